Source: an optimization exercise on an open RTL-to-GDS flow (aim: small area, a short achievable clock period and few clock cycles per item). Production flows keep margins and buffers that such runs may drop. RTL that was checked went through simulation tests only; none was proved equivalent to the original. The runs stand in the order in which they began. Some may have run side by side, so a run need not build on the results above it, and the first need not be the original design. The series may have gaps, and a smaller design here may also do less where the tests do not look. For runs 2 and 3, only the layout was checked, not whether the RTL still works.

--- flow/config.mk ---
export PLATFORM = sky130hd
export DESIGN_NAME = amihel_muldiv
export DESIGN_NICKNAME = amihel_muldiv
export VERILOG_FILES = /design/flow/design.v
export SDC_FILE = /design/flow/constraint.sdc
export NUM_CORES = 4
export LEC_CHECK = 0
export CAP_MARGIN = 20
export CORE_MARGIN = 2
export CORE_UTILIZATION = 40
export SLEW_MARGIN = 20
--- flow/constraint.sdc ---
create_clock -name core_clock -period 8.0 [get_ports {clk}]
set_input_delay 1.6000 -clock core_clock [delete_from_list [all_inputs] [get_ports {clk}]]
set_output_delay 1.6000 -clock core_clock [all_outputs]
set_load 0.01 [all_outputs]
--- flow/design.v ---
module amihel_muldiv (
    input  wire        clk,
    input  wire        rst,         
    input  wire        req_valid,
    output wire        req_ready,
    input  wire [3:0]  req_fn,
    input  wire [63:0] req_a,
    input  wire [63:0] req_b,
    output reg         res_valid,
    output reg  [63:0] res
);
    localparam S_IDLE = 2'd0;
    localparam S_RUN  = 2'd1;
    localparam S_FIX  = 2'd2;
    reg [1:0]   state;
    reg [127:0] acc;         
    reg [63:0]  opb;         
    reg [6:0]   count;
    reg [3:0]   fn;
    reg         neg_q;       
    reg         neg_r;       
    reg         bzero;       
    reg [63:0]  a_keep;      
    assign req_ready = (state == S_IDLE);
    wire        is_div  = req_fn[2] | req_fn[3];
    wire        is_w    = req_fn[3] | (req_fn == 4'd3);
    wire        signed_op = (req_fn == 4'd1) || (req_fn == 4'd4) || (req_fn == 4'd6) ||
                            (req_fn == 4'd8) || (req_fn == 4'd10);
    wire [63:0] a_ext   = is_w ? (signed_op ? {{32{req_a[31]}}, req_a[31:0]} : {32'd0, req_a[31:0]}) : req_a;
    wire [63:0] b_ext   = is_w ? (signed_op ? {{32{req_b[31]}}, req_b[31:0]} : {32'd0, req_b[31:0]}) : req_b;
    wire        a_neg   = signed_op & a_ext[63];
    wire        b_neg   = signed_op & b_ext[63];
    wire [63:0] a_mag   = a_neg ? (~a_ext + 64'd1) : a_ext;
    wire [63:0] b_mag   = b_neg ? (~b_ext + 64'd1) : b_ext;
    wire [64:0]  mul_sum  = {1'b0, acc[127:64]} + (acc[0] ? {1'b0, opb} : 65'd0);
    wire [127:0] mul_next = {mul_sum, acc[63:1]};
    wire [127:0] div_sh   = {acc[126:0], 1'b0};
    wire [64:0]  div_try  = {1'b0, div_sh[127:64]} - {1'b0, opb};
    wire         div_fits = ~div_try[64] | acc[127];
    wire [127:0] div_next = div_fits ? {div_try[63:0], div_sh[63:1], 1'b1} : div_sh;
    wire         f_div  = fn[2] | fn[3];
    wire         f_w    = fn[3] | (fn == 4'd3);
    wire [127:0] prod_s = neg_q ? (~acc + 128'd1) : acc;
    wire [63:0]  quo    = f_w ? {32'd0, acc[31:0]} : acc[63:0];
    wire [63:0]  rem    = f_w ? {32'd0, acc[95:64]} : acc[127:64];
    wire [63:0]  quo_s  = neg_q ? (~quo + 64'd1) : quo;
    wire [63:0]  rem_s  = neg_r ? (~rem + 64'd1) : rem;
    reg  [63:0]  fix;
    always @(*) begin
        fix = 64'd0;
        if (!f_div) begin
            case (fn[1:0])
                2'd0: fix = acc[63:0];
                2'd1: fix = prod_s[127:64];
                2'd2: fix = acc[127:64];
                default: fix = {{32{acc[63]}}, acc[63:32]};
            endcase
        end else if (!fn[1]) begin
            fix = bzero ? 64'hFFFF_FFFF_FFFF_FFFF : quo_s;
        end else begin
            fix = bzero ? a_keep : rem_s;
        end
        if (f_div && f_w) fix = {{32{fix[31]}}, fix[31:0]};
    end
    always @(posedge clk) begin
        if (rst) begin
            state     <= S_IDLE;
            res_valid <= 1'b0;
        end else begin
            res_valid <= 1'b0;
            case (state)
                S_IDLE: begin
                    if (req_valid) begin
                        fn     <= req_fn;
                        opb    <= is_div ? b_mag : a_mag;
                        acc    <= (is_div && is_w) ? {64'd0, a_mag[31:0], 32'd0}
                                                   : {64'd0, is_div ? a_mag : b_mag};
                        count  <= is_w ? 7'd32 : 7'd64;
                        neg_q  <= a_neg ^ b_neg;
                        neg_r  <= a_neg;
                        bzero  <= (b_ext == 64'd0);
                        a_keep <= a_ext;
                        state  <= S_RUN;
                    end
                end
                S_RUN: begin
                    acc   <= f_div ? div_next : mul_next;
                    count <= count - 7'd1;
                    if (count == 7'd1) state <= S_FIX;
                end
                S_FIX: begin
                    res       <= fix;
                    res_valid <= 1'b1;
                    state     <= S_IDLE;
                end
                default: state <= S_IDLE;
            endcase
        end
    end
endmodule
--- flow/run.sh ---
#!/bin/bash
# synth_recipe.tcl (not shown) runs the flow's synth.tcl, then flattens the netlist and writes it again
# the make line also repeats each setting of config.mk as NAME=value (left out here)
make -C /OpenROAD-flow-scripts/flow DESIGN_CONFIG=/design/flow/config.mk WORK_HOME=/design/flow/orfs CLKGATE_MAP_FILE= SYNTH_SCRIPT=/design/flow/synth_recipe.tcl finish
==> results of run 1 <==
==> metrics by stage <==
stage	instances	hold WS [ns]	setup slack [ns]
after global routing	5623	0.643	1.94
after CTS	5623	0.609	2.21
after global placement	5547	0.595	1.65
final	5625	0.597	2.13
after floorplan	4495	0.534	0.612
after detailed placement	5547	0.601	1.61
==> cell families (layout without fill, tap and decap cells) <==
| family | after synthesis | in the layout | share of synthesized area |
|---|---|---|---|
| multiplexers | 130 | 130 | 0.0432 |
| AO/OA/AOI/OAI | 1462 | 1462 | 0.264 |
| adder cells (fa/ha/maj) | 136 | 136 | 0.0493 |
| buffers and inverters | 518 | 491 | 0.0562 |
| AND/OR/NAND/NOR | 1551 | 1551 | 0.207 |
| XOR/XNOR | 361 | 361 | 0.0908 |
| flip-flops | 337 | 337 | 0.290 |
| other | 0 | 2 | 0 |
==> cells in the mapped netlist, types with 57 or more instances <==
cell type    n  area share
xnor2_1    204       0.051
a211oi_1    64       0.014
clkbuf_1   309       0.033
a31oi_1     71       0.013
inv_1      154       0.017
mux2i_1    102       0.029
nor2_1     427       0.046
a21o_1      94       0.020
xor2_1     157       0.039
edfxtp_1   334        0.29
a21oi_1    439       0.063
nor3_1      83       0.012
nand3_1     79       0.011
o31ai_1     57       0.012
ha_1       134       0.048
o21ai_0    341       0.049
nand2_1    583       0.063
==> how the worst min path moves through the flow <==
stage | startpoint | end | slack, ns | cells past startpoint
3_5_place_dp | count[6] | state[1] | 0.60 | 2
2_1_floorplan | count[6] | state[1] | 0.53 | 2
4_1_cts | count[6] | state[1] | 0.61 | 2
6_report | count[6] | state[1] | 0.60 | 2
3_3_place_gp | count[4] | count[4] | 0.60 | 2
5_1_grt | count[4] | count[4] | 0.64 | 2
==> final cells by class <==
class / instances / area, µm² / area share
flip-flops and latches: 337 / 10100 / 0.259
clock buffers: 49 / 1080 / 0.0277
repair buffers: 261 / 2530 / 0.0650
well taps: 1155 / 1450 / 0.0372
clock inverters: 27 / 250 / 0.00643
diodes: 2 / 5.00 / 0.000129
multi-input cells: 3640 / 22900 / 0.589
inverters: 154 / 578 / 0.0149
==> state kept, by name, summed over array words and instances (netlist names) <==
register,count
state,2
a_keep,64
opb,64
count,7
fn,4
res_valid,1
acc,128
neg_q,1
bzero,1
neg_r,1
res,64
==> metal layers <==
metal	part of all wire	up-vias	track usage
li1	-	16400	-
met1	0.40	17200	0.461
met2	0.43	2268	0.504
met3	0.11	369	0.0666
met4	0.058	4	0.165
met5	0.00026	-	0
==> critical path, cell delays in order, from the launching register on <==
cell and delay [ns]:
edfxtp_1 0.32, buf_4 0.23, inv_1 0.22, ha_1 0.30, fa_1 0.41, nand2b_1 0.20
a21oi_1 0.33, o21ai_0 0.40, nand4_1 0.31, a32o_1 0.33, o21ai_0 0.26, o21ai_0 0.73
a31o_4 0.70, buf_4 0.30, nand2b_1 0.07, mux2_2 0.27, a221oi_1 0.28
==> results.sh, run 1 <==
export IMPL_status="finished clean"
export IMPL_utilization=0.450
export IMPL_cts_setup_buffers=0
export IMPL_min_period_ns=5.87
export IMPL_fin_nets=4706
export IMPL_setup_violations=0
export IMPL_rrSetupSlack_ns=2.13
export IMPL_cap_violations=0
export IMPL_critPathRequiredTime_ns=8.41
export IMPL_worstPathArrival_ns=6.28
export IMPL_hold_violations=0
export IMPL_maxSlewViolCount=0
export IMPL_syn_avg_cell_area_um2=7.75
export IMPL_ys_seq_elements=337
export IMPL_place_hpwl_um=118000
export IMPL_cts_sinks=337
export IMPL_hold_path_class="reg2reg"
export IMPL_detail_route_wl_per_cell_um=27.7
export IMPL_die_height_um=299
export IMPL_reg2reg_to="acc[125]"
export IMPL_worstSetupPathType="reg2reg"
export IMPL_design_area_um2=38900
export IMPL_endpoint="acc[125]"
export IMPL_grt_pass1_vias=33600
export IMPL_cts_tree="done"
export IMPL_routed_via_density=6.45
export IMPL_yosysWarningCount=1
export IMPL_synth_edf_count=334
export IMPL_cts_hold_buffers_added=0
export IMPL_final_common_cell="nand2_1"
export IMPL_worst_setup_path_end_kind="register"
export IMPL_layout_common_cells="583 x nand2_1, 438 x a21oi_1, 423 x nor2_1"
export IMPL_critPathLaunch="acc[63]"
export IMPL_drtIter0Drc=4607
export IMPL_drive_gt1_frac=0.0497
export IMPL_synth_ff_type="edfxtp_1"
export IMPL_vias=36300
export IMPL_portBuffers=200
export IMPL_drc=0
export IMPL_cts_resized=0
export IMPL_r2r_cells=16
export IMPL_rsz0062_at_grt="no"
export IMPL_ios=201
export IMPL_relSlewSlack=0.243
export IMPL_placed_area_um2=37600
export IMPL_htreeDepth=2
export IMPL_synthDistinctLibCells=88
export IMPL_synth_nets=4766
export IMPL_crit_fanout=55
export IMPL_routed_wl_um=156000
export IMPL_fp_dieW_um=299
export IMPL_synth_area_um2=34800
export IMPL_core_area_um2=86500
export IMPL_synthCells=4495
export IMPL_die_area_um2=89500
export IMPL_setup_tns_ns=0
export IMPL_grt_max_degree=136
export IMPL_initial_core_util=0.403
export IMPL_root_buffer="clkbuf_16"
export IMPL_fillCellCount=8823
export IMPL_startpoint_type="register"
export IMPL_grt_pass1_wl_um=227000
export IMPL_max_freq_mhz=170
export IMPL_fin_crit_sh=0.734
export IMPL_clkSlewWorstSetupHoldPaths_ns=0.06
export IMPL_clk_latency_ns=0.64
export IMPL_area_growth_pct=11.7
export IMPL_detail_route_antenna_nets=0
export IMPL_rows=108
export IMPL_worstReg2RegStart="acc[63]"
export IMPL_synth_async_reset_ratio=0
export IMPL_finClkSkew_ns=0.0414
export IMPL_first_pass_iters=7
export IMPL_seq_area_frac_synth=0.290
export IMPL_cts_made_buffers=41
export IMPL_tightestPinTransition_ns=1.13
export IMPL_grt_remaining_overflow=0
export IMPL_cts_buffer_depth=3
export IMPL_gp_congestion=0.996
export IMPL_gr_usage_all_layers=0.336
export IMPL_antenna_found_initial=6
Testbench counts, summed over its fixed seeds: cycles 170,728, ops 3,200.
Power of run 1 is not shown: the default activity estimate is doubtful for this run.
==> run 2: changes to the inputs <==
==> flow/design.v (replaced) <==
module amihel_muldiv (
    input  wire        clk,
    input  wire        rst,         
    input  wire        req_valid,
    output wire        req_ready,
    input  wire [3:0]  req_fn,
    input  wire [63:0] req_a,
    input  wire [63:0] req_b,
    output reg         res_valid,
    output wire [63:0] res
);
    localparam W = 76;               
    localparam ST_IDLE  = 3'd0;
    localparam ST_MUL   = 3'd1;
    localparam ST_FINM  = 3'd2;
    localparam ST_LZ    = 3'd3;
    localparam ST_NEG2  = 3'd4;
    localparam ST_SHIFT = 3'd5;
    localparam ST_DIV   = 3'd6;
    localparam ST_FIND  = 3'd7;
    reg [2:0]    state;
    reg [W-1:0]  S;                  
    reg [W-1:0]  C;                  
    reg [65:0]   M;                  
    reg [63:0]   Q;                  
    reg          qprev;              
    reg          qfill;              
    reg          nprev;              
    reg          hmode;              
    reg          wop;                
    reg          isrem;
    reg          na, nb;             
    reg          pa, pb;             
    reg          bz;                 
    reg [6:0]    cnt;
    reg [6:0]    sft;
    assign req_ready = (state == ST_IDLE);
    assign res = S[63:0];
    wire        r_div    = req_fn[2] | req_fn[3];
    wire        r_w      = req_fn[3] | (req_fn == 4'd3);
    wire        r_dsgn   = r_div & ~req_fn[0];
    wire        r_sext   = r_w & (~r_div | ~req_fn[0]);      
    wire [63:0] a_ext    = r_w ? {{32{r_sext & req_a[31]}}, req_a[31:0]} : req_a;
    wire [63:0] b_ext    = r_w ? {{32{r_sext & req_b[31]}}, req_b[31:0]} : req_b;
    wire        r_uns    = (req_fn[1:0] == 2'd2);             
    wire [65:0] Mx = {M[64], M[64:0]};    
    wire [8:0]  qb = {Q[7:0], qprev};
    reg  [W-1:0] pp [0:3];
    reg  [3:0]   ng;
    integer j;
    always @(*) begin
        for (j = 0; j < 4; j = j + 1) begin : booth
            reg b0, b1, b2, one, two, neg;
            reg [65:0] mag;
            b0  = qb[2*j];
            b1  = qb[2*j+1];
            b2  = qb[2*j+2];
            neg = b2 & ~(b1 & b0);
            one = b1 ^ b0;
            two = (b2 & ~b1 & ~b0) | (~b2 & b1 & b0);
            mag = ({66{one}} & Mx) | ({66{two}} & {Mx[64:0], 1'b0});
            mag = mag ^ {66{neg}};
            pp[j] = {{(W-66){mag[65]}}, mag} << (2*j);
            ng[j] = neg;
        end
    end
    wire [W-1:0] Sa = hmode ? {{8{S[W-1]}}, S[W-1:8]} : S;
    wire [W-1:0] Ca = hmode ? {{8{C[W-1]}}, C[W-1:8]} : C;
    wire [9:0]   lowsum = {2'b0, S[7:0]} + {2'b0, C[7:0]} + {3'b0, nprev, 6'b0};
    wire [1:0]   cy = hmode ? lowsum[9:8] : 2'b00;
    wire [W-1:0] v0 = Sa;
    wire [W-1:0] v1 = Ca;
    wire [W-1:0] v2 = pp[0];
    wire [W-1:0] v3 = pp[1] | {{(W-2){1'b0}}, cy[1], ng[0]};
    wire [W-1:0] v4 = pp[2] | {{(W-3){1'b0}}, ng[1], 1'b0, cy[0]};
    wire [W-1:0] v5 = pp[3] | {{(W-5){1'b0}}, ng[2], 4'b0};
    wire [W-1:0] v6 = {{(W-7){1'b0}}, ng[3] & ~hmode, 6'b0};
    wire [W-1:0] s1 = v0 ^ v1 ^ v2;
    wire [W-1:0] c1 = ((v0 & v1) | (v0 & v2) | (v1 & v2)) << 1;
    wire [W-1:0] s2 = v3 ^ v4 ^ v5;
    wire [W-1:0] c2 = ((v3 & v4) | (v3 & v5) | (v4 & v5)) << 1;
    wire [W-1:0] s3 = s1 ^ c1 ^ s2;
    wire [W-1:0] c3 = ((s1 & c1) | (s1 & s2) | (c1 & s2)) << 1;
    wire [W-1:0] s4 = c2 ^ v6 ^ s3;
    wire [W-1:0] c4 = ((c2 & v6) | (c2 & s3) | (v6 & s3)) << 1;
    wire [W-1:0] s5 = s4 ^ c4 ^ c3;
    wire [W-1:0] c5 = ((s4 & c4) | (s4 & c3) | (c4 & c3)) << 1;
    wire mul_last = hmode ? (cnt == 7'd0) : (&Q[63:7] | ~|Q[63:7]);
    reg         xen, xinv, yinv, cin;
    reg  [1:0]  ysel;    
    wire        negres = isrem ? na : (na ^ nb) | bz;
    always @(*) begin
        xen = 1'b0; xinv = 1'b0; yinv = 1'b0; cin = 1'b0; ysel = 2'd0;
        case (state)
            ST_FINM: begin xen = 1'b1; ysel = 2'd2; end
            ST_LZ, ST_NEG2: begin
                if (pa) begin xen = 1'b1; xinv = 1'b1; cin = 1'b1; end
                else begin ysel = 2'd1; yinv = 1'b1; cin = 1'b1; end
            end
            ST_DIV: begin xen = 1'b1; ysel = 2'd1; yinv = 1'b1; cin = 1'b1; end
            ST_FIND: begin
                if (isrem) begin xen = 1'b1; xinv = negres; end
                else begin ysel = 2'd3; yinv = negres; end
                cin = negres;
            end
            default: ;
        endcase
    end
    wire [63:0] ax = ({64{xen}} & S[63:0]) ^ {64{xinv}};
    wire [63:0] ay = (ysel == 2'd1 ? M[63:0] : ysel == 2'd2 ? C[63:0] : ysel == 2'd3 ? Q : 64'd0) ^ {64{yinv}};
    wire [64:0] asum = {1'b0, ax} + {1'b0, ay} + {64'd0, cin};
    wire        fits = asum[64] & ~|M[65:64];
    wire [63:0] aout = wop ? {{32{asum[31]}}, asum[31:0]} : asum[63:0];
    wire [63:0] xs = S[63:0] ^ {64{na}};
    wire [63:0] xm = M[63:0] ^ {64{nb}};
    reg  [6:0]  bits_s, bits_m;
    integer k;
    always @(*) begin
        bits_s = 7'd0;
        bits_m = 7'd0;
        for (k = 0; k < 64; k = k + 1) begin
            if (xs[k]) bits_s = k + 1;
            if (xm[k]) bits_m = k + 1;
        end
    end
    wire [7:0]  dbits = {1'b0, bits_s} + {7'd0, na} - {1'b0, bits_m};
    wire [6:0]  sft_n = (dbits[7] | bz_n) ? 7'd0 : (dbits[6:0] + {6'd0, dbits[0]});
    wire        bz_n  = ~|M[63:0];
    always @(posedge clk) begin
        if (rst) begin
            state     <= ST_IDLE;
            res_valid <= 1'b0;
        end else begin
            res_valid <= 1'b0;
            case (state)
                ST_IDLE: if (req_valid) begin
                    wop   <= r_w;
                    isrem <= req_fn[1];
                    hmode <= ~r_div & (req_fn[0] ^ req_fn[1]);
                    qprev <= 1'b0;
                    nprev <= 1'b0;
                    cnt   <= 7'd8;
                    C     <= {W{1'b0}};
                    if (r_div) begin
                        S     <= {{(W-64){1'b0}}, a_ext};
                        M     <= {{2{r_dsgn & b_ext[63]}}, b_ext};
                        Q     <= 64'd0;
                        na    <= r_dsgn & a_ext[63];
                        nb    <= r_dsgn & b_ext[63];
                        pa    <= r_dsgn & a_ext[63];
                        pb    <= r_dsgn & b_ext[63];
                        state <= ST_LZ;
                    end else begin
                        S     <= {W{1'b0}};
                        M     <= {1'b0, ~r_uns & a_ext[63], a_ext};
                        Q     <= b_ext;
                        qfill <= ~r_uns & b_ext[63];
                        na    <= 1'b0;
                        nb    <= 1'b0;
                        state <= ST_MUL;
                    end
                end
                ST_MUL: begin
                    S     <= s5;
                    C     <= c5;
                    Q     <= {{8{qfill}}, Q[63:8]};
                    qprev <= Q[7];
                    nprev <= ng[3];
                    if (!hmode) M <= {M[57:0], 8'd0};
                    cnt   <= cnt - 7'd1;
                    if (mul_last) state <= ST_FINM;
                end
                ST_FINM: begin
                    S[63:0]   <= aout;
                    res_valid <= 1'b1;
                    state     <= ST_IDLE;
                end
                ST_LZ: begin
                    sft <= sft_n;
                    bz  <= bz_n;
                    if (pa) begin
                        S  <= {{(W-64){1'b0}}, asum[63:0]};
                        pa <= 1'b0;
                        state <= pb ? ST_NEG2 : ST_SHIFT;
                    end else begin
                        if (pb) M <= {2'b00, asum[63:0]};
                        pb <= 1'b0;
                        state <= ST_SHIFT;
                    end
                end
                ST_NEG2: begin
                    M     <= {2'b00, asum[63:0]};
                    pb    <= 1'b0;
                    state <= ST_SHIFT;
                end
                ST_SHIFT: begin
                    M     <= M << sft;
                    cnt   <= sft;
                    state <= ST_DIV;
                end
                ST_DIV: begin
                    if (fits) S <= {{(W-64){1'b0}}, asum[63:0]};
                    Q     <= {Q[62:0], fits};
                    M     <= {1'b0, M[65:1]};
                    cnt   <= cnt - 7'd1;
                    if (cnt == 7'd0) state <= ST_FIND;
                end
                ST_FIND: begin
                    S[63:0]   <= aout;
                    res_valid <= 1'b1;
                    state     <= ST_IDLE;
                end
                default: state <= ST_IDLE;
            endcase
        end
    end
endmodule
==> run 2 against run 1 <==
  * Maximum frequency is 17% lower
  * Flip-flop and latch count is 29 lower
  * Cell area rose by 24%
  * First-iteration DRC count increased by 89%
  * Non-clock buffer count up 96
  * Still clean
  * Register-to-register slack lost 1.2 ns
==> results.sh, run 2 <==
export IMPL_drive_gt1_frac=0.0689
export IMPL_reg_largest_list="S: 76 flops, C: 74 flops, M: 66 flops"
export IMPL_cts_made_buffers=42
export IMPL_detail_route_wl_per_cell_um=34.4
export IMPL_cts_buffer_depth=3
export IMPL_grt_max_degree=124
export IMPL_layout_common_cells="424 x nand2_1, 369 x inv_1, 306 x a22oi_1"
export IMPL_dp_cells=6341
export IMPL_place_hpwl_um=164000
export IMPL_synth_area_um2=44000
export IMPL_finClkSkew_ns=0.0380
export IMPL_r2r_cells=16
export IMPL_root_buffer="clkbuf_16"
export IMPL_synthDistinctLibCells=86
export IMPL_rows=121
export IMPL_max_flop_register="S"
export IMPL_grt_pass1_vias=41200
export IMPL_gp_congestion=1.07
export IMPL_relSlewSlack=0.191
export IMPL_syn_avg_cell_area_um2=8.51
export IMPL_gr_usage_all_layers=0.382
export IMPL_yosysMostFrequentCell="clkbuf_1"
export IMPL_hold_violations=0
export IMPL_synth_top_cells_by_count="451 x clkbuf_1, 424 x nand2_1, 369 x inv_1"
export IMPL_worstPathArrival_ns=7.34
export IMPL_cts_setup_buffers=0
export IMPL_clkSlewWorstSetupHoldPaths_ns=0.06
export IMPL_tightestPinTransition_ns=1.21
export IMPL_fp_dieW_um=336
export IMPL_cts_resized=0
export IMPL_fin_nets=5568
export IMPL_setup_tns_ns=0
export IMPL_detail_route_antenna_nets=0
export IMPL_critPathRequiredTime_ns=8.25
export IMPL_portBuffers=200
export IMPL_utilization=0.444
export IMPL_clk_latency_ns=0.62
export IMPL_worstHoldPathCells=1
export IMPL_antenna_found_initial=8
export IMPL_synthTopCellsByArea="edfxtp_1 21%, fa_1 13%, a22oi_1 5.2%"
export IMPL_synth_nets=5766
export IMPL_fin_crit_sh=0.886
export IMPL_seq_area_frac_synth=0.209
export IMPL_synth_async_reset_ratio=0
export IMPL_final_cell_count_no_fill=6425
export IMPL_worst_setup_path_end_kind="register"
export IMPL_first_pass_iters=12
export IMPL_maxSlewViolCount=0
export IMPL_status="finished clean"
export IMPL_die_height_um=336
export IMPL_startpoint_type="register"
export IMPL_crit_fanout=67
export IMPL_drtIter0Drc=8694
export IMPL_routed_via_density=6.89
export IMPL_rsz0062_at_grt="no"
export IMPL_hold_path_class="reg2reg"
export IMPL_grt_remaining_overflow=0
export IMPL_initial_core_util=0.404
export IMPL_routed_wl_um=221000
export IMPL_yosysWarningCount=2
export IMPL_synth_top_area_cell="edfxtp_1"
export IMPL_core_area_um2=109000
export IMPL_grt_pass1_wl_um=311000
export IMPL_vias=44300
export IMPL_min_period_ns=7.09
export IMPL_cts_tree="done"
export IMPL_max_freq_mhz=141
export IMPL_largest_reg_flops=76
export IMPL_worstSetupPathType="reg2reg"
export IMPL_synth_ff_type="edfxtp_1"
export IMPL_cap_violations=0
export IMPL_synth_edf_count=304
export IMPL_final_common_cell="nand2_1"
export IMPL_fillCellCount=10600
export IMPL_setup_violations=0
export IMPL_post_place_ws_ns=1.27
export IMPL_cts_sinks=308
export IMPL_cts_hold_buffers_added=0
export IMPL_synthCells=5170
export IMPL_ios=201
export IMPL_synth_top_area_share=0.207
export IMPL_area_growth_pct=9.93
export IMPL_die_area_um2=113000
export IMPL_drc=0
export IMPL_htreeDepth=2
export IMPL_ys_seq_elements=308
export IMPL_finalWorstSetupSlack_ns=0.911
-- run 2: changes by cell type in the layout (fill, tap and decap cells not counted), moves of 94 or more --
cell	delta
a21oi_1	-151
a22oi_1	+298
buf_4	+94
fa_1	+289
inv_1	+217
mux2i_1	+102
nand2_1	-159
nor2_1	-142
-- run 2: cell families (layout without fill, tap and decap cells) --
group | Yosys count | count (layout) | synth area share
XOR/XNOR | 401 | 401 | 0.0798
other | 0 | 6 | 0
buffers and inverters | 972 | 807 | 0.0886
multiplexers | 255 | 255 | 0.0699
AO/OA/AOI/OAI | 1572 | 1572 | 0.244
AND/OR/NAND/NOR | 1201 | 1201 | 0.128
flip-flops | 308 | 308 | 0.209
adder cells (fa/ha/maj) | 461 | 461 | 0.181
-- run 2: final cells by class --
type	count	area, µm²	share of cell area
flip-flops and latches	308	9220	0.191
inverters	373	1400	0.0289
multi-input cells	3890	31200	0.644
clock buffers	46	1090	0.0225
diodes	6	15.0	0.000310
repair buffers	357	3280	0.0677
well taps	1414	1770	0.0366
clock inverters	31	435	0.00900
-- run 2: final timing paths --
kind | from | to | slack [ns]
min reg2reg | cnt[0] | cnt[0] | 0.62
max | state[2] | S[21] | 0.91
max reg2reg | state[2] | S[21] | 0.91
min | cnt[0] | cnt[0] | 0.62
-- run 2: critical path, cell delays in order (launching register included) --
cell      delay (ns)
dfxtp_4         0.60
buf_4           0.62
nor2_1          0.25
a22oi_1         1.00
o21ai_0         0.23
ha_1            0.41
o21a_1          0.14
o211ai_1        0.09
o21ai_0         0.56
a311oi_4        0.23
o211ai_4        0.36
nand2_2         0.11
o211ai_2        0.39
a221o_1         0.23
and3_1          0.20
o211a_4         0.69
buf_4           0.47
-- run 2: per-layer routing --
metal | global-route usage | vias up | part of all wire
met5 | 0 | - | 0.00042
met4 | 0.181 | 14 | 0.058
met3 | 0.124 | 653 | 0.15
met2 | 0.540 | 3617 | 0.41
met1 | 0.523 | 21700 | 0.39
li1 | - | 18300 | -
-- run 2: metrics by stage --
step,area [µm²],hold slack (ns)
final,48400,0.619
after global routing,48400,0.654
after CTS,48300,0.621
after detailed placement,46800,0.615
after global placement,46800,0.596
after floorplan,44000,0.540
Power of run 2 is left out: the tool's default activity adds up to more than one toggle a clock period on the data nets, which glitch-free logic cannot reach.
==> run 3: changes to the inputs <==
--- a/flow/design.v
+++ b/flow/design.v
@@ -9,7 +9,7 @@
     output reg         res_valid,
     output wire [63:0] res
 );
-    localparam W = 76;               
+    localparam W = 75;               
     localparam ST_IDLE  = 3'd0;
     localparam ST_MUL   = 3'd1;
     localparam ST_FINM  = 3'd2;
@@ -86,28 +86,10 @@
     wire [W-1:0] s5 = s4 ^ c4 ^ c3;
     wire [W-1:0] c5 = ((s4 & c4) | (s4 & c3) | (c4 & c3)) << 1;
     wire mul_last = hmode ? (cnt == 7'd0) : (&Q[63:7] | ~|Q[63:7]);
-    reg         xen, xinv, yinv, cin;
-    reg  [1:0]  ysel;    
+    reg         xen, xinv, ym, yc, yq, yinv, cin;
     wire        negres = isrem ? na : (na ^ nb) | bz;
-    always @(*) begin
-        xen = 1'b0; xinv = 1'b0; yinv = 1'b0; cin = 1'b0; ysel = 2'd0;
-        case (state)
-            ST_FINM: begin xen = 1'b1; ysel = 2'd2; end
-            ST_LZ, ST_NEG2: begin
-                if (pa) begin xen = 1'b1; xinv = 1'b1; cin = 1'b1; end
-                else begin ysel = 2'd1; yinv = 1'b1; cin = 1'b1; end
-            end
-            ST_DIV: begin xen = 1'b1; ysel = 2'd1; yinv = 1'b1; cin = 1'b1; end
-            ST_FIND: begin
-                if (isrem) begin xen = 1'b1; xinv = negres; end
-                else begin ysel = 2'd3; yinv = negres; end
-                cin = negres;
-            end
-            default: ;
-        endcase
-    end
     wire [63:0] ax = ({64{xen}} & S[63:0]) ^ {64{xinv}};
-    wire [63:0] ay = (ysel == 2'd1 ? M[63:0] : ysel == 2'd2 ? C[63:0] : ysel == 2'd3 ? Q : 64'd0) ^ {64{yinv}};
+    wire [63:0] ay = (({64{ym}} & M[63:0]) | ({64{yc}} & C[63:0]) | ({64{yq}} & Q)) ^ {64{yinv}};
     wire [64:0] asum = {1'b0, ax} + {1'b0, ay} + {64'd0, cin};
     wire        fits = asum[64] & ~|M[65:64];
     wire [63:0] aout = wop ? {{32{asum[31]}}, asum[31:0]} : asum[63:0];
@@ -130,34 +112,40 @@
         if (rst) begin
             state     <= ST_IDLE;
             res_valid <= 1'b0;
+            begin xen <= 1'b0; xinv <= 1'b0; ym <= 1'b0; yc <= 1'b0; yq <= 1'b0; yinv <= 1'b0; cin <= 1'b0; end
         end else begin
             res_valid <= 1'b0;
             case (state)
-                ST_IDLE: if (req_valid) begin
-                    wop   <= r_w;
-                    isrem <= req_fn[1];
-                    hmode <= ~r_div & (req_fn[0] ^ req_fn[1]);
-                    qprev <= 1'b0;
-                    nprev <= 1'b0;
-                    cnt   <= 7'd8;
-                    C     <= {W{1'b0}};
-                    if (r_div) begin
-                        S     <= {{(W-64){1'b0}}, a_ext};
-                        M     <= {{2{r_dsgn & b_ext[63]}}, b_ext};
-                        Q     <= 64'd0;
-                        na    <= r_dsgn & a_ext[63];
-                        nb    <= r_dsgn & b_ext[63];
-                        pa    <= r_dsgn & a_ext[63];
-                        pb    <= r_dsgn & b_ext[63];
-                        state <= ST_LZ;
-                    end else begin
-                        S     <= {W{1'b0}};
-                        M     <= {1'b0, ~r_uns & a_ext[63], a_ext};
-                        Q     <= b_ext;
-                        qfill <= ~r_uns & b_ext[63];
-                        na    <= 1'b0;
-                        nb    <= 1'b0;
-                        state <= ST_MUL;
+                ST_IDLE: begin
+                    begin xen <= 1'b0; xinv <= 1'b0; ym <= 1'b0; yc <= 1'b0; yq <= 1'b0; yinv <= 1'b0; cin <= 1'b0; end
+                    if (req_valid) begin
+                        wop   <= r_w;
+                        isrem <= req_fn[1];
+                        hmode <= ~r_div & (req_fn[0] ^ req_fn[1]);
+                        qprev <= 1'b0;
+                        nprev <= 1'b0;
+                        cnt   <= 7'd8;
+                        C     <= {W{1'b0}};
+                        if (r_div) begin
+                            S     <= {{(W-64){1'b0}}, a_ext};
+                            M     <= {{2{r_dsgn & b_ext[63]}}, b_ext};
+                            Q     <= 64'd0;
+                            na    <= r_dsgn & a_ext[63];
+                            nb    <= r_dsgn & b_ext[63];
+                            pa    <= r_dsgn & a_ext[63];
+                            pb    <= r_dsgn & b_ext[63];
+                            if (r_dsgn & a_ext[63]) begin xen <= 1'b1; xinv <= 1'b1; ym <= 1'b0; yc <= 1'b0; yq <= 1'b0; yinv <= 1'b0; cin <= 1'b1; end
+                            else if (r_dsgn & b_ext[63]) begin xen <= 1'b0; xinv <= 1'b0; ym <= 1'b1; yc <= 1'b0; yq <= 1'b0; yinv <= 1'b1; cin <= 1'b1; end
+                            state <= ST_LZ;
+                        end else begin
+                            S     <= {W{1'b0}};
+                            M     <= {1'b0, ~r_uns & a_ext[63], a_ext};
+                            Q     <= b_ext;
+                            qfill <= ~r_uns & b_ext[63];
+                            na    <= 1'b0;
+                            nb    <= 1'b0;
+                            state <= ST_MUL;
+                        end
                     end
                 end
                 ST_MUL: begin
@@ -168,12 +156,16 @@
                     nprev <= ng[3];
                     if (!hmode) M <= {M[57:0], 8'd0};
                     cnt   <= cnt - 7'd1;
-                    if (mul_last) state <= ST_FINM;
+                    if (mul_last) begin
+                        state <= ST_FINM;
+                        xen <= 1'b1; yc <= 1'b1;
+                    end
                 end
                 ST_FINM: begin
                     S[63:0]   <= aout;
                     res_valid <= 1'b1;
                     state     <= ST_IDLE;
+                    begin xen <= 1'b0; xinv <= 1'b0; ym <= 1'b0; yc <= 1'b0; yq <= 1'b0; yinv <= 1'b0; cin <= 1'b0; end
                 end
                 ST_LZ: begin
                     sft <= sft_n;
@@ -181,36 +173,55 @@
                     if (pa) begin
                         S  <= {{(W-64){1'b0}}, asum[63:0]};
                         pa <= 1'b0;
-                        state <= pb ? ST_NEG2 : ST_SHIFT;
+                        if (pb) begin
+                            state <= ST_NEG2;
+                            begin xen <= 1'b0; xinv <= 1'b0; ym <= 1'b1; yc <= 1'b0; yq <= 1'b0; yinv <= 1'b1; cin <= 1'b1; end
+                        end else begin
+                            state <= ST_SHIFT;
+                            begin xen <= 1'b0; xinv <= 1'b0; ym <= 1'b0; yc <= 1'b0; yq <= 1'b0; yinv <= 1'b0; cin <= 1'b0; end
+                        end
                     end else begin
                         if (pb) M <= {2'b00, asum[63:0]};
                         pb <= 1'b0;
                         state <= ST_SHIFT;
+                        begin xen <= 1'b0; xinv <= 1'b0; ym <= 1'b0; yc <= 1'b0; yq <= 1'b0; yinv <= 1'b0; cin <= 1'b0; end
                     end
                 end
                 ST_NEG2: begin
                     M     <= {2'b00, asum[63:0]};
                     pb    <= 1'b0;
                     state <= ST_SHIFT;
+                    begin xen <= 1'b0; xinv <= 1'b0; ym <= 1'b0; yc <= 1'b0; yq <= 1'b0; yinv <= 1'b0; cin <= 1'b0; end
                 end
                 ST_SHIFT: begin
                     M     <= M << sft;
                     cnt   <= sft;
                     state <= ST_DIV;
+                    begin xen <= 1'b1; xinv <= 1'b0; ym <= 1'b1; yc <= 1'b0; yq <= 1'b0; yinv <= 1'b1; cin <= 1'b1; end
                 end
                 ST_DIV: begin
                     if (fits) S <= {{(W-64){1'b0}}, asum[63:0]};
                     Q     <= {Q[62:0], fits};
                     M     <= {1'b0, M[65:1]};
                     cnt   <= cnt - 7'd1;
-                    if (cnt == 7'd0) state <= ST_FIND;
+                    if (cnt == 7'd0) begin
+                        state <= ST_FIND;
+                        xen  <= isrem; xinv <= isrem & negres;
+                        ym   <= 1'b0; yc <= 1'b0;
+                        yq   <= ~isrem; yinv <= ~isrem & negres;
+                        cin  <= negres;
+                    end
                 end
                 ST_FIND: begin
                     S[63:0]   <= aout;
                     res_valid <= 1'b1;
                     state     <= ST_IDLE;
-                end
-                default: state <= ST_IDLE;
+                    begin xen <= 1'b0; xinv <= 1'b0; ym <= 1'b0; yc <= 1'b0; yq <= 1'b0; yinv <= 1'b0; cin <= 1'b0; end
+                end
+                default: begin
+                    state <= ST_IDLE;
+                    begin xen <= 1'b0; xinv <= 1'b0; ym <= 1'b0; yc <= 1'b0; yq <= 1'b0; yinv <= 1'b0; cin <= 1'b0; end
+                end
             endcase
         end
     end
--- a/flow/config.mk
+++ b/flow/config.mk
@@ -5,7 +5,9 @@
 export SDC_FILE = /design/flow/constraint.sdc
 export NUM_CORES = 4
 export LEC_CHECK = 0
+export ABC_CLOCK_PERIOD_IN_PS = 3500
 export CAP_MARGIN = 20
 export CORE_MARGIN = 2
 export CORE_UTILIZATION = 40
+export SETUP_SLACK_MARGIN = 4.0
 export SLEW_MARGIN = 20
==> run 3 against run 2 <==
  * Still clean
  * Clock skew up 0.0092 ns
  * Cell area rose by 16%
  * Worst hold slack lost 0.023 ns
  * Count of clock-buffer cells in the layout increased by 6
  * Worst setup slack better by 2.0 ns
  * Core utilization is 8.4 points higher
  * Register-to-register slack gained 2.0 ns
  * Die area decreased by 2.4%
  * Wire length grew 13%
  * Sequential share of layout area decreased by 2.5 points
  * Critical path type unchanged
  * Largest cell class unchanged
==> results.sh, run 3 <==
export IMPL_place_hpwl_um=163000
export IMPL_synth_nets=5507
export IMPL_syn_avg_cell_area_um2=8.74
export IMPL_worstPathArrival_ns=5.46
export IMPL_cts_hold_buffers_added=0
export IMPL_tightestPinTransition_ns=1.28
export IMPL_die_height_um=332
export IMPL_rrSetupSlack_ns=2.92
export IMPL_ios=201
export IMPL_hold_violations=0
export IMPL_antenna_found_initial=24
export IMPL_clk_latency_ns=0.70
export IMPL_r2r_cells=19
export IMPL_synth_edf_count=302
export IMPL_finClkSkew_ns=0.0472
export IMPL_setup_violations=0
export IMPL_htreeDepth=2
export IMPL_reg_largest_list="S: 75 flops, C: 73 flops, M: 66 flops"
export IMPL_reg2reg_to="S[9]"
export IMPL_status="finished clean"
export IMPL_cts_made_buffers=43
export IMPL_maxSlewViolCount=0
export IMPL_fin_crit_sh=0.635
export IMPL_synth_area_um2=42900
export IMPL_muxShareOfSynthArea=0.0653
export IMPL_clkSlewWorstSetupHoldPaths_ns=0.06
export IMPL_synthSimpleGateAreaFrac=0.126
export IMPL_worstReg2RegStart="ym"
export IMPL_grt_pass1_vias=43300
export IMPL_crit_chain="buf_12, buf_16, buf_4, a222oi_1, xnor2_1, ha_1, and3_1, nand3_1, nor2_2, and3_1, o2111ai_4, a21oi_4, o21ai_4, a31oi_4, a21oi_4, a2111oi_4, buf_6, buf_6, buf_16"
export IMPL_synth_compound_area_frac=0.226
export IMPL_seq_area_frac_synth=0.216
export IMPL_grt_max_degree=144
export IMPL_worstHoldEndpoint="cnt[0]"
export IMPL_vias=46700
export IMPL_cpPeakStageDelay_ns=0.42
export IMPL_slowest_stage="ha_1"
export IMPL_relSlewSlack=0.146
export IMPL_grt_remaining_overflow=0
export IMPL_worst_setup_path_end_kind="register"
export IMPL_fp_dieW_um=332
export IMPL_area_growth_pct=31.1
export IMPL_hold_path_class="reg2reg"
export IMPL_synthDistinctLibCells=90
export IMPL_final_common_cell="nand2_1"
export IMPL_startpoint_type="register"
export IMPL_first_pass_iters=14
export IMPL_gp_congestion=1.04
export IMPL_rsz0062_at_grt="yes"
export IMPL_synth_top_cells_by_count="431 x clkbuf_1, 419 x nand2_1, 339 x inv_1"
export IMPL_drive_gt1_frac=0.251
export IMPL_synth_top_area_share=0.211
export IMPL_synthTopCellsByArea="edfxtp_1 21%, fa_1 13%, a22oi_1 5.2%"
export IMPL_die_area_um2=110000
export IMPL_routed_wl_um=250000
export IMPL_yosysMostFrequentCell="clkbuf_1"
export IMPL_core_area_um2=107000
export IMPL_synth_async_reset_ratio=0
export IMPL_worstSetupPathType="reg2reg"
export IMPL_synth_comb_area_leader="compound AO/OA/AOI/OAI gates"
export IMPL_critPathLaunch="ym"
export IMPL_fillCellCount=9468
export IMPL_synth_ff_type="edfxtp_1"
export IMPL_gr_usage_all_layers=0.435
export IMPL_crit_fanout=5
export IMPL_hold_start="cnt[0]"
export IMPL_synth_top_area_cell="edfxtp_1"
export IMPL_synth_xor_area_frac=0.0961
export IMPL_cap_violations=0
export IMPL_largest_reg_flops=75
export IMPL_drc=0
export IMPL_cts_sinks=313
export IMPL_routed_via_density=7.09
export IMPL_drtIter0Drc=9476
export IMPL_portBuffers=200
export IMPL_setup_tns_ns=0
export IMPL_detail_route_wl_per_cell_um=38.0
export IMPL_critPathRequiredTime_ns=8.37
export IMPL_ys_seq_elements=313
export IMPL_cts_buffer_depth=3
export IMPL_cts_tree="done"
export IMPL_min_period_ns=5.08
export IMPL_detail_route_antenna_nets=0
export IMPL_yosysWarningCount=2
export IMPL_layout_common_cells="406 x nand2_1, 307 x buf_4, 302 x edfxtp_1"
export IMPL_grt_pass1_wl_um=341000
export IMPL_initial_core_util=0.402
export IMPL_fin_nets=5734
export IMPL_root_buffer="clkbuf_16"
export IMPL_max_flop_register="S"
export IMPL_synthCells=4915
export IMPL_synthAdderAreaFrac=0.183
export IMPL_worstHoldPathCells=1
export IMPL_max_freq_mhz=197
export IMPL_rows=120
[run 3: changes by cell type after synthesis, moves of 58 or more]
cell	change
xnor2_1	+61
a222oi_1	+58
a22o_1	-63
o21ai_0	-160
and2_1	-92
nor2_1	-82
and3_1	+106
[run 3: worst max-delay path: cells and delay by family, from the launching register on]
kind            cells  cell delay (ns)
fa+ha+maj           1             0.42
flops               1             0.41
buf+inv             6             1.00
compound gates      7             1.64
simple gates        4             1.16
xor+xnor            1             0.11
[run 3: kinds of logic (layout without fill, tap and decap cells)]
kind of cell / after synthesis / in the layout
AND/OR/NAND/NOR: 1134 / 1135
flip-flops: 313 / 313
adder cells (fa/ha/maj): 457 / 457
other: 0 / 9
AO/OA/AOI/OAI: 1388 / 1388
XOR/XNOR: 471 / 471
buffers and inverters: 928 / 1187
multiplexers: 224 / 224
[run 3: repair_timing]
action,in CTS,in global routing
setup buffers,288,80
pin swaps,492,347
gates cloned,35,6
gates resized for setup,633,264
hold endpoints to repair,0,0
setup endpoints to repair,315,285
[run 3: worst max path at each step]
stage / to / slack, ns / cells after the start
4_1_cts: sft[5] / 3.00 / 24
5_1_grt: sft[6] / 2.71 / 25
6_report: S[9] / 2.92 / 19
3_3_place_gp: sft[6] / 2.52 / 25
3_5_place_dp: S[6] / 2.51 / 19
2_1_floorplan: S[0] / 2.06 / 20
[run 3: cell type report]
class | instances | area [µm²] | area share
Multi-Input combinational cell | 3675 | 33900 | 0.602
Timing Repair Buffer | 766 | 8620 | 0.153
Clock inverter | 26 | 288 | 0.00511
Clock buffer | 52 | 1110 | 0.0197
Sequential cell | 313 | 9320 | 0.166
Tap cell | 1403 | 1760 | 0.0312
Inverter | 343 | 1290 | 0.0230
Antenna cell | 9 | 22.5 | 0.000400
[run 3: layer usage]
| metal | GRT usage | vias to the layer above | part of all wire |
|---|---|---|---|
| li1 | - | 18300 | - |
| met1 | 0.547 | 22700 | 0.35 |
| met2 | 0.590 | 4542 | 0.39 |
| met3 | 0.202 | 1196 | 0.17 |
| met4 | 0.291 | 22 | 0.087 |
| met5 | 0.00564 | - | 0.0010 |
[run 3: metrics by stage]
stage,hold slack [ns],cells,utilization,instance area [µm²],setup WS (ns)
floorplan,0.497,4915,-,43400,2.06
global placement,0.580,6087,0.430,45900,2.52
detailed placement,0.602,6091,0.431,46000,2.51
CTS,0.611,6492,0.507,54100,3.00
global route,0.639,6578,0.527,56300,2.71
finish,0.596,6587,0.527,56300,2.92
Power of run 3 is not shown: the default activity estimate is doubtful for this run.
==> run 4: changes to the inputs <==
--- a/flow/design.v
+++ b/flow/design.v
@@ -13,8 +13,7 @@
     localparam ST_IDLE  = 3'd0;
     localparam ST_MUL   = 3'd1;
     localparam ST_FINM  = 3'd2;
-    localparam ST_LZ    = 3'd3;
-    localparam ST_NEG2  = 3'd4;
+    localparam ST_NEG   = 3'd3;
     localparam ST_SHIFT = 3'd5;
     localparam ST_DIV   = 3'd6;
     localparam ST_FIND  = 3'd7;
@@ -33,7 +32,7 @@
     reg          pa, pb;             
     reg          bz;                 
     reg [6:0]    cnt;
-    reg [6:0]    sft;
+    reg [6:0]    ba, bb;             
     assign req_ready = (state == ST_IDLE);
     assign res = S[63:0];
     wire        r_div    = req_fn[2] | req_fn[3];
@@ -93,21 +92,22 @@
     wire [64:0] asum = {1'b0, ax} + {1'b0, ay} + {64'd0, cin};
     wire        fits = asum[64] & ~|M[65:64];
     wire [63:0] aout = wop ? {{32{asum[31]}}, asum[31:0]} : asum[63:0];
-    wire [63:0] xs = S[63:0] ^ {64{na}};
-    wire [63:0] xm = M[63:0] ^ {64{nb}};
-    reg  [6:0]  bits_s, bits_m;
+    wire        r_na = r_dsgn & a_ext[63];
+    wire        r_nb = r_dsgn & b_ext[63];
+    wire [63:0] xa = a_ext ^ {64{r_na}};
+    wire [63:0] xb = b_ext ^ {64{r_nb}};
+    reg  [6:0]  bits_a, bits_b;
     integer k;
     always @(*) begin
-        bits_s = 7'd0;
-        bits_m = 7'd0;
+        bits_a = 7'd0;
+        bits_b = 7'd0;
         for (k = 0; k < 64; k = k + 1) begin
-            if (xs[k]) bits_s = k + 1;
-            if (xm[k]) bits_m = k + 1;
+            if (xa[k]) bits_a = k + 1;
+            if (xb[k]) bits_b = k + 1;
         end
     end
-    wire [7:0]  dbits = {1'b0, bits_s} + {7'd0, na} - {1'b0, bits_m};
-    wire [6:0]  sft_n = (dbits[7] | bz_n) ? 7'd0 : (dbits[6:0] + {6'd0, dbits[0]});
-    wire        bz_n  = ~|M[63:0];
+    wire [7:0]  dbits = {1'b0, ba} - {1'b0, bb};
+    wire [6:0]  sft   = (dbits[7] | bz) ? 7'd0 : (dbits[6:0] + {6'd0, dbits[0]});
     always @(posedge clk) begin
         if (rst) begin
             state     <= ST_IDLE;
@@ -130,13 +130,16 @@
                             S     <= {{(W-64){1'b0}}, a_ext};
                             M     <= {{2{r_dsgn & b_ext[63]}}, b_ext};
                             Q     <= 64'd0;
-                            na    <= r_dsgn & a_ext[63];
-                            nb    <= r_dsgn & b_ext[63];
-                            pa    <= r_dsgn & a_ext[63];
-                            pb    <= r_dsgn & b_ext[63];
-                            if (r_dsgn & a_ext[63]) begin xen <= 1'b1; xinv <= 1'b1; ym <= 1'b0; yc <= 1'b0; yq <= 1'b0; yinv <= 1'b0; cin <= 1'b1; end
-                            else if (r_dsgn & b_ext[63]) begin xen <= 1'b0; xinv <= 1'b0; ym <= 1'b1; yc <= 1'b0; yq <= 1'b0; yinv <= 1'b1; cin <= 1'b1; end
-                            state <= ST_LZ;
+                            na    <= r_na;
+                            nb    <= r_nb;
+                            pa    <= r_na;
+                            pb    <= r_nb;
+                            ba    <= bits_a + {6'd0, r_na};
+                            bb    <= bits_b;
+                            bz    <= ~|b_ext;
+                            if (r_na) begin xen <= 1'b1; xinv <= 1'b1; ym <= 1'b0; yc <= 1'b0; yq <= 1'b0; yinv <= 1'b0; cin <= 1'b1; end
+                            else if (r_nb) begin xen <= 1'b0; xinv <= 1'b0; ym <= 1'b1; yc <= 1'b0; yq <= 1'b0; yinv <= 1'b1; cin <= 1'b1; end
+                            state <= (r_na | r_nb) ? ST_NEG : ST_SHIFT;
                         end else begin
                             S     <= {W{1'b0}};
                             M     <= {1'b0, ~r_uns & a_ext[63], a_ext};
@@ -167,31 +170,21 @@
                     state     <= ST_IDLE;
                     begin xen <= 1'b0; xinv <= 1'b0; ym <= 1'b0; yc <= 1'b0; yq <= 1'b0; yinv <= 1'b0; cin <= 1'b0; end
                 end
-                ST_LZ: begin
-                    sft <= sft_n;
-                    bz  <= bz_n;
+                ST_NEG: begin
                     if (pa) begin
                         S  <= {{(W-64){1'b0}}, asum[63:0]};
                         pa <= 1'b0;
-                        if (pb) begin
-                            state <= ST_NEG2;
-                            begin xen <= 1'b0; xinv <= 1'b0; ym <= 1'b1; yc <= 1'b0; yq <= 1'b0; yinv <= 1'b1; cin <= 1'b1; end
-                        end else begin
+                        if (pb) begin xen <= 1'b0; xinv <= 1'b0; ym <= 1'b1; yc <= 1'b0; yq <= 1'b0; yinv <= 1'b1; cin <= 1'b1; end
+                        else begin
                             state <= ST_SHIFT;
                             begin xen <= 1'b0; xinv <= 1'b0; ym <= 1'b0; yc <= 1'b0; yq <= 1'b0; yinv <= 1'b0; cin <= 1'b0; end
                         end
                     end else begin
-                        if (pb) M <= {2'b00, asum[63:0]};
+                        M  <= {2'b00, asum[63:0]};
                         pb <= 1'b0;
                         state <= ST_SHIFT;
                         begin xen <= 1'b0; xinv <= 1'b0; ym <= 1'b0; yc <= 1'b0; yq <= 1'b0; yinv <= 1'b0; cin <= 1'b0; end
                     end
-                end
-                ST_NEG2: begin
-                    M     <= {2'b00, asum[63:0]};
-                    pb    <= 1'b0;
-                    state <= ST_SHIFT;
-                    begin xen <= 1'b0; xinv <= 1'b0; ym <= 1'b0; yc <= 1'b0; yq <= 1'b0; yinv <= 1'b0; cin <= 1'b0; end
                 end
                 ST_SHIFT: begin
                     M     <= M << sft;
--- a/flow/config.mk
+++ b/flow/config.mk
@@ -5,9 +5,8 @@
 export SDC_FILE = /design/flow/constraint.sdc
 export NUM_CORES = 4
 export LEC_CHECK = 0
-export ABC_CLOCK_PERIOD_IN_PS = 3500
 export CAP_MARGIN = 20
 export CORE_MARGIN = 2
 export CORE_UTILIZATION = 40
-export SETUP_SLACK_MARGIN = 4.0
+export SETUP_SLACK_MARGIN = 3.25
 export SLEW_MARGIN = 20
==> run 4 against run 3 <==
  * Still clean on timing, DRC and antenna
  * Non-clock buffer count decreased by 326
  * Clock skew decreased by 0.0088 ns
  * Core utilization decreased by 6.5 points
  * First-iteration DRC count decreased by 10%
  * Synthesized cell count increased by 2.3%
  * Critical path type unchanged
  * Critical endpoint is now S[10]
  * Largest cell class unchanged
  * Highest routed layer unchanged
==> results.sh, run 4 <==
export IMPL_antenna_found_initial=20
export IMPL_r2r_cells=17
export IMPL_seq_area_frac_synth=0.215
export IMPL_hold_start="cin"
export IMPL_synth_edf_count=310
export IMPL_worstSetupPathType="reg2reg"
export IMPL_grt_pass1_wl_um=325000
export IMPL_maxSlewViolCount=0
export IMPL_cap_violations=0
export IMPL_rsz0062_at_grt="yes"
export IMPL_routed_via_density=7.01
export IMPL_drc=0
export IMPL_ios=201
export IMPL_tightestPinTransition_ns=1.25
export IMPL_yosysWarningCount=2
export IMPL_max_freq_mhz=208
export IMPL_fp_dieW_um=337
export IMPL_hold_violations=0
export IMPL_htreeDepth=2
export IMPL_gr_usage_all_layers=0.402
export IMPL_synth_nets=5616
export IMPL_setup_tns_ns=0
export IMPL_synth_async_reset_ratio=0
export IMPL_min_period_ns=4.82
export IMPL_root_buffer="clkbuf_16"
export IMPL_crit_fanout=8
export IMPL_synth_ff_type="edfxtp_1"
export IMPL_finClkSkew_ns=0.0385
export IMPL_grt_max_degree=115
export IMPL_critPathRequiredTime_ns=8.35
export IMPL_critPathLaunch="Q[0]"
export IMPL_detail_route_antenna_nets=0
export IMPL_worst_setup_path_end_kind="register"
export IMPL_syn_avg_cell_area_um2=8.79
export IMPL_rows=121
export IMPL_portBuffers=200
export IMPL_cts_sinks=321
export IMPL_startpoint_type="register"
export IMPL_max_flop_register="S"
export IMPL_synth_top_cells_by_count="382 x nand2_1, 348 x clkbuf_1, 321 x inv_1"
export IMPL_worstHoldPathCells=1
export IMPL_relSlewSlack=0.161
export IMPL_initial_core_util=0.405
export IMPL_hold_path_class="reg2reg"
export IMPL_final_common_cell="nand2_1"
export IMPL_yosysMostFrequentCell="nand2_1"
export IMPL_clk_latency_ns=0.68
export IMPL_synth_top_area_share=0.210
export IMPL_fin_crit_sh=0.602
export IMPL_clkSlewWorstSetupHoldPaths_ns=0.06
export IMPL_largest_reg_flops=75
export IMPL_worstReg2RegStart="Q[0]"
export IMPL_synthCells=5029
export IMPL_synthTopCellsByArea="edfxtp_1 21%, fa_1 13%, mux2i_1 7.1%"
export IMPL_first_pass_iters=13
export IMPL_setup_violations=0
export IMPL_ys_seq_elements=321
export IMPL_synthDistinctLibCells=97
export IMPL_grt_pass1_vias=42500
export IMPL_die_height_um=337
export IMPL_reg_largest_list="S: 75 flops, C: 73 flops, M: 66 flops"
export IMPL_cts_made_buffers=47
export IMPL_drive_gt1_frac=0.0985
export IMPL_core_area_um2=109000
export IMPL_cts_tree="done"
export IMPL_routed_wl_um=238000
export IMPL_worstPathArrival_ns=5.17
export IMPL_drtIter0Drc=8513
export IMPL_place_hpwl_um=169000
export IMPL_gp_congestion=1.08
export IMPL_fin_nets=5575
export IMPL_die_area_um2=113000
export IMPL_detail_route_wl_per_cell_um=36.6
export IMPL_vias=45700
export IMPL_grt_remaining_overflow=0
export IMPL_synth_top_area_cell="edfxtp_1"
export IMPL_status="finished clean"
export IMPL_cts_buffer_depth=3
export IMPL_layout_common_cells="377 x nand2_1, 317 x inv_1, 313 x a22oi_1"
export IMPL_cts_hold_buffers_added=0
export IMPL_area_growth_pct=14.4
export IMPL_synth_area_um2=44200
==> run 4: repair_timing <==
action | 4_1_cts | 5_1_grt
pin swaps | 11 | 46
endpoints found under the hold margin | 0 | 0
gates resized for setup | 71 | 82
setup endpoints to repair | 185 | 172
cloned | 3 | 8
setup buffers | 44 | 82
==> run 4: area by class of cell <==
type / count / area [µm²]
inverters: 323 / 1230
multi-input cells: 3855 / 31900
clock inverters: 28 / 369
repair buffers: 440 / 4360
flip-flops and latches: 321 / 9560
fillers: 10700 / 58700
clock buffers: 60 / 1260
diodes: 13 / 32.5
well taps: 1476 / 1850
==> run 4: path summary, 6_finish.rpt <==
path	endpoint	slack, ns
hold reg to reg	cin	0.58
hold / removal	cin	0.58
setup / recovery	S[10]	3.18
setup reg to reg	S[10]	3.18
==> run 4: worst max-delay path, cell delays in order (launching register included) <==
cell and delay [ns]:
edfxtp_1 0.52, a22oi_2 0.28, xnor2_2 0.16, fa_2 0.26, inv_2 0.04, fa_2 0.37, nor2b_4 0.14, o31ai_2 0.09
a21oi_2 0.29, a41o_2 0.32, a31oi_4 0.20, a2111oi_4 0.47, nor3_4 0.07, nor3b_4 0.33, o31ai_4 0.13, a211oi_4 0.34
buf_6 0.26, buf_12 0.20
==> run 4: logic make-up (layout without fill, tap and decap cells) <==
group,count (synthesis),count (layout),synth area share
buf+inv,858,851,0.0811
fa+ha+maj,452,452,0.177
mux,332,332,0.0762
compound gates,1462,1465,0.233
xor+xnor,467,467,0.0931
flops,321,321,0.215
simple gates,1137,1139,0.125
other cells,0,13,0
==> run 4: per-layer routing <==
| metal | wire length [µm] | track usage | up-vias | share of wire |
|---|---|---|---|---|
| li1 | - | - | 18400 | - |
| met1 | 86400 | 0.514 | 22400 | 0.36 |
| met2 | 95300 | 0.567 | 3930 | 0.40 |
| met3 | 37700 | 0.165 | 927 | 0.16 |
| met4 | 18700 | 0.232 | 22 | 0.078 |
| met5 | 249 | 0 | - | 0.0010 |
==> run 4: through the flow <==
step / instance area (µm²) / setup WS (ns) / utilization / hold WS, ns / std cells
after CTS: 49400 / 3.15 / 0.452 / 0.568 / 6413
after global placement: 47000 / 1.27 / 0.430 / 0.568 / 6278
after floorplan: 44400 / 2.66 / - / 0.496 / 5029
after detailed placement: 47000 / 1.63 / 0.430 / 0.551 / 6278
final: 50600 / 3.18 / 0.463 / 0.579 / 6516
after global routing: 50600 / 3.15 / 0.463 / 0.592 / 6503
Testbench counts for the RTL of run 4, summed over its fixed seeds: cycles 28,952, ops 3,200.
Power of run 4 is left out: the tool's default activity adds up to more than one toggle a clock period on the data nets, which glitch-free logic cannot reach.
==> run 5: changes to the inputs <==
--- a/flow/design.v
+++ b/flow/design.v
@@ -33,8 +33,12 @@
     reg          bz;                 
     reg [6:0]    cnt;
     reg [6:0]    ba, bb;             
+    reg          rq;                 
+    reg          rw;                 
     assign req_ready = (state == ST_IDLE);
-    assign res = S[63:0];
+    wire [31:0] res_lo = rq ? Q[31:0] : S[31:0];
+    wire [31:0] res_hi = rw ? {32{res_lo[31]}} : (rq ? Q[63:32] : S[63:32]);
+    assign res = {res_hi, res_lo};
     wire        r_div    = req_fn[2] | req_fn[3];
     wire        r_w      = req_fn[3] | (req_fn == 4'd3);
     wire        r_dsgn   = r_div & ~req_fn[0];
@@ -107,6 +111,23 @@
         end
     end
     wire [7:0]  dbits = {1'b0, ba} - {1'b0, bb};
+    wire [63:0] ma = a_ext ^ {64{a_ext[63]}};
+    wire [63:0] mb = b_ext ^ {64{b_ext[63]}};
+    wire [7:0]  nza, nzb;
+    genvar g;
+    generate
+        for (g = 0; g < 8; g = g + 1) begin : bytes
+            assign nza[g] = |ma[8*g+7:8*g];
+            assign nzb[g] = |mb[8*g+7:8*g];
+        end
+    endgenerate
+    reg r_swap;
+    integer h;
+    always @(*) begin
+        r_swap = 1'b0;
+        for (h = 0; h < 8; h = h + 1)
+            if (nzb[h] && !(|(nza >> h))) r_swap = 1'b1;
+    end
     wire [6:0]  sft   = (dbits[7] | bz) ? 7'd0 : (dbits[6:0] + {6'd0, dbits[0]});
     always @(posedge clk) begin
         if (rst) begin
@@ -120,6 +141,8 @@
                     begin xen <= 1'b0; xinv <= 1'b0; ym <= 1'b0; yc <= 1'b0; yq <= 1'b0; yinv <= 1'b0; cin <= 1'b0; end
                     if (req_valid) begin
                         wop   <= r_w;
+                    rq    <= 1'b0;
+                    rw    <= 1'b0;
                         isrem <= req_fn[1];
                         hmode <= ~r_div & (req_fn[0] ^ req_fn[1]);
                         qprev <= 1'b0;
@@ -139,12 +162,19 @@
                             bz    <= ~|b_ext;
                             if (r_na) begin xen <= 1'b1; xinv <= 1'b1; ym <= 1'b0; yc <= 1'b0; yq <= 1'b0; yinv <= 1'b0; cin <= 1'b1; end
                             else if (r_nb) begin xen <= 1'b0; xinv <= 1'b0; ym <= 1'b1; yc <= 1'b0; yq <= 1'b0; yinv <= 1'b1; cin <= 1'b1; end
+                            else begin xen <= 1'b1; xinv <= 1'b0; ym <= 1'b1; yc <= 1'b0; yq <= 1'b0; yinv <= 1'b1; cin <= 1'b1; end
                             state <= (r_na | r_nb) ? ST_NEG : ST_SHIFT;
                         end else begin
                             S     <= {W{1'b0}};
-                            M     <= {1'b0, ~r_uns & a_ext[63], a_ext};
-                            Q     <= b_ext;
-                            qfill <= ~r_uns & b_ext[63];
+                            if (r_swap & ~(req_fn[1] ^ req_fn[0])) begin
+                                M     <= {{2{b_ext[63]}}, b_ext};
+                                Q     <= a_ext;
+                                qfill <= a_ext[63];
+                            end else begin
+                                M     <= {1'b0, ~r_uns & a_ext[63], a_ext};
+                                Q     <= b_ext;
+                                qfill <= ~r_uns & b_ext[63];
+                            end
                             na    <= 1'b0;
                             nb    <= 1'b0;
                             state <= ST_MUL;
@@ -177,32 +207,40 @@
                         if (pb) begin xen <= 1'b0; xinv <= 1'b0; ym <= 1'b1; yc <= 1'b0; yq <= 1'b0; yinv <= 1'b1; cin <= 1'b1; end
                         else begin
                             state <= ST_SHIFT;
-                            begin xen <= 1'b0; xinv <= 1'b0; ym <= 1'b0; yc <= 1'b0; yq <= 1'b0; yinv <= 1'b0; cin <= 1'b0; end
+                            begin xen <= 1'b1; xinv <= 1'b0; ym <= 1'b1; yc <= 1'b0; yq <= 1'b0; yinv <= 1'b1; cin <= 1'b1; end
                         end
                     end else begin
                         M  <= {2'b00, asum[63:0]};
                         pb <= 1'b0;
                         state <= ST_SHIFT;
-                        begin xen <= 1'b0; xinv <= 1'b0; ym <= 1'b0; yc <= 1'b0; yq <= 1'b0; yinv <= 1'b0; cin <= 1'b0; end
-                    end
-                end
-                ST_SHIFT: begin
-                    M     <= M << sft;
-                    cnt   <= sft;
-                    state <= ST_DIV;
-                    begin xen <= 1'b1; xinv <= 1'b0; ym <= 1'b1; yc <= 1'b0; yq <= 1'b0; yinv <= 1'b1; cin <= 1'b1; end
-                end
-                ST_DIV: begin
-                    if (fits) S <= {{(W-64){1'b0}}, asum[63:0]};
-                    Q     <= {Q[62:0], fits};
-                    M     <= {1'b0, M[65:1]};
-                    cnt   <= cnt - 7'd1;
-                    if (cnt == 7'd0) begin
-                        state <= ST_FIND;
-                        xen  <= isrem; xinv <= isrem & negres;
-                        ym   <= 1'b0; yc <= 1'b0;
-                        yq   <= ~isrem; yinv <= ~isrem & negres;
-                        cin  <= negres;
+                        begin xen <= 1'b1; xinv <= 1'b0; ym <= 1'b1; yc <= 1'b0; yq <= 1'b0; yinv <= 1'b1; cin <= 1'b1; end
+                    end
+                end
+                ST_SHIFT, ST_DIV: begin
+                    if (state == ST_SHIFT && sft != 7'd0) begin
+                        M     <= M << sft;
+                        cnt   <= sft;
+                        state <= ST_DIV;
+                    end else begin
+                        if (fits) S <= {{(W-64){1'b0}}, asum[63:0]};
+                        Q     <= {Q[62:0], fits};
+                        M     <= {1'b0, M[65:1]};
+                        cnt   <= cnt - 7'd1;
+                        if (state == ST_SHIFT || cnt == 7'd0) begin
+                            if (!negres) begin
+                                state     <= ST_IDLE;
+                                res_valid <= 1'b1;
+                                rq        <= ~isrem;
+                                rw        <= wop;
+                                begin xen <= 1'b0; xinv <= 1'b0; ym <= 1'b0; yc <= 1'b0; yq <= 1'b0; yinv <= 1'b0; cin <= 1'b0; end
+                            end else begin
+                                state <= ST_FIND;
+                                xen  <= isrem; xinv <= isrem & negres;
+                                ym   <= 1'b0; yc <= 1'b0;
+                                yq   <= ~isrem; yinv <= ~isrem & negres;
+                                cin  <= negres;
+                            end
+                        end
                     end
                 end
                 ST_FIND: begin
==> run 5 against run 4 <==
  * Still clean
  * Sequential share of layout area decreased by 1.4 points
  * Via count is 7.4% higher
  * Non-clock buffer count rose by 89
  * Worst hold slack improved by 0.059 ns
  * Core utilization grew 1.7 points
  * Critical path depth rose by 5
  * Final cell count is 6.8% higher
  * Cell area up 8.4%
  * Critical endpoint is now S[34]
==> results.sh, run 5 <==
export IMPL_status="finished clean"
export IMPL_rsz0062_at_grt="yes"
export IMPL_cts_buffer_depth=3
export IMPL_critPathLaunch="Q[0]"
export IMPL_synth_edf_count=312
export IMPL_drt_met1_wl_um=88800
export IMPL_maxSlewViolCount=0
export IMPL_core_area_um2=114000
export IMPL_synth_async_reset_ratio=0
export IMPL_detail_route_antenna_nets=0
export IMPL_relSlewSlack=0.143
export IMPL_worstSetupPathType="reg2reg"
export IMPL_routed_via_density=7.04
export IMPL_place_hpwl_um=172000
export IMPL_slowest_stage="edfxtp_1"
export IMPL_yosysMostFrequentCell="clkbuf_1"
export IMPL_reg_largest_list="S: 75 flops, C: 73 flops, M: 66 flops"
export IMPL_ios=201
export IMPL_fin_crit_sh=0.643
export IMPL_synthCells=5326
export IMPL_cts_made_buffers=45
export IMPL_grt_remaining_overflow=0
export IMPL_synthDistinctLibCells=91
export IMPL_antenna_found_initial=18
export IMPL_design_area_um2=54800
export IMPL_largest_reg_flops=75
export IMPL_cts_tree="done"
export IMPL_fp_dieW_um=343
export IMPL_worstReg2RegStart="Q[0]"
export IMPL_area_growth_pct=19.3
export IMPL_layout_common_cells="379 x nand2_1, 357 x a22oi_1, 351 x mux2i_1"
export IMPL_initial_core_util=0.402
export IMPL_post_place_ws_ns=1.28
export IMPL_finalWorstSetupSlack_ns=2.86
export IMPL_cpPeakStageDelay_ns=0.52
export IMPL_yosysWarningCount=2
export IMPL_routed_wl_um=251000
export IMPL_endpoint="S[34]"
export IMPL_wl_met3_um=40000
export IMPL_synth_ff_type="edfxtp_1"
export IMPL_root_buffer="clkbuf_16"
export IMPL_clk_latency_ns=0.69
export IMPL_portBuffers=200
export IMPL_synth_top_area_cell="edfxtp_1"
export IMPL_drc=0
export IMPL_syn_avg_cell_area_um2=8.63
export IMPL_ys_seq_elements=323
export IMPL_crit_fanout=8
export IMPL_grt_pass1_wl_um=344000
export IMPL_synth_top_cells_by_count="410 x clkbuf_1, 392 x nand2_1, 358 x a22oi_1, 358 x mux2i_1, 346 x a21oi_1"
export IMPL_fin_nets=5985
export IMPL_detail_route_wl_per_cell_um=36.1
export IMPL_fillCellCount=10900
export IMPL_rows=124
export IMPL_finClkSkew_ns=0.0594
export IMPL_max_flop_register="S"
export IMPL_max_freq_mhz=195
export IMPL_synth_area_um2=46000
export IMPL_setup_tns_ns=0
export IMPL_die_height_um=343
export IMPL_first_pass_iters=8
export IMPL_synth_nets=5914
export IMPL_seq_area_frac_synth=0.209
export IMPL_grt_pass1_vias=45400
export IMPL_cpMostUsedCell="buf_4"
export IMPL_clkSlewWorstSetupHoldPaths_ns=0.07
export IMPL_drive_gt1_frac=0.142
export IMPL_startpoint_type="register"
export IMPL_reg2reg_to="S[34]"
export IMPL_gp_congestion=1.06
export IMPL_r2r_cells=22
export IMPL_worstPathArrival_ns=5.47
export IMPL_worst_setup_path_end_kind="register"
export IMPL_cap_violations=0
export IMPL_routed_top_layer="met5"
export IMPL_gr_usage_all_layers=0.407
export IMPL_setup_violations=0
export IMPL_drtIter0Drc=7828
export IMPL_rrSetupSlack_ns=2.86
export IMPL_synthTopCellsByArea="edfxtp_1 20%, fa_1 13%, mux2i_1 7.8%"
export IMPL_tightestPinTransition_ns=1.27
export IMPL_hold_path_class="reg2reg"
export IMPL_synth_top_area_share=0.204
export IMPL_hold_violations=0
export IMPL_whs_ns=0.637
export IMPL_cts_sinks=323
export IMPL_min_period_ns=5.14
export IMPL_grt_max_degree=78
export IMPL_wl_met2_um=101000
export IMPL_placed_area_um2=49300
export IMPL_critPathRequiredTime_ns=8.33
export IMPL_final_common_cell="nand2_1"
export IMPL_htreeDepth=2
export IMPL_vias=49000
export IMPL_crit_chain="a22oi_2, xnor2_2, fa_2, inv_2, fa_2, nor2b_2, o21ai_2, a2111oi_4, o22ai_1, buf_4, o21a_4, o211ai_1, buf_4, o211ai_1, buf_4, o21ai_4, nand3_2, a2111oi_4, buf_6, o21ai_4, buf_12, nand2_8"
export IMPL_die_area_um2=118000
run 5: changes by cell type in the layout (fill, tap and decap cells not counted), sizes merged, moves of 22 or more:
cell / before / now
a21oi: 295 / 346
a222oi: 125 / 74
a22oi: 315 / 358
and2: 21 / 108
and3: 131 / 27
buf: 234 / 319
clkdlybuf4s50: 194 / 127
dlymetal6s2s: 2 / 43
inv: 322 / 300
mux2: 17 / 81
mux2i: 313 / 358
nor2: 214 / 296
o21ai: 226 / 269
run 5: cells by family (layout without fill, tap and decap cells):
kind of cell / count (synthesis) / count (layout) / share of synthesized area
adders and majority gates: 453 / 453 / 0.170
buffers and inverters: 816 / 912 / 0.0672
xor gates and xnor gates: 469 / 469 / 0.0897
muxes: 447 / 447 / 0.102
AOI/OAI and AO/OA: 1580 / 1581 / 0.234
other: 0 / 12 / 0
DFF: 323 / 323 / 0.209
and+or+nand+nor: 1238 / 1249 / 0.129
run 5: through the flow:
stage,std cells,utilization
CTS,6870,0.466
global route,6950,0.480
detailed placement,6658,0.432
finish,6958,0.480
global placement,6658,0.432
floorplan,5326,-
run 5: worst min path at each step:
stage | from | endpoint | slack (ns) | cells past startpoint
finish | pb | state[0] | 0.64 | 2
global route | cin | cin | 0.68 | 2
CTS | pb | state[0] | 0.63 | 2
detailed placement | pb | state[0] | 0.62 | 2
global placement | pb | state[0] | 0.61 | 2
floorplan | cin | cin | 0.50 | 2
run 5: area by class of cell:
class                           instances  area, µm²  area share
Antenna cell                           12       30.0    0.000548
Clock buffer                           58       1250      0.0229
Clock inverter                         26        307     0.00559
Inverter                              299       1130      0.0206
Multi-Input combinational cell       4199      34900       0.636
Sequential cell                       323       9610       0.175
Tap cell                             1512       1890      0.0345
Timing Repair Buffer                  529       5710       0.104
run 5: what timing repair did:
| action | in CTS | in global routing |
|---|---|---|
| setup buffers | 105 | 66 |
| resized for setup | 240 | 234 |
| pin swaps | 58 | 79 |
| hold buffers | 0 | 0 |
| cloned | 23 | 9 |
| setup endpoints to repair | 451 | 298 |
run 5: routing by layer:
layer / global-route usage / vias up
li1: - / 19700
met1: 0.508 / 23900
met2: 0.571 / 4289
met3: 0.170 / 1038
met4: 0.272 / 14
met5: 0 / -
run 5: critical path, delay by kind of cell (launching register included):
kind / cells / cell delay, ns
xor+xnor: 1 / 0.15
buf+inv: 6 / 1.00
flops: 1 / 0.52
compound gates: 10 / 2.02
simple gates: 3 / 0.49
fa+ha+maj: 2 / 0.59
Testbench counts for the RTL of run 5, summed over its fixed seeds: cycles 25,934, ops 3,200.
Power of run 5 is left out for the same reason.
==> run 6: changes to the inputs <==
--- a/flow/design.v
+++ b/flow/design.v
@@ -94,7 +94,7 @@
     wire [63:0] ax = ({64{xen}} & S[63:0]) ^ {64{xinv}};
     wire [63:0] ay = (({64{ym}} & M[63:0]) | ({64{yc}} & C[63:0]) | ({64{yq}} & Q)) ^ {64{yinv}};
     wire [64:0] asum = {1'b0, ax} + {1'b0, ay} + {64'd0, cin};
-    wire        fits = asum[64] & ~|M[65:64];
+    wire        fits = ({1'b0, S[63:0]} >= {1'b0, M[63:0]}) & ~|M[65:64];
     wire [63:0] aout = wop ? {{32{asum[31]}}, asum[31:0]} : asum[63:0];
     wire        r_na = r_dsgn & a_ext[63];
     wire        r_nb = r_dsgn & b_ext[63];
==> run 6 against run 5 <==
  * Still clean
  * Non-clock buffer count increased by 6
  * Clock skew about the same
  * Sequential share of layout area is 0.12 points lower
  * Final cell count grew 2.5%
  * Synthesized cell count increased by 3.0%
  * Global-route usage is 2.3 points lower
  * Count of clock-buffer cells in the layout fell by 3
  * Wire length down 2.3%
==> results.sh, run 6 <==
export IMPL_synth_nets=6138
export IMPL_core_area_um2=118000
export IMPL_area_growth_pct=16.8
export IMPL_fp_dieW_um=348
export IMPL_global_route_usage_met1=0.526
export IMPL_root_buffer="clkbuf_16"
export IMPL_synth_area_um2=47300
export IMPL_relSlewSlack=0.184
export IMPL_grt_remaining_overflow=0
export IMPL_drive_gt1_frac=0.122
export IMPL_routed_wl_um=245000
export IMPL_finalWorstSetupSlack_ns=3.23
export IMPL_status="finished clean"
export IMPL_synth_top_cells_by_count="407 x clkbuf_1, 391 x mux2i_1, 378 x nand2_1"
export IMPL_reg_largest_list="S: 75 flops, C: 73 flops, M: 66 flops"
export IMPL_synthTopCellsByArea="edfxtp_1 20%, fa_1 12%, mux2i_1 8.3%"
export IMPL_largest_reg_flops=75
export IMPL_synthCells=5487
export IMPL_grt_max_degree=172
export IMPL_yosysWarningCount=2
export IMPL_final_common_cell="mux2i_1"
export IMPL_worstPathArrival_ns=5.08
export IMPL_rsz0062_at_grt="yes"
export IMPL_seq_area_frac_synth=0.203
export IMPL_setup_violations=0
export IMPL_ys_seq_elements=323
export IMPL_rows=126
export IMPL_place_hpwl_um=175000
export IMPL_grt_use_met3=0.128
export IMPL_finClkSkew_ns=0.0590
export IMPL_cts_buffer_depth=3
export IMPL_gp_congestion=1.06
export IMPL_layout_common_cells="385 x mux2i_1, 370 x nand2_1, 369 x inv_1"
export IMPL_worst_setup_path_end_kind="register"
export IMPL_ios=201
export IMPL_die_height_um=348
export IMPL_worstSetupPathType="reg2reg"
export IMPL_fin_nets=6200
export IMPL_hold_violations=0
export IMPL_reg2reg_to="S[45]"
export IMPL_grt_pass1_vias=45800
export IMPL_clkSlewWorstSetupHoldPaths_ns=0.06
export IMPL_met2_usage=0.540
export IMPL_htreeDepth=2
export IMPL_clk_latency_ns=0.68
export IMPL_grt_pass1_wl_um=340000
export IMPL_post_place_ws_ns=1.22
export IMPL_detail_route_wl_per_cell_um=34.3
export IMPL_cap_violations=0
export IMPL_hold_start="xen"
export IMPL_synthDistinctLibCells=96
export IMPL_r2r_cells=16
export IMPL_worstHoldEndpoint="xen"
export IMPL_routed_via_density=6.90
export IMPL_antenna_found_initial=16
export IMPL_worstReg2RegStart="M[1]"
export IMPL_utilization=0.470
export IMPL_drtIter0Drc=8204
export IMPL_crit_fanout=46
export IMPL_synth_edf_count=312
export IMPL_layout_area_seq_um2=9620
export IMPL_worstHoldPathCells=2
export IMPL_top_usage_layer="met2"
export IMPL_rrSetupSlack_ns=3.23
export IMPL_fin_crit_sh=0.597
export IMPL_portBuffers=200
export IMPL_yosysMostFrequentCell="clkbuf_1"
export IMPL_first_pass_iters=10
export IMPL_die_area_um2=121000
export IMPL_max_flop_register="S"
export IMPL_synth_ff_type="edfxtp_1"
export IMPL_tightestPinTransition_ns=1.22
export IMPL_maxSlewViolCount=0
export IMPL_setup_tns_ns=0
export IMPL_vias=49200
export IMPL_synth_top_area_cell="edfxtp_1"
export IMPL_initial_core_util=0.402
export IMPL_synth_async_reset_ratio=0
export IMPL_fillCellCount=11300
export IMPL_startpoint_type="register"
export IMPL_hold_path_class="reg2reg"
export IMPL_synth_top_area_share=0.198
export IMPL_drc=0
export IMPL_syn_avg_cell_area_um2=8.62
export IMPL_max_freq_mhz=209
export IMPL_multi_input_area_um2=35300
export IMPL_cts_tree="done"
export IMPL_cts_sinks=323
export IMPL_detail_route_antenna_nets=0
export IMPL_gr_usage_all_layers=0.384
export IMPL_min_period_ns=4.77
export IMPL_critPathRequiredTime_ns=8.30
export IMPL_cts_made_buffers=45
## run 6: cell types whose count changed in the layout (fill, tap and decap cells not counted), sizes merged, moves of 18 or more
| cell | delta |
|---|---|
| a21o | +36 |
| and2 | -91 |
| and3 | +91 |
| ha | +63 |
| inv | +73 |
| mux2i | +33 |
| nand2 | -21 |
| nand4 | +18 |
| nor2b | -19 |
## run 6: worst max-delay path by stage
stage	from	end	slack (ns)	cells after the start
after CTS	Q[5]	S[8]	3.24	10
after detailed placement	req_fn[0]	M[22]	1.22	16
after floorplan	req_fn[0]	M[57]	3.03	21
after global placement	req_fn[0]	M[48]	1.30	16
after global routing	yq	M[55]	3.16	18
final	M[1]	S[45]	3.23	16
## run 6: worst max-delay path, cell delays in order, from the launching register on
cell and delay [ns]:
edfxtp_1 0.45, buf_4 0.34, inv_1 0.22, ha_1 0.33, a21o_1 0.13, a21o_1 0.12, a21o_1 0.12, a21o_1 0.10
a21o_1 0.17, a21oi_1 0.10, o211ai_1 0.34, nand4_1 0.28, a41oi_4 0.53, o221ai_2 0.21, a211oi_4 0.21, buf_6 0.35
buf_16 0.29
## run 6: final cells by class
| cell class | count | area share |
|---|---|---|
| antenna | 14 | 0.000634 |
| inverter | 375 | 0.0256 |
| sequential | 323 | 0.174 |
| timing repair buffer | 535 | 0.0973 |
| multi-input combinational | 4269 | 0.639 |
| clock inverter | 27 | 0.00738 |
| tap | 1536 | 0.0348 |
| clock buffer | 55 | 0.0216 |
## run 6: kinds of logic (layout without fill, tap and decap cells)
group / count (synthesis) / after routing / synth area share
simple gates: 1207 / 1212 / 0.122
xor+xnor: 475 / 475 / 0.0879
flops: 323 / 323 / 0.203
fa+ha+maj: 516 / 516 / 0.182
mux: 466 / 466 / 0.101
compound gates: 1600 / 1600 / 0.232
other cells: 0 / 14 / 0
buf+inv: 900 / 992 / 0.0733
## run 6: timing repair
action / 4_1_cts / 5_1_grt
setup buffers: 47 / 107
setup endpoints to repair: 345 / 265
gates resized for setup: 152 / 180
hold buffers: 0 / 0
pin swaps: 20 / 72
cloned: 7 / 8
## run 6: layer usage
layer / share of wire / vias up
met4: 0.065 / 8
li1: - / 20300
met2: 0.40 / 4120
met5: 0.00021 / -
met3: 0.15 / 782
met1: 0.38 / 24100
## run 6: per-stage QoR
step | cell area [µm²] | hold WS (ns) | cells
2_1_floorplan | 47500 | 0.497 | 5487
3_5_place_dp | 51000 | 0.484 | 6868
6_report | 55200 | 0.577 | 7134
5_1_grt | 55200 | 0.578 | 7122
4_1_cts | 53600 | 0.511 | 7004
3_3_place_gp | 51000 | 0.482 | 6867
Testbench counts for the RTL of run 6, summed over its fixed seeds: cycles 25,934, ops 3,200.
Power of run 6 is left out for the same reason.
==> run 7: changes to the inputs <==
--- a/flow/design.v
+++ b/flow/design.v
@@ -35,7 +35,10 @@
     reg [6:0]    ba, bb;             
     reg          rq;                 
     reg          rw;                 
-    assign req_ready = (state == ST_IDLE);
+    reg          rdy;                
+    reg          first;              
+    reg          uns;                
+    assign req_ready = rdy;
     wire [31:0] res_lo = rq ? Q[31:0] : S[31:0];
     wire [31:0] res_hi = rw ? {32{res_lo[31]}} : (rq ? Q[63:32] : S[63:32]);
     assign res = {res_hi, res_lo};
@@ -95,11 +98,11 @@
     wire [63:0] ay = (({64{ym}} & M[63:0]) | ({64{yc}} & C[63:0]) | ({64{yq}} & Q)) ^ {64{yinv}};
     wire [64:0] asum = {1'b0, ax} + {1'b0, ay} + {64'd0, cin};
     wire        fits = ({1'b0, S[63:0]} >= {1'b0, M[63:0]}) & ~|M[65:64];
-    wire [63:0] aout = wop ? {{32{asum[31]}}, asum[31:0]} : asum[63:0];
     wire        r_na = r_dsgn & a_ext[63];
     wire        r_nb = r_dsgn & b_ext[63];
-    wire [63:0] xa = a_ext ^ {64{r_na}};
-    wire [63:0] xb = b_ext ^ {64{r_nb}};
+    wire        r_mhs = ~r_div & (req_fn[1:0] == 2'd1);           
+    wire [63:0] xa = a_ext ^ {64{r_na | r_mhs & a_ext[63]}};
+    wire [63:0] xb = b_ext ^ {64{r_nb | r_mhs & b_ext[63]}};
     reg  [6:0]  bits_a, bits_b;
     integer k;
     always @(*) begin
@@ -111,6 +114,10 @@
         end
     end
     wire [7:0]  dbits = {1'b0, ba} - {1'b0, bb};
+    wire        qzero = dbits[7];                        
+    wire [7:0]  hbits = {1'b0, ba} + {1'b0, bb};
+    wire        hsmall = uns ? (hbits <= 8'd64) : (hbits <= 8'd63);
+    wire        hneg = (na ^ nb) & ~(~|ba & ~na) & ~(~|bb & ~nb);
     wire [63:0] ma = a_ext ^ {64{a_ext[63]}};
     wire [63:0] mb = b_ext ^ {64{b_ext[63]}};
     wire [7:0]  nza, nzb;
@@ -132,6 +139,7 @@
     always @(posedge clk) begin
         if (rst) begin
             state     <= ST_IDLE;
+            rdy       <= 1'b1;
             res_valid <= 1'b0;
             begin xen <= 1'b0; xinv <= 1'b0; ym <= 1'b0; yc <= 1'b0; yq <= 1'b0; yinv <= 1'b0; cin <= 1'b0; end
         end else begin
@@ -140,9 +148,14 @@
                 ST_IDLE: begin
                     begin xen <= 1'b0; xinv <= 1'b0; ym <= 1'b0; yc <= 1'b0; yq <= 1'b0; yinv <= 1'b0; cin <= 1'b0; end
                     if (req_valid) begin
+                        rdy   <= 1'b0;
+                        first <= 1'b1;
+                        uns   <= r_uns;
+                        ba    <= bits_a + {6'd0, r_na};
+                        bb    <= bits_b;
                         wop   <= r_w;
-                    rq    <= 1'b0;
-                    rw    <= 1'b0;
+                        rq    <= 1'b0;
+                        rw    <= 1'b0;
                         isrem <= req_fn[1];
                         hmode <= ~r_div & (req_fn[0] ^ req_fn[1]);
                         qprev <= 1'b0;
@@ -157,8 +170,6 @@
                             nb    <= r_nb;
                             pa    <= r_na;
                             pb    <= r_nb;
-                            ba    <= bits_a + {6'd0, r_na};
-                            bb    <= bits_b;
                             bz    <= ~|b_ext;
                             if (r_na) begin xen <= 1'b1; xinv <= 1'b1; ym <= 1'b0; yc <= 1'b0; yq <= 1'b0; yinv <= 1'b0; cin <= 1'b1; end
                             else if (r_nb) begin xen <= 1'b0; xinv <= 1'b0; ym <= 1'b1; yc <= 1'b0; yq <= 1'b0; yinv <= 1'b1; cin <= 1'b1; end
@@ -175,13 +186,20 @@
                                 Q     <= b_ext;
                                 qfill <= ~r_uns & b_ext[63];
                             end
-                            na    <= 1'b0;
-                            nb    <= 1'b0;
+                            na    <= r_mhs & a_ext[63];
+                            nb    <= r_mhs & b_ext[63];
                             state <= ST_MUL;
                         end
                     end
                 end
-                ST_MUL: begin
+                ST_MUL: if (hmode && first && hsmall) begin
+                    S[63:0]   <= {64{hneg}};
+                    res_valid <= 1'b1;
+                    state     <= ST_IDLE;
+                    rdy       <= 1'b1;
+                    first     <= 1'b0;
+                end else begin
+                    first <= 1'b0;
                     S     <= s5;
                     C     <= c5;
                     Q     <= {{8{qfill}}, Q[63:8]};
@@ -195,12 +213,23 @@
                     end
                 end
                 ST_FINM: begin
-                    S[63:0]   <= aout;
-                    res_valid <= 1'b1;
-                    state     <= ST_IDLE;
-                    begin xen <= 1'b0; xinv <= 1'b0; ym <= 1'b0; yc <= 1'b0; yq <= 1'b0; yinv <= 1'b0; cin <= 1'b0; end
-                end
-                ST_NEG: begin
+                    S[63:0]   <= asum[63:0];
+                    rw        <= wop;
+                    res_valid <= 1'b1;
+                    state     <= ST_IDLE;
+                    rdy       <= 1'b1;
+                    begin xen <= 1'b0; xinv <= 1'b0; ym <= 1'b0; yc <= 1'b0; yq <= 1'b0; yinv <= 1'b0; cin <= 1'b0; end
+                end
+                ST_NEG, ST_SHIFT, ST_DIV: if (first && qzero) begin
+                    res_valid <= 1'b1;
+                    state     <= ST_IDLE;
+                    rdy       <= 1'b1;
+                    first     <= 1'b0;
+                    rq        <= ~isrem;
+                    rw        <= wop;
+                    begin xen <= 1'b0; xinv <= 1'b0; ym <= 1'b0; yc <= 1'b0; yq <= 1'b0; yinv <= 1'b0; cin <= 1'b0; end
+                end else if (state == ST_NEG) begin
+                    first <= 1'b0;
                     if (pa) begin
                         S  <= {{(W-64){1'b0}}, asum[63:0]};
                         pa <= 1'b0;
@@ -216,7 +245,8 @@
                         begin xen <= 1'b1; xinv <= 1'b0; ym <= 1'b1; yc <= 1'b0; yq <= 1'b0; yinv <= 1'b1; cin <= 1'b1; end
                     end
                 end
-                ST_SHIFT, ST_DIV: begin
+                else begin
+                    first <= 1'b0;
                     if (state == ST_SHIFT && sft != 7'd0) begin
                         M     <= M << sft;
                         cnt   <= sft;
@@ -229,6 +259,7 @@
                         if (state == ST_SHIFT || cnt == 7'd0) begin
                             if (!negres) begin
                                 state     <= ST_IDLE;
+                                rdy       <= 1'b1;
                                 res_valid <= 1'b1;
                                 rq        <= ~isrem;
                                 rw        <= wop;
@@ -244,13 +275,16 @@
                     end
                 end
                 ST_FIND: begin
-                    S[63:0]   <= aout;
-                    res_valid <= 1'b1;
-                    state     <= ST_IDLE;
+                    S[63:0]   <= asum[63:0];
+                    rw        <= wop;
+                    res_valid <= 1'b1;
+                    state     <= ST_IDLE;
+                    rdy       <= 1'b1;
                     begin xen <= 1'b0; xinv <= 1'b0; ym <= 1'b0; yc <= 1'b0; yq <= 1'b0; yinv <= 1'b0; cin <= 1'b0; end
                 end
                 default: begin
                     state <= ST_IDLE;
+                    rdy   <= 1'b1;
                     begin xen <= 1'b0; xinv <= 1'b0; ym <= 1'b0; yc <= 1'b0; yq <= 1'b0; yinv <= 1'b0; cin <= 1'b0; end
                 end
             endcase
--- a/flow/config.mk
+++ b/flow/config.mk
@@ -7,6 +7,6 @@
 export LEC_CHECK = 0
 export CAP_MARGIN = 20
 export CORE_MARGIN = 2
-export CORE_UTILIZATION = 40
+export CORE_UTILIZATION = 55
 export SETUP_SLACK_MARGIN = 3.25
 export SLEW_MARGIN = 20
==> run 7 against run 6 <==
  * Cell area rose by 1.7%
  * Maximum frequency down 3.1%
  * Worst hold slack worse by 0.047 ns
  * Critical endpoint is now S[41]
  * Register-to-register slack got worse by 0.15 ns
  * First-iteration DRC count is 46% higher
  * Clock skew is 0.021 ns lower
  * Critical path depth is 3 lower
  * Still clean
  * Wire length up 9.7%
  * Via count rose by 12%
==> results.sh, run 7 <==
export IMPL_drc=0
export IMPL_crit_chain="buf_4, nand2_1, o21ai_4, buf_12, a22oi_1, xor2_1, fa_1, fa_1, inv_1, ha_1, fa_1, o21ai_1, o211ai_1"
export IMPL_finalWorstSetupSlack_ns=3.07
export IMPL_drtIter0Drc=11900
export IMPL_wl_met2_um=100000
export IMPL_yosysWarningCount=2
export IMPL_grt_remaining_overflow=0
export IMPL_cpMostUsedCell="fa_1"
export IMPL_cpPeakStageDelay_ns=0.67
export IMPL_detail_route_wl_per_cell_um=38.1
export IMPL_synth_nets=6446
export IMPL_drt_met1_wl_um=89700
export IMPL_post_place_ws_ns=1.19
export IMPL_slowest_stage="edfxtp_1"
export IMPL_vias=55200
export IMPL_max_flop_register="S"
export IMPL_synth_ff_type="edfxtp_1"
export IMPL_root_buffer="clkbuf_16"
export IMPL_fp_dieW_um=301
export IMPL_status="finished clean"
export IMPL_grt_pass1_wl_um=371000
export IMPL_routed_top_layer="met5"
export IMPL_synth_edf_count=314
export IMPL_rrSetupSlack_ns=3.07
export IMPL_synth_async_reset_ratio=0
export IMPL_htreeDepth=2
export IMPL_final_common_cell="nand2_1"
export IMPL_gp_congestion=1.14
export IMPL_relSlewSlack=0.136
export IMPL_synthCells=5784
export IMPL_synth_top_area_share=0.194
export IMPL_first_pass_iters=15
export IMPL_grt_max_degree=73
export IMPL_clkSlewWorstSetupHoldPaths_ns=0.06
export IMPL_setup_tns_ns=0
export IMPL_synth_area_um2=48600
export IMPL_portBuffers=200
export IMPL_area_growth_pct=15.7
export IMPL_r2r_cells=13
export IMPL_synth_top_cells_by_count="454 x nand2_1, 415 x clkbuf_1, 378 x a21oi_1"
export IMPL_ios=201
export IMPL_min_period_ns=4.93
export IMPL_antenna_found_initial=33
export IMPL_detail_route_antenna_nets=0
export IMPL_worstHoldEndpoint="rdy"
export IMPL_core_area_um2=87200
export IMPL_finClkSkew_ns=0.0380
export IMPL_worst_setup_path_end_kind="register"
export IMPL_rows=108
export IMPL_worstSetupPathType="reg2reg"
export IMPL_cts_hold_buffers_added=0
export IMPL_startpoint_type="register"
export IMPL_reg_largest_list="S: 75 flops, C: 73 flops, M: 66 flops"
export IMPL_worstReg2RegStart="Q[5]"
export IMPL_tightestPinTransition_ns=1.29
export IMPL_layout_common_cells="444 x nand2_1, 365 x a22oi_1, 357 x inv_1"
export IMPL_critPathRequiredTime_ns=8.34
export IMPL_crit_fanout=57
export IMPL_maxSlewViolCount=0
export IMPL_yosysMostFrequentCell="nand2_1"
export IMPL_drive_gt1_frac=0.122
export IMPL_largest_reg_flops=75
export IMPL_die_area_um2=90700
export IMPL_die_height_um=301
export IMPL_synth_top_area_cell="edfxtp_1"
export IMPL_place_hpwl_um=191000
export IMPL_fin_crit_sh=0.616
export IMPL_rsz0062_at_grt="yes"
export IMPL_fin_nets=6496
export IMPL_cts_buffer_depth=3
export IMPL_utilization=0.645
export IMPL_initial_core_util=0.557
export IMPL_hold_start="rdy"
export IMPL_routed_via_density=7.82
export IMPL_cts_sinks=326
export IMPL_synthTopCellsByArea="edfxtp_1 19%, fa_1 12%, ha_1 6.1%"
export IMPL_grt_pass1_vias=50600
export IMPL_ys_seq_elements=326
export IMPL_reg2reg_to="S[41]"
export IMPL_cts_tree="done"
export IMPL_gr_usage_all_layers=0.569
export IMPL_cts_made_buffers=45
export IMPL_setup_violations=0
export IMPL_worstPathArrival_ns=5.27
export IMPL_wl_met3_um=52300
export IMPL_hold_path_class="reg2reg"
export IMPL_hold_violations=0
export IMPL_max_freq_mhz=203
export IMPL_seq_area_frac_synth=0.199
export IMPL_cap_violations=0
export IMPL_routed_wl_um=269000
export IMPL_clk_latency_ns=0.65
export IMPL_worstHoldPathCells=1
export IMPL_synthDistinctLibCells=98
export IMPL_syn_avg_cell_area_um2=8.40
-- run 7: cells by family after synthesis --
| family | synth area share |
|---|---|
| fa+ha+maj | 0.181 |
| buf+inv | 0.0725 |
| compound gates | 0.250 |
| simple gates | 0.143 |
| mux | 0.0698 |
| xor+xnor | 0.0849 |
| flops | 0.199 |
-- run 7: area by class of cell --
cell class | count | area, µm²
diodes | 30 | 75.1
flip-flops and latches | 326 | 9690
well taps | 1155 | 1450
clock inverters | 21 | 235
fillers | 7408 | 31000
inverters | 367 | 1400
multi-input cells | 4558 | 36700
clock buffers | 62 | 1240
repair inverters | 1 | 5.00
repair buffers | 535 | 5380
-- run 7: timing repair --
item                                    in CTS  in global routing
endpoints found under the setup margin     315                214
setup buffers                               76                 69
pin swaps                                   27                 42
gates resized for setup                    182                186
gates cloned                                 9                  4
-- run 7: layer usage --
layer,GRT usage,up-vias
met5,0.0333,-
met4,0.373,48
met3,0.346,1637
met2,0.748,5913
met1,0.683,26100
li1,-,21500
-- run 7: critical path: cells and delay by family, from the launching register on --
family | cells | cell delay (ns)
buffers and inverters | 3 | 0.63
AO/OA/AOI/OAI | 4 | 0.93
AND/OR/NAND/NOR | 1 | 0.12
adder cells (fa/ha/maj) | 4 | 1.94
flip-flops | 1 | 0.67
XOR/XNOR | 1 | 0.24
-- run 7: worst max path at each step --
stage / from / end / slack, ns / cells after the start
floorplan: ba[0] / C[10] / 2.81 / 11
global placement: req_fn[3] / M[63] / 1.27 / 14
detailed placement: req_fn[3] / M[59] / 1.19 / 14
CTS: ym / M[49] / 3.24 / 16
global route: Q[5] / S[56] / 3.08 / 15
finish: Q[5] / S[41] / 3.07 / 13
-- run 7: per-stage QoR --
step | cells | area [µm²] | hold WS [ns]
after CTS | 6951 | 54800 | 0.532
after global routing | 7030 | 56100 | 0.545
after detailed placement | 6783 | 51800 | 0.516
after global placement | 6782 | 51800 | 0.496
after floorplan | 5784 | 48900 | 0.497
final | 7055 | 56200 | 0.530
Testbench counts for the RTL of run 7, summed over its fixed seeds: cycles 23,786, ops 3,200.
Power of run 7 is left out for the same reason.
==> run 8: changes to the inputs <==
--- a/flow/config.mk
+++ b/flow/config.mk
@@ -8,5 +8,5 @@
 export CAP_MARGIN = 20
 export CORE_MARGIN = 2
 export CORE_UTILIZATION = 55
-export SETUP_SLACK_MARGIN = 3.25
+export SETUP_SLACK_MARGIN = 3.6
 export SLEW_MARGIN = 20
==> run 8 against run 7 <==
  * Flip-flop and latch count did not move
  * Final cell count rose by 1.7%
  * Critical endpoint is now ba[4]
  * Worst setup slack improved by 0.13 ns
  * Largest cell class unchanged
  * Synthesized cell count did not move
==> results.sh, run 8 <==
export IMPL_cts_sinks=326
export IMPL_largest_reg_flops=75
export IMPL_synth_async_reset_ratio=0
export IMPL_layout_common_cells="437 x nand2_1, 351 x inv_1, 342 x a22oi_1"
export IMPL_rsz0062_at_grt="yes"
export IMPL_worst_setup_path_end_kind="register"
export IMPL_setup_violations=0
export IMPL_synthTopCellsByArea="edfxtp_1 19%, fa_1 12%, ha_1 6.1%"
export IMPL_critPathRequiredTime_ns=8.42
export IMPL_drc=0
export IMPL_setup_tns_ns=0
export IMPL_final_cell_count_no_fill=7178
export IMPL_synth_top_cells_by_count="454 x nand2_1, 415 x clkbuf_1, 378 x a21oi_1"
export IMPL_synth_top_area_cell="edfxtp_1"
export IMPL_cap_violations=0
export IMPL_detail_route_antenna_nets=0
export IMPL_finClkSkew_ns=0.0463
export IMPL_routed_wl_um=275000
export IMPL_fin_nets=6638
export IMPL_yosysMostFrequentCell="nand2_1"
export IMPL_worstSetupPathType="in2reg"
export IMPL_die_area_um2=90700
export IMPL_htreeDepth=2
export IMPL_grt_remaining_overflow=0
export IMPL_crit_fanout=11
export IMPL_cts_made_buffers=44
export IMPL_place_hpwl_um=186000
export IMPL_die_height_um=301
export IMPL_relSlewSlack=0.233
export IMPL_first_pass_iters=11
export IMPL_rows=108
export IMPL_cts_buffer_depth=3
export IMPL_cts_tree="done"
export IMPL_routed_via_density=7.82
export IMPL_grt_max_degree=95
export IMPL_area_growth_pct=23.1
export IMPL_detail_route_wl_per_cell_um=38.3
export IMPL_max_freq_mhz=208
export IMPL_gp_congestion=1.14
export IMPL_portBuffers=200
export IMPL_startpoint_type="input port"
export IMPL_drive_gt1_frac=0.187
export IMPL_cts_hold_buffers_added=0
export IMPL_tightestPinTransition_ns=1.15
export IMPL_ios=201
export IMPL_syn_avg_cell_area_um2=8.40
export IMPL_synth_area_um2=48600
export IMPL_seq_area_frac_synth=0.199
export IMPL_grt_pass1_vias=50700
export IMPL_clkSlewWorstSetupHoldPaths_ns=0.07
export IMPL_antenna_found_initial=19
export IMPL_max_flop_register="S"
export IMPL_finalWorstSetupSlack_ns=3.20
export IMPL_initial_core_util=0.557
export IMPL_yosysWarningCount=2
export IMPL_drtIter0Drc=11600
export IMPL_vias=56200
export IMPL_status="finished clean"
export IMPL_synth_top_area_share=0.194
export IMPL_worstPathArrival_ns=5.22
export IMPL_grt_pass1_wl_um=373000
export IMPL_hold_violations=0
export IMPL_synth_edf_count=314
export IMPL_fin_crit_sh=0.600
export IMPL_fp_dieW_um=301
export IMPL_utilization=0.686
export IMPL_gr_usage_all_layers=0.573
export IMPL_final_common_cell="nand2_1"
export IMPL_post_place_ws_ns=1.20
export IMPL_min_period_ns=4.80
export IMPL_ys_seq_elements=326
export IMPL_dp_cells=6773
export IMPL_hold_path_class="reg2reg"
export IMPL_clk_latency_ns=0.67
export IMPL_root_buffer="clkbuf_16"
export IMPL_synthDistinctLibCells=98
export IMPL_reg_largest_list="S: 75 flops, C: 73 flops, M: 66 flops"
export IMPL_synth_nets=6446
export IMPL_core_area_um2=87200
export IMPL_maxSlewViolCount=0
export IMPL_synth_ff_type="edfxtp_1"
export IMPL_fillCellCount=7002
export IMPL_synthCells=5784
## run 8: cell counts after synthesis
Identical to the previous run, type by type.
## run 8: layout make-up
class                      instances  area (µm²)  area share
timing repair inverter             1        7.51    0.000126
antenna                           18        45.0    0.000754
multi-input combinational       4562       38400       0.642
sequential                       326        9690       0.162
timing repair buffer             674        7410       0.124
clock buffer                      54        1160      0.0194
clock inverter                    21         243     0.00406
inverter                         367        1400      0.0235
tap                             1155        1450      0.0242
## run 8: cells by family after synthesis
group           share of synthesized area
fa+ha+maj                           0.181
flops                               0.199
xor+xnor                           0.0849
simple gates                        0.143
compound gates                      0.250
buf+inv                            0.0725
mux                                0.0698
## run 8: worst max-delay path, stage by stage
cell and delay (ns):
buf_8 0.11, ha_4 0.15, nor3b_4 0.16, o21a_4 0.26, bufbuf_16 0.31, a21oi_1 0.88, o41ai_1 0.29, a221oi_1 0.61
o21a_1 0.35, ha_4 0.20, nand3_2 0.07, xnor2_1 0.17, nor2_1 0.06
## run 8: routing by layer
layer / global-route usage / routed length, µm / up-vias
met5: 0.0180 / 811 / -
met4: 0.364 / 27100 / 30
met3: 0.314 / 53900 / 1714
met2: 0.762 / 103000 / 6135
met1: 0.708 / 90600 / 26500
li1: - / - / 21800
## run 8: timing repair
action | CTS | global route
cloned | 36 | 13
pin swaps | 76 | 196
setup buffers | 169 | 94
gates resized for setup | 523 | 359
hold endpoints to repair | 0 | 0
endpoints found under the setup margin | 581 | 446
## run 8: metrics by stage
step / hold slack, ns / instance area [µm²]
after floorplan: 0.497 / 49200
after global placement: 0.461 / 51800
after detailed placement: 0.472 / 51800
after CTS: 0.490 / 57200
after global routing: 0.536 / 59700
final: 0.497 / 59800
## run 8: worst paths after layout
check | from | end | slack, ns | depth (start not counted)
setup / recovery | req_fn[1] | ba[4] | 3.20 | 13
hold reg to reg | wop | rw | 0.50 | 1
setup reg to reg | Q[0] | M[56] | 3.35 | 20
hold / removal | wop | rw | 0.50 | 1
Power of run 8 is left out for the same reason.
==> run 9: changes to the inputs <==
--- a/flow/design.v
+++ b/flow/design.v
@@ -136,6 +136,7 @@
             if (nzb[h] && !(|(nza >> h))) r_swap = 1'b1;
     end
     wire [6:0]  sft   = (dbits[7] | bz) ? 7'd0 : (dbits[6:0] + {6'd0, dbits[0]});
+    always @(posedge clk) C <= (state == ST_MUL) ? c5 : {W{1'b0}};
     always @(posedge clk) begin
         if (rst) begin
             state     <= ST_IDLE;
@@ -161,7 +162,6 @@
                         qprev <= 1'b0;
                         nprev <= 1'b0;
                         cnt   <= 7'd8;
-                        C     <= {W{1'b0}};
                         if (r_div) begin
                             S     <= {{(W-64){1'b0}}, a_ext};
                             M     <= {{2{r_dsgn & b_ext[63]}}, b_ext};
@@ -201,7 +201,6 @@
                 end else begin
                     first <= 1'b0;
                     S     <= s5;
-                    C     <= c5;
                     Q     <= {{8{qfill}}, Q[63:8]};
                     qprev <= Q[7];
                     nprev <= ng[3];
--- a/flow/config.mk
+++ b/flow/config.mk
@@ -7,6 +7,6 @@
 export LEC_CHECK = 0
 export CAP_MARGIN = 20
 export CORE_MARGIN = 2
-export CORE_UTILIZATION = 55
-export SETUP_SLACK_MARGIN = 3.6
+export CORE_UTILIZATION = 40
+export SETUP_SLACK_MARGIN = 3.0
 export SLEW_MARGIN = 20
==> run 9 against run 8 <==
  * Non-clock buffer count decreased by 179
  * Sequential share of layout area about the same
  * Final cell count up 3.2%
  * Die area up 35%
  * Still clean
  * First-iteration DRC count is 24% lower
  * Clock skew rose by 0.0090 ns
  * Worst hold slack worse by 0.032 ns
  * Cell area shrank 7.3%
  * Highest routed layer unchanged
  * Wire length decreased by 6.0%
==> results.sh, run 9 <==
export IMPL_synth_top_area_share=0.151
export IMPL_gr_usage_all_layers=0.407
export IMPL_synth_area_um2=47900
export IMPL_initial_core_util=0.405
export IMPL_cts_made_buffers=47
export IMPL_maxSlewViolCount=0
export IMPL_fin_nets=6430
export IMPL_setup_tns_ns=0
export IMPL_drc=0
export IMPL_hold_path_class="reg2reg"
export IMPL_syn_avg_cell_area_um2=8.35
export IMPL_relSlewSlack=0.0538
export IMPL_grt_remaining_overflow=0
export IMPL_critPathRequiredTime_ns=6.40
export IMPL_cts_tree="done"
export IMPL_grt_pass1_wl_um=360000
export IMPL_fin_crit_sh=0.626
export IMPL_max_freq_mhz=200
export IMPL_clkSlewWorstSetupHoldPaths_ns=0.06
export IMPL_synth_top_cells_by_count="465 x nand2_1, 382 x clkbuf_1, 364 x a22oi_1"
export IMPL_drive_gt1_frac=0.111
export IMPL_die_area_um2=123000
export IMPL_detail_route_wl_per_cell_um=34.9
export IMPL_final_common_cell="nand2_1"
export IMPL_worst_setup_path_end_kind="output pin"
export IMPL_antenna_found_initial=14
export IMPL_reg_largest_list="S: 75 flops, C: 73 flops, M: 66 flops"
export IMPL_seq_area_frac_synth=0.187
export IMPL_grt_max_degree=122
export IMPL_cts_buffer_depth=3
export IMPL_portBuffers=200
export IMPL_drtIter0Drc=8796
export IMPL_first_pass_iters=9
export IMPL_synthTopCellsByArea="edfxtp_1 15%, fa_1 12%, mux2i_1 7.2%"
export IMPL_tightestPinTransition_ns=1.41
export IMPL_cap_violations=0
export IMPL_cts_hold_buffers_added=0
export IMPL_yosysWarningCount=2
export IMPL_root_buffer="clkbuf_16"
export IMPL_startpoint_type="register"
export IMPL_vias=50700
export IMPL_largest_reg_flops=75
export IMPL_detail_route_antenna_nets=0
export IMPL_routed_wl_um=259000
export IMPL_clk_latency_ns=0.70
export IMPL_fp_dieW_um=350
export IMPL_worstSetupPathType="reg2out"
export IMPL_synth_ff_type="edfxtp_1"
export IMPL_synth_async_reset_ratio=0
export IMPL_layout_common_cells="462 x nand2_1, 363 x a22oi_1, 354 x inv_1"
export IMPL_status="finished clean"
export IMPL_rsz0062_at_grt="yes"
export IMPL_cts_sinks=326
export IMPL_synth_edf_count=241
export IMPL_ys_seq_elements=326
export IMPL_min_period_ns=5.01
export IMPL_ios=201
export IMPL_worstPathArrival_ns=3.41
export IMPL_core_area_um2=118000
export IMPL_synthCells=5738
export IMPL_hold_violations=0
export IMPL_synth_nets=6400
export IMPL_rows=126
export IMPL_setup_violations=0
export IMPL_synth_top_area_cell="edfxtp_1"
export IMPL_place_hpwl_um=192000
export IMPL_grt_pass1_vias=47800
export IMPL_crit_fanout=35
export IMPL_gp_congestion=1.05
export IMPL_finClkSkew_ns=0.0553
export IMPL_area_growth_pct=15.6
export IMPL_synthDistinctLibCells=104
export IMPL_yosysMostFrequentCell="nand2_1"
export IMPL_die_height_um=350
export IMPL_routed_via_density=6.85
export IMPL_max_flop_register="S"
export IMPL_htreeDepth=2
## run 9: path summary, 6_finish.rpt
check	from	endpoint	slack, ns	cells past startpoint
hold / removal	rdy	rdy	0.47	1
setup reg to reg	M[26]	S[64]	3.00	13
hold reg to reg	rdy	rdy	0.47	1
setup / recovery	rq	res[26]	2.99	4
## run 9: critical path: stages (launching register included)
cell	delay (ns)
edfxtp_1	0.73
buf_6	0.50
buf_4	0.48
mux2_2	0.45
clkdlybuf4s50_1	0.50
## run 9: cell type report
type                    count  area, µm²
multi-input cells        4540      36600
well taps                1600       2000
inverters                 358       1350
clock buffers              57       1240
diodes                      2       5.00
clock inverters            31        378
fillers                 11600      63000
flip-flops and latches    326       8960
repair buffers            495       4820
## run 9: logic make-up after synthesis
kind of cell / after synthesis / synth area share
multiplexers: 407 / 0.0867
buffers and inverters: 882 / 0.0727
AO/OA/AOI/OAI: 1734 / 0.246
XOR/XNOR: 467 / 0.0856
AND/OR/NAND/NOR: 1395 / 0.139
adder cells (fa/ha/maj): 527 / 0.183
flip-flops: 326 / 0.187
## run 9: what timing repair did
| action | in CTS | in global routing |
|---|---|---|
| resized for setup | 152 | 140 |
| pin swaps | 21 | 40 |
| endpoints found under the setup margin | 350 | 259 |
| gates cloned | 9 | 3 |
| setup buffers | 43 | 62 |
## run 9: through the flow
stage / std cells / setup slack (ns) / cell area, µm² / util / hold WS [ns]
after detailed placement: 7201 / 1.23 / 51600 / 0.435 / 0.457
after global routing: 7408 / 2.92 / 55400 / 0.468 / 0.501
after global placement: 7201 / 1.23 / 51600 / 0.435 / 0.447
final: 7409 / 2.99 / 55400 / 0.468 / 0.466
after CTS: 7341 / 2.96 / 54300 / 0.458 / 0.471
after floorplan: 5738 / 2.99 / 48000 / - / 0.497
## run 9: layer usage
metal	vias to the layer above	global-route usage	wire [µm]
li1	21100	-	-
met1	24700	0.546	98300
met2	4166	0.574	104000
met3	793	0.125	37400
met4	14	0.233	18800
met5	-	0.00432	144
Testbench counts for the RTL of run 9, summed over its fixed seeds: cycles 23,786, ops 3,200.
Power of run 9 is left out for the same reason.
==> run 10: changes to the inputs <==
--- a/flow/design.v
+++ b/flow/design.v
@@ -97,7 +97,23 @@
     wire [63:0] ax = ({64{xen}} & S[63:0]) ^ {64{xinv}};
     wire [63:0] ay = (({64{ym}} & M[63:0]) | ({64{yc}} & C[63:0]) | ({64{yq}} & Q)) ^ {64{yinv}};
     wire [64:0] asum = {1'b0, ax} + {1'b0, ay} + {64'd0, cin};
-    wire        fits = ({1'b0, S[63:0]} >= {1'b0, M[63:0]}) & ~|M[65:64];
+    wire [15:0] cg0, ce0;
+    genvar gi;
+    generate
+        for (gi = 0; gi < 16; gi = gi + 1) begin : cmp0
+            assign cg0[gi] = S[4*gi+3:4*gi] > M[4*gi+3:4*gi];
+            assign ce0[gi] = S[4*gi+3:4*gi] == M[4*gi+3:4*gi];
+        end
+    endgenerate
+    wire [3:0]  cg1, ce1;
+    generate
+        for (gi = 0; gi < 4; gi = gi + 1) begin : cmp1
+            assign cg1[gi] = cg0[4*gi+3] | ce0[4*gi+3] & (cg0[4*gi+2] | ce0[4*gi+2] & (cg0[4*gi+1] | ce0[4*gi+1] & cg0[4*gi]));
+            assign ce1[gi] = &ce0[4*gi+3:4*gi];
+        end
+    endgenerate
+    wire        s_ge_m = cg1[3] | ce1[3] & (cg1[2] | ce1[2] & (cg1[1] | ce1[1] & (cg1[0] | ce1[0])));
+    wire        fits = s_ge_m & ~|M[65:64];
     wire        r_na = r_dsgn & a_ext[63];
     wire        r_nb = r_dsgn & b_ext[63];
     wire        r_mhs = ~r_div & (req_fn[1:0] == 2'd1);           
@@ -251,7 +267,7 @@
                         cnt   <= sft;
                         state <= ST_DIV;
                     end else begin
-                        if (fits) S <= {{(W-64){1'b0}}, asum[63:0]};
+                        if (fits) S[63:0] <= asum[63:0];
                         Q     <= {Q[62:0], fits};
                         M     <= {1'b0, M[65:1]};
                         cnt   <= cnt - 7'd1;
==> run 10 against run 9 <==
  * Die area shrank 1.6%
  * Worst setup slack lost 0.14 ns
  * Via count grew 1.2%
  * Maximum frequency shrank 2.7%
  * Worst hold slack gained 0.046 ns
  * First-iteration DRC count shrank 1.2%
  * Flip-flop and latch count is the same
  * Wire length grew 2.3%
  * Global-route usage grew 1.2 points
  * Critical endpoint is now M[30]
  * Largest cell class unchanged
==> results.sh, run 10 <==
export IMPL_status="finished clean"
export IMPL_fin_nets=6394
export IMPL_die_height_um=347
export IMPL_fin_crit_sh=0.643
export IMPL_seq_area_frac_synth=0.190
export IMPL_synth_ff_type="edfxtp_1"
export IMPL_detail_route_antenna_nets=0
export IMPL_hold_path_class="reg2reg"
export IMPL_portBuffers=200
export IMPL_place_hpwl_um=189000
export IMPL_syn_avg_cell_area_um2=8.35
export IMPL_cts_hold_buffers_added=0
export IMPL_cap_violations=0
export IMPL_reg_largest_list="S: 75 flops, C: 73 flops, M: 66 flops"
export IMPL_cts_sinks=326
export IMPL_fillCellCount=11300
export IMPL_worstSetupPathType="reg2reg"
export IMPL_setup_violations=0
export IMPL_final_common_cell="nand2_1"
export IMPL_cts_tree="done"
export IMPL_routed_wl_um=265000
export IMPL_hold_start="rdy"
export IMPL_min_period_ns=5.15
export IMPL_r2r_cells=13
export IMPL_antenna_found_initial=28
export IMPL_first_pass_iters=11
export IMPL_root_buffer="clkbuf_16"
export IMPL_detail_route_wl_per_cell_um=36.3
export IMPL_initial_core_util=0.405
export IMPL_ios=201
export IMPL_wl_met3_um=41900
export IMPL_synth_top_area_cell="edfxtp_1"
export IMPL_drtIter0Drc=8693
export IMPL_area_growth_pct=17.6
export IMPL_drc=0
export IMPL_hold_violations=0
export IMPL_rrSetupSlack_ns=2.85
export IMPL_clkSlewWorstSetupHoldPaths_ns=0.06
export IMPL_worstHoldEndpoint="rdy"
export IMPL_routed_top_layer="met5"
export IMPL_rows=125
export IMPL_synthTopCellsByArea="edfxtp_1 15%, fa_1 12%, mux2i_1 7.3%"
export IMPL_yosysWarningCount=2
export IMPL_cts_buffer_depth=3
export IMPL_maxSlewViolCount=0
export IMPL_synthDistinctLibCells=93
export IMPL_rsz0062_at_grt="yes"
export IMPL_synth_top_cells_by_count="491 x nand2_1, 387 x clkbuf_1, 383 x a21oi_1"
export IMPL_critPathLaunch="ba[0]"
export IMPL_yosysMostFrequentCell="nand2_1"
export IMPL_grt_max_degree=96
export IMPL_synth_async_reset_ratio=0
export IMPL_grt_remaining_overflow=0
export IMPL_gr_usage_all_layers=0.419
export IMPL_synth_top_area_share=0.154
export IMPL_drt_met1_wl_um=95000
export IMPL_worstPathArrival_ns=5.49
export IMPL_core_area_um2=117000
export IMPL_synth_nets=6309
export IMPL_gp_congestion=1.09
export IMPL_cts_made_buffers=46
export IMPL_worst_setup_path_end_kind="register"
export IMPL_setup_tns_ns=0
export IMPL_worstHoldPathCells=2
export IMPL_crit_fanout=12
export IMPL_synth_area_um2=47100
export IMPL_relSlewSlack=0.274
export IMPL_finClkSkew_ns=0.0351
export IMPL_routed_via_density=7.03
export IMPL_critPathRequiredTime_ns=8.35
export IMPL_synth_edf_count=241
export IMPL_vias=51300
export IMPL_grt_pass1_wl_um=365000
export IMPL_layout_common_cells="482 x nand2_1, 354 x inv_1, 347 x a22oi_1"
export IMPL_worstReg2RegStart="ba[0]"
export IMPL_clk_latency_ns=0.66
export IMPL_drive_gt1_frac=0.129
export IMPL_ys_seq_elements=326
export IMPL_grt_pass1_vias=48200
export IMPL_max_freq_mhz=194
export IMPL_htreeDepth=2
export IMPL_fp_dieW_um=347
export IMPL_reg2reg_to="M[30]"
export IMPL_largest_reg_flops=75
export IMPL_synthCells=5647
export IMPL_max_flop_register="S"
export IMPL_die_area_um2=121000
export IMPL_tightestPinTransition_ns=1.09
export IMPL_wl_met2_um=107000
export IMPL_startpoint_type="register"
## run 10: cell types whose count changed in the layout (fill, tap and decap cells not counted), sizes merged, moves of 27 or more
cell	previous run	this run
nand3	132	98
and3	40	129
o211ai	90	52
and2	111	22
clkdlybuf4s50	181	138
a21oi	346	389
a211oi	54	81
buf	293	330
## run 10: worst max-delay path, stage by stage, from the launching register on
cell      delay, ns
edfxtp_1       0.41
inv_1          0.07
ha_1           0.21
inv_1          0.07
fa_2           0.46
ha_4           0.51
nand3_1        0.65
and3_1         0.49
a211oi_1       0.24
a21oi_1        0.12
mux2i_2        0.41
mux2i_1        0.36
a22oi_1        0.62
o221ai_1       0.20
## run 10: routing by layer
metal,GRT usage,vias up
li1,-,20800
met1,0.521,25100
met2,0.604,4365
met3,0.177,1049
met4,0.240,32
met5,0.00840,-
## run 10: what timing repair did
item,4_1_cts,5_1_grt
setup buffers,89,52
setup endpoints to repair,239,254
resized for setup,247,227
gates cloned,15,4
pin swaps,52,73
## run 10: cells by family after synthesis
family / synth area share
AOI/OAI and AO/OA: 0.241
and+or+nand+nor: 0.139
buffers and inverters: 0.0708
adders and majority gates: 0.186
xor gates and xnor gates: 0.0883
muxes: 0.0862
DFF: 0.190
## run 10: worst max-delay path by stage
| stage | to | cells past startpoint |
|---|---|---|
| 2_1_floorplan | S[0] | 14 |
| 3_5_place_dp | ba[5] | 22 |
| 4_1_cts | M[58] | 16 |
| 6_report | M[30] | 13 |
| 5_1_grt | ba[5] | 23 |
| 3_3_place_gp | M[36] | 14 |
## run 10: final cells by class
| class | instances | area (µm²) | area share |
|---|---|---|---|
| sequential | 326 | 8960 | 0.162 |
| clock inverter | 38 | 437 | 0.00787 |
| inverter | 364 | 1380 | 0.0249 |
| multi-input combinational | 4471 | 36500 | 0.657 |
| tap | 1524 | 1910 | 0.0344 |
| antenna | 7 | 17.5 | 0.000316 |
| timing repair buffer | 523 | 5120 | 0.0924 |
| clock buffer | 48 | 1170 | 0.0211 |
## run 10: per-stage QoR
step,hold slack [ns],instances,setup slack [ns],cell area [µm²],util
2_1_floorplan,0.457,5647,2.59,47400,-
3_3_place_gp,0.493,7047,1.03,50900,0.437
3_5_place_dp,0.486,7048,1.00,50900,0.437
4_1_cts,0.498,7238,2.87,54200,0.465
5_1_grt,0.529,7294,2.73,55400,0.476
6_report,0.512,7301,2.85,55500,0.476
Testbench counts for the RTL of run 10, summed over its fixed seeds: cycles 23,786, ops 3,200.
Power of run 10 is left out for the same reason.
==> run 11: changes to the inputs <==
--- a/flow/design.v
+++ b/flow/design.v
@@ -97,23 +97,7 @@
     wire [63:0] ax = ({64{xen}} & S[63:0]) ^ {64{xinv}};
     wire [63:0] ay = (({64{ym}} & M[63:0]) | ({64{yc}} & C[63:0]) | ({64{yq}} & Q)) ^ {64{yinv}};
     wire [64:0] asum = {1'b0, ax} + {1'b0, ay} + {64'd0, cin};
-    wire [15:0] cg0, ce0;
-    genvar gi;
-    generate
-        for (gi = 0; gi < 16; gi = gi + 1) begin : cmp0
-            assign cg0[gi] = S[4*gi+3:4*gi] > M[4*gi+3:4*gi];
-            assign ce0[gi] = S[4*gi+3:4*gi] == M[4*gi+3:4*gi];
-        end
-    endgenerate
-    wire [3:0]  cg1, ce1;
-    generate
-        for (gi = 0; gi < 4; gi = gi + 1) begin : cmp1
-            assign cg1[gi] = cg0[4*gi+3] | ce0[4*gi+3] & (cg0[4*gi+2] | ce0[4*gi+2] & (cg0[4*gi+1] | ce0[4*gi+1] & cg0[4*gi]));
-            assign ce1[gi] = &ce0[4*gi+3:4*gi];
-        end
-    endgenerate
-    wire        s_ge_m = cg1[3] | ce1[3] & (cg1[2] | ce1[2] & (cg1[1] | ce1[1] & (cg1[0] | ce1[0])));
-    wire        fits = s_ge_m & ~|M[65:64];
+    wire        fits = ({1'b0, S[63:0]} >= {1'b0, M[63:0]}) & ~|M[65:64];
     wire        r_na = r_dsgn & a_ext[63];
     wire        r_nb = r_dsgn & b_ext[63];
     wire        r_mhs = ~r_div & (req_fn[1:0] == 2'd1);           
@@ -267,7 +251,7 @@
                         cnt   <= sft;
                         state <= ST_DIV;
                     end else begin
-                        if (fits) S[63:0] <= asum[63:0];
+                        if (fits) S <= {{(W-64){1'b0}}, asum[63:0]};
                         Q     <= {Q[62:0], fits};
                         M     <= {1'b0, M[65:1]};
                         cnt   <= cnt - 7'd1;
--- a/flow/config.mk
+++ b/flow/config.mk
@@ -8,5 +8,5 @@
 export CAP_MARGIN = 20
 export CORE_MARGIN = 2
 export CORE_UTILIZATION = 40
-export SETUP_SLACK_MARGIN = 3.0
+export SETUP_SLACK_MARGIN = 3.25
 export SLEW_MARGIN = 20
==> run 11 against run 10 <==
  * Still clean on timing, DRC and antenna
  * Count of clock-buffer cells in the layout increased by 7
  * Worst setup slack improved by 0.26 ns
  * Register-to-register slack improved by 0.33 ns
  * Synthesized cell count increased by 1.6%
  * Die area increased by 1.6%
  * Sequential share of layout area decreased by 0.33 points
  * Non-clock buffer count increased by 47
  * Area after synthesis increased by 1.7%
  * Clock skew decreased by 0.016 ns
  * Global-route usage decreased by 2.2 points
  * Flip-flop and latch count unchanged
  * Core utilization increased by 0.21 points
  * Highest routed layer unchanged
==> results.sh, run 11 <==
export IMPL_status="finished clean"
export IMPL_gr_usage_all_layers=0.397
export IMPL_synth_async_reset_ratio=0
export IMPL_startpoint_type="input port"
export IMPL_rows=126
export IMPL_relSlewSlack=0.276
export IMPL_cts_tree="done"
export IMPL_antenna_found_initial=8
export IMPL_drtIter0Drc=8744
export IMPL_worstReg2RegStart="Q[6]"
export IMPL_grt_pass1_wl_um=354000
export IMPL_fp_dieW_um=350
export IMPL_grt_remaining_overflow=0
export IMPL_gp_congestion=1.07
export IMPL_max_freq_mhz=205
export IMPL_layout_common_cells="458 x nand2_1, 361 x a22oi_1, 351 x inv_1"
export IMPL_max_flop_register="S"
export IMPL_clk_latency_ns=0.65
export IMPL_reg_largest_list="S: 75 flops, C: 73 flops, M: 66 flops"
export IMPL_setup_tns_ns=0
export IMPL_vias=51700
export IMPL_finClkSkew_ns=0.0194
export IMPL_min_period_ns=4.88
export IMPL_reg2reg_to="M[45]"
export IMPL_cts_sinks=326
export IMPL_synth_edf_count=241
export IMPL_r2r_cells=15
export IMPL_synthTopCellsByArea="edfxtp_1 15%, fa_1 12%, mux2i_1 7.2%"
export IMPL_cts_buffer_depth=3
export IMPL_synth_top_area_share=0.151
export IMPL_htreeDepth=2
export IMPL_synth_area_um2=47900
export IMPL_critPathRequiredTime_ns=8.47
export IMPL_fin_nets=6499
export IMPL_initial_core_util=0.405
export IMPL_ios=201
export IMPL_hold_start="rdy"
export IMPL_die_height_um=350
export IMPL_synthCells=5738
export IMPL_grt_pass1_vias=48300
export IMPL_worst_setup_path_end_kind="register"
export IMPL_synth_ff_type="edfxtp_1"
export IMPL_worstPathArrival_ns=5.36
export IMPL_area_growth_pct=18.1
export IMPL_yosysWarningCount=2
export IMPL_syn_avg_cell_area_um2=8.35
export IMPL_routed_wl_um=255000
export IMPL_portBuffers=200
export IMPL_hold_violations=0
export IMPL_first_pass_iters=14
export IMPL_routed_via_density=6.92
export IMPL_tightestPinTransition_ns=1.08
export IMPL_place_hpwl_um=184000
export IMPL_maxSlewViolCount=0
export IMPL_fin_crit_sh=0.610
export IMPL_yosysMostFrequentCell="nand2_1"
export IMPL_worstHoldPathCells=1
export IMPL_worstSetupPathType="in2reg"
export IMPL_setup_violations=0
export IMPL_grt_max_degree=137
export IMPL_rsz0062_at_grt="yes"
export IMPL_seq_area_frac_synth=0.187
export IMPL_ys_seq_elements=326
export IMPL_dp_cells=7179
export IMPL_crit_fanout=12
export IMPL_synth_top_cells_by_count="465 x nand2_1, 382 x clkbuf_1, 364 x a22oi_1"
export IMPL_core_area_um2=118000
export IMPL_drive_gt1_frac=0.129
export IMPL_hold_path_class="reg2reg"
export IMPL_detail_route_wl_per_cell_um=34.0
export IMPL_synth_top_area_cell="edfxtp_1"
export IMPL_detail_route_antenna_nets=0
export IMPL_clkSlewWorstSetupHoldPaths_ns=0.06
export IMPL_synthDistinctLibCells=104
export IMPL_largest_reg_flops=75
export IMPL_worstHoldEndpoint="rdy"
export IMPL_rrSetupSlack_ns=3.18
export IMPL_synth_nets=6400
export IMPL_final_cell_count_no_fill=7480
export IMPL_cts_made_buffers=44
export IMPL_root_buffer="clkbuf_16"
export IMPL_drc=0
export IMPL_final_common_cell="nand2_1"
export IMPL_cap_violations=0
export IMPL_die_area_um2=123000
run 11: timing repair:
item                                   4_1_cts  5_1_grt
gates resized for setup                    214      210
endpoints found under the hold margin        0        0
pin swaps                                   41       68
setup endpoints to repair                  377      252
setup buffers                               95      103
hold buffers                                 0        0
gates cloned                                 7        6
run 11: metal layers:
metal,track usage,up-vias,wire length (µm)
met5,0,-,196
met3,0.136,961,38800
met4,0.235,8,20300
li1,-,21200,-
met2,0.562,4516,101000
met1,0.522,25000,94400
run 11: final cells by class:
class | count | area, µm²
Timing Repair inverter | 1 | 6.26
Tap cell | 1600 | 2000
Antenna cell | 7 | 17.5
Inverter | 358 | 1360
Multi-Input combinational cell | 4536 | 36900
Fill cell | 11300 | 61800
Timing Repair Buffer | 570 | 5770
Sequential cell | 326 | 8960
Clock inverter | 27 | 403
Clock buffer | 55 | 1220
run 11: cell families (layout without fill, tap and decap cells):
kind of cell	after synthesis	in the layout	synth area share
buffers and inverters	882	1011	0.0727
other	0	7	0
XOR/XNOR	467	467	0.0856
AND/OR/NAND/NOR	1395	1399	0.139
AO/OA/AOI/OAI	1734	1736	0.246
adder cells (fa/ha/maj)	527	527	0.183
flip-flops	326	326	0.187
multiplexers	407	407	0.0867
run 11: worst max path at each step:
stage,startpoint,to,slack (ns)
5_1_grt,req_fn[1],ba[5],3.05
2_1_floorplan,req_fn[2],ba[5],2.99
3_3_place_gp,req_fn[1],ba[4],1.34
3_5_place_dp,req_fn[0],ba[4],1.36
4_1_cts,req_fn[1],ba[5],3.17
6_report,req_a[27],ba[5],3.12
run 11: through the flow:
stage	cell area, µm²	setup WS [ns]	util	hold slack [ns]
floorplan	48000	2.99	-	0.497
global placement	51500	1.34	0.435	0.454
detailed placement	51500	1.36	0.435	0.462
CTS	54700	3.17	0.462	0.475
global route	56600	3.05	0.478	0.510
finish	56600	3.12	0.478	0.465
run 11: worst max-delay path: stages:
cell           delay (ns)
dlygate4sd2_1        0.65
and3_1               0.26
nor2_1               0.06
a21oi_1              0.23
o21ai_0              0.17
a311oi_2             0.30
o21ai_2              0.13
a21oi_2              0.28
o31ai_2              0.12
a31oi_1              0.19
a2111oi_2            0.05
nor4_1               0.22
buf_4                0.21
ha_4                 0.15
nand3b_1             0.12
or3_4                0.37
a221oi_2             0.22
Testbench counts for the RTL of run 11, summed over its fixed seeds: cycles 23,786, ops 3,200.
Power of run 11 is left out for the same reason.
==> run 12: changes to the inputs <==
--- a/flow/design.v
+++ b/flow/design.v
@@ -97,7 +97,23 @@
     wire [63:0] ax = ({64{xen}} & S[63:0]) ^ {64{xinv}};
     wire [63:0] ay = (({64{ym}} & M[63:0]) | ({64{yc}} & C[63:0]) | ({64{yq}} & Q)) ^ {64{yinv}};
     wire [64:0] asum = {1'b0, ax} + {1'b0, ay} + {64'd0, cin};
-    wire        fits = ({1'b0, S[63:0]} >= {1'b0, M[63:0]}) & ~|M[65:64];
+    wire [15:0] cg0, ce0;
+    genvar gi;
+    generate
+        for (gi = 0; gi < 16; gi = gi + 1) begin : cmp0
+            assign cg0[gi] = S[4*gi+3:4*gi] > M[4*gi+3:4*gi];
+            assign ce0[gi] = S[4*gi+3:4*gi] == M[4*gi+3:4*gi];
+        end
+    endgenerate
+    wire [3:0]  cg1, ce1;
+    generate
+        for (gi = 0; gi < 4; gi = gi + 1) begin : cmp1
+            assign cg1[gi] = cg0[4*gi+3] | ce0[4*gi+3] & (cg0[4*gi+2] | ce0[4*gi+2] & (cg0[4*gi+1] | ce0[4*gi+1] & cg0[4*gi]));
+            assign ce1[gi] = &ce0[4*gi+3:4*gi];
+        end
+    endgenerate
+    wire        s_ge_m = cg1[3] | ce1[3] & (cg1[2] | ce1[2] & (cg1[1] | ce1[1] & (cg1[0] | ce1[0])));
+    wire        fits = s_ge_m & ~|M[65:64];
     wire        r_na = r_dsgn & a_ext[63];
     wire        r_nb = r_dsgn & b_ext[63];
     wire        r_mhs = ~r_div & (req_fn[1:0] == 2'd1);           
@@ -251,7 +267,7 @@
                         cnt   <= sft;
                         state <= ST_DIV;
                     end else begin
-                        if (fits) S <= {{(W-64){1'b0}}, asum[63:0]};
+                        if (fits) S[63:0] <= asum[63:0];
                         Q     <= {Q[62:0], fits};
                         M     <= {1'b0, M[65:1]};
                         cnt   <= cnt - 7'd1;
==> run 12 against run 11 <==
  * Worst hold slack improved by 0.072 ns
  * Via count rose by 1.3%
  * Critical path depth fell by 5
  * Final cell count fell by 0.99%
  * Cell area rose by 2.6%
  * Core utilization rose by 2.0 points
  * Still clean
==> results.sh, run 12 <==
export IMPL_rows=125
export IMPL_final_common_cell="nand2_1"
export IMPL_cts_made_buffers=46
export IMPL_tightestPinTransition_ns=1.33
export IMPL_maxSlewViolCount=0
export IMPL_root_buffer="clkbuf_16"
export IMPL_antenna_found_initial=23
export IMPL_cts_sinks=326
export IMPL_drive_gt1_frac=0.177
export IMPL_critPathRequiredTime_ns=8.35
export IMPL_grt_remaining_overflow=0
export IMPL_die_area_um2=121000
export IMPL_core_area_um2=117000
export IMPL_setup_tns_ns=0
export IMPL_max_flop_register="S"
export IMPL_multi_input_area_um2=37700
export IMPL_synth_edf_count=241
export IMPL_grt_pass1_wl_um=370000
export IMPL_synth_async_reset_ratio=0
export IMPL_drc=0
export IMPL_layout_common_cells="467 x nand2_1, 354 x inv_1, 345 x a22oi_1"
export IMPL_synthTopCellsByArea="edfxtp_1 15%, fa_1 12%, mux2i_1 7.3%"
export IMPL_drtIter0Drc=8655
export IMPL_crit_chain="clkdlybuf4s50_1, nand4_1, nor3_1, o32ai_2, a21oi_1, o32a_1, o221ai_2, a221o_2, buf_6, a31o_4, o211ai_1, o2111ai_2"
export IMPL_yosysMostFrequentCell="nand2_1"
export IMPL_worstSetupPathType="in2reg"
export IMPL_fp_dieW_um=347
export IMPL_synth_ff_type="edfxtp_1"
export IMPL_ys_seq_elements=326
export IMPL_finClkSkew_ns=0.0354
export IMPL_crit_fanout=9
export IMPL_slowest_stage="clkdlybuf4s50_1"
export IMPL_synthDistinctLibCells=93
export IMPL_drt_met1_wl_um=95300
export IMPL_status="finished clean"
export IMPL_relSlewSlack=0.111
export IMPL_detail_route_wl_per_cell_um=36.7
export IMPL_worst_setup_path_end_kind="register"
export IMPL_wl_met3_um=43000
export IMPL_syn_avg_cell_area_um2=8.35
export IMPL_startpoint_type="input port"
export IMPL_rrSetupSlack_ns=2.94
export IMPL_wl_met2_um=109000
export IMPL_synth_top_cells_by_count="491 x nand2_1, 387 x clkbuf_1, 383 x a21oi_1"
export IMPL_portBuffers=200
export IMPL_whs_ns=0.536
export IMPL_cts_buffer_depth=3
export IMPL_grt_pass1_vias=49100
export IMPL_layout_area_seq_um2=8960
export IMPL_place_hpwl_um=188000
export IMPL_gp_congestion=1.05
export IMPL_yosysWarningCount=2
export IMPL_seq_area_frac_synth=0.190
export IMPL_min_period_ns=5.16
export IMPL_cap_violations=0
export IMPL_synth_top_area_share=0.154
export IMPL_routed_top_layer="met5"
export IMPL_die_height_um=347
export IMPL_synth_area_um2=47100
export IMPL_grt_max_degree=71
export IMPL_ios=201
export IMPL_max_freq_mhz=194
export IMPL_setup_violations=0
export IMPL_clkSlewWorstSetupHoldPaths_ns=0.06
export IMPL_synth_nets=6309
export IMPL_rsz0062_at_grt="yes"
export IMPL_cpPeakStageDelay_ns=1.00
export IMPL_first_pass_iters=10
export IMPL_gr_usage_all_layers=0.424
export IMPL_cts_tree="done"
export IMPL_vias=52400
export IMPL_largest_reg_flops=75
export IMPL_fin_crit_sh=0.645
export IMPL_htreeDepth=2
export IMPL_fillCellCount=11100
export IMPL_fin_nets=6498
export IMPL_synth_top_area_cell="edfxtp_1"
export IMPL_routed_wl_um=272000
export IMPL_crit_family="compound AO/OA/AOI/OAI gates"
export IMPL_cts_hold_buffers_added=0
export IMPL_hold_violations=0
export IMPL_reg_largest_list="S: 75 flops, C: 73 flops, M: 66 flops"
export IMPL_synthCells=5647
export IMPL_worstPathArrival_ns=5.51
export IMPL_clk_latency_ns=0.66
export IMPL_hold_path_class="reg2reg"
export IMPL_detail_route_antenna_nets=0
export IMPL_critPathBufInv=2
export IMPL_initial_core_util=0.405
export IMPL_area_growth_pct=23.1
export IMPL_routed_via_density=7.07
==> run 12: changes by cell type after synthesis, moves of 19 or more <==
cell,previous run,this run
nand2_1,465,491
and2_1,107,22
mux2_2,64,43
a31oi_1,68,47
a21oi_1,342,383
nand3_1,132,98
and3_1,38,128
a211oi_1,54,79
o211ai_1,89,52
nor2_1,303,275
a21o_1,79,60
==> run 12: worst register-to-register path: cells and delay by family (launching register included) <==
kind	cells	cell delay, ns
flip-flops	1	0.56
buffers and inverters	4	0.53
AO/OA/AOI/OAI	10	2.37
AND/OR/NAND/NOR	3	0.71
adder cells (fa/ha/maj)	1	0.50
XOR/XNOR	1	0.12
==> run 12: per-layer routing <==
| metal | up-vias | global-route usage |
|---|---|---|
| li1 | 21000 | - |
| met1 | 25400 | 0.523 |
| met2 | 4727 | 0.609 |
| met3 | 1240 | 0.176 |
| met4 | 26 | 0.266 |
| met5 | - | 0.0220 |
==> run 12: kinds of logic after synthesis <==
kind of cell | synth area share
xor+xnor | 0.0883
compound gates | 0.241
simple gates | 0.139
buf+inv | 0.0708
flops | 0.190
fa+ha+maj | 0.186
mux | 0.0862
==> run 12: timing repair <==
action                     CTS  global route
pin swaps                   88           141
setup buffers              154            75
gates cloned                17            25
setup endpoints to repair  385           325
resized for setup          424           485
==> run 12: final cells by class <==
type / instances / share of cell area
inverters: 364 / 0.0237
clock inverters: 27 / 0.00463
diodes: 9 / 0.000388
clock buffers: 58 / 0.0210
flip-flops and latches: 326 / 0.154
multi-input cells: 4472 / 0.650
well taps: 1524 / 0.0329
repair buffers: 625 / 0.113
repair inverters: 1 / 0.000129
==> run 12: per-stage QoR <==
| stage | cells | cell area (µm²) | utilization | setup WS [ns] |
|---|---|---|---|---|
| 5_1_grt | 7399 | 58000 | 0.498 | 2.86 |
| 2_1_floorplan | 5647 | 47400 | - | 2.59 |
| 3_3_place_gp | 7040 | 50900 | 0.437 | 0.963 |
| 4_1_cts | 7296 | 55200 | 0.474 | 3.03 |
| 3_5_place_dp | 7040 | 50900 | 0.437 | 1.07 |
| 6_report | 7406 | 58000 | 0.498 | 2.84 |
==> run 12: path summary, 6_finish.rpt <==
kind                              end      start  depth (start not counted)
worst min-delay path              rdy        rdy                          2
worst min register to register    rdy        rdy                          2
worst max-delay path            M[60]  req_b[16]                         12
worst max register to register  S[62]      Q[25]                         19
Testbench counts for the RTL of run 12, summed over its fixed seeds: cycles 23,786, ops 3,200.
Power of run 12 is left out for the same reason.
==> run 13: changes to the inputs <==
--- a/flow/design.v
+++ b/flow/design.v
@@ -97,23 +97,7 @@
     wire [63:0] ax = ({64{xen}} & S[63:0]) ^ {64{xinv}};
     wire [63:0] ay = (({64{ym}} & M[63:0]) | ({64{yc}} & C[63:0]) | ({64{yq}} & Q)) ^ {64{yinv}};
     wire [64:0] asum = {1'b0, ax} + {1'b0, ay} + {64'd0, cin};
-    wire [15:0] cg0, ce0;
-    genvar gi;
-    generate
-        for (gi = 0; gi < 16; gi = gi + 1) begin : cmp0
-            assign cg0[gi] = S[4*gi+3:4*gi] > M[4*gi+3:4*gi];
-            assign ce0[gi] = S[4*gi+3:4*gi] == M[4*gi+3:4*gi];
-        end
-    endgenerate
-    wire [3:0]  cg1, ce1;
-    generate
-        for (gi = 0; gi < 4; gi = gi + 1) begin : cmp1
-            assign cg1[gi] = cg0[4*gi+3] | ce0[4*gi+3] & (cg0[4*gi+2] | ce0[4*gi+2] & (cg0[4*gi+1] | ce0[4*gi+1] & cg0[4*gi]));
-            assign ce1[gi] = &ce0[4*gi+3:4*gi];
-        end
-    endgenerate
-    wire        s_ge_m = cg1[3] | ce1[3] & (cg1[2] | ce1[2] & (cg1[1] | ce1[1] & (cg1[0] | ce1[0])));
-    wire        fits = s_ge_m & ~|M[65:64];
+    wire        fits = ({1'b0, S[63:0]} >= {1'b0, M[63:0]}) & ~|M[65:64];
     wire        r_na = r_dsgn & a_ext[63];
     wire        r_nb = r_dsgn & b_ext[63];
     wire        r_mhs = ~r_div & (req_fn[1:0] == 2'd1);           
@@ -124,8 +108,9 @@
     always @(*) begin
         bits_a = 7'd0;
         bits_b = 7'd0;
+        if (r_na) bits_a = 7'd1;
         for (k = 0; k < 64; k = k + 1) begin
-            if (xa[k]) bits_a = k + 1;
+            if (xa[k]) bits_a = k + 1 + r_na;
             if (xb[k]) bits_b = k + 1;
         end
     end
@@ -168,7 +153,7 @@
                         rdy   <= 1'b0;
                         first <= 1'b1;
                         uns   <= r_uns;
-                        ba    <= bits_a + {6'd0, r_na};
+                        ba    <= bits_a;
                         bb    <= bits_b;
                         wop   <= r_w;
                         rq    <= 1'b0;
@@ -187,8 +172,8 @@
                             pa    <= r_na;
                             pb    <= r_nb;
                             bz    <= ~|b_ext;
-                            if (r_na) begin xen <= 1'b1; xinv <= 1'b1; ym <= 1'b0; yc <= 1'b0; yq <= 1'b0; yinv <= 1'b0; cin <= 1'b1; end
-                            else if (r_nb) begin xen <= 1'b0; xinv <= 1'b0; ym <= 1'b1; yc <= 1'b0; yq <= 1'b0; yinv <= 1'b1; cin <= 1'b1; end
+                            if (r_nb) begin xen <= 1'b0; xinv <= 1'b0; ym <= 1'b1; yc <= 1'b0; yq <= 1'b0; yinv <= 1'b1; cin <= 1'b1; end
+                            else if (r_na) begin xen <= 1'b1; xinv <= 1'b1; ym <= 1'b0; yc <= 1'b0; yq <= 1'b0; yinv <= 1'b0; cin <= 1'b1; end
                             else begin xen <= 1'b1; xinv <= 1'b0; ym <= 1'b1; yc <= 1'b0; yq <= 1'b0; yinv <= 1'b1; cin <= 1'b1; end
                             state <= (r_na | r_nb) ? ST_NEG : ST_SHIFT;
                         end else begin
@@ -245,18 +230,20 @@
                     begin xen <= 1'b0; xinv <= 1'b0; ym <= 1'b0; yc <= 1'b0; yq <= 1'b0; yinv <= 1'b0; cin <= 1'b0; end
                 end else if (state == ST_NEG) begin
                     first <= 1'b0;
-                    if (pa) begin
-                        S  <= {{(W-64){1'b0}}, asum[63:0]};
-                        pa <= 1'b0;
-                        if (pb) begin xen <= 1'b0; xinv <= 1'b0; ym <= 1'b1; yc <= 1'b0; yq <= 1'b0; yinv <= 1'b1; cin <= 1'b1; end
+                    if (pb) begin
+                        M  <= {2'b00, asum[63:0]};
+                        pb <= 1'b0;
+                        if (pa) begin xen <= 1'b1; xinv <= 1'b1; ym <= 1'b0; yc <= 1'b0; yq <= 1'b0; yinv <= 1'b0; cin <= 1'b1; end
                         else begin
                             state <= ST_SHIFT;
                             begin xen <= 1'b1; xinv <= 1'b0; ym <= 1'b1; yc <= 1'b0; yq <= 1'b0; yinv <= 1'b1; cin <= 1'b1; end
                         end
                     end else begin
-                        M  <= {2'b00, asum[63:0]};
-                        pb <= 1'b0;
-                        state <= ST_SHIFT;
+                        S     <= {{(W-64){1'b0}}, asum[63:0]};
+                        pa    <= 1'b0;
+                        M     <= M << sft;
+                        cnt   <= sft;
+                        state <= ST_DIV;
                         begin xen <= 1'b1; xinv <= 1'b0; ym <= 1'b1; yc <= 1'b0; yq <= 1'b0; yinv <= 1'b1; cin <= 1'b1; end
                     end
                 end
@@ -267,7 +254,7 @@
                         cnt   <= sft;
                         state <= ST_DIV;
                     end else begin
-                        if (fits) S[63:0] <= asum[63:0];
+                        if (fits) S <= {{(W-64){1'b0}}, asum[63:0]};
                         Q     <= {Q[62:0], fits};
                         M     <= {1'b0, M[65:1]};
                         cnt   <= cnt - 7'd1;
--- a/flow/config.mk
+++ b/flow/config.mk
@@ -8,5 +8,5 @@
 export CAP_MARGIN = 20
 export CORE_MARGIN = 2
 export CORE_UTILIZATION = 40
-export SETUP_SLACK_MARGIN = 3.25
+export SETUP_SLACK_MARGIN = 3.0
 export SLEW_MARGIN = 20
==> run 13 against run 12 <==
  * Clock skew decreased by 0.0010 ns
  * Register-to-register slack got worse by 0.15 ns
  * Wire length decreased by 4.6%
  * Worst setup slack got worse by 0.044 ns
  * First-iteration DRC count down 2.7%
  * Critical endpoint unchanged
  * Highest routed layer unchanged
==> results.sh, run 13 <==
export IMPL_status="finished clean"
export IMPL_max_freq_mhz=192
export IMPL_seq_area_frac_synth=0.186
export IMPL_startpoint_type="register"
export IMPL_synthSimpleGateAreaFrac=0.131
export IMPL_die_area_um2=123000
export IMPL_yosysMostFrequentCell="nand2_1"
export IMPL_worstSetupPathType="reg2reg"
export IMPL_grt_pass1_vias=47800
export IMPL_synth_top_cells_by_count="431 x nand2_1, 393 x clkbuf_1, 392 x a21oi_1"
export IMPL_largest_reg_flops=75
export IMPL_cts_hold_buffers_added=0
export IMPL_synth_top_area_cell="edfxtp_1"
export IMPL_max_flop_register="S"
export IMPL_core_area_um2=119000
export IMPL_yosysWarningCount=2
export IMPL_fin_nets=6449
export IMPL_finClkSkew_ns=0.0343
export IMPL_final_common_cell="nand2_1"
export IMPL_muxShareOfSynthArea=0.0927
export IMPL_fin_crit_sh=0.651
export IMPL_tightestPinTransition_ns=1.18
export IMPL_fillCellCount=11700
export IMPL_synth_edf_count=241
export IMPL_gp_congestion=1.05
export IMPL_gr_usage_all_layers=0.401
export IMPL_synth_xor_area_frac=0.0873
export IMPL_drc=0
export IMPL_setup_tns_ns=0
export IMPL_rrSetupSlack_ns=2.79
export IMPL_ys_seq_elements=326
export IMPL_grt_max_degree=114
export IMPL_critPathRequiredTime_ns=8.41
export IMPL_die_height_um=350
export IMPL_layout_common_cells="424 x nand2_1, 368 x mux2i_1, 343 x a21oi_1"
export IMPL_ios=201
export IMPL_synth_ff_type="edfxtp_1"
export IMPL_syn_avg_cell_area_um2=8.38
export IMPL_grt_remaining_overflow=0
export IMPL_area_growth_pct=17.1
export IMPL_cts_tree="done"
export IMPL_routed_via_density=6.92
export IMPL_rsz0062_at_grt="yes"
export IMPL_setup_violations=0
export IMPL_synth_async_reset_ratio=0
export IMPL_synth_comb_area_leader="compound AO/OA/AOI/OAI gates"
export IMPL_worstPathArrival_ns=5.62
export IMPL_place_hpwl_um=187000
export IMPL_synthTopCellsByArea="edfxtp_1 15%, fa_1 12%, mux2i_1 7.8%"
export IMPL_fp_dieW_um=350
export IMPL_relSlewSlack=0.211
export IMPL_min_period_ns=5.21
export IMPL_synthDistinctLibCells=97
export IMPL_synthAdderAreaFrac=0.182
export IMPL_drive_gt1_frac=0.127
export IMPL_synth_area_um2=48000
export IMPL_cap_violations=0
export IMPL_initial_core_util=0.402
export IMPL_detail_route_wl_per_cell_um=34.8
export IMPL_maxSlewViolCount=0
export IMPL_routed_wl_um=259000
export IMPL_first_pass_iters=10
export IMPL_hold_path_class="reg2reg"
export IMPL_root_buffer="clkbuf_16"
export IMPL_synthCells=5728
export IMPL_crit_fanout=3
export IMPL_rows=127
export IMPL_clk_latency_ns=0.67
export IMPL_cts_buffer_depth=3
export IMPL_detail_route_antenna_nets=0
export IMPL_antenna_found_initial=20
export IMPL_htreeDepth=2
export IMPL_synth_nets=6388
export IMPL_grt_pass1_wl_um=357000
export IMPL_hold_violations=0
export IMPL_drtIter0Drc=8417
export IMPL_synth_compound_area_frac=0.250
export IMPL_reg_largest_list="S: 75 flops, C: 73 flops, M: 66 flops"
export IMPL_cts_sinks=326
export IMPL_worst_setup_path_end_kind="register"
export IMPL_portBuffers=200
export IMPL_vias=51600
export IMPL_clkSlewWorstSetupHoldPaths_ns=0.06
export IMPL_cts_made_buffers=48
export IMPL_synth_top_area_share=0.151
-- run 13: cell types whose count changed after synthesis, moves of 10 or more --
cell,previous run,this run
mux2i_1,342,375
a21o_1,60,81
nand2_1,491,431
a211oi_1,79,37
o221ai_1,40,87
xnor2_1,250,261
nor2_1,275,264
mux2_2,43,60
buf_2,50,61
buf_1,53,67
and3_1,128,118
o21ai_0,318,344
inv_1,359,343
a22oi_1,355,343
-- run 13: cell families after synthesis --
group,after synthesis
mux,436
fa+ha+maj,525
xor+xnor,478
flops,326
simple gates,1306
buf+inv,877
compound gates,1780
-- run 13: final timing paths --
path,start,endpoint,cells past startpoint
worst max-delay path,Q[13],M[60],17
worst min-delay path,rdy,rdy,1
worst max register to register,Q[13],M[60],17
worst min register to register,rdy,rdy,1
-- run 13: cell type report --
cell class	count	area, µm²	area share
clock buffers	60	1330	0.0236
repair inverters	1	8.76	0.000156
multi-input cells	4535	37100	0.659
diodes	11	27.5	0.000489
clock inverters	30	352	0.00625
repair buffers	531	5170	0.0919
well taps	1612	2020	0.0359
flip-flops and latches	326	8960	0.159
inverters	346	1320	0.0235
-- run 13: per-stage QoR --
stage | utilization | std cells | area [µm²] | worst slack [ns] | hold slack [ns]
finish | 0.471 | 7452 | 56200 | 2.79 | 0.495
global route | 0.470 | 7441 | 56200 | 2.80 | 0.539
CTS | 0.458 | 7349 | 54800 | 2.92 | 0.496
detailed placement | 0.432 | 7175 | 51600 | 1.07 | 0.481
global placement | 0.432 | 7175 | 51600 | 1.18 | 0.472
floorplan | - | 5728 | 48100 | 2.98 | 0.497
-- run 13: what timing repair did --
item	4_1_cts	5_1_grt
cloned	10	9
gates resized for setup	170	174
setup endpoints to repair	278	367
pin swaps	34	58
setup buffers	74	82
-- run 13: worst max-delay path: stages, from the launching register on --
cell and delay (ns):
edfxtp_1 0.55, a222oi_1 0.47, xnor2_1 0.17, ha_1 0.28, a21oi_2 0.19, o21ai_2 0.09
a21o_1 0.18, a21o_1 0.22, a221o_1 0.36, or4_4 0.49, or4b_4 0.57, o211ai_4 0.12
o211ai_4 0.13, and3_1 0.19, or3_4 0.35, xnor2_2 0.18, a221oi_1 0.11, a221o_1 0.29
-- run 13: per-layer routing --
layer | vias up | global-route usage | share of wire | wire length, µm
met5 | - | 0 | 0.00078 | 202
met4 | 24 | 0.206 | 0.069 | 17900
met3 | 814 | 0.118 | 0.14 | 35800
met2 | 4106 | 0.572 | 0.40 | 105000
met1 | 25400 | 0.546 | 0.39 | 100000
li1 | 21200 | - | - | -
Testbench counts for the RTL of run 13, summed over its fixed seeds: cycles 23,622, ops 3,200.
Power of run 13 is left out for the same reason.
==> run 14: changes to the inputs <==
--- a/flow/design.v
+++ b/flow/design.v
@@ -33,14 +33,13 @@
     reg          bz;                 
     reg [6:0]    cnt;
     reg [6:0]    ba, bb;             
-    reg          rq;                 
     reg          rw;                 
     reg          rdy;                
     reg          first;              
     reg          uns;                
     assign req_ready = rdy;
-    wire [31:0] res_lo = rq ? Q[31:0] : S[31:0];
-    wire [31:0] res_hi = rw ? {32{res_lo[31]}} : (rq ? Q[63:32] : S[63:32]);
+    wire [31:0] res_lo = S[31:0];
+    wire [31:0] res_hi = rw ? {32{res_lo[31]}} : S[63:32];
     assign res = {res_hi, res_lo};
     wire        r_div    = req_fn[2] | req_fn[3];
     wire        r_w      = req_fn[3] | (req_fn == 4'd3);
@@ -156,7 +155,6 @@
                         ba    <= bits_a;
                         bb    <= bits_b;
                         wop   <= r_w;
-                        rq    <= 1'b0;
                         rw    <= 1'b0;
                         isrem <= req_fn[1];
                         hmode <= ~r_div & (req_fn[0] ^ req_fn[1]);
@@ -225,7 +223,7 @@
                     state     <= ST_IDLE;
                     rdy       <= 1'b1;
                     first     <= 1'b0;
-                    rq        <= ~isrem;
+                    if (!isrem) S[63:0] <= 64'd0;
                     rw        <= wop;
                     begin xen <= 1'b0; xinv <= 1'b0; ym <= 1'b0; yc <= 1'b0; yq <= 1'b0; yinv <= 1'b0; cin <= 1'b0; end
                 end else if (state == ST_NEG) begin
@@ -254,7 +252,9 @@
                         cnt   <= sft;
                         state <= ST_DIV;
                     end else begin
-                        if (fits) S <= {{(W-64){1'b0}}, asum[63:0]};
+                        if (!isrem && !negres && (state == ST_SHIFT || cnt == 7'd0))
+                            S[63:0] <= {Q[62:0], fits};      
+                        else if (fits) S <= {{(W-64){1'b0}}, asum[63:0]};
                         Q     <= {Q[62:0], fits};
                         M     <= {1'b0, M[65:1]};
                         cnt   <= cnt - 7'd1;
@@ -263,7 +263,6 @@
                                 state     <= ST_IDLE;
                                 rdy       <= 1'b1;
                                 res_valid <= 1'b1;
-                                rq        <= ~isrem;
                                 rw        <= wop;
                                 begin xen <= 1'b0; xinv <= 1'b0; ym <= 1'b0; yc <= 1'b0; yq <= 1'b0; yinv <= 1'b0; cin <= 1'b0; end
                             end else begin
==> run 14 against run 13 <==
  * Still clean on timing, DRC and antenna
  * Clock skew rose by 0.014 ns
  * Die area grew 1.3%
  * Count of clock-buffer cells in the layout is 7 higher
  * Synthesized cell count grew 4.9%
  * Register-to-register slack is essentially flat
  * Cell area up 2.0%
  * Non-clock buffer count rose by 82
  * Critical path type unchanged
==> results.sh, run 14 <==
export IMPL_syn_avg_cell_area_um2=8.10
export IMPL_synth_edf_count=240
export IMPL_setup_tns_ns=0
export IMPL_r2r_cells=19
export IMPL_hold_path_class="reg2reg"
export IMPL_crit_family="compound AO/OA/AOI/OAI gates"
export IMPL_die_area_um2=124000
export IMPL_fin_nets=6748
export IMPL_cpPeakStageDelay_ns=0.49
export IMPL_synth_area_um2=48700
export IMPL_relSlewSlack=0.199
export IMPL_area_growth_pct=17.9
export IMPL_worstSetupPathType="reg2reg"
export IMPL_gr_usage_all_layers=0.448
export IMPL_grt_pass1_wl_um=399000
export IMPL_reg2reg_to="M[59]"
export IMPL_worst_setup_path_end_kind="register"
export IMPL_worstReg2RegStart="ym"
export IMPL_fillCellCount=11700
export IMPL_grt_pass1_vias=50500
export IMPL_fin_crit_sh=0.649
export IMPL_synth_top_cells_by_count="536 x nand2_1, 427 x a21oi_1, 413 x clkbuf_1"
export IMPL_synthTopCellsByArea="edfxtp_1 15%, fa_1 12%, mux2i_1 6.5%"
export IMPL_worstPathArrival_ns=5.61
export IMPL_whs_ns=0.530
export IMPL_place_hpwl_um=211000
export IMPL_cts_hold_buffers_added=0
export IMPL_maxSlewViolCount=0
export IMPL_design_area_um2=57400
export IMPL_ios=201
export IMPL_vias=54400
export IMPL_hold_start="rdy"
export IMPL_finClkSkew_ns=0.0482
export IMPL_synth_async_reset_ratio=0
export IMPL_largest_reg_flops=75
export IMPL_setup_violations=0
export IMPL_cts_buffer_depth=3
export IMPL_cap_violations=0
export IMPL_rrSetupSlack_ns=2.81
export IMPL_startpoint_type="register"
export IMPL_yosysWarningCount=2
export IMPL_worstHoldPathCells=1
export IMPL_utilization=0.477
export IMPL_htreeDepth=2
export IMPL_synth_nets=6668
export IMPL_critPathRequiredTime_ns=8.42
export IMPL_clkSlewWorstSetupHoldPaths_ns=0.06
export IMPL_ys_seq_elements=325
export IMPL_max_freq_mhz=193
export IMPL_drtIter0Drc=10000
export IMPL_root_buffer="clkbuf_16"
export IMPL_synth_ff_type="edfxtp_1"
export IMPL_detail_route_antenna_nets=0
export IMPL_cts_sinks=325
export IMPL_seq_area_frac_synth=0.183
export IMPL_synthDistinctLibCells=103
export IMPL_cts_made_buffers=49
export IMPL_rsz0062_at_grt="yes"
export IMPL_antenna_found_initial=25
export IMPL_rows=127
export IMPL_core_area_um2=120000
export IMPL_grt_remaining_overflow=0
export IMPL_routed_wl_um=294000
export IMPL_worstHoldEndpoint="rdy"
export IMPL_grt_max_degree=171
export IMPL_reg_largest_list="S: 75 flops, C: 73 flops, M: 66 flops"
export IMPL_hold_violations=0
export IMPL_critPathBufInv=4
export IMPL_min_period_ns=5.19
export IMPL_cts_tree="done"
export IMPL_gp_congestion=1.12
export IMPL_status="finished clean"
export IMPL_detail_route_wl_per_cell_um=37.9
export IMPL_synthCells=6008
export IMPL_portBuffers=200
export IMPL_crit_fanout=5
export IMPL_slowest_stage="a311o_2"
export IMPL_fp_dieW_um=353
export IMPL_placed_area_um2=52500
export IMPL_first_pass_iters=13
export IMPL_drc=0
export IMPL_layout_common_cells="522 x nand2_1, 403 x a21oi_1, 385 x inv_1"
export IMPL_synth_top_area_cell="edfxtp_1"
export IMPL_initial_core_util=0.405
export IMPL_die_height_um=353
export IMPL_cpMostUsedCell="buf_4"
export IMPL_drive_gt1_frac=0.123
export IMPL_routed_via_density=7.02
export IMPL_synth_top_area_share=0.148
export IMPL_crit_chain="buf_4, a222oi_1, xnor2_1, ha_1, and2_4, a221o_1, nor3_2, a22oi_2, buf_12, a31oi_4, o21ai_1, buf_4, a311o_2, a311oi_4, o21ai_4, buf_4, nand3_2, nor3b_4, o221ai_1"
export IMPL_tightestPinTransition_ns=1.20
export IMPL_yosysMostFrequentCell="nand2_1"
export IMPL_max_flop_register="S"
export IMPL_final_common_cell="nand2_1"
export IMPL_clk_latency_ns=0.72
## run 14: cell types whose count changed in the layout (fill, tap and decap cells not counted), moves of 59 or more
cell     delta
and2_1     +87
a21oi_1    +60
nand2_1    +98
and3_1     -78
nor2_1     +59
buf_4      +69
## run 14: worst max path at each step
| stage | slack [ns] | cells after the start | end | startpoint |
|---|---|---|---|---|
| 2_1_floorplan | 2.69 | 13 | S[0] | ba[0] |
| 3_3_place_gp | 1.29 | 15 | M[41] | req_fn[3] |
| 3_5_place_dp | 1.22 | 15 | M[41] | req_fn[3] |
| 4_1_cts | 2.97 | 18 | M[36] | yq |
| 5_1_grt | 2.75 | 20 | M[62] | yq |
| 6_report | 2.81 | 19 | M[59] | ym |
## run 14: logic make-up (layout without fill, tap and decap cells)
group	after synthesis	after routing	synth area share
flops	325	325	0.183
xor+xnor	480	480	0.0864
mux	334	334	0.0693
other cells	0	13	0
simple gates	1467	1472	0.142
compound gates	1894	1896	0.259
buf+inv	983	1096	0.0812
fa+ha+maj	525	525	0.180
## run 14: layout make-up
type	instances	area (µm²)	share of cell area
Multi-Input combinational cell	4707	37300	0.650
Timing Repair Buffer	613	5920	0.103
Tap cell	1612	2020	0.0352
Clock buffer	67	1360	0.0238
Antenna cell	13	32.5	0.000567
Inverter	392	1510	0.0264
Sequential cell	325	8930	0.156
Clock inverter	24	280	0.00489
## run 14: routing by layer
layer | share of wire | vias to the layer above | routed length, µm | global-route usage
li1 | - | 22000 | - | -
met1 | 0.36 | 26400 | 107000 | 0.566
met2 | 0.40 | 4808 | 118000 | 0.635
met3 | 0.15 | 1198 | 43700 | 0.169
met4 | 0.084 | 24 | 24700 | 0.292
met5 | 0.00097 | - | 286 | 0.0109
## run 14: what timing repair did
item | CTS | global route
resized for setup | 174 | 153
endpoints found under the setup margin | 257 | 225
gates cloned | 8 | 11
pin swaps | 36 | 46
setup buffers | 91 | 70
endpoints found under the hold margin | 0 | 0
## run 14: worst register-to-register path, cell delays in order (launching register included)
cell      delay (ns)
dfxtp_4         0.37
buf_4           0.18
a222oi_1        0.36
xnor2_1         0.12
ha_1            0.38
and2_4          0.18
a221o_1         0.38
nor3_2          0.21
a22oi_2         0.12
buf_12          0.16
a31oi_4         0.37
o21ai_1         0.11
buf_4           0.19
a311o_2         0.49
a311oi_4        0.33
o21ai_4         0.13
buf_4           0.18
nand3_2         0.07
nor3b_4         0.38
o221ai_1        0.19
## run 14: through the flow
stage	worst slack (ns)	instances
final	2.81	7753
after global placement	1.29	7467
after global routing	2.75	7740
after detailed placement	1.22	7468
after floorplan	2.69	6008
after CTS	2.97	7658
Testbench counts for the RTL of run 14, summed over its fixed seeds: cycles 23,622, ops 3,200.
Power of run 14 is left out for the same reason.
==> run 15: changes to the inputs <==
--- a/flow/design.v
+++ b/flow/design.v
@@ -33,13 +33,14 @@
     reg          bz;                 
     reg [6:0]    cnt;
     reg [6:0]    ba, bb;             
+    reg          rq;                 
     reg          rw;                 
     reg          rdy;                
     reg          first;              
     reg          uns;                
     assign req_ready = rdy;
-    wire [31:0] res_lo = S[31:0];
-    wire [31:0] res_hi = rw ? {32{res_lo[31]}} : S[63:32];
+    wire [31:0] res_lo = rq ? Q[31:0] : S[31:0];
+    wire [31:0] res_hi = rw ? {32{res_lo[31]}} : (rq ? Q[63:32] : S[63:32]);
     assign res = {res_hi, res_lo};
     wire        r_div    = req_fn[2] | req_fn[3];
     wire        r_w      = req_fn[3] | (req_fn == 4'd3);
@@ -155,6 +156,7 @@
                         ba    <= bits_a;
                         bb    <= bits_b;
                         wop   <= r_w;
+                        rq    <= 1'b0;
                         rw    <= 1'b0;
                         isrem <= req_fn[1];
                         hmode <= ~r_div & (req_fn[0] ^ req_fn[1]);
@@ -170,8 +172,8 @@
                             pa    <= r_na;
                             pb    <= r_nb;
                             bz    <= ~|b_ext;
-                            if (r_nb) begin xen <= 1'b0; xinv <= 1'b0; ym <= 1'b1; yc <= 1'b0; yq <= 1'b0; yinv <= 1'b1; cin <= 1'b1; end
-                            else if (r_na) begin xen <= 1'b1; xinv <= 1'b1; ym <= 1'b0; yc <= 1'b0; yq <= 1'b0; yinv <= 1'b0; cin <= 1'b1; end
+                            if (r_na) begin xen <= 1'b1; xinv <= 1'b1; ym <= 1'b0; yc <= 1'b0; yq <= 1'b0; yinv <= 1'b0; cin <= 1'b1; end
+                            else if (r_nb) begin xen <= 1'b0; xinv <= 1'b0; ym <= 1'b1; yc <= 1'b0; yq <= 1'b0; yinv <= 1'b1; cin <= 1'b1; end
                             else begin xen <= 1'b1; xinv <= 1'b0; ym <= 1'b1; yc <= 1'b0; yq <= 1'b0; yinv <= 1'b1; cin <= 1'b1; end
                             state <= (r_na | r_nb) ? ST_NEG : ST_SHIFT;
                         end else begin
@@ -223,25 +225,23 @@
                     state     <= ST_IDLE;
                     rdy       <= 1'b1;
                     first     <= 1'b0;
-                    if (!isrem) S[63:0] <= 64'd0;
+                    rq        <= ~isrem;
                     rw        <= wop;
                     begin xen <= 1'b0; xinv <= 1'b0; ym <= 1'b0; yc <= 1'b0; yq <= 1'b0; yinv <= 1'b0; cin <= 1'b0; end
                 end else if (state == ST_NEG) begin
                     first <= 1'b0;
-                    if (pb) begin
-                        M  <= {2'b00, asum[63:0]};
-                        pb <= 1'b0;
-                        if (pa) begin xen <= 1'b1; xinv <= 1'b1; ym <= 1'b0; yc <= 1'b0; yq <= 1'b0; yinv <= 1'b0; cin <= 1'b1; end
+                    if (pa) begin
+                        S  <= {{(W-64){1'b0}}, asum[63:0]};
+                        pa <= 1'b0;
+                        if (pb) begin xen <= 1'b0; xinv <= 1'b0; ym <= 1'b1; yc <= 1'b0; yq <= 1'b0; yinv <= 1'b1; cin <= 1'b1; end
                         else begin
                             state <= ST_SHIFT;
                             begin xen <= 1'b1; xinv <= 1'b0; ym <= 1'b1; yc <= 1'b0; yq <= 1'b0; yinv <= 1'b1; cin <= 1'b1; end
                         end
                     end else begin
-                        S     <= {{(W-64){1'b0}}, asum[63:0]};
-                        pa    <= 1'b0;
-                        M     <= M << sft;
-                        cnt   <= sft;
-                        state <= ST_DIV;
+                        M  <= {2'b00, asum[63:0]};
+                        pb <= 1'b0;
+                        state <= ST_SHIFT;
                         begin xen <= 1'b1; xinv <= 1'b0; ym <= 1'b1; yc <= 1'b0; yq <= 1'b0; yinv <= 1'b1; cin <= 1'b1; end
                     end
                 end
@@ -252,9 +252,7 @@
                         cnt   <= sft;
                         state <= ST_DIV;
                     end else begin
-                        if (!isrem && !negres && (state == ST_SHIFT || cnt == 7'd0))
-                            S[63:0] <= {Q[62:0], fits};      
-                        else if (fits) S <= {{(W-64){1'b0}}, asum[63:0]};
+                        if (fits) S <= {{(W-64){1'b0}}, asum[63:0]};
                         Q     <= {Q[62:0], fits};
                         M     <= {1'b0, M[65:1]};
                         cnt   <= cnt - 7'd1;
@@ -263,6 +261,7 @@
                                 state     <= ST_IDLE;
                                 rdy       <= 1'b1;
                                 res_valid <= 1'b1;
+                                rq        <= ~isrem;
                                 rw        <= wop;
                                 begin xen <= 1'b0; xinv <= 1'b0; ym <= 1'b0; yc <= 1'b0; yq <= 1'b0; yinv <= 1'b0; cin <= 1'b0; end
                             end else begin
==> run 15 against run 14 <==
  * Still clean
  * Flip-flop and latch count rose by 1
  * Maximum frequency rose by 2.1%
  * Critical path depth fell by 5
  * Cell area fell by 2.0%
  * First-iteration DRC count fell by 6.1%
  * Via count fell by 3.8%
  * Global-route usage fell by 5.5 points
  * Clock skew fell by 0.0035 ns
  * Critical path type unchanged
  * Highest routed layer unchanged
==> results.sh, run 15 <==
export IMPL_setup_violations=0
export IMPL_synthDistinctLibCells=102
export IMPL_detail_route_wl_per_cell_um=34.4
export IMPL_worstSetupPathType="reg2reg"
export IMPL_relSlewSlack=0.171
export IMPL_drc=0
export IMPL_place_hpwl_um=190000
export IMPL_synth_top_cells_by_count="484 x nand2_1, 418 x clkbuf_1, 353 x a22oi_1"
export IMPL_max_flop_register="S"
export IMPL_reg_largest_list="S: 75 flops, C: 73 flops, M: 66 flops"
export IMPL_worstPathArrival_ns=5.45
export IMPL_drive_gt1_frac=0.117
export IMPL_hold_violations=0
export IMPL_placed_area_um2=52600
export IMPL_status="finished clean"
export IMPL_cts_made_buffers=45
export IMPL_hold_path_class="reg2reg"
export IMPL_min_period_ns=5.09
export IMPL_initial_core_util=0.404
export IMPL_rows=127
export IMPL_die_area_um2=124000
export IMPL_maxSlewViolCount=0
export IMPL_setup_tns_ns=0
export IMPL_die_height_um=353
export IMPL_gp_congestion=1.07
export IMPL_fin_nets=6523
export IMPL_seq_area_frac_synth=0.184
export IMPL_crit_fanout=12
export IMPL_synth_ff_type="edfxtp_1"
export IMPL_critPathRequiredTime_ns=8.37
export IMPL_htreeDepth=2
export IMPL_layout_common_cells="478 x nand2_1, 352 x a22oi_1, 346 x inv_1"
export IMPL_hold_start="rdy"
export IMPL_synthCells=5813
export IMPL_rsz0062_at_grt="yes"
export IMPL_worstHoldPathCells=2
export IMPL_synth_top_area_cell="edfxtp_1"
export IMPL_fp_dieW_um=353
export IMPL_design_area_um2=56200
export IMPL_cts_buffer_depth=3
export IMPL_grt_max_degree=120
export IMPL_tightestPinTransition_ns=1.24
export IMPL_synthTopCellsByArea="edfxtp_1 15%, fa_1 12%, mux2i_1 6.5%"
export IMPL_utilization=0.467
export IMPL_antenna_found_initial=12
export IMPL_detail_route_antenna_nets=0
export IMPL_synth_async_reset_ratio=0
export IMPL_clkSlewWorstSetupHoldPaths_ns=0.07
export IMPL_core_area_um2=120000
export IMPL_synth_area_um2=48600
export IMPL_root_buffer="clkbuf_16"
export IMPL_max_freq_mhz=197
export IMPL_finClkSkew_ns=0.0446
export IMPL_whs_ns=0.448
export IMPL_worstHoldEndpoint="rdy"
export IMPL_fin_crit_sh=0.636
export IMPL_portBuffers=200
export IMPL_ys_seq_elements=326
export IMPL_area_growth_pct=15.7
export IMPL_grt_remaining_overflow=0
export IMPL_synth_top_area_share=0.149
export IMPL_grt_pass1_vias=48800
export IMPL_worstReg2RegStart="ba[2]"
export IMPL_critPathLaunch="ba[2]"
export IMPL_final_common_cell="nand2_1"
export IMPL_grt_pass1_wl_um=359000
export IMPL_first_pass_iters=13
export IMPL_yosysWarningCount=2
export IMPL_worst_setup_path_end_kind="register"
export IMPL_clk_latency_ns=0.66
export IMPL_drtIter0Drc=9423
export IMPL_syn_avg_cell_area_um2=8.36
export IMPL_startpoint_type="register"
export IMPL_vias=52400
export IMPL_cts_tree="done"
export IMPL_synth_edf_count=241
export IMPL_cts_sinks=326
export IMPL_largest_reg_flops=75
export IMPL_reg2reg_to="M[50]"
export IMPL_routed_via_density=6.97
export IMPL_rrSetupSlack_ns=2.91
export IMPL_r2r_cells=14
export IMPL_yosysMostFrequentCell="nand2_1"
export IMPL_routed_wl_um=259000
export IMPL_ios=201
export IMPL_synth_nets=6473
export IMPL_cap_violations=0
export IMPL_gr_usage_all_layers=0.393
## run 15: cell types whose count changed after synthesis, moves of 29 or more
cell and change:
nand3_1 +32, mux2_2 +53, nor2_1 -57, o211ai_1 +67, o21ai_0 -111, inv_1 -41, buf_4 -29, nand2_1 -52
a21oi_1 -86
## run 15: timing repair
item | in CTS | in global routing
cloned | 10 | 4
endpoints found under the setup margin | 375 | 208
setup buffers | 54 | 58
hold buffers | 0 | 0
pin swaps | 19 | 38
resized for setup | 171 | 114
## run 15: area by class of cell
type | count | area (µm²)
Multi-Input combinational cell | 4608 | 37300
Timing Repair Buffer | 529 | 5040
Sequential cell | 326 | 8960
Fill cell | 11800 | 64100
Clock inverter | 21 | 287
Antenna cell | 5 | 12.5
Clock buffer | 61 | 1290
Tap cell | 1612 | 2020
Inverter | 353 | 1340
## run 15: through the flow
| step | instances | setup slack, ns |
|---|---|---|
| after floorplan | 5813 | 2.44 |
| after global placement | 7302 | 0.910 |
| after detailed placement | 7302 | 0.926 |
| after CTS | 7448 | 2.95 |
| after global routing | 7510 | 2.86 |
| final | 7515 | 2.91 |
## run 15: critical path, stage by stage (launching register included)
cell	delay, ns
edfxtp_1	0.55
ha_1	0.51
o21ai_1	0.15
a21boi_2	0.29
o21a_1	0.23
o21ai_4	0.13
buf_4	0.19
a21boi_2	0.57
mux4_2	0.46
nand2_1	0.09
nand2_1	0.08
o211ai_1	0.97
o221ai_1	0.33
nand2_1	0.16
o211ai_1	0.09
## run 15: per-layer routing
layer / vias up / GRT usage / routed length, µm
met3: 905 / 0.133 / 39000
met4: 18 / 0.222 / 18600
met5: - / 0 / 146
met1: 25400 / 0.514 / 95800
met2: 4579 / 0.564 / 105000
li1: 21500 / - / -
## run 15: how the worst max path moves through the flow
stage	endpoint	slack [ns]	depth (start not counted)
floorplan	S[0]	2.44	16
global placement	bb[1]	0.91	17
detailed placement	bb[1]	0.93	17
CTS	bb[1]	2.95	17
global route	S[35]	2.86	20
finish	M[50]	2.91	14
## run 15: cells by family (layout without fill, tap and decap cells)
logic type	count (synthesis)	in the layout	share of synthesized area
AOI/OAI and AO/OA	1792	1797	0.253
and+or+nand+nor	1410	1412	0.139
buffers and inverters	886	964	0.0713
adders and majority gates	527	527	0.180
xor gates and xnor gates	477	477	0.0862
muxes	395	395	0.0859
DFF	326	326	0.184
other	0	5	0
Testbench counts for the RTL of run 15, summed over its fixed seeds: cycles 23,786, ops 3,200.
Power of run 15 is left out for the same reason.
==> run 16: changes to the inputs <==
--- a/flow/design.v
+++ b/flow/design.v
@@ -108,9 +108,8 @@
     always @(*) begin
         bits_a = 7'd0;
         bits_b = 7'd0;
-        if (r_na) bits_a = 7'd1;
         for (k = 0; k < 64; k = k + 1) begin
-            if (xa[k]) bits_a = k + 1 + r_na;
+            if (xa[k]) bits_a = k + 1;
             if (xb[k]) bits_b = k + 1;
         end
     end
@@ -153,7 +152,7 @@
                         rdy   <= 1'b0;
                         first <= 1'b1;
                         uns   <= r_uns;
-                        ba    <= bits_a;
+                        ba    <= bits_a + {6'd0, r_na};
                         bb    <= bits_b;
                         wop   <= r_w;
                         rq    <= 1'b0;
--- a/flow/config.mk
+++ b/flow/config.mk
@@ -5,8 +5,8 @@
 export SDC_FILE = /design/flow/constraint.sdc
 export NUM_CORES = 4
 export LEC_CHECK = 0
-export CAP_MARGIN = 20
+export CAP_MARGIN = 10
 export CORE_MARGIN = 2
 export CORE_UTILIZATION = 40
 export SETUP_SLACK_MARGIN = 3.0
-export SLEW_MARGIN = 20
+export SLEW_MARGIN = 10
==> run 16 against run 15 <==
  * Flip-flop and latch count unchanged
  * Worst hold slack improved by 0.023 ns
  * Clock skew decreased by 0.0048 ns
  * Count of clock-buffer cells in the layout increased by 1
  * Non-clock buffer count fell by 54
  * Die area fell by 1.4%
  * Critical endpoint is now S[70]
  * Still clean on timing, DRC and antenna
  * Synthesized cell count shrank 1.3%
==> results.sh, run 16 <==
export IMPL_fillCellCount=11600
export IMPL_drtIter0Drc=9568
export IMPL_gr_usage_all_layers=0.406
export IMPL_worstHoldEndpoint="rdy"
export IMPL_htreeDepth=2
export IMPL_finClkSkew_ns=0.0398
export IMPL_detail_route_antenna_nets=0
export IMPL_area_growth_pct=15.0
export IMPL_ios=201
export IMPL_cts_tree="done"
export IMPL_clk_latency_ns=0.69
export IMPL_synth_top_cells_by_count="465 x nand2_1, 382 x clkbuf_1, 364 x a22oi_1"
export IMPL_layout_area_seq_um2=8960
export IMPL_grt_pass1_vias=47400
export IMPL_cts_made_buffers=47
export IMPL_vias=50900
export IMPL_synthTopCellsByArea="edfxtp_1 15%, fa_1 12%, mux2i_1 7.2%"
export IMPL_crit_chain="inv_1, ha_1, a21o_1, a21o_1, a21o_1, a21oi_1, o21ai_0, nor4_1, nor2_1, o21ai_4, a21oi_4, and3_2, buf_4"
export IMPL_synthCells=5738
export IMPL_critPathRequiredTime_ns=8.41
export IMPL_setup_violations=0
export IMPL_grt_remaining_overflow=0
export IMPL_status="finished clean"
export IMPL_grt_pass1_wl_um=359000
export IMPL_place_hpwl_um=192000
export IMPL_fin_nets=6409
export IMPL_max_flop_register="S"
export IMPL_synthDistinctLibCells=104
export IMPL_drc=0
export IMPL_hold_violations=0
export IMPL_maxSlewViolCount=0
export IMPL_rows=126
export IMPL_setup_tns_ns=0
export IMPL_relSlewSlack=0.0757
export IMPL_ys_seq_elements=326
export IMPL_synth_top_area_share=0.151
export IMPL_min_period_ns=5.10
export IMPL_first_pass_iters=12
export IMPL_worstReg2RegStart="M[26]"
export IMPL_post_place_ws_ns=1.22
export IMPL_seq_area_frac_synth=0.187
export IMPL_syn_avg_cell_area_um2=8.35
export IMPL_r2r_cells=13
export IMPL_grt_max_degree=122
export IMPL_rrSetupSlack_ns=2.90
export IMPL_routed_via_density=6.89
export IMPL_worstSetupPathType="reg2reg"
export IMPL_clkSlewWorstSetupHoldPaths_ns=0.07
export IMPL_synth_ff_type="edfxtp_1"
export IMPL_tightestPinTransition_ns=1.38
export IMPL_whs_ns=0.471
export IMPL_hold_start="rdy"
export IMPL_max_freq_mhz=196
export IMPL_worst_setup_path_end_kind="register"
export IMPL_synth_async_reset_ratio=0
export IMPL_drive_gt1_frac=0.107
export IMPL_detail_route_wl_per_cell_um=35.1
export IMPL_cts_buffer_depth=3
export IMPL_fin_crit_sh=0.637
export IMPL_synth_area_um2=47900
export IMPL_worstHoldPathCells=1
export IMPL_hold_path_class="reg2reg"
export IMPL_worstPathArrival_ns=5.50
export IMPL_cts_sinks=326
export IMPL_reg_largest_list="S: 75 flops, C: 73 flops, M: 66 flops"
export IMPL_finalWorstSetupSlack_ns=2.90
export IMPL_cpMostUsedCell="a21o_1"
export IMPL_rsz0062_at_grt="yes"
export IMPL_initial_core_util=0.405
export IMPL_reg2reg_to="S[70]"
export IMPL_crit_fanout=12
export IMPL_final_common_cell="nand2_1"
export IMPL_cpPeakStageDelay_ns=0.81
export IMPL_portBuffers=200
export IMPL_gp_congestion=1.05
export IMPL_fp_dieW_um=350
export IMPL_largest_reg_flops=75
export IMPL_multi_input_area_um2=36600
export IMPL_startpoint_type="register"
export IMPL_core_area_um2=118000
export IMPL_synth_nets=6400
export IMPL_root_buffer="clkbuf_16"
export IMPL_synth_edf_count=241
export IMPL_yosysWarningCount=2
export IMPL_layout_common_cells="461 x nand2_1, 363 x a22oi_1, 354 x inv_1"
export IMPL_yosysMostFrequentCell="nand2_1"
export IMPL_die_area_um2=123000
export IMPL_cap_violations=0
export IMPL_slowest_stage="edfxtp_1"
export IMPL_synth_top_area_cell="edfxtp_1"
export IMPL_antenna_found_initial=9
export IMPL_routed_wl_um=259000
export IMPL_die_height_um=350
[run 16: changes by cell type in the layout (fill, tap and decap cells not counted), moves of 14 or more]
cell / before / now
o211ai_1: 149 / 89
buf_4: 272 / 217
o221ai_1: 63 / 22
o21ai_0: 254 / 288
nor2_1: 263 / 294
o21ai_1: 45 / 19
mux2i_1: 315 / 339
nand2b_1: 50 / 27
a211oi_1: 31 / 52
nand2_1: 478 / 461
a31oi_1: 45 / 59
xnor2_1: 253 / 239
[run 16: worst max path at each step]
stage,from,to,cells after the start
2_1_floorplan,req_fn[2],ba[4],21
5_1_grt,req_fn[1],ba[5],19
6_report,M[26],S[70],13
3_5_place_dp,req_fn[0],M[45],15
4_1_cts,Q[5],S[59],13
3_3_place_gp,req_fn[0],M[23],15
[run 16: kinds of logic (layout without fill, tap and decap cells)]
kind of cell             count (synthesis)  in the layout  share of synthesized area
buffers and inverters                  882            919                     0.0727
adder cells (fa/ha/maj)                527            527                      0.183
flip-flops                             326            326                      0.187
AND/OR/NAND/NOR                       1395           1401                      0.139
other                                    0              6                          0
multiplexers                           407            407                     0.0867
XOR/XNOR                               467            467                     0.0856
AO/OA/AOI/OAI                         1734           1737                      0.246
[run 16: area by class of cell]
cell class / instances / area share
inverter: 358 / 0.0245
clock inverter: 24 / 0.00511
timing repair buffer: 475 / 0.0838
tap: 1600 / 0.0363
clock buffer: 62 / 0.0229
sequential: 326 / 0.163
multi-input combinational: 4539 / 0.665
antenna: 6 / 0.000272
[run 16: metal layers]
metal | vias to the layer above | share of wire | GRT usage | wire length (µm)
met5 | - | 0.00077 | 0 | 199
met4 | 12 | 0.073 | 0.233 | 18900
met3 | 782 | 0.14 | 0.110 | 36400
met2 | 4231 | 0.40 | 0.573 | 105000
met1 | 24900 | 0.38 | 0.554 | 98900
li1 | 21000 | - | - | -
[run 16: through the flow]
step / utilization / std cells / area [µm²]
after detailed placement: 0.435 / 7201 / 51600
after global placement: 0.435 / 7201 / 51600
final: 0.466 / 7390 / 55100
after global routing: 0.465 / 7386 / 55100
after floorplan: - / 5738 / 48000
after CTS: 0.457 / 7338 / 54200
[run 16: what timing repair did]
item / 4_1_cts / 5_1_grt
cloned: 7 / 6
resized for setup: 154 / 134
hold buffers: 0 / 0
setup buffers: 44 / 40
endpoints found under the setup margin: 345 / 260
endpoints found under the hold margin: 0 / 0
pin swaps: 25 / 44
[run 16: critical path, delay by kind of cell (launching register included)]
family / cells / cell delay [ns]
flops: 1 / 0.81
compound gates: 7 / 1.63
fa+ha+maj: 1 / 0.39
simple gates: 3 / 1.35
buf+inv: 2 / 0.61
Testbench counts for the RTL of run 16, summed over its fixed seeds: cycles 23,786, ops 3,200.
Power of run 16 is left out for the same reason.

==> afterwards: timing with drivers on the ports <==
No port has a modelled driver above. Below, the same layouts with a new extraction and two added sets of constraints. Step 1 (the two cells are an assumption about what drives the block):
set clk [get_ports {clk}]
set_driving_cell -lib_cell sky130_fd_sc_hd__clkbuf_16 $clk
set_driving_cell -lib_cell sky130_fd_sc_hd__buf_2 [delete_from_list [all_inputs] $clk]
Step 2 also shifts input and output timing later by t, the mid clock arrival at the registers, as if the neighbouring blocks saw the same clock. Three values: ideal ports, drivers, drivers and shift; two values: the first two.
run	shift t [ns]	setup WS [ns]	hold WS [ns]
run 1	0.683	2.129 / 2.129 / 1.513	0.597 / 0.597 / 0.597
run 2	0.676	0.911 / 0.911 / 0.911	0.619 / 0.619 / 0.619
run 3	0.753	2.918 / 2.918 / 2.918	0.596 / 0.596 / 0.596
run 4	0.734	3.184 / 3.184 / 2.619	0.579 / 0.579 / 0.579
run 5	0.736	2.859 / 2.859 / 2.429	0.637 / 0.637 / 0.637
run 6	0.727	3.226 / 3.226 / 2.574	0.577 / 0.577 / 0.577
run 7	0.714	3.074 / 3.047 / 2.533	0.530 / 0.530 / 0.530
run 8	0.722	3.202 / 3.224 / 2.502	0.497 / 0.497 / 0.497
run 9	0.752	2.995 / 2.916 / 2.288	0.466 / 0.466 / 0.466
run 10	0.720	2.854 / 2.854 / 2.194	0.512 / 0.512 / 0.512
run 11	0.711	3.118 / 3.149 / 2.438	0.465 / 0.465 / 0.465
run 12	0.712	2.838 / 2.884 / 2.172	0.536 / 0.536 / 0.536
run 13	0.732	2.794 / 2.794 / 2.371	0.495 / 0.495 / 0.495
run 14	0.768	2.809 / 2.809 / 2.279	0.530 / 0.530 / 0.530
run 15	0.712	2.914 / 2.914 / 2.329	0.448 / 0.448 / 0.448
run 16	0.747	2.904 / 2.904 / 2.313	0.471 / 0.471 / 0.471
After both steps setup and hold are still met in every run listed. For run 9, which loses most, drivers alone change the setup slack by -0.079 ns; drivers and shift together by -0.707 ns.
